Background: an optimization exercise with open tools, aiming at small area, a short achievable clock period and few clock cycles. Do not read the settings as production practice. The RTL was checked by simulation tests, not by an equivalence proof against the original design. Order is by start time. A run may have started before the one above it ended, and the first run may already hold edits. Not every run is shown, and edits may drop behaviour that the tests do not exercise.

[flow/run.sh]
#!/bin/bash
# synth_recipe.tcl (not shown) runs the flow's synth.tcl, then flattens the netlist and writes it again
# the make line also repeats each setting of config.mk as NAME=value (left out here)
make -C /OpenROAD-flow-scripts/flow DESIGN_CONFIG=/design/flow/config.mk WORK_HOME=/design/flow/orfs CLKGATE_MAP_FILE= SYNTH_SCRIPT=/design/flow/synth_recipe.tcl finish
[flow/constraint.sdc]
create_clock -name core_clock -period 14.0 [get_ports {clk}]
set_input_delay 2.8000 -clock core_clock [delete_from_list [all_inputs] [get_ports {clk}]]
set_output_delay 2.8000 -clock core_clock [all_outputs]
set_load 0.01 [all_outputs]
[flow/design.v]
module crc_unit (
    input  wire        clk,
    input  wire        rst_n,
    input  wire        wr_cfg,
    input  wire        wr_ctx,
    input  wire        wr_start,
    input  wire        wr_count,
    input  wire        wr_data,
    input  wire        wr_val_lo,
    input  wire        wr_val_hi,
    input  wire [1:0]  wsize,
    input  wire [31:0] wdata,
    output wire        busy,
    output wire        range_err,
    output wire        done_set,
    output wire [31:0] cfg_rd,
    output wire [31:0] ctx_rd,
    output wire [31:0] count_rd,
    output wire [63:0] value_rd,
    output wire [63:0] result_rd
);
    reg        cfg_xorout;
    reg        cfg_init_ones;
    reg        cfg_reflect;
    reg [2:0]  cfg_poly;
    reg [2:0]  act_poly;
    reg [31:0] ctx;
    reg        cnt_en;
    reg [23:0] count;
    reg [63:0] value;
    reg [31:0] staged_lo;
    reg [23:0] pend_bytes;
    reg [1:0]  pend_n;
    reg [6:0]  width;
    reg [63:0] mask;
    reg [63:0] poly;
    reg [63:0] rpoly;
    always @* begin
        case (act_poly)
            3'd0: begin width = 7'd8;  mask = 64'h0000_0000_0000_00FF;
                        poly = 64'h0000_0000_0000_001D; rpoly = 64'h0000_0000_0000_00B8; end
            3'd1: begin width = 7'd16; mask = 64'h0000_0000_0000_FFFF;
                        poly = 64'h0000_0000_0000_1021; rpoly = 64'h0000_0000_0000_8408; end
            3'd2: begin width = 7'd32; mask = 64'h0000_0000_FFFF_FFFF;
                        poly = 64'h0000_0000_04C1_1DB7; rpoly = 64'h0000_0000_EDB8_8320; end
            3'd3: begin width = 7'd32; mask = 64'h0000_0000_FFFF_FFFF;
                        poly = 64'h0000_0000_1EDC_6F41; rpoly = 64'h0000_0000_82F6_3B78; end
            default: begin width = 7'd64; mask = 64'hFFFF_FFFF_FFFF_FFFF;
                        poly = 64'h42F0_E1EB_A9EA_3693; rpoly = 64'hC96C_5795_D787_0F42; end
        endcase
    end
    wire [2:0] nbytes = (wsize == 2'd0) ? 3'd1 : (wsize == 2'd1) ? 3'd2 : 3'd4;
    wire       data_over  = cnt_en && ({21'd0, nbytes} > count);
    wire       wr_data_ok = wr_data && !data_over;
    wire       fold_now  = wr_data_ok || (pend_n != 2'd0);
    wire [7:0] fold_byte = wr_data_ok ? wdata[7:0] : pend_bytes[7:0];
    reg [63:0] folded;
    reg [63:0] topbit;
    integer    i;
    always @* begin
        topbit = 64'd1 << (width - 7'd1);
        folded = value;
        if (cfg_reflect) begin
            folded = folded ^ {56'd0, fold_byte};
            for (i = 0; i < 8; i = i + 1) begin
                if (folded[0])
                    folded = (folded >> 1) ^ rpoly;
                else
                    folded = folded >> 1;
            end
        end else begin
            folded = folded ^ ({56'd0, fold_byte} << (width - 7'd8));
            for (i = 0; i < 8; i = i + 1) begin
                if ((folded & topbit) != 64'd0)
                    folded = ((folded << 1) & mask) ^ poly;
                else
                    folded = (folded << 1) & mask;
            end
        end
    end
    reg [63:0] start_mask;
    always @* begin
        case (cfg_poly)
            3'd0:    start_mask = 64'h0000_0000_0000_00FF;
            3'd1:    start_mask = 64'h0000_0000_0000_FFFF;
            3'd2,
            3'd3:    start_mask = 64'h0000_0000_FFFF_FFFF;
            default: start_mask = 64'hFFFF_FFFF_FFFF_FFFF;
        endcase
    end
    wire [63:0] start_value = ((cfg_init_ones ? start_mask : 64'd0) ^ {32'd0, ctx}) & start_mask;
    wire cfg_bad    = wdata[2:0] > 3'd4;
    wire lo_bad     = (width != 7'd64) && (({32'd0, wdata} & ~mask) != 64'd0);
    wire hi_bad     = (width != 7'd64) && (wdata != 32'd0);
    always @(posedge clk) begin
        if (!rst_n) begin
            cfg_xorout    <= 1'b1;
            cfg_init_ones <= 1'b1;
            cfg_reflect   <= 1'b1;
            cfg_poly      <= 3'd3;
            act_poly      <= 3'd3;
            ctx           <= 32'd0;
            cnt_en        <= 1'b0;
            count         <= 24'd0;
            value         <= 64'd0;
            staged_lo     <= 32'd0;
            pend_bytes    <= 24'd0;
            pend_n        <= 2'd0;
        end else begin
            if (wr_cfg) begin
                if (!cfg_bad) begin
                    cfg_xorout    <= wdata[6];
                    cfg_init_ones <= wdata[5];
                    cfg_reflect   <= wdata[4];
                    cfg_poly      <= wdata[2:0];
                end
            end
            if (wr_ctx)
                ctx <= wdata;
            if (wr_start && wdata[0]) begin
                act_poly <= cfg_poly;
                value    <= start_value;
            end
            if (wr_count) begin
                cnt_en <= wdata[31];
                count  <= wdata[23:0];
            end
            if (wr_val_lo) begin
                if (width == 7'd64)
                    staged_lo <= wdata;
                else if (!lo_bad)
                    value <= {32'd0, wdata};
            end
            if (wr_val_hi) begin
                if (width == 7'd64)
                    value <= {wdata, staged_lo};
            end
            if (wr_data_ok) begin
                pend_bytes <= wdata[31:8];
                pend_n     <= (nbytes == 3'd4) ? 2'd3 : nbytes[1:0] - 2'd1;
                if (cnt_en) begin
                    count <= count - {21'd0, nbytes};
                    if (done_set)
                        cnt_en <= 1'b0;
                end
            end else if (pend_n != 2'd0) begin
                pend_bytes <= {8'd0, pend_bytes[23:8]};
                pend_n     <= pend_n - 2'd1;
            end
            if (fold_now)
                value <= folded;
        end
    end
    assign range_err = (wr_cfg && cfg_bad) || (wr_val_lo && lo_bad) ||
                       (wr_val_hi && hi_bad) || (wr_data && data_over);
    assign done_set  = wr_data_ok && cnt_en && (count == {21'd0, nbytes});
    assign busy      = (pend_n != 2'd0);
    assign cfg_rd    = {25'd0, cfg_xorout, cfg_init_ones, cfg_reflect, 1'b0, cfg_poly};
    assign ctx_rd    = ctx;
    assign count_rd  = {cnt_en, 7'd0, count};
    assign value_rd  = value;
    assign result_rd = cfg_xorout ? (value ^ mask) : value;
endmodule
module crc_block (
    input  wire        clk,
    input  wire        rst_n,
    input  wire        bus_valid,
    input  wire        bus_write,
    input  wire [11:0] bus_addr,
    input  wire [1:0]  bus_size,
    input  wire [31:0] bus_wdata,
    output wire        bus_ready,
    output reg         bus_rvalid,
    output reg  [31:0] bus_rdata,
    output wire        irq_crc
);
    localparam [9:0] W_SEL    = 10'h000;
    localparam [9:0] W_ERR    = 10'h001;
    localparam [9:0] W_DONE   = 10'h002;
    localparam [9:0] W_CFG    = 10'h040;
    localparam [9:0] W_CTX    = 10'h041;
    localparam [9:0] W_START  = 10'h042;
    localparam [9:0] W_COUNT  = 10'h043;
    localparam [9:0] W_DATA   = 10'h044;
    localparam [9:0] W_VAL_LO = 10'h045;
    localparam [9:0] W_VAL_HI = 10'h046;
    localparam [9:0] W_RES_LO = 10'h047;
    localparam [9:0] W_RES_HI = 10'h048;
    reg  [1:0]  sel;
    reg         err_range;
    reg  [3:0]  done;
    reg  [31:0] val_hi_copy;
    reg  [31:0] res_hi_copy;
    wire [9:0]  waddr  = bus_addr[11:2];
    wire        accept = bus_valid && bus_ready;
    wire        wr     = accept && bus_write;
    wire        rd     = accept && !bus_write;
    wire [3:0]  u_busy;
    wire [3:0]  u_range;
    wire [3:0]  u_done;
    wire [31:0] u_cfg   [0:3];
    wire [31:0] u_ctx   [0:3];
    wire [31:0] u_count [0:3];
    wire [63:0] u_value [0:3];
    wire [63:0] u_res   [0:3];
    genvar k;
    generate
        for (k = 0; k < 4; k = k + 1) begin : g_unit
            wire here = wr && (sel == k);
            crc_unit u_unit (
                .clk       (clk),
                .rst_n     (rst_n),
                .wr_cfg    (here && waddr == W_CFG),
                .wr_ctx    (here && waddr == W_CTX),
                .wr_start  (here && waddr == W_START),
                .wr_count  (here && waddr == W_COUNT),
                .wr_data   (here && waddr == W_DATA),
                .wr_val_lo (here && waddr == W_VAL_LO),
                .wr_val_hi (here && waddr == W_VAL_HI),
                .wsize     (bus_size),
                .wdata     (bus_wdata),
                .busy      (u_busy[k]),
                .range_err (u_range[k]),
                .done_set  (u_done[k]),
                .cfg_rd    (u_cfg[k]),
                .ctx_rd    (u_ctx[k]),
                .count_rd  (u_count[k]),
                .value_rd  (u_value[k]),
                .result_rd (u_res[k])
            );
        end
    endgenerate
    assign bus_ready = !(|u_busy);
    assign irq_crc   = |done;
    wire sel_bad = wr && waddr == W_SEL && bus_wdata > 32'd3;
    always @(posedge clk) begin
        if (!rst_n) begin
            sel         <= 2'd0;
            err_range   <= 1'b0;
            done        <= 4'd0;
            val_hi_copy <= 32'd0;
            res_hi_copy <= 32'd0;
            bus_rvalid  <= 1'b0;
            bus_rdata   <= 32'd0;
        end else begin
            bus_rvalid <= rd;
            if (wr && waddr == W_SEL && !sel_bad)
                sel <= bus_wdata[1:0];
            if (wr && waddr == W_ERR && bus_wdata[0])
                err_range <= 1'b0;
            if (sel_bad || (|u_range))
                err_range <= 1'b1;
            done <= (done & ~((wr && waddr == W_DONE) ? bus_wdata[3:0] : 4'd0)) | u_done;
            if (rd) begin
                case (waddr)
                    W_SEL:    bus_rdata <= {30'd0, sel};
                    W_ERR:    bus_rdata <= {31'd0, err_range};
                    W_DONE:   bus_rdata <= {28'd0, done};
                    W_CFG:    bus_rdata <= u_cfg[sel];
                    W_CTX:    bus_rdata <= u_ctx[sel];
                    W_COUNT:  bus_rdata <= u_count[sel];
                    W_VAL_LO: bus_rdata <= u_value[sel][31:0];
                    W_VAL_HI: bus_rdata <= val_hi_copy;
                    W_RES_LO: bus_rdata <= u_res[sel][31:0];
                    W_RES_HI: bus_rdata <= res_hi_copy;
                    default:  bus_rdata <= 32'd0;
                endcase
                if (waddr == W_VAL_LO)
                    val_hi_copy <= u_value[sel][63:32];
                if (waddr == W_RES_LO)
                    res_hi_copy <= u_res[sel][63:32];
            end
        end
    end
endmodule
[flow/config.mk]
export PLATFORM = sky130hd
export DESIGN_NAME = crc_block
export DESIGN_NICKNAME = crc_block
export VERILOG_FILES = /design/flow/design.v
export SDC_FILE = /design/flow/constraint.sdc
export NUM_CORES = 4
export LEC_CHECK = 0
export CAP_MARGIN = 30
export CORE_MARGIN = 2
export CORE_UTILIZATION = 30
export PLACE_DENSITY = 0.5
export SLEW_MARGIN = 40
==> flow_metrics.env, run 1 <==
export IMPL_status="no timing/DRC/antenna violations"
export IMPL_clkTransAtPathRegs_ns=0.06
export IMPL_ys_ff_latch=856
export IMPL_grt_overflow=0
export IMPL_finalClockSkew_ns=0.0653
export IMPL_grt_util_all_layers_pct=33.8
export IMPL_place_area_sq_um=97700
export IMPL_crit_required_ns=14.69
export IMPL_syn_num_nets=12443
export IMPL_finalSetupViolCount=0
export IMPL_num_fill_cells=31873
export IMPL_ys_flop_type="dfxtp_1"
export IMPL_core_area_sq_um=294000
export IMPL_synth_comb_area_leader="XOR/XNOR gates"
export IMPL_hold_viol_final=0
export IMPL_clock_path_buffers=3
export IMPL_layout_commonest_cell="xnor2_1"
export IMPL_setup_tns_ns=0
export IMPL_start_util_pct=30.2
export IMPL_place_gp_congestion=1.03
export IMPL_wl_per_cell_um=32.7
export IMPL_ctsResizeCount=0
export IMPL_period_needed_ns=13.42
export IMPL_timing_rr_start="g_unit[0].u_unit.act_poly[0]$_SDFFE_PN1P_"
export IMPL_worstPathMaxFanout=17
export IMPL_slowest_delay_ns=0.53
export IMPL_timing_critical_path_mode_cell="buf_4"
export IMPL_tightestPinTransition_ns=1.02
export IMPL_ys_warn_count=2
export IMPL_die_area_sq_um=301000
export IMPL_die_w_um=548
export IMPL_layout_common_cells="1975 x xnor2_1, 1879 x nand2_1, 1221 x nor2_1, 1159 x a21oi_1, 869 x buf_4"
export IMPL_relSlewSlack_pct=32.2
export IMPL_layout_drive_gt1_share_pct=12.6
export IMPL_cts_made_buffers=108
export IMPL_maxCapViolations=0
export IMPL_synth_area_sq_um=88900
export IMPL_drt_total_wl_um=533000
export IMPL_synth_mux_area_fraction_pct=6.61
export IMPL_hold_path_class="flop to flop"
export IMPL_ys_seq_area_share_pct=19.3
export IMPL_ant_nets=0
export IMPL_crit_type="primary input to flop"
export IMPL_rows=199
export IMPL_cts_root_buf="clkbuf_16"
export IMPL_synth_compound_area_share_pct=21.6
export IMPL_critical_path_arrival_ns=14.11
export IMPL_maxSlewViolCount=0
export IMPL_slowest_stage="clkdlybuf4s50_1"
export IMPL_clkLatencyLatePin_ns=0.82
export IMPL_r2r_setup_slack_ns=2.39
export IMPL_die_height_um=548
export IMPL_ctsHoldBuffers=0
export IMPL_grt_pass1_wl_um=731000
export IMPL_min_period_over_period_pct=95.9
export IMPL_worstHoldStart="g_unit[0].u_unit.staged_lo[10]$_SDFFE_PN0P_"
export IMPL_first_pass_iters=7
export IMPL_rsz0062_at_grt="false"
export IMPL_drt_iter0_markers=15719
export IMPL_rr_worst_depth=44
export IMPL_cts_tree="built"
export IMPL_grt_max_degree=130
export IMPL_max_freq_mhz=74.5
export IMPL_port_buffers=82
export IMPL_grt_antenna_before_repair=35
export IMPL_async_reset_ff_share_pct=0
export IMPL_synth_xor_area_share_pct=25.3
export IMPL_postCtsSetupRepairBufs=0
export IMPL_hold_end="g_unit[0].u_unit.staged_lo[10]$_SDFFE_PN0P_"
export IMPL_final_area_sq_um=102000
export IMPL_dr_total_vias=99280
export IMPL_synthSimpleGateAreaFrac_pct=21.0
export IMPL_drc=0
export IMPL_syn_inst=12327
export IMPL_synthToLayoutAreaGrowth_pct=14.4
export IMPL_syn_avg_cell_area_sq_um=7.21
export IMPL_end_kind="flop"
export IMPL_start_kind="primary input"
export IMPL_synth_fa_ha_area_share_pct=0.963
export IMPL_clock_sinks=856
export IMPL_htreeDepth=3
export IMPL_min_path_cells=2
export IMPL_io_pins=85
export IMPL_hpwlAfterDp_um=389000
export IMPL_ys_types=122
export IMPL_synth_edf_count=0
export IMPL_hold_ws_ns=0.453
export IMPL_r2r_end="g_unit[0].u_unit.value[19]$_SDFF_PN0_"
export IMPL_nets=12411
export IMPL_drt_vias_per_instance=6.08
export IMPL_grt_pass1_vias=88813
-- layout make-up --
cell class | count | area, sq um | area share, %
Clock buffer | 151 | 3130 | 3.08
Inverter | 97 | 372 | 0.365
Sequential cell | 856 | 17200 | 16.9
Antenna cell | 21 | 52.6 | 0.0517
Tap cell | 3919 | 4900 | 4.82
Multi-Input combinational cell | 10251 | 67700 | 66.6
Timing Repair Buffer | 981 | 7710 | 7.58
Clock inverter | 49 | 646 | 0.635
-- registers in the layout, indices dropped and copies added (netlist names) --
| name | cells |
|---|---|
| g_unit.u_unit.cfg_reflect | 4 |
| done | 4 |
| bus_rvalid | 1 |
| g_unit.u_unit.ctx | 128 |
| g_unit.u_unit.count | 96 |
| g_unit.u_unit.staged_lo | 128 |
| g_unit.u_unit.act_poly | 12 |
| res_hi_copy | 32 |
| val_hi_copy | 32 |
| bus_rdata | 32 |
| g_unit.u_unit.cfg_poly | 12 |
| g_unit.u_unit.pend_n | 8 |
| g_unit.u_unit.value | 256 |
| err_range | 1 |
| g_unit.u_unit.cnt_en | 4 |
| g_unit.u_unit.cfg_init_ones | 4 |
| g_unit.u_unit.cfg_xorout | 4 |
| sel | 2 |
| g_unit.u_unit.pend_bytes | 96 |
-- cells in the mapped netlist (all sizes together), types with 23 or more instances --
library cell	instances	share of area (%)
xnor2	2006	20
nand2	1896	8.0
nor2	1252	5.3
a21oi	1160	6.5
clkbuf	934	3.9
dfxtp	856	19
o21ai	614	3.5
xor2	435	4.3
nor3	327	1.9
nand3	246	1.4
a211oi	199	1.7
buf	189	0.93
mux4	187	4.7
o211ai	164	1.4
mux2i	149	1.7
a221oi	145	1.5
a22oi	126	1.1
and3	111	0.78
a31oi	91	0.68
inv	91	0.38
o311ai	88	0.88
or3	86	0.61
nor2b	85	0.60
o22ai	74	0.52
and2	70	0.49
ha	62	0.87
nor4	59	0.46
xnor3	45	1.1
o221ai	42	0.43
or2	36	0.25
nand2b	34	0.24
o31ai	32	0.29
a311oi	31	0.32
nand4	31	0.22
or4	25	0.22
a22o	23	0.23
-- cell families (layout without fill, tap and decap cells) --
logic type,Yosys count,count (layout)
simple gates,4310,4310
compound gates,3037,3037
xor+xnor,2487,2487
buf+inv,1220,1278
flops,856,856
mux,351,351
fa+ha+maj,66,66
other cells,0,21
-- worst max path at each step --
stage                     cells after the start  slack [ns]   startpoint                               endpoint
final                                        43        0.58  bus_size[1]  g_unit[2].u_unit.value[28]$_SDFF_PN0_
after global routing                         43         0.1  bus_size[0]  g_unit[2].u_unit.value[28]$_SDFF_PN0_
after CTS                                    43        0.81  bus_size[1]  g_unit[2].u_unit.value[28]$_SDFF_PN0_
after detailed placement                     43         0.1  bus_size[1]  g_unit[2].u_unit.value[28]$_SDFF_PN0_
after global placement                       44       0.006  bus_size[1]  g_unit[0].u_unit.value[13]$_SDFF_PN0_
after floorplan                              42        1.27  bus_size[0]   g_unit[2].u_unit.value[5]$_SDFF_PN0_
-- per-layer routing --
metal | up-vias | GRT usage (%) | part of all wire, %
met2 | 6931 | 48.2 | 40
li1 | 42803 | - | -
met4 | 30 | 23.9 | 8.4
met1 | 47941 | 44.1 | 39
met3 | 1575 | 8.73 | 12
met5 | - | 0 | 0.038
-- metrics by stage --
step	std cells	util, %	setup slack [ns]
after global placement	16097	33.1	0.00616
after CTS	16299	34.5	0.811
final	16325	34.5	0.580
after detailed placement	16099	33.2	0.0984
after floorplan	12327	-	1.27
after global routing	16305	34.5	0.0997
-- worst max-delay path, delay by kind of cell --
family | cells | cell delay, ns
xor gates and xnor gates | 1 | 0.41
adders and majority gates | 2 | 0.65
AOI/OAI and AO/OA | 17 | 4.71
muxes | 2 | 0.53
buffers and inverters | 10 | 2.21
and+or+nand+nor | 11 | 2.74
Testbench counts, summed over its fixed seeds: cycles 17,175.
Power of run 1 is not shown: the default activity estimate is doubtful for this run.
==> inputs of run 2 (changes only) <==
==> flow/design.v (replaced) <==
module crc_unit (
    input  wire [63:0] x4,
    input  wire [63:0] x1,
    output wire [7:0] y4_0,
    output wire [15:0] y4_1,
    output wire [31:0] y4_2,
    output wire [31:0] y4_3,
    output wire [63:0] y4_4,
    output wire [7:0] y1_0,
    output wire [15:0] y1_1,
    output wire [31:0] y1_2,
    output wire [31:0] y1_3,
    output wire [63:0] y1_4
);
    wire t4_0 = x4[7] ^ x4[27];
    wire t4_1 = x4[15] ^ x4[22];
    wire t4_2 = x4[16] ^ x4[23];
    wire t4_3 = x4[0] ^ x4[13];
    wire t4_4 = x4[18] ^ x4[26];
    wire t4_5 = x4[3] ^ x4[31];
    wire t4_6 = x4[2] ^ x4[12];
    wire t4_7 = x4[14] ^ x4[19];
    wire t4_8 = x4[10] ^ x4[24];
    wire t4_9 = x4[8] ^ x4[28];
    wire t4_10 = x4[4] ^ x4[30];
    wire t4_11 = x4[9] ^ x4[29];
    wire t4_12 = x4[1] ^ x4[11];
    wire t4_13 = x4[17] ^ x4[20];
    wire t4_14 = x4[6] ^ x4[21];
    wire t4_15 = x4[5] ^ x4[25];
    wire t4_16 = t4_0 ^ t4_2;
    wire t4_17 = t4_1 ^ t4_5;
    wire t4_18 = t4_6 ^ t4_10;
    wire t4_19 = t4_0 ^ t4_4;
    wire t4_20 = t4_3 ^ t4_11;
    wire t4_21 = t4_7 ^ x4[5];
    wire t4_22 = t4_8 ^ t4_9;
    wire t4_23 = x4[15] ^ x4[24];
    wire t4_24 = x4[2] ^ x4[6];
    wire t4_25 = x4[3] ^ x4[8];
    wire t4_26 = t4_12 ^ x4[25];
    wire t4_27 = x4[19] ^ x4[20];
    wire t4_28 = t4_13 ^ t4_15;
    wire t4_29 = x4[1] ^ x4[7];
    wire t4_30 = t4_14 ^ x4[9];
    wire t4_31 = x4[23] ^ x4[27];
    wire t4_32 = t4_3 ^ x4[29];
    wire t4_33 = x4[26] ^ x4[30];
    wire t4_34 = t4_9 ^ x4[11];
    wire t4_35 = t4_8 ^ x4[28];
    wire t4_36 = x4[10] ^ x4[31];
    wire t4_37 = t4_10 ^ x4[17];
    wire t4_38 = t4_1 ^ x4[14];
    wire t4_39 = x4[4] ^ x4[9];
    wire t4_40 = x4[13] ^ x4[21];
    wire t4_41 = t4_0 ^ x4[26];
    wire t4_42 = x4[0] ^ x4[18];
    wire t4_43 = x4[14] ^ x4[15];
    wire t4_44 = t4_3 ^ x4[8];
    wire t4_45 = t4_4 ^ x4[2];
    wire t4_46 = t4_6 ^ x4[3];
    wire t4_47 = t4_7 ^ x4[22];
    wire t4_48 = x4[6] ^ x4[11];
    wire t4_49 = t4_18 ^ x4[16];
    wire t4_50 = t4_2 ^ x4[7];
    wire t4_51 = x4[0] ^ x4[21];
    wire t4_52 = t4_11 ^ x4[3];
    wire t4_53 = x4[12] ^ x4[20];
    wire t4_54 = x4[17] ^ x4[29];
    wire t4_55 = t4_2 ^ x4[27];
    wire t4_56 = t4_13 ^ x4[5];
    wire t4_57 = t4_1 ^ x4[31];
    wire t4_58 = t4_19 ^ x4[23];
    wire t4_59 = t4_5 ^ x4[25];
    wire t4_60 = x4[4] ^ x4[10];
    wire t4_61 = t4_12 ^ t4_16;
    wire t4_62 = t4_14 ^ x4[13];
    wire t4_63 = t4_17 ^ x4[0];
    wire t4_64 = x4[23] ^ x4[24];
    wire t4_65 = t4_21 ^ x4[1];
    wire t4_66 = t4_7 ^ t4_31;
    wire t4_67 = t4_11 ^ x4[24];
    wire t4_68 = t4_35 ^ x4[30];
    wire t4_69 = x4[21] ^ x4[28];
    wire t4_70 = t4_12 ^ t4_14;
    wire t4_71 = t4_15 ^ x4[7];
    wire t4_72 = t4_3 ^ x4[14];
    wire t4_73 = x4[12] ^ x4[16];
    wire t4_74 = t4_1 ^ x4[10];
    wire t4_75 = x4[18] ^ x4[25];
    wire t4_76 = t4_20 ^ x4[17];
    wire t4_77 = t4_13 ^ t4_26;
    wire t4_78 = t4_13 ^ t4_17;
    wire t4_79 = x4[4] ^ x4[19];
    wire t4_80 = x4[22] ^ x4[29];
    wire t4_81 = t4_5 ^ x4[5];
    wire t4_82 = t4_23 ^ t4_24;
    wire t4_83 = t4_19 ^ x4[16];
    wire t4_84 = t4_6 ^ x4[23];
    wire t4_85 = t4_5 ^ x4[9];
    wire t4_86 = t4_30 ^ x4[1];
    wire t4_87 = t4_8 ^ x4[18];
    wire t4_88 = t4_9 ^ x4[0];
    wire t4_89 = t4_10 ^ x4[19];
    wire t4_90 = x4[4] ^ x4[20];
    wire t4_91 = t4_15 ^ x4[31];
    wire t4_92 = t4_4 ^ x4[22];
    wire t4_93 = t4_4 ^ x4[25];
    wire t4_94 = x4[12] ^ x4[28];
    wire t4_95 = t4_22 ^ x4[15];
    wire t4_96 = t4_1 ^ t4_27;
    wire t4_97 = t4_67 ^ x4[8];
    wire t4_98 = t4_33 ^ x4[27];
    wire t4_99 = t4_7 ^ x4[12];
    wire t4_100 = t4_11 ^ x4[18];
    wire t4_101 = t4_10 ^ t4_36;
    wire t4_102 = t4_43 ^ t4_59;
    wire t4_103 = t4_29 ^ t4_38;
    wire t4_104 = t4_16 ^ x4[2];
    wire t4_105 = t4_28 ^ t4_73;
    wire t4_106 = t4_13 ^ t4_34;
    wire t4_107 = t4_23 ^ x4[6];
    wire t4_108 = x4[10] ^ x4[11];
    wire t4_109 = t4_48 ^ x4[9];
    wire t4_110 = t4_16 ^ x4[15];
    wire t4_111 = t4_39 ^ x4[11];
    wire t4_112 = t4_2 ^ t4_29;
    wire t4_113 = t4_64 ^ x4[21];
    wire t4_114 = t4_15 ^ t4_39;
    wire t4_115 = t4_12 ^ t4_60;
    wire t4_116 = t4_8 ^ x4[20];
    wire t4_117 = t4_3 ^ t4_5;
    wire t4_118 = t4_2 ^ x4[14];
    wire t4_119 = x4[20] ^ x4[28];
    wire t4_120 = t4_44 ^ x4[6];
    wire t4_121 = t4_92 ^ x4[9];
    wire t4_122 = t4_6 ^ x4[14];
    wire t4_123 = t4_76 ^ x4[30];
    wire t4_124 = t4_4 ^ t4_63;
    wire t4_125 = t4_6 ^ x4[28];
    wire t4_126 = t4_17 ^ x4[20];
    wire t4_127 = t4_24 ^ t4_37;
    wire t4_128 = t4_12 ^ t4_46;
    wire t4_129 = t4_4 ^ t4_36;
    wire t4_130 = t4_2 ^ t4_10;
    wire t4_131 = t4_4 ^ t4_12;
    wire t4_132 = t4_1 ^ t4_9;
    wire t4_133 = t4_41 ^ x4[16];
    wire t4_134 = t4_79 ^ x4[1];
    wire t4_135 = t4_9 ^ t4_100;
    wire t4_136 = t4_14 ^ t4_42;
    wire t4_137 = t4_52 ^ x4[17];
    wire t4_138 = t4_26 ^ t4_27;
    wire t4_139 = t4_16 ^ t4_56;
    wire t4_140 = t4_18 ^ x4[11];
    wire t4_141 = t4_14 ^ t4_23;
    wire t4_142 = t4_32 ^ x4[12];
    wire t4_143 = t4_28 ^ x4[13];
    wire t4_144 = t4_82 ^ x4[14];
    wire t4_145 = t4_14 ^ t4_53;
    wire t4_146 = t4_35 ^ x4[5];
    wire t4_147 = t4_32 ^ x4[22];
    wire t4_148 = t4_30 ^ t4_45;
    wire t4_149 = t4_103 ^ x4[17];
    wire t4_150 = t4_21 ^ t4_25;
    wire t4_151 = t4_150 ^ x4[18];
    wire t4_152 = x4[0] ^ x4[19];
    wire t4_153 = t4_45 ^ t4_108;
    wire t4_154 = t4_21 ^ t4_58;
    wire t4_155 = x4[1] ^ x4[5];
    wire t4_156 = t4_88 ^ x4[9];
    wire t4_157 = x4[1] ^ x4[24];
    wire t4_158 = t4_29 ^ x4[2];
    wire t4_159 = t4_75 ^ x4[10];
    wire t4_160 = t4_159 ^ x4[21];
    wire t4_161 = t4_25 ^ x4[22];
    wire t4_162 = t4_27 ^ t4_111;
    wire t4_163 = t4_90 ^ x4[26];
    wire t4_164 = t4_0 ^ t4_113;
    wire t4_165 = t4_22 ^ t4_24;
    wire t4_166 = t4_52 ^ x4[6];
    wire t4_167 = t4_115 ^ x4[26];
    wire t4_168 = t4_18 ^ x4[8];
    wire t4_169 = t4_48 ^ x4[5];
    wire t4_170 = t4_0 ^ t4_15;
    wire t4_171 = t4_30 ^ t4_34;
    wire t4_172 = t4_170 ^ x4[12];
    wire t4_173 = t4_8 ^ x4[29];
    wire t4_174 = t4_40 ^ t4_43;
    wire t4_175 = t4_38 ^ t4_49;
    wire t4_176 = t4_6 ^ t4_57;
    wire t4_177 = t4_45 ^ x4[21];
    wire t4_178 = t4_25 ^ t4_65;
    wire t4_179 = t4_8 ^ t4_51;
    wire t4_180 = t4_1 ^ x4[26];
    wire t4_181 = t4_61 ^ x4[13];
    wire t4_182 = t4_28 ^ x4[29];
    wire t4_183 = t4_34 ^ t4_55;
    wire t4_184 = t4_94 ^ x4[3];
    wire t4_185 = t4_32 ^ t4_47;
    wire t4_186 = t4_83 ^ x4[25];
    wire t4_187 = t4_54 ^ t4_124;
    wire t4_188 = x4[2] ^ x4[30];
    wire t4_189 = t4_9 ^ x4[20];
    wire t4_190 = t4_51 ^ x4[30];
    wire t4_191 = t4_5 ^ t4_95;
    wire t4_192 = t4_68 ^ x4[21];
    wire t4_193 = t4_16 ^ x4[31];
    wire t4_194 = t4_126 ^ x4[24];
    wire t4_195 = t4_14 ^ t4_15;
    wire t4_196 = t4_34 ^ x4[13];
    wire t4_197 = t4_7 ^ t4_50;
    wire t4_198 = t4_197 ^ x4[25];
    wire t4_199 = t4_54 ^ x4[18];
    wire t4_200 = t4_4 ^ t4_62;
    wire t4_201 = t4_9 ^ t4_17;
    wire t4_202 = t4_20 ^ t4_70;
    wire t4_203 = t4_33 ^ x4[29];
    wire t4_204 = x4[26] ^ x4[31];
    wire t4_205 = t4_30 ^ t4_96;
    wire t4_206 = t4_75 ^ x4[23];
    wire t4_207 = t4_12 ^ t4_31;
    wire t4_208 = t4_28 ^ t4_97;
    wire t4_209 = t4_20 ^ t4_78;
    wire t4_210 = t4_98 ^ x4[11];
    wire t4_211 = t4_210 ^ x4[25];
    wire t4_212 = t4_11 ^ t4_49;
    wire t4_213 = t4_13 ^ t4_22;
    wire t4_214 = t4_7 ^ t4_28;
    wire t4_215 = t4_8 ^ t4_17;
    wire t4_216 = t4_51 ^ x4[10];
    wire t4_217 = t4_51 ^ x4[22];
    wire t4_218 = t4_15 ^ x4[1];
    wire t4_219 = t4_66 ^ x4[4];
    wire t4_220 = t4_218 ^ x4[26];
    wire t4_221 = t4_8 ^ t4_47;
    wire t4_222 = x4[1] ^ x4[30];
    wire t4_223 = t4_53 ^ x4[30];
    wire t4_224 = t4_7 ^ t4_30;
    wire t4_225 = t4_49 ^ t4_57;
    wire t4_226 = t4_5 ^ t4_40;
    wire t4_227 = t4_131 ^ x4[13];
    wire t4_228 = t4_6 ^ t4_7;
    wire t4_229 = t4_21 ^ x4[17];
    wire t4_230 = t4_1 ^ t4_106;
    wire t4_231 = x4[12] ^ x4[21];
    assign y4_0[0] = (t4_133 ^ (t4_134 ^ (x4[17] ^ t4_132)));
    assign y4_0[1] = (t4_135 ^ (t4_56 ^ (x4[2] ^ t4_55)));
    assign y4_0[2] = (t4_68 ^ ((x4[19] ^ t4_136) ^ t4_137));
    assign y4_0[3] = (t4_138 ^ (t4_101 ^ (t4_80 ^ (x4[7] ^ t4_42))));
    assign y4_0[4] = (t4_140 ^ ((t4_69 ^ t4_57) ^ t4_139));
    assign y4_0[5] = ((t4_142 ^ t4_58) ^ (t4_81 ^ (t4_134 ^ t4_141)));
    assign y4_0[6] = (t4_144 ^ (t4_33 ^ t4_143));
    assign y4_0[7] = (t4_83 ^ ((x4[0] ^ t4_14) ^ t4_102));
    assign y4_1[0] = (((x4[4] ^ t4_3) ^ t4_145) ^ t4_146);
    assign y4_1[1] = (t4_147 ^ (t4_71 ^ (x4[14] ^ t4_70)));
    assign y4_1[2] = ((((x4[6] ^ x4[8]) ^ t4_33) ^ t4_84) ^ t4_103);
    assign y4_1[3] = (t4_104 ^ (t4_85 ^ (t4_23 ^ t4_44)));
    assign y4_1[4] = (t4_86 ^ ((t4_25 ^ t4_72) ^ t4_105));
    assign y4_1[5] = (((t4_3 ^ t4_60) ^ t4_148) ^ t4_149);
    assign y4_1[6] = (((x4[2] ^ t4_74) ^ t4_61) ^ t4_151);
    assign y4_1[7] = (t4_106 ^ ((t4_107 ^ t4_46) ^ (t4_39 ^ (t4_152 ^ t4_2))));
    assign y4_1[8] = (t4_105 ^ ((t4_40 ^ (x4[4] ^ t4_29)) ^ (t4_52 ^ t4_87)));
    assign y4_1[9] = (t4_153 ^ (((x4[8] ^ t4_15) ^ t4_37) ^ (t4_47 ^ t4_62)));
    assign y4_1[10] = (((t4_53 ^ t4_109) ^ t4_63) ^ t4_154);
    assign y4_1[11] = ((t4_155 ^ (x4[8] ^ t4_152)) ^ t4_110);
    assign y4_1[12] = (((t4_157 ^ t4_24) ^ (x4[16] ^ t4_13)) ^ t4_156);
    assign y4_1[13] = (t4_160 ^ (t4_158 ^ t4_137));
    assign y4_1[14] = ((t4_161 ^ t4_89) ^ t4_153);
    assign y4_1[15] = (((x4[12] ^ t4_31) ^ t4_81) ^ t4_162);
    assign y4_2[0] = (((x4[0] ^ t4_24) ^ t4_112) ^ (t4_161 ^ t4_163));
    assign y4_2[1] = ((((x4[17] ^ x4[2]) ^ t4_155) ^ (t4_25 ^ t4_39)) ^ t4_164);
    assign y4_2[2] = ((((x4[22] ^ x4[3]) ^ t4_42) ^ t4_114) ^ t4_165);
    assign y4_2[3] = (t4_167 ^ (((x4[19] ^ x4[23]) ^ t4_71) ^ t4_166));
    assign y4_2[4] = (t4_168 ^ (t4_41 ^ (t4_116 ^ t4_169)));
    assign y4_2[5] = (t4_172 ^ (t4_117 ^ t4_171));
    assign y4_2[6] = (((x4[10] ^ t4_119) ^ t4_118) ^ (t4_20 ^ t4_46));
    assign y4_2[7] = (((x4[3] ^ t4_12) ^ t4_173) ^ (t4_174 ^ t4_37));
    assign y4_2[8] = (((x4[11] ^ t4_42) ^ t4_91) ^ t4_175);
    assign y4_2[9] = (t4_176 ^ (t4_56 ^ ((x4[7] ^ t4_79) ^ t4_44)));
    assign y4_2[10] = (t4_177 ^ (t4_72 ^ (t4_39 ^ (x4[7] ^ (x4[22] ^ x4[5])))));
    assign y4_2[11] = (((x4[6] ^ t4_31) ^ t4_74) ^ t4_178);
    assign y4_2[12] = ((t4_119 ^ t4_111) ^ (t4_50 ^ t4_82));
    assign y4_2[13] = ((t4_179 ^ t4_71) ^ (t4_73 ^ (t4_25 ^ t4_54)));
    assign y4_2[14] = (t4_121 ^ ((t4_26 ^ t4_37) ^ t4_120));
    assign y4_2[15] = (t4_65 ^ ((t4_6 ^ (x4[9] ^ t4_36)) ^ t4_58));
    assign y4_2[16] = ((t4_35 ^ (t4_79 ^ t4_180)) ^ t4_181);
    assign y4_2[17] = (t4_183 ^ ((x4[24] ^ t4_122) ^ t4_182));
    assign y4_2[18] = ((t4_93 ^ (t4_141 ^ t4_184)) ^ t4_123);
    assign y4_2[19] = (((x4[1] ^ t4_101) ^ t4_185) ^ t4_186);
    assign y4_2[20] = (t4_63 ^ ((t4_21 ^ t4_37) ^ (t4_48 ^ ((x4[16] ^ x4[28]) ^ t4_0))));
    assign y4_2[21] = ((x4[5] ^ t4_125) ^ t4_187);
    assign y4_2[22] = (t4_19 ^ (((x4[13] ^ x4[8]) ^ t4_188) ^ (t4_27 ^ t4_80)));
    assign y4_2[23] = ((t4_189 ^ t4_190) ^ (t4_66 ^ t4_85));
    assign y4_2[24] = ((t4_50 ^ (t4_14 ^ ((x4[26] ^ x4[2]) ^ t4_11))) ^ t4_191);
    assign y4_2[25] = (t4_77 ^ ((t4_31 ^ t4_33) ^ (t4_8 ^ (t4_11 ^ t4_24))));
    assign y4_2[26] = ((t4_59 ^ ((x4[11] ^ t4_6) ^ t4_19)) ^ t4_192);
    assign y4_2[27] = ((t4_138 ^ t4_193) ^ (t4_32 ^ (x4[6] ^ t4_125)));
    assign y4_2[28] = (t4_147 ^ ((t4_118 ^ t4_37) ^ (t4_94 ^ (x4[24] ^ t4_14))));
    assign y4_2[29] = ((t4_91 ^ (((x4[18] ^ x4[30]) ^ t4_64) ^ t4_32)) ^ t4_149);
    assign y4_2[30] = (((t4_7 ^ t4_75) ^ (x4[7] ^ t4_10)) ^ t4_194);
    assign y4_2[31] = (t4_63 ^ (t4_195 ^ (x4[19] ^ t4_158)));
    assign y4_3[0] = (t4_61 ^ (((x4[26] ^ t4_119) ^ t4_114) ^ t4_144));
    assign y4_3[1] = ((t4_133 ^ t4_95) ^ (t4_46 ^ (t4_54 ^ t4_195)));
    assign y4_3[2] = (t4_186 ^ (t4_196 ^ ((x4[22] ^ t4_37) ^ t4_166)));
    assign y4_3[3] = (((t4_36 ^ (x4[12] ^ t4_11)) ^ (t4_37 ^ t4_88)) ^ t4_154);
    assign y4_3[4] = (((t4_32 ^ t4_45) ^ (x4[8] ^ t4_101)) ^ t4_198);
    assign y4_3[5] = (t4_127 ^ ((t4_59 ^ t4_88) ^ (x4[19] ^ t4_50)));
    assign y4_3[6] = (t4_183 ^ ((t4_24 ^ t4_199) ^ t4_102));
    assign y4_3[7] = (t4_182 ^ ((((x4[30] ^ x4[6]) ^ t4_42) ^ t4_66) ^ t4_128));
    assign y4_3[8] = (t4_200 ^ (((x4[28] ^ t4_23) ^ t4_18) ^ (t4_5 ^ (t4_27 ^ t4_29))));
    assign y4_3[9] = (t4_202 ^ (((x4[19] ^ x4[26]) ^ t4_64) ^ t4_201));
    assign y4_3[10] = ((t4_203 ^ t4_74) ^ (t4_94 ^ t4_169));
    assign y4_3[11] = (t4_193 ^ ((x4[30] ^ t4_48) ^ t4_142));
    assign y4_3[12] = ((t4_143 ^ t4_168) ^ (t4_55 ^ ((x4[15] ^ t4_204) ^ t4_109)));
    assign y4_3[13] = (t4_77 ^ ((t4_117 ^ t4_84) ^ (t4_60 ^ (x4[21] ^ (x4[15] ^ x4[18])))));
    assign y4_3[14] = (t4_205 ^ (t4_206 ^ ((x4[13] ^ t4_0) ^ t4_184)));
    assign y4_3[15] = (t4_185 ^ ((t4_22 ^ t4_50) ^ (x4[21] ^ t4_163)));
    assign y4_3[16] = ((t4_38 ^ (t4_190 ^ t4_207)) ^ t4_208);
    assign y4_3[17] = (((t4_2 ^ t4_93) ^ t4_176) ^ (t4_68 ^ t4_86));
    assign y4_3[18] = ((((x4[28] ^ x4[6]) ^ t4_60) ^ t4_65) ^ t4_209);
    assign y4_3[19] = (((x4[27] ^ t4_11) ^ t4_93) ^ t4_192);
    assign y4_3[20] = ((t4_80 ^ ((x4[19] ^ x4[28]) ^ t4_36)) ^ t4_211);
    assign y4_3[21] = ((t4_91 ^ ((x4[14] ^ t4_29) ^ t4_107)) ^ t4_212);
    assign y4_3[22] = (t4_213 ^ ((t4_10 ^ t4_207) ^ (t4_72 ^ t4_85)));
    assign y4_3[23] = ((t4_145 ^ t4_16) ^ (x4[29] ^ t4_129));
    assign y4_3[24] = (((t4_180 ^ t4_44) ^ (x4[2] ^ t4_130)) ^ (t4_214 ^ t4_86));
    assign y4_3[25] = (((x4[14] ^ t4_45) ^ t4_139) ^ (t4_215 ^ t4_86));
    assign y4_3[26] = (((t4_13 ^ t4_216) ^ t4_121) ^ t4_178);
    assign y4_3[27] = (t4_205 ^ (t4_115 ^ (t4_42 ^ (x4[2] ^ t4_31))));
    assign y4_3[28] = ((t4_128 ^ t4_146) ^ (t4_50 ^ (t4_27 ^ t4_217)));
    assign y4_3[29] = (t4_77 ^ (((x4[4] ^ t4_25) ^ t4_62) ^ (t4_80 ^ (t4_6 ^ t4_64))));
    assign y4_3[30] = (((x4[3] ^ t4_113) ^ t4_121) ^ (t4_72 ^ (t4_18 ^ t4_71)));
    assign y4_3[31] = ((t4_120 ^ t4_215) ^ (t4_219 ^ t4_220));
    assign y4_4[0] = (t4_196 ^ (((x4[6] ^ (x4[24] ^ x4[32])) ^ t4_50) ^ (t4_89 ^ t4_93)));
    assign y4_4[1] = ((t4_99 ^ ((x4[31] ^ x4[33]) ^ t4_41)) ^ t4_208);
    assign y4_4[2] = (t4_162 ^ ((x4[34] ^ t4_179) ^ t4_110));
    assign y4_4[3] = (t4_105 ^ (t4_22 ^ ((x4[35] ^ t4_12) ^ t4_217)));
    assign y4_4[4] = (t4_76 ^ (((x4[36] ^ t4_14) ^ t4_26) ^ (t4_84 ^ t4_92)));
    assign y4_4[5] = (t4_58 ^ ((((x4[13] ^ x4[37]) ^ t4_222) ^ t4_46) ^ t4_221));
    assign y4_4[6] = ((t4_34 ^ t4_59) ^ (t4_66 ^ (((x4[2] ^ x4[38]) ^ t4_23) ^ (t4_3 ^ t4_90))));
    assign y4_4[7] = (((((x4[15] ^ x4[23]) ^ (x4[39] ^ x4[7])) ^ t4_223) ^ t4_202) ^ t4_151);
    assign y4_4[8] = (t4_225 ^ (t4_224 ^ (t4_44 ^ ((x4[40] ^ t4_29) ^ t4_116))));
    assign y4_4[9] = ((((x4[41] ^ t4_10) ^ t4_35) ^ t4_148) ^ (t4_65 ^ t4_78));
    assign y4_4[10] = (t4_126 ^ ((t4_22 ^ t4_98) ^ (t4_40 ^ ((x4[29] ^ x4[2]) ^ (x4[42] ^ x4[5])))));
    assign y4_4[11] = (t4_97 ^ ((t4_226 ^ t4_47) ^ (x4[43] ^ t4_19)));
    assign y4_4[12] = (t4_83 ^ (((x4[13] ^ x4[44]) ^ t4_109) ^ (t4_116 ^ t4_38)));
    assign y4_4[13] = (t4_110 ^ (((x4[45] ^ (x4[17] ^ x4[25])) ^ t4_216) ^ (t4_34 ^ t4_99)));
    assign y4_4[14] = (t4_227 ^ ((t4_132 ^ t4_67) ^ (t4_73 ^ (x4[46] ^ t4_13))));
    assign y4_4[15] = (t4_123 ^ (t4_160 ^ (t4_55 ^ (x4[47] ^ t4_228))));
    assign y4_4[16] = (((x4[48] ^ t4_7) ^ t4_227) ^ (t4_68 ^ t4_78));
    assign y4_4[17] = ((t4_23 ^ ((x4[31] ^ x4[49]) ^ t4_0)) ^ ((t4_122 ^ t4_189) ^ (t4_203 ^ t4_62)));
    assign y4_4[18] = (((((x4[11] ^ x4[50]) ^ t4_14) ^ t4_67) ^ t4_219) ^ t4_124);
    assign y4_4[19] = (t4_120 ^ ((t4_131 ^ t4_74) ^ (t4_53 ^ (x4[5] ^ (x4[27] ^ x4[51])))));
    assign y4_4[20] = (((x4[52] ^ t4_125) ^ t4_224) ^ t4_181);
    assign y4_4[21] = (t4_213 ^ (((x4[53] ^ x4[7]) ^ t4_32) ^ (t4_38 ^ t4_46)));
    assign y4_4[22] = ((t4_130 ^ t4_174) ^ (t4_26 ^ ((x4[54] ^ t4_25) ^ t4_100)));
    assign y4_4[23] = (((t4_8 ^ (x4[9] ^ (x4[26] ^ x4[55]))) ^ t4_229) ^ t4_225);
    assign y4_4[24] = (((t4_56 ^ t4_89) ^ (x4[56] ^ t4_41)) ^ t4_191);
    assign y4_4[25] = (t4_164 ^ (t4_20 ^ ((t4_27 ^ t4_33) ^ (x4[5] ^ (x4[31] ^ x4[57])))));
    assign y4_4[26] = (t4_61 ^ ((t4_129 ^ t4_47) ^ (t4_90 ^ (x4[58] ^ t4_40))));
    assign y4_4[27] = (((t4_28 ^ t4_62) ^ (x4[59] ^ t4_19)) ^ t4_175);
    assign y4_4[28] = (((x4[60] ^ t4_16) ^ t4_200) ^ (t4_201 ^ t4_229));
    assign y4_4[29] = ((t4_38 ^ ((x4[61] ^ t4_13) ^ t4_20)) ^ t4_211);
    assign y4_4[30] = ((((x4[12] ^ x4[62]) ^ t4_222) ^ (t4_43 ^ t4_69)) ^ (t4_129 ^ t4_55));
    assign y4_4[31] = (t4_58 ^ ((((x4[25] ^ x4[29]) ^ (x4[63] ^ x4[8])) ^ t4_57) ^ t4_127));
    assign y4_4[32] = (t4_114 ^ (t4_5 ^ ((x4[13] ^ x4[27]) ^ t4_48)));
    assign y4_4[33] = ((t4_44 ^ t4_87) ^ (t4_99 ^ (t4_2 ^ ((x4[11] ^ x4[30]) ^ t4_15))));
    assign y4_4[34] = (t4_77 ^ ((t4_107 ^ t4_99) ^ (t4_3 ^ (x4[9] ^ t4_204))));
    assign y4_4[35] = (t4_95 ^ (((x4[0] ^ x4[20]) ^ t4_18) ^ (t4_66 ^ t4_70)));
    assign y4_4[36] = ((((t4_6 ^ t4_69) ^ (x4[16] ^ t4_12)) ^ (t4_20 ^ t4_71)) ^ t4_194);
    assign y4_4[37] = (t4_128 ^ (((x4[21] ^ x4[7]) ^ t4_199) ^ (t4_35 ^ t4_47)));
    assign y4_4[38] = (t4_140 ^ ((t4_25 ^ t4_206) ^ (t4_32 ^ t4_96)));
    assign y4_4[39] = (t4_65 ^ ((t4_130 ^ t4_85) ^ (t4_53 ^ ((x4[24] ^ x4[26]) ^ t4_40))));
    assign y4_4[40] = (t4_230 ^ (t4_177 ^ (t4_21 ^ ((x4[30] ^ t4_36) ^ t4_16))));
    assign y4_4[41] = ((t4_41 ^ (t4_231 ^ (x4[25] ^ t4_10))) ^ t4_209);
    assign y4_4[42] = (t4_221 ^ (t4_91 ^ (t4_0 ^ t4_70)));
    assign y4_4[43] = ((((x4[18] ^ x4[24]) ^ t4_3) ^ t4_96) ^ t4_49);
    assign y4_4[44] = (((x4[1] ^ t4_2) ^ t4_226) ^ t4_214);
    assign y4_4[45] = (t4_230 ^ ((t4_188 ^ t4_40) ^ t4_198));
    assign y4_4[46] = (t4_97 ^ (((t4_231 ^ t4_4) ^ t4_118) ^ t4_78));
    assign y4_4[47] = (t4_171 ^ (t4_74 ^ ((x4[0] ^ x4[17]) ^ t4_41)));
    assign y4_4[48] = (t4_61 ^ ((x4[22] ^ (x4[10] ^ x4[12])) ^ t4_135));
    assign y4_4[49] = ((t4_84 ^ ((x4[11] ^ x4[19]) ^ t4_22)) ^ t4_123);
    assign y4_4[50] = ((t4_223 ^ t4_26) ^ (t4_87 ^ ((x4[14] ^ t4_5) ^ t4_20)));
    assign y4_4[51] = ((t4_6 ^ (x4[31] ^ t4_43)) ^ (t4_22 ^ (t4_112 ^ t4_136)));
    assign y4_4[52] = (t4_127 ^ (t4_52 ^ ((t4_1 ^ t4_4) ^ (x4[28] ^ (x4[1] ^ x4[23])))));
    assign y4_4[53] = (t4_104 ^ ((t4_42 ^ t4_173) ^ (t4_81 ^ t4_89)));
    assign y4_4[54] = ((t4_117 ^ t4_56) ^ (t4_4 ^ t4_112));
    assign y4_4[55] = (t4_104 ^ ((t4_26 ^ t4_72) ^ (t4_69 ^ (x4[17] ^ t4_33))));
    assign y4_4[56] = ((t4_122 ^ (t4_9 ^ (x4[27] ^ t4_157))) ^ t4_187);
    assign y4_4[57] = ((t4_25 ^ (t4_11 ^ t4_12)) ^ (t4_41 ^ t4_82));
    assign y4_4[58] = (t4_49 ^ ((t4_0 ^ (x4[3] ^ (x4[10] ^ x4[25]))) ^ t4_156));
    assign y4_4[59] = (t4_76 ^ ((t4_9 ^ t4_81) ^ t4_167));
    assign y4_4[60] = (t4_220 ^ ((t4_16 ^ t4_20) ^ (t4_22 ^ t4_228)));
    assign y4_4[61] = ((t4_165 ^ t4_77) ^ (t4_98 ^ ((x4[13] ^ t4_43) ^ t4_52)));
    assign y4_4[62] = ((((t4_108 ^ t4_69) ^ t4_19) ^ t4_102) ^ t4_212);
    assign y4_4[63] = (t4_172 ^ (t4_87 ^ (((x4[23] ^ x4[6]) ^ t4_54) ^ t4_17)));
    wire t1_0 = x1[2] ^ x1[3];
    wire t1_1 = x1[0] ^ x1[4];
    wire t1_2 = x1[1] ^ x1[6];
    wire t1_3 = x1[5] ^ x1[7];
    wire t1_4 = t1_0 ^ t1_3;
    wire t1_5 = t1_1 ^ x1[5];
    wire t1_6 = x1[6] ^ x1[7];
    wire t1_7 = x1[3] ^ x1[4];
    wire t1_8 = x1[1] ^ x1[7];
    wire t1_9 = t1_2 ^ x1[0];
    wire t1_10 = t1_0 ^ t1_2;
    wire t1_11 = x1[1] ^ x1[5];
    wire t1_12 = t1_2 ^ x1[2];
    wire t1_13 = x1[0] ^ x1[3];
    wire t1_14 = t1_0 ^ x1[0];
    wire t1_15 = t1_0 ^ x1[4];
    wire t1_16 = t1_4 ^ x1[0];
    wire t1_17 = x1[5] ^ x1[6];
    wire t1_18 = t1_2 ^ t1_4;
    wire t1_19 = t1_3 ^ x1[2];
    wire t1_20 = t1_1 ^ t1_6;
    wire t1_21 = t1_1 ^ x1[1];
    wire t1_22 = t1_7 ^ x1[1];
    wire t1_23 = t1_2 ^ x1[5];
    wire t1_24 = t1_5 ^ x1[6];
    wire t1_25 = t1_6 ^ t1_7;
    wire t1_26 = t1_11 ^ x1[0];
    wire t1_27 = t1_0 ^ x1[7];
    wire t1_28 = t1_5 ^ x1[1];
    wire t1_29 = t1_1 ^ x1[7];
    wire t1_30 = t1_3 ^ t1_9;
    wire t1_31 = t1_4 ^ x1[6];
    wire t1_32 = t1_20 ^ x1[2];
    wire t1_33 = t1_6 ^ x1[0];
    wire t1_34 = t1_7 ^ x1[5];
    wire t1_35 = t1_9 ^ x1[2];
    wire t1_36 = t1_1 ^ x1[8];
    wire t1_37 = x1[2] ^ x1[6];
    wire t1_38 = x1[3] ^ x1[14];
    wire t1_39 = t1_11 ^ x1[2];
    wire t1_40 = t1_14 ^ x1[6];
    wire t1_41 = x1[4] ^ x1[5];
    wire t1_42 = t1_17 ^ x1[15];
    wire t1_43 = t1_2 ^ x1[7];
    wire t1_44 = x1[2] ^ x1[18];
    wire t1_45 = x1[3] ^ x1[19];
    wire t1_46 = t1_19 ^ x1[4];
    wire t1_47 = t1_1 ^ t1_19;
    wire t1_48 = t1_9 ^ x1[5];
    wire t1_49 = t1_3 ^ t1_22;
    wire t1_50 = t1_0 ^ t1_28;
    wire t1_51 = t1_23 ^ x1[3];
    wire t1_52 = t1_17 ^ x1[4];
    wire t1_53 = t1_3 ^ x1[6];
    wire t1_54 = t1_5 ^ x1[2];
    wire t1_55 = t1_5 ^ t1_10;
    wire t1_56 = t1_18 ^ x1[4];
    wire t1_57 = t1_1 ^ t1_31;
    wire t1_58 = t1_33 ^ x1[2];
    wire t1_59 = t1_6 ^ t1_15;
    assign y1_0[0] = t1_15;
    assign y1_0[1] = t1_34;
    assign y1_0[2] = t1_24;
    assign y1_0[3] = (t1_2 ^ t1_3);
    assign y1_0[4] = t1_25;
    assign y1_0[5] = t1_16;
    assign y1_0[6] = t1_35;
    assign y1_0[7] = (t1_0 ^ t1_8);
    assign y1_1[0] = t1_36;
    assign y1_1[1] = (x1[9] ^ t1_11);
    assign y1_1[2] = (x1[10] ^ t1_37);
    assign y1_1[3] = ((x1[11] ^ x1[7]) ^ t1_13);
    assign y1_1[4] = (x1[12] ^ x1[1]);
    assign y1_1[5] = (x1[13] ^ x1[2]);
    assign y1_1[6] = t1_38;
    assign y1_1[7] = (x1[15] ^ t1_1);
    assign y1_1[8] = t1_26;
    assign y1_1[9] = t1_12;
    assign y1_1[10] = t1_27;
    assign y1_1[11] = x1[3];
    assign y1_1[12] = t1_1;
    assign y1_1[13] = t1_11;
    assign y1_1[14] = t1_37;
    assign y1_1[15] = (x1[3] ^ x1[7]);
    assign y1_2[0] = (x1[2] ^ x1[8]);
    assign y1_2[1] = (x1[9] ^ t1_13);
    assign y1_2[2] = (x1[10] ^ t1_21);
    assign y1_2[3] = (x1[11] ^ t1_39);
    assign y1_2[4] = (x1[12] ^ t1_40);
    assign y1_2[5] = (t1_8 ^ (x1[13] ^ t1_7));
    assign y1_2[6] = (x1[14] ^ t1_41);
    assign y1_2[7] = (x1[0] ^ t1_42);
    assign y1_2[8] = (x1[16] ^ t1_43);
    assign y1_2[9] = (x1[17] ^ x1[7]);
    assign y1_2[10] = t1_44;
    assign y1_2[11] = t1_45;
    assign y1_2[12] = (x1[20] ^ t1_1);
    assign y1_2[13] = (x1[21] ^ t1_26);
    assign y1_2[14] = (x1[22] ^ t1_12);
    assign y1_2[15] = (x1[23] ^ t1_27);
    assign y1_2[16] = (t1_1 ^ (x1[24] ^ t1_0));
    assign y1_2[17] = ((x1[25] ^ x1[3]) ^ t1_28);
    assign y1_2[18] = (t1_5 ^ (x1[26] ^ t1_12));
    assign y1_2[19] = (x1[27] ^ t1_18);
    assign y1_2[20] = (x1[28] ^ t1_25);
    assign y1_2[21] = (x1[29] ^ t1_46);
    assign y1_2[22] = (t1_17 ^ (x1[30] ^ t1_0));
    assign y1_2[23] = (x1[31] ^ t1_25);
    assign y1_2[24] = t1_47;
    assign y1_2[25] = (t1_0 ^ t1_48);
    assign y1_2[26] = (t1_10 ^ t1_29);
    assign y1_2[27] = t1_49;
    assign y1_2[28] = t1_24;
    assign y1_2[29] = t1_30;
    assign y1_2[30] = (x1[7] ^ t1_9);
    assign y1_2[31] = t1_8;
    assign y1_3[0] = ((x1[8] ^ t1_0) ^ t1_21);
    assign y1_3[1] = (x1[9] ^ t1_50);
    assign y1_3[2] = ((x1[10] ^ t1_41) ^ t1_10);
    assign y1_3[3] = ((x1[11] ^ x1[4]) ^ t1_31);
    assign y1_3[4] = ((x1[12] ^ t1_3) ^ t1_12);
    assign y1_3[5] = ((x1[13] ^ x1[4]) ^ t1_43);
    assign y1_3[6] = (x1[14] ^ t1_49);
    assign y1_3[7] = (x1[15] ^ t1_51);
    assign y1_3[8] = (x1[16] ^ t1_32);
    assign y1_3[9] = (x1[17] ^ t1_47);
    assign y1_3[10] = (t1_44 ^ t1_52);
    assign y1_3[11] = (t1_45 ^ t1_53);
    assign y1_3[12] = ((x1[20] ^ x1[7]) ^ t1_10);
    assign y1_3[13] = (x1[21] ^ t1_8);
    assign y1_3[14] = (x1[22] ^ t1_22);
    assign y1_3[15] = (x1[23] ^ t1_54);
    assign y1_3[16] = ((x1[24] ^ x1[3]) ^ t1_48);
    assign y1_3[17] = (t1_29 ^ (x1[25] ^ t1_12));
    assign y1_3[18] = ((x1[26] ^ x1[4]) ^ t1_3);
    assign y1_3[19] = (x1[27] ^ t1_55);
    assign y1_3[20] = (x1[28] ^ t1_56);
    assign y1_3[21] = (x1[29] ^ t1_30);
    assign y1_3[22] = ((x1[30] ^ x1[3]) ^ t1_20);
    assign y1_3[23] = (x1[31] ^ t1_4);
    assign y1_3[24] = t1_12;
    assign y1_3[25] = (x1[7] ^ t1_14);
    assign y1_3[26] = x1[2];
    assign y1_3[27] = x1[3];
    assign y1_3[28] = t1_1;
    assign y1_3[29] = t1_26;
    assign y1_3[30] = t1_35;
    assign y1_3[31] = (t1_8 ^ t1_14);
    assign y1_4[0] = (t1_12 ^ t1_36);
    assign y1_4[1] = ((x1[1] ^ x1[9]) ^ t1_16);
    assign y1_4[2] = (x1[10] ^ t1_13);
    assign y1_4[3] = (x1[11] ^ t1_21);
    assign y1_4[4] = (x1[12] ^ t1_39);
    assign y1_4[5] = (x1[13] ^ t1_40);
    assign y1_4[6] = (t1_8 ^ (t1_1 ^ t1_38));
    assign y1_4[7] = t1_42;
    assign y1_4[8] = (x1[16] ^ t1_33);
    assign y1_4[9] = (x1[17] ^ t1_32);
    assign y1_4[10] = (x1[18] ^ t1_57);
    assign y1_4[11] = (x1[19] ^ t1_16);
    assign y1_4[12] = (x1[20] ^ t1_14);
    assign y1_4[13] = (x1[21] ^ t1_22);
    assign y1_4[14] = (x1[22] ^ t1_54);
    assign y1_4[15] = (x1[23] ^ t1_51);
    assign y1_4[16] = (x1[24] ^ t1_32);
    assign y1_4[17] = (x1[25] ^ t1_57);
    assign y1_4[18] = (x1[26] ^ t1_16);
    assign y1_4[19] = (x1[27] ^ t1_0);
    assign y1_4[20] = (x1[28] ^ t1_7);
    assign y1_4[21] = (x1[29] ^ t1_5);
    assign y1_4[22] = (x1[30] ^ t1_23);
    assign y1_4[23] = (x1[31] ^ t1_58);
    assign y1_4[24] = ((x1[32] ^ t1_0) ^ t1_20);
    assign y1_4[25] = ((x1[33] ^ x1[6]) ^ t1_16);
    assign y1_4[26] = (x1[34] ^ t1_27);
    assign y1_4[27] = (x1[35] ^ t1_10);
    assign y1_4[28] = ((x1[36] ^ x1[7]) ^ t1_15);
    assign y1_4[29] = ((x1[37] ^ x1[5]) ^ t1_10);
    assign y1_4[30] = (x1[38] ^ t1_59);
    assign y1_4[31] = (x1[39] ^ t1_18);
    assign y1_4[32] = ((x1[3] ^ x1[40]) ^ t1_8);
    assign y1_4[33] = (x1[41] ^ t1_9);
    assign y1_4[34] = (t1_8 ^ (x1[42] ^ (x1[0] ^ x1[2])));
    assign y1_4[35] = (t1_1 ^ (x1[6] ^ (x1[3] ^ x1[43])));
    assign y1_4[36] = ((x1[44] ^ t1_3) ^ t1_21);
    assign y1_4[37] = (x1[45] ^ t1_5);
    assign y1_4[38] = (x1[46] ^ t1_23);
    assign y1_4[39] = (x1[47] ^ t1_58);
    assign y1_4[40] = (x1[48] ^ t1_59);
    assign y1_4[41] = (x1[49] ^ t1_18);
    assign y1_4[42] = (t1_8 ^ (x1[50] ^ t1_13));
    assign y1_4[43] = (x1[6] ^ (x1[0] ^ x1[51]));
    assign y1_4[44] = (x1[52] ^ t1_8);
    assign y1_4[45] = ((x1[4] ^ x1[53]) ^ t1_2);
    assign y1_4[46] = ((x1[0] ^ x1[54]) ^ t1_19);
    assign y1_4[47] = (x1[55] ^ t1_15);
    assign y1_4[48] = (x1[56] ^ t1_34);
    assign y1_4[49] = (x1[57] ^ t1_24);
    assign y1_4[50] = (x1[58] ^ t1_30);
    assign y1_4[51] = (x1[59] ^ t1_29);
    assign y1_4[52] = ((x1[2] ^ x1[60]) ^ t1_52);
    assign y1_4[53] = ((x1[61] ^ t1_13) ^ t1_53);
    assign y1_4[54] = (x1[7] ^ (x1[2] ^ x1[62]));
    assign y1_4[55] = ((x1[4] ^ x1[63]) ^ t1_10);
    assign y1_4[56] = (t1_1 ^ t1_4);
    assign y1_4[57] = (x1[5] ^ t1_14);
    assign y1_4[58] = (t1_2 ^ t1_7);
    assign y1_4[59] = t1_46;
    assign y1_4[60] = t1_50;
    assign y1_4[61] = t1_55;
    assign y1_4[62] = t1_56;
    assign y1_4[63] = (t1_3 ^ (x1[1] ^ t1_13));
endmodule
module crc_block (
    input  wire        clk,
    input  wire        rst_n,
    input  wire        bus_valid,
    input  wire        bus_write,
    input  wire [11:0] bus_addr,
    input  wire [1:0]  bus_size,
    input  wire [31:0] bus_wdata,
    output wire        bus_ready,
    output reg         bus_rvalid,
    output wire [31:0] bus_rdata,
    output wire        irq_crc
);
    wire [9:0] waddr = bus_addr[11:2];
    wire       unit_page = (waddr[9:4] == 6'h04);
    wire [11:0] dec;
    assign dec[0]  = (waddr == 10'h000);                  
    assign dec[1]  = (waddr == 10'h001);                  
    assign dec[2]  = (waddr == 10'h002);                  
    assign dec[3]  = unit_page && waddr[3:0] == 4'h0;     
    assign dec[4]  = unit_page && waddr[3:0] == 4'h1;     
    assign dec[5]  = unit_page && waddr[3:0] == 4'h2;     
    assign dec[6]  = unit_page && waddr[3:0] == 4'h3;     
    assign dec[7]  = unit_page && waddr[3:0] == 4'h4;     
    assign dec[8]  = unit_page && waddr[3:0] == 4'h5;     
    assign dec[9]  = unit_page && waddr[3:0] == 4'h6;     
    assign dec[10] = unit_page && waddr[3:0] == 4'h7;     
    assign dec[11] = unit_page && waddr[3:0] == 4'h8;     
    reg         p_half;      
    wire        take = bus_valid && !p_half;
    assign bus_ready = !p_half;
    reg         p_wr, p_rd;
    reg  [11:0] p_dec;
    reg  [1:0]  p_size;
    reg  [31:0] p_wdata;
    always @(posedge clk) begin
        p_dec   <= dec;
        p_size  <= bus_size;
        p_wdata <= bus_wdata;
        if (!rst_n) begin
            p_wr       <= 1'b0;
            p_rd       <= 1'b0;
            p_half     <= 1'b0;
            bus_rvalid <= 1'b0;
        end else begin
            p_wr       <= take && bus_write;
            p_rd       <= take && !bus_write;
            p_half     <= take && bus_write && dec[7] && bus_size == 2'd1;
            bus_rvalid <= take && !bus_write;
        end
    end
    wire w_sel   = p_wr && p_dec[0];
    wire w_err   = p_wr && p_dec[1];
    wire w_done  = p_wr && p_dec[2];
    wire w_cfg   = p_wr && p_dec[3];
    wire w_ctx   = p_wr && p_dec[4];
    wire w_start = p_wr && p_dec[5];
    wire w_count = p_wr && p_dec[6];
    wire w_data  = p_wr && p_dec[7];
    wire w_vlo   = p_wr && p_dec[8];
    wire w_vhi   = p_wr && p_dec[9];
    wire r_vlo   = p_rd && p_dec[8];
    wire r_rlo   = p_rd && p_dec[10];
    reg  [1:0]  sel;
    reg         err_range;
    reg  [3:0]  done;
    reg  [31:0] val_hi_copy;
    reg  [31:0] res_hi_copy;
    reg         pend;        
    reg  [7:0]  pend_byte;
    wire [3:0]  u_xo, u_io, u_rf, u_en;
    wire [2:0]  u_poly [0:3];
    wire [2:0]  u_act  [0:3];
    wire [31:0] u_ctx  [0:3];
    wire [23:0] u_cnt  [0:3];
    wire [63:0] u_val  [0:3];
    wire [31:0] u_stg  [0:3];
    wire        c_xo   = u_xo[sel];
    wire        c_io   = u_io[sel];
    wire        c_rf   = u_rf[sel];
    wire        c_en   = u_en[sel];
    wire [2:0]  c_poly = u_poly[sel];
    wire [2:0]  c_act  = u_act[sel];
    wire [31:0] c_ctx  = u_ctx[sel];
    wire [23:0] c_cnt  = u_cnt[sel];
    wire [63:0] c_val  = u_val[sel];
    wire [31:0] c_stg  = u_stg[sel];
    wire a8  = (c_act == 3'd0);
    wire a16 = (c_act == 3'd1);
    wire a64 = c_act[2];
    wire a32 = !a8 && !a16 && !a64;
    wire [63:0] act_mask = a8  ? 64'h0000_0000_0000_00FF :
                           a16 ? 64'h0000_0000_0000_FFFF :
                           a32 ? 64'h0000_0000_FFFF_FFFF : 64'hFFFF_FFFF_FFFF_FFFF;
    function [7:0] rev8(input [7:0] a);
        integer i;
        for (i = 0; i < 8; i = i + 1) rev8[i] = a[7-i];
    endfunction
    function [15:0] rev16(input [15:0] a);
        integer i;
        for (i = 0; i < 16; i = i + 1) rev16[i] = a[15-i];
    endfunction
    function [31:0] rev32(input [31:0] a);
        integer i;
        for (i = 0; i < 32; i = i + 1) rev32[i] = a[31-i];
    endfunction
    function [63:0] rev64(input [63:0] a);
        integer i;
        for (i = 0; i < 64; i = i + 1) rev64[i] = a[63-i];
    endfunction
    wire [63:0] c_val_rev = a8  ? {56'd0, rev8(c_val[7:0])} :
                            a16 ? {48'd0, rev16(c_val[15:0])} :
                            a32 ? {32'd0, rev32(c_val[31:0])} : rev64(c_val);
    wire [63:0] vin  = c_rf ? c_val : c_val_rev;
    wire [31:0] dw   = c_rf ? p_wdata : {rev8(p_wdata[31:24]), rev8(p_wdata[23:16]),
                                         rev8(p_wdata[15:8]),  rev8(p_wdata[7:0])};
    wire [7:0]  fb   = pend ? pend_byte : p_wdata[7:0];
    wire [7:0]  db   = c_rf ? fb : rev8(fb);
    wire [63:0] x4   = vin ^ {32'd0, dw};
    wire [63:0] x1   = vin ^ {56'd0, db};
    wire [7:0]  y4_0, y1_0;
    wire [15:0] y4_1, y1_1;
    wire [31:0] y4_2, y1_2, y4_3, y1_3;
    wire [63:0] y4_4, y1_4;
    crc_unit u_eng (
        .x4(x4), .x1(x1),
        .y4_0(y4_0), .y4_1(y4_1), .y4_2(y4_2), .y4_3(y4_3), .y4_4(y4_4),
        .y1_0(y1_0), .y1_1(y1_1), .y1_2(y1_2), .y1_3(y1_3), .y1_4(y1_4)
    );
    wire        word = !pend && p_size[1];
    wire [7:0]  f0 = word ? y4_0 : y1_0;
    wire [15:0] f1 = word ? y4_1 : y1_1;
    wire [31:0] f2 = word ? y4_2 : y1_2;
    wire [31:0] f3 = word ? y4_3 : y1_3;
    wire [63:0] f4 = word ? y4_4 : y1_4;
    reg  [63:0] folded;
    always @* begin
        case (c_act)
            3'd0:    folded = {56'd0, c_rf ? f0 : rev8(f0)};
            3'd1:    folded = {48'd0, c_rf ? f1 : rev16(f1)};
            3'd2:    folded = {32'd0, c_rf ? f2 : rev32(f2)};
            3'd3:    folded = {32'd0, c_rf ? f3 : rev32(f3)};
            default: folded = c_rf ? f4 : rev64(f4);
        endcase
    end
    wire [2:0]  nbytes    = (p_size == 2'd0) ? 3'd1 : (p_size == 2'd1) ? 3'd2 : 3'd4;
    wire        data_over = c_en && ({21'd0, nbytes} > c_cnt);
    wire        data_ok   = w_data && !data_over;
    wire        done_set  = data_ok && c_en && (c_cnt == {21'd0, nbytes});
    wire        fold_now  = data_ok || pend;
    wire        cfg_bad = p_wdata[2:0] > 3'd4;
    wire        sel_bad = p_wdata[31:2] != 30'd0;
    wire        lo_bad  = !a64 && ((p_wdata & ~act_mask[31:0]) != 32'd0);
    wire        hi_bad  = !a64 && (p_wdata != 32'd0);
    wire        range   = (w_sel && sel_bad) || (w_cfg && cfg_bad) || (w_data && data_over) ||
                          (w_vlo && lo_bad) || (w_vhi && hi_bad);
    reg  [63:0] start_mask;
    always @* begin
        case (c_poly)
            3'd0:    start_mask = 64'h0000_0000_0000_00FF;
            3'd1:    start_mask = 64'h0000_0000_0000_FFFF;
            3'd2,
            3'd3:    start_mask = 64'h0000_0000_FFFF_FFFF;
            default: start_mask = 64'hFFFF_FFFF_FFFF_FFFF;
        endcase
    end
    wire [63:0] start_value = ((c_io ? start_mask : 64'd0) ^ {32'd0, c_ctx}) & start_mask;
    wire        do_start = w_start && p_wdata[0];
    wire        do_vlo   = w_vlo && !a64 && !lo_bad;
    wire        do_vhi   = w_vhi && a64;
    wire        val_we   = do_start || do_vlo || do_vhi || fold_now;
    wire [63:0] val_new  = fold_now ? folded :
                           do_start ? start_value :
                           do_vhi   ? {p_wdata, c_stg} : {32'd0, p_wdata};
    wire        cnt_we   = w_count || (data_ok && c_en);
    wire [23:0] cnt_new  = w_count ? p_wdata[23:0] : c_cnt - {21'd0, nbytes};
    wire        en_new   = w_count ? p_wdata[31] : !done_set;
    genvar k;
    generate
        for (k = 0; k < 4; k = k + 1) begin : g_unit
            wire here = (sel == k);
            reg        xo, io, rf, en;
            reg [2:0]  poly, act;
            reg [31:0] ctx, stg;
            reg [23:0] cnt;
            reg [63:0] val;
            always @(posedge clk) begin
                if (!rst_n) begin
                    xo <= 1'b1; io <= 1'b1; rf <= 1'b1; poly <= 3'd3; act <= 3'd3;
                    ctx <= 32'd0; en <= 1'b0; cnt <= 24'd0; val <= 64'd0; stg <= 32'd0;
                end else if (here) begin
                    if (w_cfg && !cfg_bad) begin
                        xo <= p_wdata[6]; io <= p_wdata[5]; rf <= p_wdata[4]; poly <= p_wdata[2:0];
                    end
                    if (w_ctx)
                        ctx <= p_wdata;
                    if (do_start)
                        act <= poly;
                    if (cnt_we) begin
                        cnt <= cnt_new;
                        en  <= en_new;
                    end
                    if (w_vlo && a64)
                        stg <= p_wdata;
                    if (val_we)
                        val <= val_new;
                end
            end
            assign u_xo[k] = xo;  assign u_io[k] = io;  assign u_rf[k] = rf;  assign u_en[k] = en;
            assign u_poly[k] = poly;  assign u_act[k] = act;  assign u_ctx[k] = ctx;
            assign u_cnt[k] = cnt;  assign u_val[k] = val;  assign u_stg[k] = stg;
        end
    endgenerate
    wire [3:0] done_nxt = (done & ~(w_done ? p_wdata[3:0] : 4'd0)) |
                          (done_set ? (4'd1 << sel) : 4'd0);
    assign irq_crc = |done_nxt;
    wire [63:0] c_res = c_val ^ (c_xo ? act_mask : 64'd0);
    always @(posedge clk) begin
        if (!rst_n) begin
            sel         <= 2'd0;
            err_range   <= 1'b0;
            done        <= 4'd0;
            val_hi_copy <= 32'd0;
            res_hi_copy <= 32'd0;
            pend        <= 1'b0;
            pend_byte   <= 8'd0;
        end else begin
            if (w_sel && !sel_bad)
                sel <= p_wdata[1:0];
            if (range)
                err_range <= 1'b1;
            else if (w_err && p_wdata[0])
                err_range <= 1'b0;
            done <= done_nxt;
            if (r_vlo)
                val_hi_copy <= c_val[63:32];
            if (r_rlo)
                res_hi_copy <= c_res[63:32];
            pend      <= data_ok && p_size == 2'd1;
            pend_byte <= p_wdata[15:8];
        end
    end
    assign bus_rdata =
        ({32{p_dec[0]}}  & {30'd0, sel}) |
        ({32{p_dec[1]}}  & {31'd0, err_range}) |
        ({32{p_dec[2]}}  & {28'd0, done}) |
        ({32{p_dec[3]}}  & {25'd0, c_xo, c_io, c_rf, 1'b0, c_poly}) |
        ({32{p_dec[4]}}  & c_ctx) |
        ({32{p_dec[6]}}  & {c_en, 7'd0, c_cnt}) |
        ({32{p_dec[8]}}  & c_val[31:0]) |
        ({32{p_dec[9]}}  & val_hi_copy) |
        ({32{p_dec[10]}} & c_res[31:0]) |
        ({32{p_dec[11]}} & res_hi_copy);
endmodule
==> run 2 against run 1 <==
Hold slack is essentially flat. Critical endpoint is now irq_crc. Fmax grew 54%. Sequential share of layout area grew 7.8 points. Still clean on timing, DRC and antenna. Die area shrank 37%. Sequential cell count shrank 79.
==> flow_metrics.env, run 2 <==
export IMPL_wl_per_cell_um=34.2
export IMPL_layout_common_cells="1163 x nand2_1, 775 x dfxtp_1, 570 x xnor2_1, 394 x a21boi_0, 293 x o21ai_0"
export IMPL_ctsResizeCount=0
export IMPL_slowest_stage="dfxtp_4"
export IMPL_finalClockSkew_ns=0.0658
export IMPL_ys_seq_area_share_pct=27.9
export IMPL_syn_inst=6155
export IMPL_die_area_sq_um=189000
export IMPL_crit_required_ns=11.20
export IMPL_first_pass_iters=8
export IMPL_syn_avg_cell_area_sq_um=9.06
export IMPL_critical_path_depth=14
export IMPL_setup_tns_ns=0
export IMPL_hpwlAfterDp_um=210000
export IMPL_cts_root_buf="clkbuf_16"
export IMPL_port_buffers=82
export IMPL_slowest_delay_ns=0.83
export IMPL_ant_nets=0
export IMPL_synth_edf_count=0
export IMPL_placed_cells=8409
export IMPL_maxCapViolations=0
export IMPL_rsz0062_at_grt="false"
export IMPL_ys_warn_count=1
export IMPL_drt_vias_per_instance=5.79
export IMPL_io_pins=85
export IMPL_path_cells="buf_4 -> mux4_2 -> inv_1 -> ha_1 -> inv_1 -> fa_1 -> a21o_1 -> or3_1 -> nor3_1 -> nor2_1 -> nor4bb_1 -> buf_4 -> or2_2 -> clkdlybuf4s50_1"
export IMPL_r2r_end="g_unit[1].val[9]$_SDFFE_PN0P_"
export IMPL_grt_antenna_before_repair=20
export IMPL_layout_drive_gt1_share_pct=13.1
export IMPL_largestRegisters="g_unit.val (256), g_unit.ctx (128), g_unit.stg (128)"
export IMPL_cts_tree="built"
export IMPL_crit_type="flop to output pin"
export IMPL_largest_reg_flops=256
export IMPL_drt_iter0_markers=6419
export IMPL_nets=6078
export IMPL_r2r_setup_slack_ns=5.48
export IMPL_die_height_um=435
export IMPL_clkLatencyLatePin_ns=0.72
export IMPL_place_gp_congestion=1.06
export IMPL_grt_util_all_layers_pct=29.9
export IMPL_hold_path_class="flop to flop"
export IMPL_worstPathMaxFanout=47
export IMPL_ys_types=114
export IMPL_period_needed_ns=8.72
export IMPL_startpoint="sel[1]$_SDFFE_PN0P_"
export IMPL_clock_sinks=777
export IMPL_finalSetupViolCount=0
export IMPL_cpLargestDelayFamily="buffers and inverters"
export IMPL_relSlewSlack_pct=33.6
export IMPL_ys_flop_type="dfxtp_1"
export IMPL_grt_max_degree=229
export IMPL_clock_path_buffers=3
export IMPL_start_kind="flop"
export IMPL_rr_worst_depth=17
export IMPL_htreeDepth=3
export IMPL_end_kind="output pin"
export IMPL_hold_viol_final=0
export IMPL_start_util_pct=30.1
export IMPL_synthTopCellsByCount="1171 x nand2_1, 777 x dfxtp_1, 602 x xnor2_1"
export IMPL_endpoint="irq_crc"
export IMPL_drc=0
export IMPL_cp_num_buf_inv=5
export IMPL_postCtsSetupRepairBufs=0
export IMPL_yosysTopAreaCellShare_pct=27.9
export IMPL_synth_area_leaders="dfxtp_1 28%, xnor3_1 9.5%, xnor2_1 9.5%, nand2_1 7.9%, mux4_2 6.6%"
export IMPL_status="no timing/DRC/antenna violations"
export IMPL_synth_most_common_cell="nand2_1"
export IMPL_num_fill_cells=19089
export IMPL_grt_pass1_wl_um=397000
export IMPL_synthToLayoutAreaGrowth_pct=13.1
export IMPL_drt_total_wl_um=293000
export IMPL_dr_total_vias=49704
export IMPL_regMostFlops="g_unit.val"
export IMPL_grt_overflow=0
export IMPL_yosysTopAreaCell="dfxtp_1"
export IMPL_synth_area_sq_um=55800
export IMPL_timing_rr_start="sel[1]$_SDFFE_PN0P_"
export IMPL_critical_path_arrival_ns=5.92
export IMPL_grt_pass1_vias=46186
export IMPL_ys_ff_latch=777
export IMPL_async_reset_ff_share_pct=0
export IMPL_ctsHoldBuffers=0
export IMPL_core_area_sq_um=185000
export IMPL_min_period_over_period_pct=62.3
export IMPL_clkTransAtPathRegs_ns=0.06
export IMPL_layout_commonest_cell="nand2_1"
export IMPL_die_w_um=435
export IMPL_maxSlewViolCount=0
export IMPL_max_freq_mhz=115
export IMPL_instances_no_fill=8581
export IMPL_rows=158
export IMPL_tightestPinTransition_ns=0.995
export IMPL_syn_num_nets=6209
export IMPL_cts_made_buffers=90
-- run 2: cell types whose count changed in the layout (fill, tap and decap cells not counted), moves of 163 or more --
cell | previous run | this run
xor2_1 | 427 | 195
nor3_1 | 314 | 43
xnor2_1 | 1975 | 570
nand2_1 | 1879 | 1163
xnor3_1 | 45 | 234
nor2_1 | 1221 | 188
a21oi_1 | 1159 | 259
buf_4 | 869 | 222
a21boi_0 | 9 | 394
o21ai_0 | 589 | 293
a211oi_1 | 195 | 32
-- run 2: how the worst min path moves through the flow --
| stage | slack [ns] | from | to | cells after the start |
|---|---|---|---|---|
| 6_report | 0.45 | g_unit[1].val[55]$_SDFFE_PN0P_ | g_unit[1].val[55]$_SDFFE_PN0P_ | 2 |
| 5_1_grt | 0.48 | g_unit[1].val[55]$_SDFFE_PN0P_ | g_unit[1].val[55]$_SDFFE_PN0P_ | 2 |
| 4_1_cts | 0.46 | g_unit[1].val[55]$_SDFFE_PN0P_ | g_unit[1].val[55]$_SDFFE_PN0P_ | 2 |
| 3_5_place_dp | 0.45 | g_unit[1].val[55]$_SDFFE_PN0P_ | g_unit[1].val[55]$_SDFFE_PN0P_ | 2 |
| 3_3_place_gp | 0.44 | p_half$_SDFF_PN0_ | p_rd$_SDFF_PN0_ | 1 |
| 2_1_floorplan | 0.42 | p_half$_SDFF_PN0_ | p_rd$_SDFF_PN0_ | 1 |
-- run 2: layout make-up --
cell class	count	area (sq um)	share of cell area [%]
Multi-Input combinational cell	4830	38600	61.2
Sequential cell	777	15600	24.7
Tap cell	2480	3100	4.92
Timing Repair Buffer	316	2710	4.30
Clock buffer	136	2650	4.19
Clock inverter	28	382	0.605
Inverter	9	33.8	0.0536
Antenna cell	5	12.5	0.0198
-- run 2: routing by layer --
layer | wire length, um | global-route usage (%)
met1 | 118000 | 38.7
met2 | 125000 | 44.9
met3 | 25900 | 5.80
met4 | 23700 | 20.2
met5 | 102 | 0
-- run 2: per-stage QoR --
stage / hold slack, ns / area, sq um / setup WS (ns) / utilization, %
final: 0.453 / 63100 / 5.28 / 34.1
after global routing: 0.476 / 63100 / 5.06 / 34.1
after CTS: 0.455 / 63000 / 5.18 / 34.0
after detailed placement: 0.446 / 60000 / 5.71 / 32.4
after global placement: 0.440 / 59500 / 5.34 / 32.2
after floorplan: 0.421 / 55800 / 5.48 / -
-- run 2: worst reg2reg max path, stage by stage (launching register included) --
cell	delay, ns
dfxtp_4	0.83
buf_4	0.76
mux4_4	0.88
buf_4	0.67
mux2i_1	0.61
inv_1	0.21
xnor2_2	0.19
buf_4	0.42
xnor2_2	0.35
buf_4	0.27
xnor2_4	0.41
xnor3_1	0.58
xnor2_1	0.49
o221ai_1	0.21
a21oi_1	0.47
a21oi_1	0.33
o311ai_2	0.59
o21ai_1	0.13
-- run 2: cell families after synthesis --
kind of cell / Yosys count / share of synthesized area [%]
AND/OR/NAND/NOR: 1931 / 15.1
AO/OA/AOI/OAI: 1492 / 18.5
XOR/XNOR: 1131 / 25.4
flip-flops: 777 / 27.9
buffers and inverters: 548 / 4.26
multiplexers: 272 / 8.70
adder cells (fa/ha/maj): 4 / 0.103
Testbench counts for the RTL of run 2, summed over its fixed seeds: cycles 7,521.
Power of run 2 is not shown: the default activity estimate is doubtful for this run.
==> inputs of run 3 (changes only) <==
--- a/flow/design.v
+++ b/flow/design.v
@@ -623,6 +623,6 @@
     output wire        irq_crc
 );
-    wire [9:0] waddr = bus_addr[11:2];
-    wire       unit_page = (waddr[9:4] == 6'h04);
+    wire [9:0]  waddr = bus_addr[11:2];
+    wire        unit_page = (waddr[9:4] == 6'h04);
     wire [11:0] dec;
     assign dec[0]  = (waddr == 10'h000);                  
@@ -673,61 +673,59 @@
     wire r_vlo   = p_rd && p_dec[8];
     wire r_rlo   = p_rd && p_dec[10];
-    reg  [1:0]  sel;
-    reg         err_range;
-    reg  [3:0]  done;
-    reg  [31:0] val_hi_copy;
-    reg  [31:0] res_hi_copy;
-    reg         pend;        
-    reg  [7:0]  pend_byte;
-    wire [3:0]  u_xo, u_io, u_rf, u_en;
-    wire [2:0]  u_poly [0:3];
-    wire [2:0]  u_act  [0:3];
-    wire [31:0] u_ctx  [0:3];
-    wire [23:0] u_cnt  [0:3];
-    wire [63:0] u_val  [0:3];
-    wire [31:0] u_stg  [0:3];
-    wire        c_xo   = u_xo[sel];
-    wire        c_io   = u_io[sel];
-    wire        c_rf   = u_rf[sel];
-    wire        c_en   = u_en[sel];
-    wire [2:0]  c_poly = u_poly[sel];
-    wire [2:0]  c_act  = u_act[sel];
-    wire [31:0] c_ctx  = u_ctx[sel];
-    wire [23:0] c_cnt  = u_cnt[sel];
-    wire [63:0] c_val  = u_val[sel];
-    wire [31:0] c_stg  = u_stg[sel];
-    wire a8  = (c_act == 3'd0);
-    wire a16 = (c_act == 3'd1);
-    wire a64 = c_act[2];
-    wire a32 = !a8 && !a16 && !a64;
-    wire [63:0] act_mask = a8  ? 64'h0000_0000_0000_00FF :
-                           a16 ? 64'h0000_0000_0000_FFFF :
-                           a32 ? 64'h0000_0000_FFFF_FFFF : 64'hFFFF_FFFF_FFFF_FFFF;
     function [7:0] rev8(input [7:0] a);
         integer i;
         for (i = 0; i < 8; i = i + 1) rev8[i] = a[7-i];
     endfunction
-    function [15:0] rev16(input [15:0] a);
-        integer i;
-        for (i = 0; i < 16; i = i + 1) rev16[i] = a[15-i];
-    endfunction
-    function [31:0] rev32(input [31:0] a);
+    function [63:0] revw(input [2:0] p, input [63:0] a);
         integer i;
-        for (i = 0; i < 32; i = i + 1) rev32[i] = a[31-i];
+        begin
+            revw = 64'd0;
+            case (p)
+                3'd0:       for (i = 0; i < 8;  i = i + 1) revw[i] = a[7-i];
+                3'd1:       for (i = 0; i < 16; i = i + 1) revw[i] = a[15-i];
+                3'd2, 3'd3: for (i = 0; i < 32; i = i + 1) revw[i] = a[31-i];
+                default:    for (i = 0; i < 64; i = i + 1) revw[i] = a[63-i];
+            endcase
+        end
     endfunction
-    function [63:0] rev64(input [63:0] a);
-        integer i;
-        for (i = 0; i < 64; i = i + 1) rev64[i] = a[63-i];
+    function [63:0] wmask(input [2:0] p);
+        case (p)
+            3'd0:       wmask = 64'h0000_0000_0000_00FF;
+            3'd1:       wmask = 64'h0000_0000_0000_FFFF;
+            3'd2, 3'd3: wmask = 64'h0000_0000_FFFF_FFFF;
+            default:    wmask = 64'hFFFF_FFFF_FFFF_FFFF;
+        endcase
     endfunction
-    wire [63:0] c_val_rev = a8  ? {56'd0, rev8(c_val[7:0])} :
-                            a16 ? {48'd0, rev16(c_val[15:0])} :
-                            a32 ? {32'd0, rev32(c_val[31:0])} : rev64(c_val);
-    wire [63:0] vin  = c_rf ? c_val : c_val_rev;
-    wire [31:0] dw   = c_rf ? p_wdata : {rev8(p_wdata[31:24]), rev8(p_wdata[23:16]),
-                                         rev8(p_wdata[15:8]),  rev8(p_wdata[7:0])};
-    wire [7:0]  fb   = pend ? pend_byte : p_wdata[7:0];
-    wire [7:0]  db   = c_rf ? fb : rev8(fb);
-    wire [63:0] x4   = vin ^ {32'd0, dw};
-    wire [63:0] x1   = vin ^ {56'd0, db};
+    reg  [1:0]  sel;
+    reg  [1:0]  slot_of0, slot_of1, slot_of2, slot_of3;   
+    reg         err_range;
+    reg  [3:0]  done;
+    reg  [31:0] val_hi_copy;
+    reg  [31:0] res_hi_copy;
+    reg         pend;            
+    reg  [7:0]  pend_byte;
+    reg         a_xo, a_io, a_rf, a_en;
+    reg  [2:0]  a_poly, a_act;
+    reg  [31:0] a_ctx, a_stg;
+    reg  [23:0] a_cnt;
+    reg  [63:0] a_val;           
+    wire        s_xo [0:2], s_io [0:2], s_rf [0:2], s_en [0:2];
+    wire [2:0]  s_poly [0:2], s_act [0:2];
+    wire [31:0] s_ctx [0:2], s_stg [0:2];
+    wire [23:0] s_cnt [0:2];
+    wire [63:0] s_val [0:2];
+    wire a8  = (a_act == 3'd0);
+    wire a16 = (a_act == 3'd1);
+    wire a64 = a_act[2];
+    wire [63:0] act_mask = wmask(a_act);
+    wire [63:0] val_rev  = revw(a_act, a_val);
+    wire [63:0] val_true = a_rf ? a_val : val_rev;
+    wire [63:0] res_true = val_true ^ (a_xo ? act_mask : 64'd0);
+    wire [31:0] dw  = a_rf ? p_wdata : {rev8(p_wdata[31:24]), rev8(p_wdata[23:16]),
+                                        rev8(p_wdata[15:8]),  rev8(p_wdata[7:0])};
+    wire [7:0]  fb  = pend ? pend_byte : p_wdata[7:0];
+    wire [7:0]  db  = a_rf ? fb : rev8(fb);
+    wire [63:0] x4  = a_val ^ {32'd0, dw};
+    wire [63:0] x1  = a_val ^ {56'd0, db};
     wire [7:0]  y4_0, y1_0;
     wire [15:0] y4_1, y1_1;
@@ -740,23 +738,18 @@
     );
     wire        word = !pend && p_size[1];
-    wire [7:0]  f0 = word ? y4_0 : y1_0;
-    wire [15:0] f1 = word ? y4_1 : y1_1;
-    wire [31:0] f2 = word ? y4_2 : y1_2;
-    wire [31:0] f3 = word ? y4_3 : y1_3;
-    wire [63:0] f4 = word ? y4_4 : y1_4;
     reg  [63:0] folded;
     always @* begin
-        case (c_act)
-            3'd0:    folded = {56'd0, c_rf ? f0 : rev8(f0)};
-            3'd1:    folded = {48'd0, c_rf ? f1 : rev16(f1)};
-            3'd2:    folded = {32'd0, c_rf ? f2 : rev32(f2)};
-            3'd3:    folded = {32'd0, c_rf ? f3 : rev32(f3)};
-            default: folded = c_rf ? f4 : rev64(f4);
+        case (a_act)
+            3'd0:    folded = {56'd0, word ? y4_0 : y1_0};
+            3'd1:    folded = {48'd0, word ? y4_1 : y1_1};
+            3'd2:    folded = {32'd0, word ? y4_2 : y1_2};
+            3'd3:    folded = {32'd0, word ? y4_3 : y1_3};
+            default: folded = word ? y4_4 : y1_4;
         endcase
     end
     wire [2:0]  nbytes    = (p_size == 2'd0) ? 3'd1 : (p_size == 2'd1) ? 3'd2 : 3'd4;
-    wire        data_over = c_en && ({21'd0, nbytes} > c_cnt);
+    wire        data_over = a_en && ({21'd0, nbytes} > a_cnt);
     wire        data_ok   = w_data && !data_over;
-    wire        done_set  = data_ok && c_en && (c_cnt == {21'd0, nbytes});
+    wire        done_set  = data_ok && a_en && (a_cnt == {21'd0, nbytes});
     wire        fold_now  = data_ok || pend;
     wire        cfg_bad = p_wdata[2:0] > 3'd4;
@@ -766,29 +759,56 @@
     wire        range   = (w_sel && sel_bad) || (w_cfg && cfg_bad) || (w_data && data_over) ||
                           (w_vlo && lo_bad) || (w_vhi && hi_bad);
-    reg  [63:0] start_mask;
-    always @* begin
-        case (c_poly)
-            3'd0:    start_mask = 64'h0000_0000_0000_00FF;
-            3'd1:    start_mask = 64'h0000_0000_0000_FFFF;
-            3'd2,
-            3'd3:    start_mask = 64'h0000_0000_FFFF_FFFF;
-            default: start_mask = 64'hFFFF_FFFF_FFFF_FFFF;
-        endcase
-    end
-    wire [63:0] start_value = ((c_io ? start_mask : 64'd0) ^ {32'd0, c_ctx}) & start_mask;
+    wire        do_cfg   = w_cfg && !cfg_bad;
+    wire        do_flip  = do_cfg && (p_wdata[4] != a_rf);
     wire        do_start = w_start && p_wdata[0];
     wire        do_vlo   = w_vlo && !a64 && !lo_bad;
     wire        do_vhi   = w_vhi && a64;
-    wire        val_we   = do_start || do_vlo || do_vhi || fold_now;
-    wire [63:0] val_new  = fold_now ? folded :
-                           do_start ? start_value :
-                           do_vhi   ? {p_wdata, c_stg} : {32'd0, p_wdata};
-    wire        cnt_we   = w_count || (data_ok && c_en);
-    wire [23:0] cnt_new  = w_count ? p_wdata[23:0] : c_cnt - {21'd0, nbytes};
-    wire        en_new   = w_count ? p_wdata[31] : !done_set;
-    genvar k;
+    wire        do_swap  = w_sel && !sel_bad && (p_wdata[1:0] != sel);
+    wire [63:0] start_mask = wmask(a_poly);
+    wire [63:0] wr_true = do_start ? ({32'd0, a_ctx} & start_mask) :
+                          do_vhi   ? {p_wdata, a_stg} : {32'd0, p_wdata};
+    wire [2:0]  wr_poly = do_start ? a_poly : a_act;
+    wire [63:0] wr_eng  = (a_rf ? wr_true : revw(wr_poly, wr_true)) ^
+                          ((do_start && a_io) ? start_mask : 64'd0);
+    wire [1:0]  to_slot = (p_wdata[1:0] == 2'd0) ? slot_of0 : (p_wdata[1:0] == 2'd1) ? slot_of1 :
+                          (p_wdata[1:0] == 2'd2) ? slot_of2 : slot_of3;
+    always @(posedge clk) begin
+        if (!rst_n) begin
+            a_xo <= 1'b1; a_io <= 1'b1; a_rf <= 1'b1; a_poly <= 3'd3; a_act <= 3'd3;
+            a_ctx <= 32'd0; a_en <= 1'b0; a_cnt <= 24'd0; a_val <= 64'd0; a_stg <= 32'd0;
+        end else if (do_swap) begin
+            a_xo <= s_xo[to_slot]; a_io <= s_io[to_slot]; a_rf <= s_rf[to_slot];
+            a_poly <= s_poly[to_slot]; a_act <= s_act[to_slot]; a_ctx <= s_ctx[to_slot];
+            a_en <= s_en[to_slot]; a_cnt <= s_cnt[to_slot]; a_val <= s_val[to_slot];
+            a_stg <= s_stg[to_slot];
+        end else begin
+            if (do_cfg) begin
+                a_xo <= p_wdata[6]; a_io <= p_wdata[5]; a_rf <= p_wdata[4]; a_poly <= p_wdata[2:0];
+            end
+            if (w_ctx)
+                a_ctx <= p_wdata;
+            if (do_start)
+                a_act <= a_poly;
+            if (w_count) begin
+                a_en  <= p_wdata[31];
+                a_cnt <= p_wdata[23:0];
+            end else if (data_ok && a_en) begin
+                a_cnt <= a_cnt - {21'd0, nbytes};
+                if (done_set)
+                    a_en <= 1'b0;
+            end
+            if (w_vlo && a64)
+                a_stg <= p_wdata;
+            if (fold_now)
+                a_val <= folded;
+            else if (do_flip)
+                a_val <= val_rev;
+            else if (do_start || do_vlo || do_vhi)
+                a_val <= wr_eng;
+        end
+    end
+    genvar g;
     generate
-        for (k = 0; k < 4; k = k + 1) begin : g_unit
-            wire here = (sel == k);
+        for (g = 0; g < 3; g = g + 1) begin : g_slot
             reg        xo, io, rf, en;
             reg [2:0]  poly, act;
@@ -800,25 +820,12 @@
                     xo <= 1'b1; io <= 1'b1; rf <= 1'b1; poly <= 3'd3; act <= 3'd3;
                     ctx <= 32'd0; en <= 1'b0; cnt <= 24'd0; val <= 64'd0; stg <= 32'd0;
-                end else if (here) begin
-                    if (w_cfg && !cfg_bad) begin
-                        xo <= p_wdata[6]; io <= p_wdata[5]; rf <= p_wdata[4]; poly <= p_wdata[2:0];
-                    end
-                    if (w_ctx)
-                        ctx <= p_wdata;
-                    if (do_start)
-                        act <= poly;
-                    if (cnt_we) begin
-                        cnt <= cnt_new;
-                        en  <= en_new;
-                    end
-                    if (w_vlo && a64)
-                        stg <= p_wdata;
-                    if (val_we)
-                        val <= val_new;
+                end else if (do_swap && to_slot == g) begin
+                    xo <= a_xo; io <= a_io; rf <= a_rf; poly <= a_poly; act <= a_act;
+                    ctx <= a_ctx; en <= a_en; cnt <= a_cnt; val <= a_val; stg <= a_stg;
                 end
             end
-            assign u_xo[k] = xo;  assign u_io[k] = io;  assign u_rf[k] = rf;  assign u_en[k] = en;
-            assign u_poly[k] = poly;  assign u_act[k] = act;  assign u_ctx[k] = ctx;
-            assign u_cnt[k] = cnt;  assign u_val[k] = val;  assign u_stg[k] = stg;
+            assign s_xo[g] = xo;  assign s_io[g] = io;  assign s_rf[g] = rf;  assign s_en[g] = en;
+            assign s_poly[g] = poly;  assign s_act[g] = act;  assign s_ctx[g] = ctx;
+            assign s_stg[g] = stg;  assign s_cnt[g] = cnt;  assign s_val[g] = val;
         end
     endgenerate
@@ -826,8 +833,11 @@
                           (done_set ? (4'd1 << sel) : 4'd0);
     assign irq_crc = |done_nxt;
-    wire [63:0] c_res = c_val ^ (c_xo ? act_mask : 64'd0);
     always @(posedge clk) begin
         if (!rst_n) begin
             sel         <= 2'd0;
+            slot_of0    <= 2'd0;
+            slot_of1    <= 2'd0;
+            slot_of2    <= 2'd1;
+            slot_of3    <= 2'd2;
             err_range   <= 1'b0;
             done        <= 4'd0;
@@ -837,6 +847,13 @@
             pend_byte   <= 8'd0;
         end else begin
-            if (w_sel && !sel_bad)
-                sel <= p_wdata[1:0];
+            if (do_swap) begin
+                sel            <= p_wdata[1:0];
+                case (sel)
+                    2'd0: slot_of0 <= to_slot;
+                    2'd1: slot_of1 <= to_slot;
+                    2'd2: slot_of2 <= to_slot;
+                    default: slot_of3 <= to_slot;
+                endcase
+            end
             if (range)
                 err_range <= 1'b1;
@@ -845,7 +862,7 @@
             done <= done_nxt;
             if (r_vlo)
-                val_hi_copy <= c_val[63:32];
+                val_hi_copy <= val_true[63:32];
             if (r_rlo)
-                res_hi_copy <= c_res[63:32];
+                res_hi_copy <= res_true[63:32];
             pend      <= data_ok && p_size == 2'd1;
             pend_byte <= p_wdata[15:8];
@@ -856,10 +873,10 @@
         ({32{p_dec[1]}}  & {31'd0, err_range}) |
         ({32{p_dec[2]}}  & {28'd0, done}) |
-        ({32{p_dec[3]}}  & {25'd0, c_xo, c_io, c_rf, 1'b0, c_poly}) |
-        ({32{p_dec[4]}}  & c_ctx) |
-        ({32{p_dec[6]}}  & {c_en, 7'd0, c_cnt}) |
-        ({32{p_dec[8]}}  & c_val[31:0]) |
+        ({32{p_dec[3]}}  & {25'd0, a_xo, a_io, a_rf, 1'b0, a_poly}) |
+        ({32{p_dec[4]}}  & a_ctx) |
+        ({32{p_dec[6]}}  & {a_en, 7'd0, a_cnt}) |
+        ({32{p_dec[8]}}  & val_true[31:0]) |
         ({32{p_dec[9]}}  & val_hi_copy) |
-        ({32{p_dec[10]}} & c_res[31:0]) |
+        ({32{p_dec[10]}} & res_true[31:0]) |
         ({32{p_dec[11]}} & res_hi_copy);
 endmodule
==> run 3 against run 2 <==
Register-to-register slack better by 2.1 ns. Fmax increased by 25%. Core utilization about the same. Critical endpoint is now bus_rdata[14]. Hold slack improved by 0.0057 ns. Critical path depth fell by 5. Global-route usage down 0.51 points. Count of clock-buffer cells in the layout grew 4. Non-clock buffer count increased by 16.
==> flow_metrics.env, run 3 <==
export IMPL_wl_met1_um=113000
export IMPL_maxCapViolations=0
export IMPL_critical_path_depth=9
export IMPL_critical_path_arrival_ns=4.19
export IMPL_r2r_setup_slack_ns=7.58
export IMPL_largestRegisters="g_slot.val (192), g_slot.ctx (96), g_slot.stg (96)"
export IMPL_ys_ff_latch=785
export IMPL_place_gp_congestion=1.04
export IMPL_die_area_sq_um=182000
export IMPL_clock_path_buffers=3
export IMPL_worstPathMaxFanout=46
export IMPL_max_freq_mhz=143
export IMPL_grt_pass1_wl_um=381000
export IMPL_period_needed_ns=6.99
export IMPL_end_kind="output pin"
export IMPL_yosysTopAreaCellShare_pct=29.3
export IMPL_grt_overflow=0
export IMPL_grt_antenna_before_repair=10
export IMPL_clkLatencyLatePin_ns=0.73
export IMPL_cp_num_buf_inv=2
export IMPL_ys_seq_area_share_pct=29.3
export IMPL_hold_viol_final=0
export IMPL_hpwlAfterDp_um=189000
export IMPL_clock_sinks=785
export IMPL_layout_common_cells="1342 x nand2_1, 777 x dfxtp_1, 765 x xnor2_1, 473 x a21boi_0, 395 x a21oi_1"
export IMPL_syn_avg_cell_area_sq_um=7.98
export IMPL_start_kind="flop"
export IMPL_finalSetupViolCount=0
export IMPL_relSlewSlack_pct=31.0
export IMPL_hold_path_class="flop to flop"
export IMPL_drt_vias_per_instance=5.71
export IMPL_crit_type="flop to output pin"
export IMPL_die_w_um=427
export IMPL_routed_wl_met3_um=26600
export IMPL_layout_drive_gt1_share_pct=9.21
export IMPL_die_height_um=427
export IMPL_min_path_cells=2
export IMPL_path_cells="buf_4 -> nor2b_2 -> a22oi_1 -> o21ai_0 -> mux2i_1 -> xor2_1 -> nand2_1 -> o2111ai_1 -> clkdlybuf4s50_1"
export IMPL_ant_nets=0
export IMPL_wl_per_cell_um=30.9
export IMPL_ys_flop_type="dfxtp_1"
export IMPL_largest_reg_flops=192
export IMPL_synthTopCellsByCount="1349 x nand2_1, 789 x xnor2_1, 785 x dfxtp_1"
export IMPL_dr_total_vias=50904
export IMPL_ys_warn_count=1
export IMPL_finalClockSkew_ns=0.0418
export IMPL_async_reset_ff_share_pct=0
export IMPL_ctsHoldBuffers=0
export IMPL_port_buffers=82
export IMPL_crit_required_ns=11.20
export IMPL_cpLargestDelayFamily="buffers and inverters"
export IMPL_grt_max_degree=209
export IMPL_nets=6543
export IMPL_min_period_over_period_pct=50.0
export IMPL_tightestPinTransition_ns=1.02
export IMPL_rr_worst_depth=13
export IMPL_regMostFlops="g_slot.val"
export IMPL_rsz0062_at_grt="false"
export IMPL_maxSlewViolCount=0
export IMPL_io_pins=85
export IMPL_ctsResizeCount=0
export IMPL_rows=155
export IMPL_syn_inst=6715
export IMPL_syn_num_nets=6772
export IMPL_cts_made_buffers=91
export IMPL_yosysTopAreaCell="dfxtp_1"
export IMPL_htreeDepth=3
export IMPL_clkTransAtPathRegs_ns=0.06
export IMPL_drt_iter0_markers=7001
export IMPL_grt_util_all_layers_pct=29.3
export IMPL_first_pass_iters=8
export IMPL_ys_types=81
export IMPL_synth_area_sq_um=53600
export IMPL_slowest_stage="clkdlybuf4s50_1"
export IMPL_core_area_sq_um=178000
export IMPL_cts_tree="built"
export IMPL_synth_area_leaders="dfxtp_1 29%, xnor2_1 13%, nand2_1 9.5%, a21boi_0 6.6%, xor2_1 4.8%"
export IMPL_cts_root_buf="clkbuf_16"
export IMPL_drc=0
export IMPL_synthToLayoutAreaGrowth_pct=13.2
export IMPL_slowest_delay_ns=0.65
export IMPL_synth_most_common_cell="nand2_1"
export IMPL_start_util_pct=30.1
export IMPL_status="no timing/DRC/antenna violations"
export IMPL_grt_pass1_vias=46757
export IMPL_synth_edf_count=0
export IMPL_top_layer="met5"
export IMPL_layout_commonest_cell="nand2_1"
export IMPL_setup_tns_ns=0
export IMPL_postCtsSetupRepairBufs=0
export IMPL_drt_total_wl_um=275000
export IMPL_wl_met2_um=117000
[run 3: final cells by class]
cell class	instances	area [sq um]
antenna	2	5.00
clock inverter	24	293
inverter	12	46.3
tap	2355	2950
fill	18585	117000
timing repair buffer	332	2860
multi-input combinational	5264	36000
clock buffer	140	2800
sequential	785	15700
[run 3: worst paths after layout]
path,from,end
worst max-delay path,a_act[1]$_SDFF_PN1_,bus_rdata[14]
worst min register to register,g_slot[0].val[0]$_SDFFE_PN0P_,g_slot[0].val[0]$_SDFFE_PN0P_
worst min-delay path,g_slot[0].val[0]$_SDFFE_PN0P_,g_slot[0].val[0]$_SDFFE_PN0P_
worst max register to register,a_rf$_SDFFE_PN1P_,a_val[12]$_SDFFE_PN0P_
[run 3: through the flow]
step	std cells	setup slack, ns	instance area [sq um]	util, %	hold WS (ns)
CTS	8910	6.98	60500	34.0	0.464
floorplan	6715	8.87	53600	-	0.421
global placement	8743	7.51	57000	32.1	0.449
global route	8912	6.92	60600	34.1	0.479
finish	8914	7.01	60600	34.1	0.459
detailed placement	8746	7.73	57400	32.3	0.453
[run 3: logic make-up after synthesis]
logic type               after synthesis  share of synthesized area (%)
buffers and inverters                666                           4.84
AND/OR/NAND/NOR                     2006                           15.3
adder cells (fa/ha/maj)                7                          0.178
multiplexers                         120                           2.58
flip-flops                           785                           29.3
AO/OA/AOI/OAI                       1889                           23.8
XOR/XNOR                            1242                           24.0
[run 3: per-layer routing]
| metal | vias up | global-route usage [%] |
|---|---|---|
| met5 | - | 0 |
| met3 | 677 | 6.52 |
| met2 | 2886 | 44.1 |
| li1 | 22540 | - |
| met4 | 6 | 16.2 |
| met1 | 24795 | 38.8 |
[run 3: worst register-to-register path, stage by stage (launching register included)]
cell      delay [ns]
dfxtp_4         0.49
buf_4           0.62
buf_4           0.70
mux2i_1         0.35
xnor2_2         0.08
buf_4           0.29
xnor2_4         0.74
xor2_2          0.71
xor2_1          0.76
xnor3_1         0.63
o211ai_1        0.19
o221ai_1        0.17
o21ai_1         0.44
o21ai_1         0.13
Testbench counts for the RTL of run 3, summed over its fixed seeds: cycles 7,521.
Power of run 3 is not shown: the default activity estimate is doubtful for this run.
==> inputs of run 4 (changes only) <==
--- a/flow/design.v
+++ b/flow/design.v
@@ -643,10 +643,20 @@
     reg         p_wr, p_rd;
     reg  [11:0] p_dec;
-    reg  [1:0]  p_size;
     reg  [31:0] p_wdata;
+    reg         p_n1, p_n2, p_n4;      
+    reg         p_sel_ok;    
+    reg         p_cfg_ok;    
+    reg         p_z8, p_z16, p_z32;    
     always @(posedge clk) begin
-        p_dec   <= dec;
-        p_size  <= bus_size;
-        p_wdata <= bus_wdata;
+        p_dec    <= dec;
+        p_wdata  <= bus_wdata;
+        p_n1     <= bus_size == 2'd0;
+        p_n2     <= bus_size == 2'd1;
+        p_n4     <= bus_size[1];
+        p_sel_ok <= bus_wdata[31:2] == 30'd0;
+        p_cfg_ok <= bus_wdata[2:0] <= 3'd4;
+        p_z8     <= bus_wdata[31:8] == 24'd0;
+        p_z16    <= bus_wdata[31:16] == 16'd0;
+        p_z32    <= bus_wdata == 32'd0;
         if (!rst_n) begin
             p_wr       <= 1'b0;
@@ -698,5 +708,5 @@
     endfunction
     reg  [1:0]  sel;
-    reg  [1:0]  slot_of0, slot_of1, slot_of2, slot_of3;   
+    reg  [2:0]  loc0, loc1, loc2, loc3;   
     reg         err_range;
     reg  [3:0]  done;
@@ -710,4 +720,8 @@
     reg  [23:0] a_cnt;
     reg  [63:0] a_val;           
+    reg  [4:0]  f_rv;    
+    reg  [3:0]  f_xm;    
+    reg         f_chz;   
+    reg         f_nrf;   
     wire        s_xo [0:2], s_io [0:2], s_rf [0:2], s_en [0:2];
     wire [2:0]  s_poly [0:2], s_act [0:2];
@@ -718,12 +732,21 @@
     wire a16 = (a_act == 3'd1);
     wire a64 = a_act[2];
-    wire [63:0] act_mask = wmask(a_act);
-    wire [63:0] val_rev  = revw(a_act, a_val);
-    wire [63:0] val_true = a_rf ? a_val : val_rev;
-    wire [63:0] res_true = val_true ^ (a_xo ? act_mask : 64'd0);
-    wire [31:0] dw  = a_rf ? p_wdata : {rev8(p_wdata[31:24]), rev8(p_wdata[23:16]),
-                                        rev8(p_wdata[15:8]),  rev8(p_wdata[7:0])};
+    reg  [63:0] val_true, res_true;
+    integer b;
+    always @* begin
+        for (b = 0; b < 64; b = b + 1) begin
+            val_true[b] = (f_rv[0] & a_val[b]) |
+                          (b < 8  ? f_rv[1] & a_val[7-b]  : 1'b0) |
+                          (b < 16 ? f_rv[2] & a_val[15-b] : 1'b0) |
+                          (b < 32 ? f_rv[3] & a_val[31-b] : 1'b0) |
+                          (f_rv[4] & a_val[63-b]);
+            res_true[b] = val_true[b] ^ (b < 8 ? f_xm[0] : b < 16 ? f_xm[1] :
+                                         b < 32 ? f_xm[2] : f_xm[3]);
+        end
+    end
+    wire [31:0] dw  = f_nrf ? {rev8(p_wdata[31:24]), rev8(p_wdata[23:16]),
+                               rev8(p_wdata[15:8]),  rev8(p_wdata[7:0])} : p_wdata;
     wire [7:0]  fb  = pend ? pend_byte : p_wdata[7:0];
-    wire [7:0]  db  = a_rf ? fb : rev8(fb);
+    wire [7:0]  db  = f_nrf ? rev8(fb) : fb;
     wire [63:0] x4  = a_val ^ {32'd0, dw};
     wire [63:0] x1  = a_val ^ {56'd0, db};
@@ -737,24 +760,29 @@
         .y1_0(y1_0), .y1_1(y1_1), .y1_2(y1_2), .y1_3(y1_3), .y1_4(y1_4)
     );
-    wire        word = !pend && p_size[1];
-    reg  [63:0] folded;
-    always @* begin
-        case (a_act)
-            3'd0:    folded = {56'd0, word ? y4_0 : y1_0};
-            3'd1:    folded = {48'd0, word ? y4_1 : y1_1};
-            3'd2:    folded = {32'd0, word ? y4_2 : y1_2};
-            3'd3:    folded = {32'd0, word ? y4_3 : y1_3};
-            default: folded = word ? y4_4 : y1_4;
-        endcase
-    end
-    wire [2:0]  nbytes    = (p_size == 2'd0) ? 3'd1 : (p_size == 2'd1) ? 3'd2 : 3'd4;
-    wire        data_over = a_en && ({21'd0, nbytes} > a_cnt);
+    wire        c_lt   = f_chz && ((p_n1 && a_cnt[2:0] == 3'd0) ||
+                                   (p_n2 && a_cnt[2:1] == 2'd0) ||
+                                   (p_n4 && a_cnt[2] == 1'b0));
+    wire        c_eq   = f_chz && ((p_n1 && a_cnt[2:0] == 3'd1) ||
+                                   (p_n2 && a_cnt[2:0] == 3'd2) ||
+                                   (p_n4 && a_cnt[2:0] == 3'd4));
+    wire [2:0]  nbytes    = p_n1 ? 3'd1 : p_n2 ? 3'd2 : 3'd4;
+    wire        data_over = a_en && c_lt;
     wire        data_ok   = w_data && !data_over;
-    wire        done_set  = data_ok && a_en && (a_cnt == {21'd0, nbytes});
-    wire        fold_now  = data_ok || pend;
-    wire        cfg_bad = p_wdata[2:0] > 3'd4;
-    wire        sel_bad = p_wdata[31:2] != 30'd0;
-    wire        lo_bad  = !a64 && ((p_wdata & ~act_mask[31:0]) != 32'd0);
-    wire        hi_bad  = !a64 && (p_wdata != 32'd0);
+    wire        done_set  = w_data && a_en && c_eq;
+    wire        fold_now  = rst_n && (data_ok || pend);
+    wire        word      = !pend && p_n4;
+    wire [4:0]  pa = {a_act == 3'd4, a_act == 3'd3, a_act == 3'd2, a_act == 3'd1, a_act == 3'd0};
+    wire [4:0]  s4 = pa & {5{fold_now &&  word}};
+    wire [4:0]  s1 = pa & {5{fold_now && !word}};
+    wire [63:0] folded =
+        ({64{s4[0]}} & {56'd0, y4_0}) | ({64{s1[0]}} & {56'd0, y1_0}) |
+        ({64{s4[1]}} & {48'd0, y4_1}) | ({64{s1[1]}} & {48'd0, y1_1}) |
+        ({64{s4[2]}} & {32'd0, y4_2}) | ({64{s1[2]}} & {32'd0, y1_2}) |
+        ({64{s4[3]}} & {32'd0, y4_3}) | ({64{s1[3]}} & {32'd0, y1_3}) |
+        ({64{s4[4]}} & y4_4)          | ({64{s1[4]}} & y1_4);
+    wire        cfg_bad = !p_cfg_ok;
+    wire        sel_bad = !p_sel_ok;
+    wire        lo_bad  = (a8 && !p_z8) || (a16 && !p_z16);
+    wire        hi_bad  = !a64 && !p_z32;
     wire        range   = (w_sel && sel_bad) || (w_cfg && cfg_bad) || (w_data && data_over) ||
                           (w_vlo && lo_bad) || (w_vhi && hi_bad);
@@ -771,41 +799,63 @@
     wire [63:0] wr_eng  = (a_rf ? wr_true : revw(wr_poly, wr_true)) ^
                           ((do_start && a_io) ? start_mask : 64'd0);
-    wire [1:0]  to_slot = (p_wdata[1:0] == 2'd0) ? slot_of0 : (p_wdata[1:0] == 2'd1) ? slot_of1 :
-                          (p_wdata[1:0] == 2'd2) ? slot_of2 : slot_of3;
-    always @(posedge clk) begin
+    wire [2:0]  to_slot = (p_wdata[1:0] == 2'd0) ? loc0 : (p_wdata[1:0] == 2'd1) ? loc1 :
+                          (p_wdata[1:0] == 2'd2) ? loc2 : loc3;
+    function [161:0] pick(input [2:0] oh, input [161:0] a, input [161:0] b, input [161:0] c);
+        pick = ({162{oh[0]}} & a) | ({162{oh[1]}} & b) | ({162{oh[2]}} & c);
+    endfunction
+    wire [161:0] s_all0 = {s_xo[0], s_io[0], s_rf[0], s_poly[0], s_act[0], s_ctx[0], s_en[0], s_cnt[0], s_val[0], s_stg[0]};
+    wire [161:0] s_all1 = {s_xo[1], s_io[1], s_rf[1], s_poly[1], s_act[1], s_ctx[1], s_en[1], s_cnt[1], s_val[1], s_stg[1]};
+    wire [161:0] s_all2 = {s_xo[2], s_io[2], s_rf[2], s_poly[2], s_act[2], s_ctx[2], s_en[2], s_cnt[2], s_val[2], s_stg[2]};
+    wire [161:0] s_in   = pick(to_slot, s_all0, s_all1, s_all2);
+    reg         n_xo, n_io, n_rf, n_en;
+    reg  [2:0]  n_poly, n_act;
+    reg  [31:0] n_ctx, n_stg;
+    reg  [23:0] n_cnt;
+    reg  [63:0] n_val;
+    always @* begin
+        {n_xo, n_io, n_rf, n_poly, n_act, n_ctx, n_en, n_cnt, n_val, n_stg} =
+            {a_xo, a_io, a_rf, a_poly, a_act, a_ctx, a_en, a_cnt, a_val, a_stg};
         if (!rst_n) begin
-            a_xo <= 1'b1; a_io <= 1'b1; a_rf <= 1'b1; a_poly <= 3'd3; a_act <= 3'd3;
-            a_ctx <= 32'd0; a_en <= 1'b0; a_cnt <= 24'd0; a_val <= 64'd0; a_stg <= 32'd0;
+            {n_xo, n_io, n_rf, n_poly, n_act} = {1'b1, 1'b1, 1'b1, 3'd3, 3'd3};
+            {n_ctx, n_en, n_cnt, n_val, n_stg} = {32'd0, 1'b0, 24'd0, 64'd0, 32'd0};
         end else if (do_swap) begin
-            a_xo <= s_xo[to_slot]; a_io <= s_io[to_slot]; a_rf <= s_rf[to_slot];
-            a_poly <= s_poly[to_slot]; a_act <= s_act[to_slot]; a_ctx <= s_ctx[to_slot];
-            a_en <= s_en[to_slot]; a_cnt <= s_cnt[to_slot]; a_val <= s_val[to_slot];
-            a_stg <= s_stg[to_slot];
+            {n_xo, n_io, n_rf, n_poly, n_act, n_ctx, n_en, n_cnt, n_val, n_stg} = s_in;
         end else begin
             if (do_cfg) begin
-                a_xo <= p_wdata[6]; a_io <= p_wdata[5]; a_rf <= p_wdata[4]; a_poly <= p_wdata[2:0];
+                n_xo = p_wdata[6]; n_io = p_wdata[5]; n_rf = p_wdata[4]; n_poly = p_wdata[2:0];
             end
             if (w_ctx)
-                a_ctx <= p_wdata;
+                n_ctx = p_wdata;
             if (do_start)
-                a_act <= a_poly;
+                n_act = a_poly;
             if (w_count) begin
-                a_en  <= p_wdata[31];
-                a_cnt <= p_wdata[23:0];
+                n_en  = p_wdata[31];
+                n_cnt = p_wdata[23:0];
             end else if (data_ok && a_en) begin
-                a_cnt <= a_cnt - {21'd0, nbytes};
+                n_cnt = a_cnt - {21'd0, nbytes};
                 if (done_set)
-                    a_en <= 1'b0;
+                    n_en = 1'b0;
             end
             if (w_vlo && a64)
-                a_stg <= p_wdata;
-            if (fold_now)
-                a_val <= folded;
-            else if (do_flip)
-                a_val <= val_rev;
+                n_stg = p_wdata;
+            if (do_flip)
+                n_val = revw(a_act, a_val);
             else if (do_start || do_vlo || do_vhi)
-                a_val <= wr_eng;
+                n_val = wr_eng;
         end
     end
+    wire n8  = (n_act == 3'd0);
+    wire n16 = (n_act == 3'd1);
+    wire n32 = (n_act == 3'd2) || (n_act == 3'd3);
+    wire n64 = n_act[2];
+    always @(posedge clk) begin
+        {a_xo, a_io, a_rf, a_poly, a_act, a_ctx, a_en, a_cnt, a_stg} <=
+            {n_xo, n_io, n_rf, n_poly, n_act, n_ctx, n_en, n_cnt, n_stg};
+        a_val <= fold_now ? folded : n_val;
+        f_rv  <= {!n_rf && n64, !n_rf && n32, !n_rf && n16, !n_rf && n8, n_rf};
+        f_xm  <= {n_xo && n64, n_xo && (n32 || n64), n_xo && !n8, n_xo};
+        f_chz <= n_cnt[23:3] == 21'd0;
+        f_nrf <= !n_rf;
+    end
     genvar g;
     generate
@@ -820,5 +870,5 @@
                     xo <= 1'b1; io <= 1'b1; rf <= 1'b1; poly <= 3'd3; act <= 3'd3;
                     ctx <= 32'd0; en <= 1'b0; cnt <= 24'd0; val <= 64'd0; stg <= 32'd0;
-                end else if (do_swap && to_slot == g) begin
+                end else if (do_swap && to_slot[g]) begin
                     xo <= a_xo; io <= a_io; rf <= a_rf; poly <= a_poly; act <= a_act;
                     ctx <= a_ctx; en <= a_en; cnt <= a_cnt; val <= a_val; stg <= a_stg;
@@ -830,14 +880,13 @@
         end
     endgenerate
-    wire [3:0] done_nxt = (done & ~(w_done ? p_wdata[3:0] : 4'd0)) |
-                          (done_set ? (4'd1 << sel) : 4'd0);
-    assign irq_crc = |done_nxt;
+    wire [3:0] done_kept = done & ~(w_done ? p_wdata[3:0] : 4'd0);
+    assign irq_crc = (|done_kept) || done_set;
     always @(posedge clk) begin
         if (!rst_n) begin
             sel         <= 2'd0;
-            slot_of0    <= 2'd0;
-            slot_of1    <= 2'd0;
-            slot_of2    <= 2'd1;
-            slot_of3    <= 2'd2;
+            loc0        <= 3'b001;
+            loc1        <= 3'b001;
+            loc2        <= 3'b010;
+            loc3        <= 3'b100;
             err_range   <= 1'b0;
             done        <= 4'd0;
@@ -848,10 +897,10 @@
         end else begin
             if (do_swap) begin
-                sel            <= p_wdata[1:0];
+                sel <= p_wdata[1:0];
                 case (sel)
-                    2'd0: slot_of0 <= to_slot;
-                    2'd1: slot_of1 <= to_slot;
-                    2'd2: slot_of2 <= to_slot;
-                    default: slot_of3 <= to_slot;
+                    2'd0: loc0 <= to_slot;
+                    2'd1: loc1 <= to_slot;
+                    2'd2: loc2 <= to_slot;
+                    default: loc3 <= to_slot;
                 endcase
             end
@@ -860,10 +909,10 @@
             else if (w_err && p_wdata[0])
                 err_range <= 1'b0;
-            done <= done_nxt;
+            done <= done_kept | (done_set ? (4'd1 << sel) : 4'd0);
             if (r_vlo)
                 val_hi_copy <= val_true[63:32];
             if (r_rlo)
                 res_hi_copy <= res_true[63:32];
-            pend      <= data_ok && p_size == 2'd1;
+            pend      <= data_ok && p_n2;
             pend_byte <= p_wdata[15:8];
         end
==> run 4 against run 3 <==
Cell area down 1.1%. Synthesized cell count is 6.9% lower. Non-clock buffer count rose by 24. Fmax rose by 6.7%. Setup slack better by 0.44 ns. Largest cell class unchanged. Die area shrank 1.7%. Hold slack worse by 0.034 ns. Via count decreased by 3.2%. Routed wire length down 0.72%. Core utilization increased by 0.34 points.
==> flow_metrics.env, run 4 <==
export IMPL_status="no timing/DRC/antenna violations"
export IMPL_max_freq_mhz=152
export IMPL_maxCapViolations=0
export IMPL_drt_total_wl_um=273000
export IMPL_min_period_over_period_pct=46.8
export IMPL_grt_pass1_vias=45630
export IMPL_synth_edf_count=64
export IMPL_hold_viol_final=0
export IMPL_grt_util_all_layers_pct=29.4
export IMPL_yosysTopAreaCellShare_pct=28.1
export IMPL_grt_overflow=0
export IMPL_clkTransAtPathRegs_ns=0.06
export IMPL_core_area_sq_um=174000
export IMPL_synth_area_leaders="dfxtp_1 28%, xnor2_1 13%, nand2_1 9.6%, a21boi_0 6.7%, xor2_1 5.1%"
export IMPL_grt_antenna_before_repair=9
export IMPL_async_reset_ff_share_pct=0
export IMPL_largestRegisters="g_slot.val (192), g_slot.ctx (96), g_slot.stg (96)"
export IMPL_slowest_delay_ns=1.00
export IMPL_crit_required_ns=11.20
export IMPL_ys_types=84
export IMPL_clock_sinks=804
export IMPL_die_area_sq_um=179000
export IMPL_cts_root_buf="clkbuf_16"
export IMPL_end_kind="output pin"
export IMPL_clkLatencyLatePin_ns=0.74
export IMPL_synthTopCellsByCount="1354 x nand2_1, 769 x xnor2_1, 740 x dfxtp_1"
export IMPL_ys_seq_area_share_pct=31.8
export IMPL_drc=0
export IMPL_port_buffers=82
export IMPL_dr_total_vias=49293
export IMPL_yosysTopAreaCell="dfxtp_1"
export IMPL_htreeDepth=3
export IMPL_layout_common_cells="1348 x nand2_1, 742 x xnor2_1, 731 x dfxtp_1, 472 x a21boi_0, 303 x xor2_1"
export IMPL_postCtsSetupRepairBufs=0
export IMPL_die_w_um=423
export IMPL_place_gp_congestion=0.993
export IMPL_cts_made_buffers=94
export IMPL_synth_most_common_cell="nand2_1"
export IMPL_finalSetupViolCount=0
export IMPL_period_needed_ns=6.56
export IMPL_nets=6133
export IMPL_synthToLayoutAreaGrowth_pct=13.9
export IMPL_synth_area_sq_um=52700
export IMPL_maxSlewViolCount=0
export IMPL_ant_nets=0
export IMPL_clock_path_buffers=3
export IMPL_syn_avg_cell_area_sq_um=8.43
export IMPL_regMostFlops="g_slot.val"
export IMPL_layout_commonest_cell="nand2_1"
export IMPL_rsz0062_at_grt="false"
export IMPL_syn_num_nets=6303
export IMPL_first_pass_iters=14
export IMPL_finalClockSkew_ns=0.0443
export IMPL_ys_ff_latch=804
export IMPL_hpwlAfterDp_um=189000
export IMPL_grt_max_degree=130
export IMPL_start_kind="flop"
export IMPL_tightestPinTransition_ns=1.03
export IMPL_io_pins=85
export IMPL_die_height_um=423
export IMPL_ctsResizeCount=0
export IMPL_ctsHoldBuffers=0
export IMPL_grt_pass1_wl_um=376000
export IMPL_ys_warn_count=1
export IMPL_path_cells="buf_4 -> clkinv_1 -> o211ai_1 -> clkdlybuf4s50_1"
export IMPL_syn_inst=6249
export IMPL_ys_flop_type="dfxtp_1"
export IMPL_largest_reg_flops=192
export IMPL_drt_vias_per_instance=5.81
export IMPL_worstPathMaxFanout=20
export IMPL_relSlewSlack_pct=30.4
export IMPL_hold_path_class="flop to flop"
export IMPL_rows=153
export IMPL_wl_per_cell_um=32.2
export IMPL_layout_drive_gt1_share_pct=10.3
export IMPL_start_util_pct=30.2
export IMPL_critical_path_arrival_ns=3.76
export IMPL_slowest_stage="o211ai_1"
export IMPL_setup_tns_ns=0
export IMPL_cts_tree="built"
export IMPL_drt_iter0_markers=6718
export IMPL_crit_type="flop to output pin"
## run 4: cell types whose count changed after synthesis, moves of 21 or more
| cell | delta |
|---|---|
| xnor3_1 | -28 |
| o21ai_0 | -98 |
| clkbuf_1 | -37 |
| a222oi_1 | +118 |
| o221ai_1 | -21 |
| dfxtp_1 | -45 |
| nand3_1 | +26 |
| edfxtp_1 | +64 |
| a21oi_1 | -266 |
| nor2_1 | -217 |
## run 4: final cells by class
cell class              instances  area (sq um)
diodes                          6          15.0
multi-input cells            4810         34000
repair buffers                356          2950
clock buffers                 147          2940
clock inverters                26           355
fillers                     18125        114000
flip-flops and latches        804         16800
well taps                    2325          2910
inverters                      13          48.8
## run 4: per-stage QoR
step | utilization (%) | area [sq um] | hold WS, ns | setup slack (ns) | std cells
floorplan | - | 52700 | 0.397 | 7.51 | 6249
global placement | 32.3 | 56200 | 0.413 | 8.02 | 8299
detailed placement | 32.5 | 56600 | 0.415 | 7.95 | 8307
CTS | 34.4 | 59900 | 0.424 | 7.50 | 8480
global route | 34.4 | 60000 | 0.455 | 7.49 | 8481
finish | 34.4 | 60000 | 0.425 | 7.44 | 8487
## run 4: kinds of logic (layout without fill, tap and decap cells)
| group | after synthesis | count (layout) | synth area share (%) |
|---|---|---|---|
| other cells | 0 | 6 | 0 |
| simple gates | 1856 | 1856 | 14.8 |
| buf+inv | 635 | 542 | 4.81 |
| flops | 804 | 804 | 31.8 |
| mux | 108 | 108 | 2.44 |
| compound gates | 1628 | 1628 | 22.7 |
| fa+ha+maj | 4 | 4 | 0.109 |
| xor+xnor | 1214 | 1214 | 23.4 |
## run 4: final timing paths
| check | cells past startpoint | start | slack [ns] | end |
|---|---|---|---|---|
| setup / recovery | 4 | p_dec[8]$_DFF_P_ | 7.44 | bus_rdata[24] |
| hold reg to reg | 1 | p_half$_SDFF_PN0_ | 0.42 | bus_rvalid$_SDFF_PN0_ |
| hold / removal | 1 | p_half$_SDFF_PN0_ | 0.42 | bus_rvalid$_SDFF_PN0_ |
| setup reg to reg | 11 | f_nrf$_DFF_P_ | 8.49 | a_val[9]$_DFFE_PP_ |
## run 4: critical path: cells and delay by family, from the launching register on
family,cells,cell delay (ns)
buf+inv,3,1.71
compound gates,1,1.00
flops,1,0.31
## run 4: metal layers
layer  routed length (um)  global-route usage [%]  part of all wire, %
met1               111000                    38.0                   40
met2               120000                    45.2                   44
met3                24200                    5.75                  8.8
met4                18200                    17.3                  6.6
met5                   48                       0                0.018
Testbench counts for the RTL of run 4, summed over its fixed seeds: cycles 7,521.
Power of run 4 is not shown: the default activity estimate is doubtful for this run.
==> inputs of run 5 (changes only) <==
--- a/flow/design.v
+++ b/flow/design.v
@@ -639,7 +639,10 @@
     assign dec[11] = unit_page && waddr[3:0] == 4'h8;     
     reg         p_half;      
+    reg         ready_q;     
     wire        take = bus_valid && !p_half;
-    assign bus_ready = !p_half;
-    reg         p_wr, p_rd;
+    assign bus_ready = ready_q;
+    reg         p_wr;
+    reg         p_nrd;       
+    wire        p_rd = !p_nrd;
     reg  [11:0] p_dec;
     reg  [31:0] p_wdata;
@@ -648,4 +651,7 @@
     reg         p_cfg_ok;    
     reg         p_z8, p_z16, p_z32;    
+    reg         p_wd;        
+    reg  [3:0]  p_clr;       
+    reg         p_gv;        
     always @(posedge clk) begin
         p_dec    <= dec;
@@ -659,13 +665,20 @@
         p_z16    <= bus_wdata[31:16] == 16'd0;
         p_z32    <= bus_wdata == 32'd0;
+        p_gv     <= dec[8] || dec[10];
         if (!rst_n) begin
             p_wr       <= 1'b0;
-            p_rd       <= 1'b0;
+            p_wd       <= 1'b0;
+            p_clr      <= 4'd0;
+            p_nrd      <= 1'b1;
             p_half     <= 1'b0;
+            ready_q    <= 1'b1;
             bus_rvalid <= 1'b0;
         end else begin
             p_wr       <= take && bus_write;
-            p_rd       <= take && !bus_write;
+            p_wd       <= take && bus_write && dec[7];
+            p_clr      <= (take && bus_write && dec[2]) ? bus_wdata[3:0] : 4'd0;
+            p_nrd      <= !(take && !bus_write);
             p_half     <= take && bus_write && dec[7] && bus_size == 2'd1;
+            ready_q    <= !(take && bus_write && dec[7] && bus_size == 2'd1);
             bus_rvalid <= take && !bus_write;
         end
@@ -678,5 +691,5 @@
     wire w_start = p_wr && p_dec[5];
     wire w_count = p_wr && p_dec[6];
-    wire w_data  = p_wr && p_dec[7];
+    wire w_data  = p_wd;
     wire w_vlo   = p_wr && p_dec[8];
     wire w_vhi   = p_wr && p_dec[9];
@@ -724,4 +737,5 @@
     reg         f_chz;   
     reg         f_nrf;   
+    reg         f_eq1, f_eq2, f_eq4;   
     wire        s_xo [0:2], s_io [0:2], s_rf [0:2], s_en [0:2];
     wire [2:0]  s_poly [0:2], s_act [0:2];
@@ -732,15 +746,10 @@
     wire a16 = (a_act == 3'd1);
     wire a64 = a_act[2];
-    reg  [63:0] val_true, res_true;
+    reg  [63:32] val_true, res_true;
     integer b;
     always @* begin
-        for (b = 0; b < 64; b = b + 1) begin
-            val_true[b] = (f_rv[0] & a_val[b]) |
-                          (b < 8  ? f_rv[1] & a_val[7-b]  : 1'b0) |
-                          (b < 16 ? f_rv[2] & a_val[15-b] : 1'b0) |
-                          (b < 32 ? f_rv[3] & a_val[31-b] : 1'b0) |
-                          (f_rv[4] & a_val[63-b]);
-            res_true[b] = val_true[b] ^ (b < 8 ? f_xm[0] : b < 16 ? f_xm[1] :
-                                         b < 32 ? f_xm[2] : f_xm[3]);
+        for (b = 32; b < 64; b = b + 1) begin
+            val_true[b] = (f_rv[0] & a_val[b]) | (f_rv[4] & a_val[63-b]);
+            res_true[b] = val_true[b] ^ f_xm[3];
         end
     end
@@ -763,7 +772,5 @@
                                    (p_n2 && a_cnt[2:1] == 2'd0) ||
                                    (p_n4 && a_cnt[2] == 1'b0));
-    wire        c_eq   = f_chz && ((p_n1 && a_cnt[2:0] == 3'd1) ||
-                                   (p_n2 && a_cnt[2:0] == 3'd2) ||
-                                   (p_n4 && a_cnt[2:0] == 3'd4));
+    wire        c_eq   = (p_n1 && f_eq1) || (p_n2 && f_eq2) || (p_n4 && f_eq4);
     wire [2:0]  nbytes    = p_n1 ? 3'd1 : p_n2 ? 3'd2 : 3'd4;
     wire        data_over = a_en && c_lt;
@@ -795,7 +802,8 @@
     wire [63:0] start_mask = wmask(a_poly);
     wire [63:0] wr_true = do_start ? ({32'd0, a_ctx} & start_mask) :
-                          do_vhi   ? {p_wdata, a_stg} : {32'd0, p_wdata};
+                          do_vhi   ? {p_wdata, a_stg} :
+                          do_flip  ? a_val : {32'd0, p_wdata};
     wire [2:0]  wr_poly = do_start ? a_poly : a_act;
-    wire [63:0] wr_eng  = (a_rf ? wr_true : revw(wr_poly, wr_true)) ^
+    wire [63:0] wr_eng  = ((a_rf && !do_flip) ? wr_true : revw(wr_poly, wr_true)) ^
                           ((do_start && a_io) ? start_mask : 64'd0);
     wire [2:0]  to_slot = (p_wdata[1:0] == 2'd0) ? loc0 : (p_wdata[1:0] == 2'd1) ? loc1 :
@@ -839,7 +847,5 @@
             if (w_vlo && a64)
                 n_stg = p_wdata;
-            if (do_flip)
-                n_val = revw(a_act, a_val);
-            else if (do_start || do_vlo || do_vhi)
+            if (do_flip || do_start || do_vlo || do_vhi)
                 n_val = wr_eng;
         end
@@ -857,4 +863,7 @@
         f_chz <= n_cnt[23:3] == 21'd0;
         f_nrf <= !n_rf;
+        f_eq1 <= n_cnt == 24'd1;
+        f_eq2 <= n_cnt == 24'd2;
+        f_eq4 <= n_cnt == 24'd4;
     end
     genvar g;
@@ -880,5 +889,5 @@
         end
     endgenerate
-    wire [3:0] done_kept = done & ~(w_done ? p_wdata[3:0] : 4'd0);
+    wire [3:0] done_kept = done & ~p_clr;
     assign irq_crc = (|done_kept) || done_set;
     always @(posedge clk) begin
@@ -918,5 +927,18 @@
         end
     end
-    assign bus_rdata =
+    wire [4:0]  c_rv = f_rv & {5{p_gv}};
+    reg  [31:0] rd_val, rd_xor;
+    always @* begin
+        for (b = 0; b < 32; b = b + 1) begin
+            rd_val[b] = (c_rv[0] & a_val[b]) |
+                        (b < 8  ? c_rv[1] & a_val[7-b]  : 1'b0) |
+                        (b < 16 ? c_rv[2] & a_val[15-b] : 1'b0) |
+                        (c_rv[3] & a_val[31-b]) |
+                        (c_rv[4] & a_val[63-b]);
+            rd_xor[b] = p_dec[10] & (b < 8 ? f_xm[0] : b < 16 ? f_xm[1] : f_xm[2]);
+        end
+    end
+    assign bus_rdata = rd_xor ^ (
+        rd_val |
         ({32{p_dec[0]}}  & {30'd0, sel}) |
         ({32{p_dec[1]}}  & {31'd0, err_range}) |
@@ -925,7 +947,5 @@
         ({32{p_dec[4]}}  & a_ctx) |
         ({32{p_dec[6]}}  & {a_en, 7'd0, a_cnt}) |
-        ({32{p_dec[8]}}  & val_true[31:0]) |
         ({32{p_dec[9]}}  & val_hi_copy) |
-        ({32{p_dec[10]}} & res_true[31:0]) |
-        ({32{p_dec[11]}} & res_hi_copy);
+        ({32{p_dec[11]}} & res_hi_copy));
 endmodule
==> flow/flow/run.sh (new file) <==
#!/bin/bash
# The standard layout (standard.sh: standard synthesis, floorplan, placement, CTS,
# routing), with the timing repair asked to leave 9 ns of setup slack at the design's
# 14 ns clock instead of stopping at 0. The SDC and the clock period are unchanged.
set -euo pipefail
cd "$(dirname "$0")/.."
bash standard.sh SETUP_SLACK_MARGIN=9 finish > flow_make.log 2>&1
==> flow/standard.sh (new file) <==
#!/bin/bash
# synth_recipe.tcl (not shown) runs the flow's synth.tcl, then flattens the netlist and writes it again
# the make line also repeats each setting of config.mk as NAME=value (left out here)
make -C /OpenROAD-flow-scripts/flow DESIGN_CONFIG=/design/flow/config.mk WORK_HOME=/design/flow/orfs CLKGATE_MAP_FILE= SYNTH_SCRIPT=/design/flow/synth_recipe.tcl "${@:-finish}"
--- a/flow/config.mk
+++ b/flow/config.mk
@@ -8,5 +8,5 @@
 export CAP_MARGIN = 30
 export CORE_MARGIN = 2
-export CORE_UTILIZATION = 30
-export PLACE_DENSITY = 0.5
+export CORE_UTILIZATION = 50
+export PLACE_DENSITY = 0.6
 export SLEW_MARGIN = 40
removed: flow/run.sh
==> run 5 against run 4 <==
Sequential share of layout area is 0.69 points higher. Via count is 0.42% higher. Synthesized area is 0.96% lower. Largest cell class unchanged. Count of clock-buffer cells in the layout is 18 lower. Cell area is 1.1% lower. Sequential cell count is 10 higher.
==> flow_metrics.env, run 5 <==
export IMPL_place_area_sq_um=54800
export IMPL_yosysTopAreaCell="dfxtp_1"
export IMPL_die_area_sq_um=107000
export IMPL_synth_most_common_cell="nand2_1"
export IMPL_ys_ff_latch=814
export IMPL_die_height_um=327
export IMPL_startpoint="f_rv[4]$_DFF_P_"
export IMPL_yosysTopAreaCellShare_pct=28.8
export IMPL_synth_edf_count=64
export IMPL_top_layer="met5"
export IMPL_rr_worst_depth=11
export IMPL_dr_total_vias=49500
export IMPL_end_kind="output pin"
export IMPL_nets=6034
export IMPL_place_gp_congestion=1.08
export IMPL_critical_path_arrival_ns=2.78
export IMPL_ys_seq_area_share_pct=32.5
export IMPL_io_pins=85
export IMPL_cts_made_buffers=88
export IMPL_max_freq_mhz=179
export IMPL_clkLatencyLatePin_ns=0.71
export IMPL_relSlewSlack_pct=30.9
export IMPL_htreeDepth=3
export IMPL_regMostFlops="g_slot.val"
export IMPL_min_period_over_period_pct=39.8
export IMPL_finalClockSkew_ns=0.0543
export IMPL_ys_flop_type="dfxtp_1"
export IMPL_grt_antenna_before_repair=13
export IMPL_first_pass_iters=10
export IMPL_grt_overflow=0
export IMPL_timing_rr_start="f_nrf$_DFF_P_"
export IMPL_cts_tree="built"
export IMPL_synth_area_leaders="dfxtp_1 29%, xnor2_1 13%, nand2_1 9.4%, a21boi_0 7.1%, xor2_1 5.0%"
export IMPL_drc=0
export IMPL_hpwlAfterDp_um=170000
export IMPL_grt_max_degree=226
export IMPL_endpoint="bus_rdata[0]"
export IMPL_routed_wl_met3_um=31000
export IMPL_layout_commonest_cell="nand2_1"
export IMPL_r2r_end="a_val[1]$_DFFE_PP_"
export IMPL_wl_met1_um=93600
export IMPL_crit_type="flop to output pin"
export IMPL_clock_path_buffers=3
export IMPL_clock_sinks=814
export IMPL_layout_drive_gt1_share_pct=12.6
export IMPL_status="no timing/DRC/antenna violations"
export IMPL_core_area_sq_um=103000
export IMPL_drt_total_wl_um=256000
export IMPL_grt_pass1_wl_um=350000
export IMPL_ant_nets=0
export IMPL_maxCapViolations=0
export IMPL_maxSlewViolCount=0
export IMPL_die_w_um=327
export IMPL_largest_reg_flops=192
export IMPL_wl_per_cell_um=34.4
export IMPL_ys_types=87
export IMPL_start_kind="flop"
export IMPL_ys_warn_count=1
export IMPL_rsz0062_at_grt="true"
export IMPL_layout_common_cells="1294 x nand2_1, 736 x xnor2_1, 731 x dfxtp_1, 489 x a21boi_0, 295 x xor2_1"
export IMPL_crit_required_ns=11.20
export IMPL_rows=118
export IMPL_syn_num_nets=6132
export IMPL_finalSetupViolCount=0
export IMPL_synthTopCellsByCount="1304 x nand2_1, 767 x xnor2_1, 750 x dfxtp_1"
export IMPL_drt_iter0_markers=7771
export IMPL_wl_met2_um=105000
export IMPL_setup_tns_ns=0
export IMPL_largestRegisters="g_slot.val (192), g_slot.ctx (96), g_slot.stg (96)"
export IMPL_worstPathMaxFanout=4
export IMPL_syn_inst=6078
export IMPL_async_reset_ff_share_pct=0
export IMPL_hold_viol_final=0
export IMPL_cts_root_buf="clkbuf_16"
export IMPL_period_needed_ns=5.58
export IMPL_tightestPinTransition_ns=1.04
export IMPL_grt_pass1_vias=44927
export IMPL_hold_path_class="flop to flop"
export IMPL_start_util_pct=50.4
export IMPL_clkTransAtPathRegs_ns=0.06
export IMPL_synthToLayoutAreaGrowth_pct=13.7
export IMPL_r2r_setup_slack_ns=9.05
export IMPL_synth_area_sq_um=52200
export IMPL_final_area_sq_um=59300
export IMPL_port_buffers=82
export IMPL_drt_vias_per_instance=6.65
export IMPL_syn_avg_cell_area_sq_um=8.58
export IMPL_num_fill_cells=9517
export IMPL_grt_util_all_layers_pct=45.9
-- run 5: cell count changes in the layout (fill, tap and decap cells not counted), sizes merged, moves of 19 or more --
| cell | change |
|---|---|
| a21boi | +19 |
| a22o | +46 |
| a22oi | -42 |
| a31oi | -29 |
| buf | +46 |
| clkdlybuf4s50 | -32 |
| nand2 | -50 |
| nand3 | -46 |
| o21ai | -28 |
| o221ai | +21 |
| xor2 | -23 |
-- run 5: worst min-delay path by stage --
stage,slack (ns),end,cells past startpoint,startpoint
floorplan,0.43,a_poly[0]$_SDFFE_PN1P_,2,g_slot[1].poly[0]$_SDFFE_PN1P_
CTS,0.47,g_slot[1].cnt[12]$_SDFFE_PN0P_,2,g_slot[1].cnt[12]$_SDFFE_PN0P_
global placement,0.45,loc2[1]$_SDFFE_PN1P_,2,loc2[1]$_SDFFE_PN1P_
detailed placement,0.45,loc2[1]$_SDFFE_PN1P_,2,loc2[1]$_SDFFE_PN1P_
finish,0.46,g_slot[2].val[24]$_SDFFE_PN0P_,2,g_slot[2].val[24]$_SDFFE_PN0P_
global route,0.48,g_slot[2].stg[10]$_SDFFE_PN0P_,2,g_slot[2].stg[10]$_SDFFE_PN0P_
-- run 5: per-layer routing --
| layer | GRT usage, % | vias up |
|---|---|---|
| li1 | - | 21040 |
| met1 | 56.7 | 23769 |
| met2 | 66.8 | 3580 |
| met3 | 13.2 | 1099 |
| met4 | 36.6 | 12 |
| met5 | 0 | - |
-- run 5: layout make-up --
cell class	instances	area, sq um	share of cell area [%]
Multi-Input combinational cell	4668	34100	57.4
Antenna cell	11	27.5	0.0464
Tap cell	1380	1730	2.91
Inverter	29	109	0.184
Sequential cell	814	17000	28.6
Clock buffer	129	2510	4.23
Timing Repair Buffer	379	3470	5.84
Clock inverter	30	454	0.766
-- run 5: what timing repair did --
item	CTS	global route
setup endpoints to repair	61	56
hold buffers	0	0
gates cloned	8	5
pin swaps	45	54
gates resized for setup	225	87
setup buffers	41	14
-- run 5: stage by stage --
stage	setup slack (ns)	utilization, %	hold slack [ns]	instances
after global routing	8.46	57.3	0.478	7429
final	8.42	57.3	0.461	7440
after global placement	7.56	52.6	0.447	7192
after detailed placement	7.70	52.9	0.453	7200
after CTS	8.51	56.7	0.465	7408
after floorplan	9.35	-	0.433	6078
-- run 5: logic make-up after synthesis --
kind of cell / count (synthesis) / synth area share [%]
AO/OA/AOI/OAI: 1605 / 22.9
XOR/XNOR: 1213 / 23.8
adder cells (fa/ha/maj): 4 / 0.110
buffers and inverters: 601 / 4.56
flip-flops: 814 / 32.5
multiplexers: 96 / 2.22
AND/OR/NAND/NOR: 1745 / 14.0
-- run 5: critical path: stages (launching register included) --
cell      delay, ns
dfxtp_4        0.36
buf_12         0.12
and2_4         0.15
buf_12         0.13
a222oi_1       0.61
nand4_1        0.23
a21oi_2        0.19
xor2_1         0.15
buf_2          0.15
Testbench counts for the RTL of run 5, summed over its fixed seeds: cycles 7,521.
Power of run 5 is not shown: the default activity estimate is doubtful for this run.
==> inputs of run 6 (changes only) <==
==> flow/run.sh (new file) <==
#!/bin/bash
# synth_recipe.tcl (not shown) runs the flow's synth.tcl, then flattens the netlist and writes it again
# the make line also repeats each setting of config.mk as NAME=value (left out here)
make -C /OpenROAD-flow-scripts/flow DESIGN_CONFIG=/design/flow/config.mk WORK_HOME=/design/flow/orfs CLKGATE_MAP_FILE= SYNTH_SCRIPT=/design/flow/synth_recipe.tcl finish
removed: flow/flow/run.sh
removed: flow/standard.sh
==> run 6 against run 5 <==
Critical path depth is 1 lower. Hold slack improved by 0.0022 ns. Register-to-register slack got worse by 0.54 ns. Synthesized cell count is the same. Highest routed layer unchanged.
==> flow_metrics.env, run 6 <==
export IMPL_status="no timing/DRC/antenna violations"
export IMPL_timing_rr_start="f_nrf$_DFF_P_"
export IMPL_drt_total_wl_um=252000
export IMPL_drt_vias_per_instance=6.61
export IMPL_ctsHoldBuffers=0
export IMPL_ctsResizeCount=0
export IMPL_postCtsSetupRepairBufs=0
export IMPL_synth_area_leaders="dfxtp_1 29%, xnor2_1 13%, nand2_1 9.4%, a21boi_0 7.1%, xor2_1 5.0%"
export IMPL_setup_tns_ns=0
export IMPL_wl_per_cell_um=34.2
export IMPL_critical_path_arrival_ns=3.69
export IMPL_cts_root_buf="clkbuf_16"
export IMPL_clock_sinks=814
export IMPL_worstPathMaxFanout=36
export IMPL_cpLargestDelayFamily="compound AO/OA/AOI/OAI gates"
export IMPL_hold_ws_ns=0.463
export IMPL_port_buffers=82
export IMPL_start_util_pct=50.4
export IMPL_dr_total_vias=48763
export IMPL_ys_seq_area_share_pct=32.5
export IMPL_rsz0062_at_grt="false"
export IMPL_path_cells="buf_4 -> and2_2 -> a222oi_1 -> nand4_1 -> a21oi_1 -> xor2_1 -> clkdlybuf4s50_1"
export IMPL_synthTopCellsByCount="1304 x nand2_1, 767 x xnor2_1, 750 x dfxtp_1"
export IMPL_htreeDepth=3
export IMPL_rows=118
export IMPL_yosysTopAreaCell="dfxtp_1"
export IMPL_yosysTopAreaCellShare_pct=28.8
export IMPL_place_gp_congestion=1.10
export IMPL_largest_reg_flops=192
export IMPL_syn_num_nets=6132
export IMPL_slowest_delay_ns=0.75
export IMPL_hpwlAfterDp_um=173000
export IMPL_nets=5969
export IMPL_drc=0
export IMPL_finalSetupViolCount=0
export IMPL_tightestPinTransition_ns=1.02
export IMPL_largestRegisters="g_slot.val (192), g_slot.ctx (96), g_slot.stg (96)"
export IMPL_drt_iter0_markers=8064
export IMPL_finalClockSkew_ns=0.0514
export IMPL_layout_common_cells="1296 x nand2_1, 748 x xnor2_1, 747 x dfxtp_1, 491 x a21boi_0, 296 x xor2_1"
export IMPL_clock_path_buffers=3
export IMPL_clkLatencyLatePin_ns=0.70
export IMPL_die_height_um=327
export IMPL_ys_flop_type="dfxtp_1"
export IMPL_die_area_sq_um=107000
export IMPL_startpoint="f_rv[4]$_DFF_P_"
export IMPL_crit_required_ns=11.20
export IMPL_core_area_sq_um=103000
export IMPL_cp_num_buf_inv=2
export IMPL_maxSlewViolCount=0
export IMPL_period_needed_ns=6.49
export IMPL_min_period_over_period_pct=46.4
export IMPL_async_reset_ff_share_pct=0
export IMPL_end_kind="output pin"
export IMPL_hold_path_class="flop to flop"
export IMPL_die_w_um=327
export IMPL_cts_tree="built"
export IMPL_layout_drive_gt1_share_pct=9.38
export IMPL_grt_util_all_layers_pct=45.9
export IMPL_synth_area_sq_um=52200
export IMPL_cts_made_buffers=88
export IMPL_synthToLayoutAreaGrowth_pct=10.9
export IMPL_layout_commonest_cell="nand2_1"
export IMPL_syn_inst=6078
export IMPL_grt_overflow=0
export IMPL_regMostFlops="g_slot.val"
export IMPL_grt_pass1_vias=44536
export IMPL_grt_pass1_wl_um=350000
export IMPL_maxCapViolations=0
export IMPL_relSlewSlack_pct=31.5
export IMPL_start_kind="flop"
export IMPL_ant_nets=0
export IMPL_synth_edf_count=64
export IMPL_max_freq_mhz=154
export IMPL_io_pins=85
export IMPL_clkTransAtPathRegs_ns=0.06
export IMPL_worstHoldStart="g_slot[2].cnt[12]$_SDFFE_PN0P_"
export IMPL_ys_ff_latch=814
export IMPL_grt_antenna_before_repair=16
export IMPL_syn_avg_cell_area_sq_um=8.58
export IMPL_first_pass_iters=12
export IMPL_slowest_stage="a222oi_1"
export IMPL_crit_type="flop to output pin"
export IMPL_grt_max_degree=250
export IMPL_ys_warn_count=1
export IMPL_ys_types=87
export IMPL_hold_viol_final=0
export IMPL_synth_most_common_cell="nand2_1"
==> run 6: cell count changes in the layout (fill, tap and decap cells not counted), sizes merged, moves of 2 or more <==
cell,delta
bufbuf,-4
and2,-4
clkbuf,+7
bufinv,-5
diode,+2
buf,-84
clkinv,-4
clkdlybuf4s50,+32
==> run 6: cell families (layout without fill, tap and decap cells) <==
family	after synthesis	in the layout	share of synthesized area [%]
AO/OA/AOI/OAI	1605	1605	22.9
buffers and inverters	601	506	4.56
flip-flops	814	814	32.5
XOR/XNOR	1213	1213	23.8
multiplexers	96	96	2.22
AND/OR/NAND/NOR	1745	1745	14.0
adder cells (fa/ha/maj)	4	4	0.110
other	0	13	0
==> run 6: tightest hold or removal path, delay by kind of cell, from the launching register on <==
family | cells | cell delay [ns]
flip-flops | 1 | 0.31
AO/OA/AOI/OAI | 1 | 0.06
AND/OR/NAND/NOR | 1 | 0.05
==> run 6: area by class of cell <==
type / instances / area [sq um]
antenna: 13 / 32.5
clock inverter: 20 / 267
sequential: 814 / 16900
clock buffer: 138 / 2680
tap: 1380 / 1730
inverter: 29 / 109
timing repair buffer: 319 / 2700
multi-input combinational: 4663 / 33400
fill: 9399 / 45600
==> run 6: through the flow <==
step                std cells  utilization (%)  setup slack, ns  cell area (sq um)
finish                   7376             55.9             7.51              57900
global route             7363             55.9             7.59              57800
CTS                      7361             55.7             7.66              57700
detailed placement       7203             52.9             8.02              54700
global placement         7196             52.6             7.82              54500
floorplan                6078                -             7.78              52200
==> run 6: worst paths after layout <==
kind | slack [ns] | depth (start not counted) | end
worst max-delay path | 7.51 | 7 | bus_rdata[0]
worst min-delay path | 0.46 | 2 | g_slot[2].cnt[12]$_SDFFE_PN0P_
worst max register to register | 8.51 | 11 | a_val[1]$_DFFE_PP_
worst min register to register | 0.46 | 2 | g_slot[2].cnt[12]$_SDFFE_PN0P_
==> run 6: per-layer routing <==
metal | routed length [um] | vias up | global-route usage, %
met5 | 68 | - | 0
met4 | 24300 | 10 | 36.2
met3 | 30000 | 951 | 13.3
met2 | 104000 | 3386 | 66.0
met1 | 93600 | 23510 | 57.3
li1 | - | 20906 | -
Power of run 6 is not shown: the default activity estimate is doubtful for this run.
==> inputs of run 7 (changes only) <==
--- a/flow/design.v
+++ b/flow/design.v
@@ -653,5 +653,5 @@
     reg         p_wd;        
     reg  [3:0]  p_clr;       
-    reg         p_gv;        
+    reg         p_wd1, p_wd2, p_wd4;   
     always @(posedge clk) begin
         p_dec    <= dec;
@@ -665,8 +665,10 @@
         p_z16    <= bus_wdata[31:16] == 16'd0;
         p_z32    <= bus_wdata == 32'd0;
-        p_gv     <= dec[8] || dec[10];
         if (!rst_n) begin
             p_wr       <= 1'b0;
             p_wd       <= 1'b0;
+            p_wd1      <= 1'b0;
+            p_wd2      <= 1'b0;
+            p_wd4      <= 1'b0;
             p_clr      <= 4'd0;
             p_nrd      <= 1'b1;
@@ -677,4 +679,7 @@
             p_wr       <= take && bus_write;
             p_wd       <= take && bus_write && dec[7];
+            p_wd1      <= take && bus_write && dec[7] && bus_size == 2'd0;
+            p_wd2      <= take && bus_write && dec[7] && bus_size == 2'd1;
+            p_wd4      <= take && bus_write && dec[7] && bus_size[1];
             p_clr      <= (take && bus_write && dec[2]) ? bus_wdata[3:0] : 4'd0;
             p_nrd      <= !(take && !bus_write);
@@ -737,5 +742,7 @@
     reg         f_chz;   
     reg         f_nrf;   
-    reg         f_eq1, f_eq2, f_eq4;   
+    reg         f_e1, f_e2, f_e4;      
+    reg  [4:0]  q_rv;    
+    reg  [2:0]  q_xr;    
     wire        s_xo [0:2], s_io [0:2], s_rf [0:2], s_en [0:2];
     wire [2:0]  s_poly [0:2], s_act [0:2];
@@ -772,9 +779,8 @@
                                    (p_n2 && a_cnt[2:1] == 2'd0) ||
                                    (p_n4 && a_cnt[2] == 1'b0));
-    wire        c_eq   = (p_n1 && f_eq1) || (p_n2 && f_eq2) || (p_n4 && f_eq4);
     wire [2:0]  nbytes    = p_n1 ? 3'd1 : p_n2 ? 3'd2 : 3'd4;
     wire        data_over = a_en && c_lt;
     wire        data_ok   = w_data && !data_over;
-    wire        done_set  = w_data && a_en && c_eq;
+    wire        done_set  = (p_wd1 && f_e1) || (p_wd2 && f_e2) || (p_wd4 && f_e4);
     wire        fold_now  = rst_n && (data_ok || pend);
     wire        word      = !pend && p_n4;
@@ -855,15 +861,19 @@
     wire n32 = (n_act == 3'd2) || (n_act == 3'd3);
     wire n64 = n_act[2];
+    wire [4:0] f_rv_n = {!n_rf && n64, !n_rf && n32, !n_rf && n16, !n_rf && n8, n_rf};
+    wire [3:0] f_xm_n = {n_xo && n64, n_xo && (n32 || n64), n_xo && !n8, n_xo};
     always @(posedge clk) begin
         {a_xo, a_io, a_rf, a_poly, a_act, a_ctx, a_en, a_cnt, a_stg} <=
             {n_xo, n_io, n_rf, n_poly, n_act, n_ctx, n_en, n_cnt, n_stg};
         a_val <= fold_now ? folded : n_val;
-        f_rv  <= {!n_rf && n64, !n_rf && n32, !n_rf && n16, !n_rf && n8, n_rf};
-        f_xm  <= {n_xo && n64, n_xo && (n32 || n64), n_xo && !n8, n_xo};
+        f_rv  <= f_rv_n;
+        f_xm  <= f_xm_n;
+        q_rv  <= f_rv_n & {5{take && !bus_write && (dec[8] || dec[10])}};
+        q_xr  <= f_xm_n[2:0] & {3{take && !bus_write && dec[10]}};
         f_chz <= n_cnt[23:3] == 21'd0;
         f_nrf <= !n_rf;
-        f_eq1 <= n_cnt == 24'd1;
-        f_eq2 <= n_cnt == 24'd2;
-        f_eq4 <= n_cnt == 24'd4;
+        f_e1  <= n_en && n_cnt == 24'd1;
+        f_e2  <= n_en && n_cnt == 24'd2;
+        f_e4  <= n_en && n_cnt == 24'd4;
     end
     genvar g;
@@ -927,5 +937,5 @@
         end
     end
-    wire [4:0]  c_rv = f_rv & {5{p_gv}};
+    wire [4:0]  c_rv = q_rv;
     reg  [31:0] rd_val, rd_xor;
     always @* begin
@@ -936,5 +946,5 @@
                         (c_rv[3] & a_val[31-b]) |
                         (c_rv[4] & a_val[63-b]);
-            rd_xor[b] = p_dec[10] & (b < 8 ? f_xm[0] : b < 16 ? f_xm[1] : f_xm[2]);
+            rd_xor[b] = b < 8 ? q_xr[0] : b < 16 ? q_xr[1] : q_xr[2];
         end
     end
==> flow/flow/run.sh (new file) <==
#!/bin/bash
# The standard layout (standard.sh: standard synthesis, floorplan, placement, CTS,
# routing), with the timing repair asked to leave 9 ns of setup slack at the design's
# 14 ns clock instead of stopping at 0. The SDC and the clock period are unchanged.
set -euo pipefail
cd "$(dirname "$0")/.."
bash standard.sh SETUP_SLACK_MARGIN=9 finish > flow_make.log 2>&1
==> flow/standard.sh (new file) <==
#!/bin/bash
# synth_recipe.tcl (not shown) runs the flow's synth.tcl, then flattens the netlist and writes it again
# the make line also repeats each setting of config.mk as NAME=value (left out here)
make -C /OpenROAD-flow-scripts/flow DESIGN_CONFIG=/design/flow/config.mk WORK_HOME=/design/flow/orfs CLKGATE_MAP_FILE= SYNTH_SCRIPT=/design/flow/synth_recipe.tcl "${@:-finish}"
removed: flow/run.sh
==> run 7 against run 6 <==
Core utilization up 1.8 points. Synthesized cell count increased by 1.0%. Die area shrank 3.1%. First-iteration DRC count rose by 8.1%. Sequential share of layout area up 0.24 points. Via count up 4.2%. Register-to-register slack improved by 0.41 ns. Routed wire length is 2.9% higher. Non-clock buffer count grew 102. Highest routed layer unchanged.
==> flow_metrics.env, run 7 <==
export IMPL_status="no timing/DRC/antenna violations"
export IMPL_num_fill_cells=9223
export IMPL_grt_util_all_layers_pct=48.6
export IMPL_grt_pass1_vias=45263
export IMPL_drt_total_wl_um=260000
export IMPL_layout_commonest_cell="nand2_1"
export IMPL_largestRegisters="g_slot.val (192), g_slot.ctx (96), g_slot.stg (96)"
export IMPL_ys_flop_type="dfxtp_1"
export IMPL_maxCapViolations=0
export IMPL_start_kind="flop"
export IMPL_register_area_sq_um=17000
export IMPL_crit_type="flop to output pin"
export IMPL_drt_vias_per_instance=6.81
export IMPL_synth_edf_count=64
export IMPL_place_gp_congestion=1.09
export IMPL_syn_avg_cell_area_sq_um=8.23
export IMPL_start_util_pct=50.5
export IMPL_synth_most_common_cell="nand2_1"
export IMPL_clkLatencyLatePin_ns=0.70
export IMPL_layout_common_cells="1211 x nand2_1, 737 x dfxtp_1, 732 x xnor2_1, 655 x a21oi_1, 315 x xor2_1"
export IMPL_placed_cells=7191
export IMPL_r2r_end="a_val[0]$_DFFE_PP_"
export IMPL_hold_end="g_slot[0].stg[15]$_SDFFE_PN0P_"
export IMPL_min_period_over_period_pct=38.2
export IMPL_postLayoutCoreUtil_pct=57.7
export IMPL_period_needed_ns=5.35
export IMPL_finalSetupViolCount=0
export IMPL_instances_no_fill=7457
export IMPL_ys_seq_area_share_pct=33.7
export IMPL_io_pins=85
export IMPL_htreeDepth=3
export IMPL_worstHoldStart="g_slot[0].stg[15]$_SDFFE_PN0P_"
export IMPL_hold_ws_ns=0.452
export IMPL_grt_overflow=0
export IMPL_core_area_sq_um=100000
export IMPL_grt_antenna_before_repair=24
export IMPL_drc=0
export IMPL_min_path_cells=2
export IMPL_rsz0062_at_grt="true"
export IMPL_max_freq_mhz=187
export IMPL_synth_area_leaders="dfxtp_1 30%, xnor2_1 13%, nand2_1 9.0%, a21oi_1 6.5%, xor2_1 5.8%"
export IMPL_ys_types=82
export IMPL_timing_rr_start="p_wdata[7]$_DFF_P_"
export IMPL_synthToLayoutAreaGrowth_pct=14.2
export IMPL_synth_area_sq_um=50500
export IMPL_cts_made_buffers=89
export IMPL_clock_sinks=818
export IMPL_finalClockSkew_ns=0.0502
export IMPL_regMostFlops="g_slot.val"
export IMPL_drt_iter0_markers=8720
export IMPL_clock_path_buffers=3
export IMPL_ant_nets=0
export IMPL_yosysTopAreaCellShare_pct=29.9
export IMPL_hold_viol_final=0
export IMPL_cts_root_buf="clkbuf_16"
export IMPL_syn_inst=6139
export IMPL_syn_num_nets=6193
export IMPL_relSlewSlack_pct=32.2
export IMPL_nets=6130
export IMPL_grt_max_degree=151
export IMPL_first_pass_iters=9
export IMPL_die_area_sq_um=104000
export IMPL_rr_worst_depth=11
export IMPL_rows=116
export IMPL_crit_required_ns=11.20
export IMPL_r2r_setup_slack_ns=8.92
export IMPL_cts_tree="built"
export IMPL_largest_reg_flops=192
export IMPL_port_buffers=82
export IMPL_ys_ff_latch=818
export IMPL_worstPathMaxFanout=2
export IMPL_setup_tns_ns=0
export IMPL_wl_per_cell_um=34.8
export IMPL_end_kind="output pin"
export IMPL_synthTopCellsByCount="1218 x nand2_1, 765 x xnor2_1, 754 x dfxtp_1"
export IMPL_tightestPinTransition_ns=1.02
export IMPL_hpwlAfterDp_um=176000
export IMPL_async_reset_ff_share_pct=0
export IMPL_layout_drive_gt1_share_pct=12.3
export IMPL_hold_path_class="flop to flop"
export IMPL_maxSlewViolCount=0
export IMPL_grt_pass1_wl_um=356000
export IMPL_yosysTopAreaCell="dfxtp_1"
export IMPL_clkTransAtPathRegs_ns=0.06
export IMPL_die_height_um=322
export IMPL_dr_total_vias=50808
export IMPL_ys_warn_count=1
export IMPL_die_w_um=322
export IMPL_multi_input_area_sq_um=32200
export IMPL_critical_path_arrival_ns=2.55
## run 7: metal layers
| metal | global-route usage, % | wire [um] |
|---|---|---|
| met1 | 64.4 | 99200 |
| met2 | 65.0 | 100000 |
| met3 | 20.2 | 40900 |
| met4 | 28.8 | 19200 |
| met5 | 0 | 141 |
## run 7: cell type report
| type | count | area share (%) |
|---|---|---|
| clock inverter | 35 | 0.540 |
| clock buffer | 126 | 4.47 |
| tap | 1298 | 2.81 |
| timing repair inverter | 2 | 0.0303 |
| inverter | 28 | 0.210 |
| sequential | 818 | 29.5 |
| multi-input combinational | 4716 | 55.8 |
| timing repair buffer | 421 | 6.56 |
| antenna | 13 | 0.0563 |
## run 7: kinds of logic (layout without fill, tap and decap cells)
group / after synthesis / in the layout / synth area share (%)
adders and majority gates: 4 / 4 / 0.114
muxes: 85 / 85 / 1.93
xor gates and xnor gates: 1219 / 1219 / 24.0
AOI/OAI and AO/OA: 1649 / 1649 / 21.3
DFF: 818 / 818 / 33.7
and+or+nand+nor: 1759 / 1759 / 14.3
other: 0 / 13 / 0
buffers and inverters: 605 / 612 / 4.68
## run 7: timing repair
action / 4_1_cts / 5_1_grt
setup buffers: 72 / 12
endpoints found under the setup margin: 218 / 131
cloned: 5 / 2
hold endpoints to repair: 0 / 0
hold buffers: 0 / 0
gates resized for setup: 232 / 45
pin swaps: 53 / 44
## run 7: through the flow
step,cell area (sq um),setup WS (ns)
after floorplan,50600,9.07
after global placement,52900,7.26
after detailed placement,53300,7.49
after CTS,57300,8.74
after global routing,57700,8.75
final,57700,8.65
## run 7: critical path: stages (launching register included)
cell	delay (ns)
edfxtp_1	0.61
a222oi_1	0.63
nand3_1	0.25
xor2_1	0.19
buf_2	0.16
## run 7: how the worst max path moves through the flow
| stage | from | endpoint | slack, ns |
|---|---|---|---|
| floorplan | rst_n | a_val[7]$_DFFE_PP_ | 9.07 |
| global placement | rst_n | res_hi_copy[20]$_SDFFE_PN0P_ | 7.26 |
| detailed placement | rst_n | g_slot[0].val[53]$_SDFFE_PN0P_ | 7.49 |
| CTS | a_val[56]$_DFFE_PP_ | bus_rdata[7] | 8.74 |
| global route | a_val[17]$_DFFE_PP_ | bus_rdata[17] | 8.75 |
| finish | a_val[47]$_DFFE_PP_ | bus_rdata[16] | 8.65 |
Testbench counts for the RTL of run 7, summed over its fixed seeds: cycles 7,521.
Power of run 7 is not shown: the default activity estimate is doubtful for this run.
==> inputs of run 8 (changes only) <==
==> flow/run.sh (new file) <==
#!/bin/bash
# synth_recipe.tcl (not shown) runs the flow's synth.tcl, then flattens the netlist and writes it again
# the make line also repeats each setting of config.mk as NAME=value (left out here)
make -C /OpenROAD-flow-scripts/flow DESIGN_CONFIG=/design/flow/config.mk WORK_HOME=/design/flow/orfs CLKGATE_MAP_FILE= SYNTH_SCRIPT=/design/flow/synth_recipe.tcl finish
removed: flow/flow/run.sh
removed: flow/standard.sh
==> run 8 against run 7 <==
Setup slack got worse by 0.74 ns. Non-clock buffer count fell by 87. Synthesized cell count did not move.
==> flow_metrics.env, run 8 <==
export IMPL_status="no timing/DRC/antenna violations"
export IMPL_rsz0062_at_grt="false"
export IMPL_postLayoutCoreUtil_pct=56.4
export IMPL_end_kind="flop"
export IMPL_htreeDepth=3
export IMPL_r2r_setup_slack_ns=8.59
export IMPL_ys_types=82
export IMPL_hold_ws_ns=0.453
export IMPL_synthToLayoutAreaGrowth_pct=11.8
export IMPL_die_area_sq_um=104000
export IMPL_grt_max_degree=191
export IMPL_ctsHoldBuffers=0
export IMPL_relSlewSlack_pct=31.4
export IMPL_grt_pass1_wl_um=353000
export IMPL_start_util_pct=50.5
export IMPL_worstPathMaxFanout=82
export IMPL_cp_num_buf_inv=4
export IMPL_cpLargestDelayFamily="simple AND/OR/NAND/NOR gates"
export IMPL_cts_tree="built"
export IMPL_period_needed_ns=6.09
export IMPL_layout_commonest_cell="nand2_1"
export IMPL_clock_sinks=818
export IMPL_max_freq_mhz=164
export IMPL_path_cells="buf_4 -> inv_8 -> nor2_1 -> nand4_1 -> nor2_1 -> buf_4 -> nand2_1 -> or2_0 -> buf_4 -> nor2_1 -> or4_1 -> or4_1"
export IMPL_postCtsSetupRepairBufs=0
export IMPL_tightestPinTransition_ns=1.00
export IMPL_finalSetupViolCount=0
export IMPL_hold_end="g_slot[2].stg[11]$_SDFFE_PN0P_"
export IMPL_critical_path_arrival_ns=6.52
export IMPL_yosysTopAreaCell="dfxtp_1"
export IMPL_instances_no_fill=7361
export IMPL_async_reset_ff_share_pct=0
export IMPL_worstHoldStart="g_slot[2].stg[11]$_SDFFE_PN0P_"
export IMPL_drt_total_wl_um=257000
export IMPL_synth_area_leaders="dfxtp_1 30%, xnor2_1 13%, nand2_1 9.0%, a21oi_1 6.5%, xor2_1 5.8%"
export IMPL_regMostFlops="g_slot.val"
export IMPL_drt_iter0_markers=9284
export IMPL_die_height_um=322
export IMPL_synth_area_sq_um=50500
export IMPL_ys_flop_type="dfxtp_1"
export IMPL_crit_type="primary input to flop"
export IMPL_layout_drive_gt1_share_pct=9.50
export IMPL_largest_reg_flops=192
export IMPL_finalClockSkew_ns=0.0520
export IMPL_critical_path_depth=12
export IMPL_placed_cells=7190
export IMPL_syn_avg_cell_area_sq_um=8.23
export IMPL_yosysTopAreaCellShare_pct=29.9
export IMPL_grt_overflow=0
export IMPL_synthTopCellsByCount="1218 x nand2_1, 765 x xnor2_1, 754 x dfxtp_1"
export IMPL_largestRegisters="g_slot.val (192), g_slot.ctx (96), g_slot.stg (96)"
export IMPL_num_fill_cells=9196
export IMPL_first_pass_iters=12
export IMPL_rows=116
export IMPL_r2r_end="a_val[28]$_DFFE_PP_"
export IMPL_ys_warn_count=1
export IMPL_clock_path_buffers=3
export IMPL_crit_required_ns=14.44
export IMPL_startpoint="rst_n"
export IMPL_ant_nets=0
export IMPL_slowest_stage="or4_1"
export IMPL_syn_inst=6139
export IMPL_hold_viol_final=0
export IMPL_ys_seq_area_share_pct=33.7
export IMPL_syn_num_nets=6193
export IMPL_hpwlAfterDp_um=176000
export IMPL_dr_total_vias=50050
export IMPL_hold_path_class="flop to flop"
export IMPL_ctsResizeCount=0
export IMPL_rr_worst_depth=12
export IMPL_grt_util_all_layers_pct=48.2
export IMPL_grt_pass1_vias=44586
export IMPL_timing_rr_start="f_nrf$_DFF_P_"
export IMPL_layout_common_cells="1211 x nand2_1, 742 x dfxtp_1, 734 x xnor2_1, 655 x a21oi_1, 330 x xor2_1"
export IMPL_grt_antenna_before_repair=29
export IMPL_wl_per_cell_um=35.0
export IMPL_min_path_cells=2
export IMPL_clkTransAtPathRegs_ns=0.06
export IMPL_cts_root_buf="clkbuf_16"
export IMPL_clkLatencyLatePin_ns=0.72
export IMPL_setup_tns_ns=0
export IMPL_slowest_delay_ns=0.68
export IMPL_drt_vias_per_instance=6.80
export IMPL_synth_edf_count=64
export IMPL_ys_ff_latch=818
export IMPL_port_buffers=82
export IMPL_maxSlewViolCount=0
export IMPL_maxCapViolations=0
export IMPL_die_w_um=322
export IMPL_core_area_sq_um=100000
export IMPL_cts_made_buffers=88
export IMPL_min_period_over_period_pct=43.5
export IMPL_place_gp_congestion=1.07
export IMPL_drc=0
export IMPL_nets=6040
export IMPL_synth_most_common_cell="nand2_1"
export IMPL_start_kind="primary input"
export IMPL_io_pins=85
run 8: cell count changes in the layout (fill, tap and decap cells not counted), moves of 5 or more:
cell,change
clkinv_1,-7
buf_6,-36
dfxtp_1,+5
xor2_1,+15
clkdlybuf4s50_1,+33
buf_12,-16
a221oi_1,+12
a22oi_1,+18
xor2_2,-14
buf_8,-5
buf_2,-25
a22oi_2,-18
buf_4,-31
a221oi_2,-9
run 8: cell type report:
type                            instances  area [sq um]  share of cell area (%)
Inverter                               28           113                   0.199
Clock buffer                          125          2600                    4.60
Antenna cell                           11          27.5                  0.0487
Timing Repair Buffer                  334          2860                    5.06
Clock inverter                         31           423                   0.748
Tap cell                             1298          1620                    2.87
Multi-Input combinational cell       4716         31800                    56.3
Sequential cell                       818         17000                    30.1
run 8: worst max path at each step:
| stage | endpoint |
|---|---|
| 3_5_place_dp | a_val[7]$_DFFE_PP_ |
| 4_1_cts | a_val[7]$_DFFE_PP_ |
| 2_1_floorplan | a_val[0]$_DFFE_PP_ |
| 3_3_place_gp | a_val[7]$_DFFE_PP_ |
| 6_report | a_val[7]$_DFFE_PP_ |
| 5_1_grt | a_val[7]$_DFFE_PP_ |
run 8: metrics by stage:
| stage | setup slack, ns | instance area (sq um) |
|---|---|---|
| global route | 7.86 | 56500 |
| global placement | 7.34 | 53000 |
| floorplan | 5.00 | 50500 |
| detailed placement | 7.33 | 53300 |
| finish | 7.91 | 56500 |
| CTS | 8.02 | 56300 |
run 8: logic make-up (layout without fill, tap and decap cells):
| group | Yosys count | in the layout | share of synthesized area (%) |
|---|---|---|---|
| simple gates | 1759 | 1759 | 14.3 |
| buf+inv | 605 | 518 | 4.68 |
| fa+ha+maj | 4 | 4 | 0.114 |
| other cells | 0 | 11 | 0 |
| flops | 818 | 818 | 33.7 |
| mux | 85 | 85 | 1.93 |
| compound gates | 1649 | 1649 | 21.3 |
| xor+xnor | 1219 | 1219 | 24.0 |
run 8: per-layer routing:
layer  up-vias  wire length (um)  GRT usage [%]
met5         -               216              0
met4        22             18100           27.6
met3       828             39700           18.6
met2      3959            101000           65.5
met1     24157             98400           64.3
li1      21084                 -              -
run 8: worst min-delay path, stage by stage, from the launching register on:
cell and delay [ns]:
dfxtp_1 0.31, nand2_1 0.05, a21oi_1 0.05
Power of run 8 is not shown: the default activity estimate is doubtful for this run.
==> inputs of run 9 (changes only) <==
==> flow/flow/run.sh (new file) <==
#!/bin/bash
# The standard layout (standard.sh: standard synthesis, floorplan, placement, CTS,
# routing), with the timing repair asked to leave 9 ns of setup slack at the design's
# 14 ns clock instead of stopping at 0. The SDC and the clock period are unchanged.
set -euo pipefail
cd "$(dirname "$0")/.."
bash standard.sh SETUP_SLACK_MARGIN=9 finish > flow_make.log 2>&1
==> flow/standard.sh (new file) <==
#!/bin/bash
# synth_recipe.tcl (not shown) runs the flow's synth.tcl, then flattens the netlist and writes it again
# the make line also repeats each setting of config.mk as NAME=value (left out here)
make -C /OpenROAD-flow-scripts/flow DESIGN_CONFIG=/design/flow/config.mk WORK_HOME=/design/flow/orfs CLKGATE_MAP_FILE= SYNTH_SCRIPT=/design/flow/synth_recipe.tcl "${@:-finish}"
--- a/flow/config.mk
+++ b/flow/config.mk
@@ -9,4 +9,6 @@
 export CORE_MARGIN = 2
 export CORE_UTILIZATION = 50
+export CTS_CLUSTER_DIAMETER = 80
+export CTS_CLUSTER_SIZE = 18
 export PLACE_DENSITY = 0.6
 export SLEW_MARGIN = 40
removed: flow/run.sh
==> run 9 against run 8 <==
Non-clock buffer count up 112. Hold slack worse by 0.0096 ns. Routed wire length up 0.67%. Register-to-register slack better by 0.32 ns. Synthesized area unchanged. First-iteration DRC count down 12%. Count of clock-buffer cells in the layout down 61. Synthesized cell count unchanged. Die area unchanged. Critical path depth down 8. Fmax up 14%. Largest cell class unchanged.
==> flow_metrics.env, run 9 <==
export IMPL_start_util_pct=50.5
export IMPL_status="no timing/DRC/antenna violations"
export IMPL_yosysTopAreaCell="dfxtp_1"
export IMPL_ys_ff_latch=818
export IMPL_crit_required_ns=11.20
export IMPL_core_area_sq_um=100000
export IMPL_routed_wl_met3_um=40900
export IMPL_drc=0
export IMPL_regMostFlops="g_slot.val"
export IMPL_rows=116
export IMPL_synth_compound_area_share_pct=21.3
export IMPL_cpLargestDelayFamily="flip-flops"
export IMPL_hold_path_class="flop to flop"
export IMPL_critical_path_arrival_ns=2.54
export IMPL_layout_common_cells="1211 x nand2_1, 736 x dfxtp_1, 732 x xnor2_1, 655 x a21oi_1, 316 x xor2_1"
export IMPL_maxSlewViolCount=0
export IMPL_synthTopCellsByCount="1218 x nand2_1, 765 x xnor2_1, 754 x dfxtp_1"
export IMPL_clkTransAtPathRegs_ns=0.08
export IMPL_io_pins=85
export IMPL_syn_num_nets=6193
export IMPL_synth_mux_area_fraction_pct=1.93
export IMPL_largest_reg_flops=192
export IMPL_ys_flop_type="dfxtp_1"
export IMPL_layout_drive_gt1_share_pct=11.8
export IMPL_grt_overflow=0
export IMPL_clock_sinks=818
export IMPL_start_kind="flop"
export IMPL_first_pass_iters=10
export IMPL_nets=6121
export IMPL_hpwlAfterDp_um=176000
export IMPL_grt_util_all_layers_pct=48.2
export IMPL_hold_ws_ns=0.444
export IMPL_die_height_um=322
export IMPL_synth_area_sq_um=50500
export IMPL_async_reset_ff_share_pct=0
export IMPL_slowest_stage="edfxtp_1"
export IMPL_register_area_sq_um=17100
export IMPL_wl_met2_um=99800
export IMPL_wl_met1_um=99100
export IMPL_synth_most_common_cell="nand2_1"
export IMPL_yosysTopAreaCellShare_pct=29.9
export IMPL_min_period_over_period_pct=38.1
export IMPL_slowest_delay_ns=0.62
export IMPL_die_area_sq_um=104000
export IMPL_num_fill_cells=9317
export IMPL_dr_total_vias=50405
export IMPL_finalClockSkew_ns=0.0578
export IMPL_synth_edf_count=64
export IMPL_ys_seq_area_share_pct=33.7
export IMPL_grt_pass1_vias=44701
export IMPL_finalWorstSetupSlack_ns=8.66
export IMPL_wl_per_cell_um=35.1
export IMPL_layout_commonest_cell="nand2_1"
export IMPL_clock_path_buffers=3
export IMPL_grt_pass1_wl_um=354000
export IMPL_ant_nets=0
export IMPL_cts_made_buffers=55
export IMPL_period_needed_ns=5.34
export IMPL_place_gp_congestion=1.09
export IMPL_die_w_um=322
export IMPL_ys_types=82
export IMPL_synthToLayoutAreaGrowth_pct=12.3
export IMPL_largestRegisters="g_slot.val (192), g_slot.ctx (96), g_slot.stg (96)"
export IMPL_synth_comb_area_leader="XOR/XNOR gates"
export IMPL_crit_type="flop to output pin"
export IMPL_finalSetupViolCount=0
export IMPL_cp_num_buf_inv=1
export IMPL_tightestPinTransition_ns=0.996
export IMPL_cts_tree="built"
export IMPL_syn_inst=6139
export IMPL_hold_viol_final=0
export IMPL_synth_xor_area_share_pct=24.0
export IMPL_syn_avg_cell_area_sq_um=8.23
export IMPL_maxCapViolations=0
export IMPL_synth_area_leaders="dfxtp_1 30%, xnor2_1 13%, nand2_1 9.0%, a21oi_1 6.5%, xor2_1 5.8%"
export IMPL_dp_slack_ns=7.49
export IMPL_port_buffers=82
export IMPL_htreeDepth=2
export IMPL_ys_warn_count=1
export IMPL_clkLatencyLatePin_ns=0.72
export IMPL_end_kind="output pin"
export IMPL_cts_root_buf="clkbuf_16"
export IMPL_top_layer="met5"
export IMPL_synth_fa_ha_area_share_pct=0.114
export IMPL_path_cells="a222oi_1 -> nand3_1 -> xor2_1 -> buf_2"
export IMPL_grt_max_degree=151
export IMPL_rsz0062_at_grt="true"
export IMPL_grt_antenna_before_repair=29
export IMPL_multi_input_area_sq_um=32200
export IMPL_drt_total_wl_um=259000
export IMPL_drt_iter0_markers=8208
export IMPL_synthSimpleGateAreaFrac_pct=14.3
export IMPL_relSlewSlack_pct=33.1
export IMPL_max_freq_mhz=187
export IMPL_setup_tns_ns=0
export IMPL_drt_vias_per_instance=6.82
export IMPL_worstPathMaxFanout=2
run 9: tightest hold or removal path, delay by kind of cell (launching register included):
kind,cells,cell delay [ns]
compound gates,1,0.07
flops,1,0.31
simple gates,1,0.05
run 9: cell families (layout without fill, tap and decap cells):
kind of cell               Yosys count  after routing
AOI/OAI and AO/OA                 1649           1649
xor gates and xnor gates          1219           1219
adders and majority gates            4              4
buffers and inverters              605            551
DFF                                818            818
muxes                               85             85
other                                0              8
and+or+nand+nor                   1759           1759
run 9: through the flow:
stage / instances / area, sq um / utilization (%)
floorplan: 6139 / 50600 / -
global placement: 7182 / 52900 / 52.8
detailed placement: 7191 / 53300 / 53.2
CTS: 7332 / 55900 / 55.8
global route: 7383 / 56700 / 56.7
finish: 7391 / 56800 / 56.7
run 9: metal layers:
layer	up-vias	GRT usage, %
met5	-	0.615
met4	36	27.9
met3	885	20.8
met2	3914	64.4
met1	24358	63.8
li1	21212	-
run 9: repair_timing:
item / in CTS / in global routing
setup buffers: 61 / 45
endpoints found under the setup margin: 218 / 138
hold endpoints to repair: 0 / 0
gates cloned: 5 / 4
pin swaps: 53 / 57
resized for setup: 240 / 73
hold buffers: 0 / 0
run 9: final timing paths:
path	startpoint	endpoint	slack, ns	cells after the start
setup reg to reg	p_wdata[7]$_DFF_P_	a_val[0]$_DFFE_PP_	8.91	11
setup / recovery	a_val[47]$_DFFE_PP_	bus_rdata[16]	8.66	4
hold / removal	g_slot[0].stg[19]$_SDFFE_PN0P_	a_stg[19]$_SDFFE_PN0P_	0.44	2
hold reg to reg	g_slot[0].stg[19]$_SDFFE_PN0P_	a_stg[19]$_SDFFE_PN0P_	0.44	2
run 9: cell type report:
type	count	share of cell area, %
Antenna cell	8	0.0353
Inverter	28	0.214
Multi-Input combinational cell	4716	56.8
Timing Repair inverter	2	0.0309
Timing Repair Buffer	446	7.21
Clock buffer	64	2.54
Tap cell	1298	2.86
Sequential cell	818	30.0
Clock inverter	11	0.262
Power of run 9 is not shown: the default activity estimate is doubtful for this run.
==> inputs of run 10 (changes only) <==
--- a/flow/config.mk
+++ b/flow/config.mk
@@ -6,9 +6,7 @@
 export NUM_CORES = 4
 export LEC_CHECK = 0
-export CAP_MARGIN = 30
+export CAP_MARGIN = 20
 export CORE_MARGIN = 2
 export CORE_UTILIZATION = 50
-export CTS_CLUSTER_DIAMETER = 80
-export CTS_CLUSTER_SIZE = 18
 export PLACE_DENSITY = 0.6
-export SLEW_MARGIN = 40
+export SLEW_MARGIN = 20
==> run 10 against run 9 <==
Count of clock-buffer cells in the layout is 74 higher. Still clean. Fmax is 0.47% lower. Via count is 0.68% higher. Die area stayed put. Synthesized area stayed put. First-iteration DRC count is 11% higher. Routed wire length is 0.37% higher. Setup slack worse by 0.025 ns.
==> flow_metrics.env, run 10 <==
export IMPL_layout_drive_gt1_share_pct=11.9
export IMPL_largest_reg_flops=192
export IMPL_first_pass_iters=10
export IMPL_rsz0062_at_grt="true"
export IMPL_die_height_um=322
export IMPL_clkTransAtPathRegs_ns=0.06
export IMPL_instances_no_fill=7462
export IMPL_grtUsageMet3_pct=20.7
export IMPL_finalSetupViolCount=0
export IMPL_grt_max_degree=151
export IMPL_ys_flop_type="dfxtp_1"
export IMPL_syn_num_nets=6193
export IMPL_port_buffers=82
export IMPL_timing_rr_start="f_nrf$_DFF_P_"
export IMPL_finalClockSkew_ns=0.0612
export IMPL_rr_worst_depth=11
export IMPL_ys_types=82
export IMPL_clock_path_buffers=3
export IMPL_r2r_end="a_val[0]$_DFFE_PP_"
export IMPL_worstHoldStart="g_slot[2].ctx[25]$_SDFFE_PN0P_"
export IMPL_maxSlewViolCount=0
export IMPL_regMostFlops="g_slot.val"
export IMPL_groute_layer_met2_usage_pct=64.5
export IMPL_critical_path_arrival_ns=2.56
export IMPL_clkLatencyLatePin_ns=0.73
export IMPL_largestRegisters="g_slot.val (192), g_slot.ctx (96), g_slot.stg (96)"
export IMPL_grt_antenna_before_repair=16
export IMPL_crit_type="flop to output pin"
export IMPL_grt_busiest_layer="met2"
export IMPL_path_cells="a222oi_1 -> nand3_1 -> xor2_1 -> buf_2"
export IMPL_die_w_um=322
export IMPL_syn_inst=6139
export IMPL_max_freq_mhz=187
export IMPL_maxCapViolations=0
export IMPL_cts_root_buf="clkbuf_16"
export IMPL_ys_ff_latch=818
export IMPL_synth_edf_count=64
export IMPL_slowest_delay_ns=0.63
export IMPL_grt_pass1_wl_um=356000
export IMPL_core_area_sq_um=100000
export IMPL_crit_required_ns=11.20
export IMPL_drt_vias_per_instance=6.80
export IMPL_synth_most_common_cell="nand2_1"
export IMPL_min_period_over_period_pct=38.3
export IMPL_cpLargestDelayFamily="compound AO/OA/AOI/OAI gates"
export IMPL_cp_num_buf_inv=1
export IMPL_hpwlAfterDp_um=174000
export IMPL_clock_sinks=818
export IMPL_min_path_cells=2
export IMPL_r2r_setup_slack_ns=8.83
export IMPL_grt_overflow=0
export IMPL_num_fill_cells=9223
export IMPL_start_util_pct=50.5
export IMPL_relSlewSlack_pct=16.6
export IMPL_hold_viol_final=0
export IMPL_yosysTopAreaCell="dfxtp_1"
export IMPL_cts_made_buffers=90
export IMPL_syn_avg_cell_area_sq_um=8.23
export IMPL_layout_commonest_cell="nand2_1"
export IMPL_drc=0
export IMPL_synthToLayoutAreaGrowth_pct=13.9
export IMPL_slowest_stage="a222oi_1"
export IMPL_drt_total_wl_um=260000
export IMPL_grt_util_all_layers_pct=48.6
export IMPL_place_gp_congestion=1.09
export IMPL_hold_path_class="flop to flop"
export IMPL_io_pins=85
export IMPL_grt_use_met1_pct=64.3
export IMPL_drt_iter0_markers=9108
export IMPL_grt_pass1_vias=45113
export IMPL_rows=116
export IMPL_end_kind="output pin"
export IMPL_wl_per_cell_um=34.9
export IMPL_period_needed_ns=5.36
export IMPL_cts_tree="built"
export IMPL_start_kind="flop"
export IMPL_placed_cells=7182
export IMPL_hold_end="g_slot[2].ctx[25]$_SDFFE_PN0P_"
export IMPL_ys_seq_area_share_pct=33.7
export IMPL_setup_tns_ns=0
export IMPL_dr_total_vias=50748
export IMPL_ant_nets=0
export IMPL_layout_common_cells="1211 x nand2_1, 744 x xnor2_1, 740 x dfxtp_1, 655 x a21oi_1, 321 x xor2_1"
export IMPL_synthTopCellsByCount="1218 x nand2_1, 765 x xnor2_1, 754 x dfxtp_1"
export IMPL_async_reset_ff_share_pct=0
export IMPL_nets=6134
export IMPL_synth_area_sq_um=50500
export IMPL_synth_area_leaders="dfxtp_1 30%, xnor2_1 13%, nand2_1 9.0%, a21oi_1 6.5%, xor2_1 5.8%"
export IMPL_worstPathMaxFanout=2
export IMPL_ys_warn_count=1
export IMPL_die_area_sq_um=104000
export IMPL_status="no timing/DRC/antenna violations"
export IMPL_htreeDepth=3
export IMPL_tightestPinTransition_ns=1.25
export IMPL_yosysTopAreaCellShare_pct=29.9
[run 10: changes by cell type in the layout (fill, tap and decap cells not counted), sizes merged]
cell / previous run / this run
dlygate4sd2: 0 / 1
clkinv: 4 / 21
inv: 37 / 35
bufinv: 0 / 3
diode: 8 / 9
clkbuf: 70 / 146
buf: 389 / 364
[run 10: worst register-to-register path: stages, from the launching register on]
cell and delay (ns):
dfxtp_2 0.32, buf_6 0.43, mux2i_1 0.52, xor2_2 0.78, xnor2_2 0.33, buf_4 0.31
xnor2_2 0.70, xnor2_1 0.32, xnor2_1 0.31, o22ai_1 0.11, nor4b_1 0.65, nand3_1 0.14
[run 10: logic make-up after synthesis]
group                    after synthesis  share of synthesized area (%)
buffers and inverters                605                           4.68
multiplexers                          85                           1.93
AO/OA/AOI/OAI                       1649                           21.3
flip-flops                           818                           33.7
AND/OR/NAND/NOR                     1759                           14.3
XOR/XNOR                            1219                           24.0
adder cells (fa/ha/maj)                4                          0.114
[run 10: area by class of cell]
type                            count  area, sq um  share of cell area [%]
Multi-Input combinational cell   4716        31900                    55.4
Sequential cell                   818        17000                    29.6
Timing Repair Buffer              424         3750                    6.51
Clock buffer                      138         2680                    4.66
Tap cell                         1298         1620                    2.82
Clock inverter                     29          403                   0.700
Inverter                           28          121                   0.211
Antenna cell                        9         22.5                  0.0391
Timing Repair inverter              2         17.5                  0.0304
[run 10: metal layers]
layer / wire [um] / part of all wire, % / up-vias
met1: 99400 / 38 / 24585
met5: 204 / 0.078 / -
met3: 40700 / 16 / 891
li1: - / - / 21307
met4: 19800 / 7.6 / 22
met2: 99900 / 38 / 3943
[run 10: worst max path at each step]
stage / start / to / depth (start not counted)
2_1_floorplan: rst_n / a_val[7]$_DFFE_PP_ / 10
3_3_place_gp: rst_n / res_hi_copy[20]$_SDFFE_PN0P_ / 7
3_5_place_dp: rst_n / g_slot[0].val[53]$_SDFFE_PN0P_ / 7
4_1_cts: a_val[56]$_DFFE_PP_ / bus_rdata[7] / 5
5_1_grt: a_val[56]$_DFFE_PP_ / bus_rdata[7] / 5
6_report: a_val[47]$_DFFE_PP_ / bus_rdata[16] / 4
[run 10: stage by stage]
step / hold WS, ns / cell area [sq um] / utilization [%] / setup WS [ns]
after global placement: 0.441 / 52900 / 52.8 / 7.26
after global routing: 0.465 / 57600 / 57.5 / 8.67
final: 0.453 / 57600 / 57.5 / 8.64
after floorplan: 0.431 / 50600 / - / 9.07
after CTS: 0.454 / 57200 / 57.1 / 8.70
after detailed placement: 0.446 / 52900 / 52.8 / 7.27
[run 10: what timing repair did]
action	4_1_cts	5_1_grt
setup buffers	71	27
gates resized for setup	231	49
pin swaps	49	35
cloned	5	0
hold buffers	0	0
endpoints found under the setup margin	281	136
Power of run 10 is not shown: the default activity estimate is doubtful for this run.

afterwards: timing with drivers on the ports:
Ports are ideal in the flow. The routed layouts listed here were re-timed in OpenROAD. Step 1 (the two cells are an assumption about what drives the block):
set clk [get_ports {clk}]
set_driving_cell -lib_cell sky130_fd_sc_hd__clkbuf_16 $clk
set_driving_cell -lib_cell sky130_fd_sc_hd__buf_2 [delete_from_list [all_inputs] $clk]
Step 2 times the ports against the registers' clock, not the clock port: input delays grow and output delays shrink by t, the midpoint of the rising clock arrivals with the driver on. Slacks: ideal / step 1 / step 2; pairs: ideal / step 1.
| run | shift t [ns] | setup WS [ns] | hold slack, ns | clock arrival spread, ns | pins driven straight from the clock port |
|---|---|---|---|---|---|
| run 1 | 0.879 | 0.580 / 0.616 / -0.263 | 0.453 / 0.453 / 0.453 | 0.067 / 0.066 | 1 |
| run 2 | 0.773 | 5.276 / 5.193 / 5.480 | 0.453 / 0.453 / 0.453 | 0.066 / 0.066 | 1 |
| run 3 | 0.786 | 7.005 / 6.930 / 7.576 | 0.459 / 0.459 / 0.459 | 0.043 / 0.043 | 1 |
| run 4 | 0.792 | 7.442 / 7.369 / 7.863 | 0.425 / 0.425 / 0.425 | 0.048 / 0.048 | 1 |
| run 5 | 0.765 | 8.423 / 8.343 / 8.247 | 0.461 / 0.461 / 0.461 | 0.055 / 0.056 | 1 |
| run 6 | 0.753 | 7.508 / 7.433 / 7.690 | 0.463 / 0.463 / 0.463 | 0.054 / 0.054 | 1 |
| run 7 | 0.746 | 8.654 / 8.582 / 8.353 | 0.452 / 0.452 / 0.452 | 0.051 / 0.050 | 1 |
| run 8 | 0.768 | 7.912 / 7.857 / 7.198 | 0.453 / 0.453 / 0.453 | 0.052 / 0.052 | 1 |
| run 9 | 0.767 | 8.664 / 8.592 / 8.319 | 0.444 / 0.444 / 0.444 | 0.059 / 0.058 | 1 |
| run 10 | 0.774 | 8.638 / 8.564 / 8.271 | 0.453 / 0.453 / 0.453 | 0.062 / 0.062 | 1 |
Met with ideal ports but missed after step 2: setup timing in run 1. For run 1, which loses most, drivers alone change the setup slack by +0.036 ns; drivers and shift together by -0.843 ns.
